Background: an optimization exercise with open tools, aiming at small area, a short achievable clock period and few clock cycles per item. Do not read the settings as production practice.
RTL that was checked went through simulation tests only; none was proved equivalent to the original.
Order is by start time. A run may have started before the one above it ended, and the first run may already hold edits.
The series may have gaps, and a smaller design here may also do less where the tests do not look.
The RTL of run 2 was laid out without a check of its function.

## flow/constraint.sdc

```tcl
create_clock -name core_clock -period 22.0 [get_ports {clk}]
set_input_delay 4.4000 -clock core_clock [delete_from_list [all_inputs] [get_ports {clk}]]
set_output_delay 4.4000 -clock core_clock [all_outputs]
set_load 0.01 [all_outputs]
```

## flow/config.mk

```make
export PLATFORM = sky130hd
export DESIGN_NAME = chord_mac
export DESIGN_NICKNAME = chord_mac
export VERILOG_FILES = /design/flow/design.v
export SDC_FILE = /design/flow/constraint.sdc
export NUM_CORES = 4
export LEC_CHECK = 0
export CAP_MARGIN = 20
export CORE_MARGIN = 2
export CORE_UTILIZATION = 40
export SLEW_MARGIN = 20
```

## flow/run.sh

```bash
#!/bin/bash
# synth_recipe.tcl (not shown) runs the flow's synth.tcl, then flattens the netlist and writes it again
# the make line also repeats each setting of config.mk as NAME=value (left out here)
make -C /OpenROAD-flow-scripts/flow DESIGN_CONFIG=/design/flow/config.mk WORK_HOME=/design/flow/orfs CLKGATE_MAP_FILE= SYNTH_SCRIPT=/design/flow/synth_recipe.tcl finish
```

## flow/design.v

```verilog
module chord_mac (
    input  wire        clk,
    input  wire        rst,
    input  wire        in_valid,
    output wire        in_ready,
    input  wire [2:0]  in_op,
    input  wire        in_x,
    input  wire [31:0] in_a,
    input  wire [31:0] in_b,
    input  wire        in_frac,
    input  wire        in_wrap,
    input  wire        in_rnd,
    input  wire [1:0]  in_form,
    input  wire [6:0]  in_sh7,
    output reg         out_valid,
    output reg  [71:0] out_data,
    output reg         out_flag
);
    localparam [2:0] OP_MPY  = 3'd0;
    localparam [2:0] OP_MAC  = 3'd1;
    localparam [2:0] OP_MSU  = 3'd2;
    localparam [2:0] OP_CLRX = 3'd3;
    localparam [2:0] OP_LDX  = 3'd4;
    localparam [2:0] OP_EXT  = 3'd5;
    reg [71:0] xa, xb;
    reg        hold_a, hold_b;
    assign in_ready = 1'b1;
    wire [71:0] acc  = in_x ? xb : xa;
    wire        hold = in_x ? hold_b : hold_a;
    wire signed [63:0] prod_raw = $signed(in_a) * $signed(in_b);
    wire both_min = (in_a == 32'h8000_0000) && (in_b == 32'h8000_0000);
    reg  [63:0] prod;
    always @* begin
        if (in_frac) begin
            if (both_min) prod = 64'h7FFF_FFFF_FFFF_FFFF;
            else          prod = {prod_raw[62:0], 1'b0};
        end else begin
            prod = prod_raw;
        end
    end
    wire [71:0] prod72 = {{8{prod[63]}}, prod};
    wire [72:0] acc73  = {acc[71], acc};
    wire [72:0] prod73 = {prod72[71], prod72};
    wire [72:0] sum73  = (in_op == OP_MSU) ? acc73 - prod73 : acc73 + prod73;
    wire        guard_ovf = sum73[72] != sum73[71];
    wire [71:0] sat72 = sum73[72] ? {1'b1, 71'd0} : {1'b0, {71{1'b1}}};
    wire signed [7:0] sh = {in_sh7[6], in_sh7};
    wire signed [7:0] k  = (in_form == 2'b01) ? sh + 8'sd32 : sh;
    wire signed [96:0] acc97 = {{25{acc[71]}}, acc};
    reg  signed [96:0] v;
    reg  signed [96:0] bias;
    always @* begin
        bias = 97'sd0;
        if (k <= 0) begin
            v = acc97 <<< (-k);
        end else begin
            if (in_rnd) begin
                bias = 97'sd1 <<< (k - 8'sd1);
                if (acc[71]) bias = bias - 97'sd1;
            end
            v = (acc97 + bias) >>> k;
        end
    end
    wire v_hi32 = (v > 97'sd2147483647);
    wire v_lo32 = (v < -97'sd2147483648);
    wire v_hi64 = (v > 97'sd9223372036854775807);
    wire v_lo64 = (v < -97'sd9223372036854775808);
    wire [31:0] ext32 = v_hi32 ? 32'h7FFF_FFFF : v_lo32 ? 32'h8000_0000 : v[31:0];
    wire [63:0] ext64 = v_hi64 ? 64'h7FFF_FFFF_FFFF_FFFF :
                        v_lo64 ? 64'h8000_0000_0000_0000 : v[63:0];
    wire        f_sign = acc[71];
    wire [71:0] f_mag  = f_sign ? (~acc + 72'd1) : acc;
    reg  [6:0]  f_msb;
    integer i;
    always @* begin
        f_msb = 7'd0;
        for (i = 0; i < 72; i = i + 1)
            if (f_mag[i]) f_msb = i[6:0];
    end
    wire [71:0] f_norm   = f_mag << (7'd71 - f_msb);
    wire        f_guard  = f_norm[47];
    wire        f_sticky = |f_norm[46:0];
    wire        f_up     = f_guard & (f_sticky | f_norm[48]);
    wire [24:0] f_man    = {1'b0, f_norm[71:48]} + {24'd0, f_up};
    wire signed [9:0] f_exp = $signed({3'b000, f_msb}) - $signed({{3{in_sh7[6]}}, in_sh7})
                              + 10'sd127 + (f_man[24] ? 10'sd1 : 10'sd0);
    wire [22:0] f_frac   = f_man[24] ? f_man[23:1] : f_man[22:0];
    wire [31:0] f_res    = (f_mag == 72'd0) ? 32'd0 : {f_sign, f_exp[7:0], f_frac};
    reg [71:0] acc_next;
    reg        acc_we;
    reg        hold_next;
    reg [71:0] res;
    reg        flag;
    always @* begin
        acc_next  = acc;
        acc_we    = 1'b0;
        hold_next = hold;
        res       = 72'd0;
        flag      = 1'b0;
        case (in_op)
            OP_MPY: begin
                acc_next  = prod72;
                acc_we    = 1'b1;
                hold_next = 1'b0;
            end
            OP_MAC, OP_MSU: begin
                if (!hold) begin
                    acc_we = 1'b1;
                    if (guard_ovf) begin
                        flag = 1'b1;
                        if (in_wrap) begin
                            acc_next = sum73[71:0];
                        end else begin
                            acc_next  = sat72;
                            hold_next = 1'b1;
                        end
                    end else begin
                        acc_next = sum73[71:0];
                    end
                end
            end
            OP_CLRX: begin
                acc_next  = 72'd0;
                acc_we    = 1'b1;
                hold_next = 1'b0;
            end
            OP_LDX: begin
                acc_next  = {{8{in_b[31]}}, in_b, in_a};
                acc_we    = 1'b1;
                hold_next = 1'b0;
            end
            OP_EXT: begin
                case (in_form)
                    2'b00, 2'b01: begin
                        res  = {40'd0, ext32};
                        flag = v_hi32 | v_lo32;
                    end
                    2'b10: begin
                        res  = {8'd0, ext64};
                        flag = v_hi64 | v_lo64;
                    end
                    default: begin
                        res  = {40'd0, f_res};
                        flag = 1'b0;
                    end
                endcase
            end
            default: ;
        endcase
        if (in_op != OP_EXT) res = acc_next;
    end
    always @(posedge clk) begin
        if (rst) begin
            xa        <= 72'd0;
            xb        <= 72'd0;
            hold_a    <= 1'b0;
            hold_b    <= 1'b0;
            out_valid <= 1'b0;
            out_data  <= 72'd0;
            out_flag  <= 1'b0;
        end else begin
            out_valid <= 1'b0;
            if (in_valid) begin
                if (acc_we) begin
                    if (in_x) begin
                        xb     <= acc_next;
                        hold_b <= hold_next;
                    end else begin
                        xa     <= acc_next;
                        hold_a <= hold_next;
                    end
                end
                out_valid <= 1'b1;
                out_data  <= res;
                out_flag  <= flag;
            end
        end
    end
endmodule
```

==> run notes, run 1 <==
top_reg_cell synth dfxtp_1; reg-to-reg endpoint out_data[35]$_SDFFE_PP0P_; top-area cell type share of the netlist area 22.2%; Hold WC Path Type reg -> reg; grt total ovfl 0; critical path's most frequent cell buf_4; WL met2 220 mm; slowest CP cell a22oi_1; top layer in use met5; Final #Nets 14775; DRC viols 0; GPL Wtd Cong 1.15; setup ws final 1.74 ns; Vias 111129; Critical Setup Path Class in -> reg; endpoints failing setup 0; reg-to-reg slack, setup 7.85 ns; Synth area leader fa_1; die extent in y 498 µm; CTS root buffer clkbuf_16; # IOs 158; Reg-to-Reg Start xb[71]$_SDFFE_PP0P_; Max Clock Skew 0.0361 ns; postcts setup bufs 0; Worst EP arrival 20.64 ns; R2R depth 44; crit path time final 20.26 ns; clock slew at the register clock pins of the worst setup and hold paths 0.06 ns; htree depth 1; top cells by area, synth fa_1, nand2_1, inv_1; clk buf depth 3; setup_tns 0 ns; area of the mapped netlist 0.0977 mm²; outcome finished clean; Die Wd 498 µm; Seq/Total Area, Yosys 4.51%; dpl ws 1.71 ns; crit end category flop; HPWL after detailed placement 424 mm; area delta synth->final 6.55%; Slew Viols, Final 0; fmax 49.3 MHz; DIE AREA 0.248 mm²; drt pass-1 iters 8; Starting Density 40.2%; synth warn 1; Relative slew margins 10.9%; most frequent cell after synthesis nand2_1; RSZ-0062 raised after global routing false; syn_area_per_cell 7.21 µm²; gr usage total 41.5%; CTS Buf Count 27; hold-critical path depth 2; CP required 22.38 ns; Starting DRT DRC Count 17340; routed wl met3 68.1 mm; CTS tree done; remaining antenna violation count 0; number of global-route vias before repair 104465; CP max FO 18; Net Count, Synth 15089; Final Hold Viols 0; share of post-route cells with drive strength above 1 8.23%; vias per cell 6.74; hold wc startpoint out_data[17]$_SDFFE_PP0P_; wire length per cell 32.4 µm; Max-Cap Viols 0; delay of the slowest critical-path stage 0.97 ns; port bufs 156; synth cell count leaders nand2_1, inv_1, nor2_1, fa_1, a21oi_1; # rows 181; unique cell type count in the Yosys netlist 125; Post-synth ARST share 0%; Final period util 92.1%; FF+latch count, synth 220; M1 WL 197 mm; number of flops mapped to enable cells by yosys 0; initial antenna violation count 52; largest net degree at the start of global routing 92; post-synthesis cell count 13552; global-route wire length before repair 762 mm; clk latency of the worst-skew pair 0.58 ns; Worst Max-Slew Pin Slew 1.30 ns; final wirelength 534 mm; startpoint types input pin; cts repair resizes 0; # hold bufs at CTS 0; Core ar. 0.243 mm²; Worst Hold Path EP out_data[17]$_SDFFE_PP0P_; number of clock sinks 220
[per-stage QoR]
stage          std cells  cell area, µm²  utilization (%)  hold slack (ns)
2_1_floorplan      13552           97700                -            0.446
3_3_place_gp       16406          103000             42.4            0.443
3_5_place_dp       16408          103000             42.5            0.449
4_1_cts            16452          104000             42.8            0.457
5_1_grt            16462          104000             42.8            0.488
6_report           16477          104000             42.9            0.459
[per-layer routing]
metal,vias up,GRT usage (%)
met2,8167,61.1
met3,2087,12.1
met4,46,30.1
li1,46843,-
met5,-,0.367
met1,53986,51.6
[cell usage in the layout (no fill, tap or decap), types with 110 or more instances in the layout]
master,synthesis,routed
nand2_1,1918,1916
inv_1,1296,1293
nor2_1,1226,1215
fa_1,1086,1085
a21oi_1,897,893
o21ai_0,666,661
buf_4,18,487
mux2i_1,379,374
ha_1,368,367
nor3_1,367,366
and2_1,318,317
nand3_1,278,278
xnor2_1,275,265
a211oi_1,238,234
dfxtp_1,220,220
a21o_1,187,187
o22ai_1,154,152
a31oi_1,154,152
nand4_1,149,149
nor4_1,129,125
xor2_1,125,123
o211ai_1,123,123
a221oi_1,111,110
[how the worst max path moves through the flow]
stage               cells after the start       from                        end
finish                                 51  in_sh7[5]  out_data[35]$_SDFFE_PP0P_
global route                           46   in_b[13]  out_data[45]$_SDFFE_PP0P_
floorplan                              57  in_sh7[0]  out_data[17]$_SDFFE_PP0P_
CTS                                    50   in_a[13]  out_data[41]$_SDFFE_PP0P_
detailed placement                     50   in_a[13]  out_data[41]$_SDFFE_PP0P_
global placement                       51    in_b[1]  out_data[12]$_SDFFE_PP0P_
[cell type report]
cell class | instances | area, µm²
clock buffer | 33 | 708
clock inverter | 11 | 144
antenna | 22 | 55.1
timing repair buffer | 646 | 5020
multi-input combinational | 11022 | 84800
tap | 3202 | 4010
sequential | 220 | 4400
fill | 25512 | 139000
inverter | 1321 | 4970
[registers in the layout, summed over array words and instances, names as in the netlist]
register and cells:
xb 72, out_valid 1, out_flag 1, xa 72
hold_a 1, out_data 72, hold_b 1
[kinds of logic (layout without fill, tap and decap cells)]
kind of cell	after synthesis	after routing	share of synthesized area, %
AOI/OAI and AO/OA	3603	3603	24.6
adders and majority gates	1455	1455	27.0
other	1	23	0.00384
xor gates and xnor gates	401	401	3.61
and+or+nand+nor	4957	4957	23.4
muxes	605	605	7.77
DFF	220	220	4.51
buffers and inverters	2310	2011	9.14
[worst max-delay path: cells and delay by family]
family | cells | cell delay (ns)
AO/OA/AOI/OAI | 21 | 8.11
XOR/XNOR | 2 | 0.45
adder cells (fa/ha/maj) | 3 | 1.10
buffers and inverters | 10 | 2.26
multiplexers | 1 | 0.75
AND/OR/NAND/NOR | 14 | 3.47
Testbench counts, summed over its fixed seeds: cycles 24,008, items 24,000.
Power of run 1 is not shown: default switching activity piles up to over one toggle a cycle in this logic, so the estimate is an artifact.
==> inputs of run 2 (changes only) <==
==> flow/design.v (replaced) <==
module chord_mac (
    input  wire        clk,
    input  wire        rst,
    input  wire        in_valid,
    output wire        in_ready,
    input  wire [2:0]  in_op,
    input  wire        in_x,
    input  wire [31:0] in_a,
    input  wire [31:0] in_b,
    input  wire        in_frac,
    input  wire        in_wrap,
    input  wire        in_rnd,
    input  wire [1:0]  in_form,
    input  wire [6:0]  in_sh7,
    output reg         out_valid,
    output reg  [71:0] out_data,
    output reg         out_flag
);
    localparam [2:0] OP_MPY  = 3'd0;
    localparam [2:0] OP_MAC  = 3'd1;
    localparam [2:0] OP_MSU  = 3'd2;
    localparam [2:0] OP_CLRX = 3'd3;
    localparam [2:0] OP_LDX  = 3'd4;
    localparam [2:0] OP_EXT  = 3'd5;
    assign in_ready = 1'b1;
    genvar gi;
    wire i_msu = (in_op == OP_MSU);
    wire i_ldx = (in_op == OP_LDX);
    reg        v0, x0, mpy0, mac0, msu0, ext0, clr0, ldx0;
    reg        wrap0, rnd0, spec0;
    reg [1:0]  form0;
    reg [6:0]  sh0;
    reg [32:0] ma0;                  
    reg [15:0] one0, two0, neg0;     
    always @(posedge clk) begin
        v0    <= in_valid & ~rst;
        x0    <= in_x;
        mpy0  <= (in_op == OP_MPY);
        mac0  <= (in_op == OP_MAC);
        msu0  <= i_msu;
        ext0  <= (in_op == OP_EXT);
        clr0  <= (in_op == OP_CLRX);
        ldx0  <= i_ldx;
        wrap0 <= in_wrap;
        rnd0  <= in_rnd;
        form0 <= in_form;
        sh0   <= in_sh7;
        ma0   <= (in_frac & ~i_ldx) ? {in_a, 1'b0} : {in_a[31], in_a};
        spec0 <= in_frac & (in_a == 32'h8000_0000) & (in_b == 32'h8000_0000);
    end
    generate
        for (gi = 0; gi < 16; gi = gi + 1) begin : g_benc
            wire bh = in_b[2*gi+1];
            wire bm = in_b[2*gi];
            wire bl = (gi == 0) ? 1'b0 : in_b[2*gi-1];
            always @(posedge clk) begin
                one0[gi] <= bm ^ bl;
                two0[gi] <= (bh & ~bm & ~bl) | (~bh & bm & bl);
                neg0[gi] <= bh ^ i_msu;
            end
        end
    endgenerate
    wire [33:0] ma1 = {ma0[32], ma0};
    wire [33:0] ma2 = {ma0, 1'b0};
    localparam [72:0] KSUM   = {9'd0, 31'h5555_5555, 33'd0};
    localparam [72:0] KCONST = 73'd0 - KSUM;
    wire [72:0] row [0:16];
    generate
        for (gi = 0; gi < 16; gi = gi + 1) begin : g_pp
            wire [33:0] pp  = (({34{one0[gi]}} & ma1) | ({34{two0[gi]}} & ma2)) ^ {34{neg0[gi]}};
            wire [33:0] ppx = {~pp[33], pp[32:0]};
            assign row[gi] = {39'd0, ppx} << (2*gi);
        end
    endgenerate
    wire specm = spec0 & ~msu0;
    wire [72:0] xrow;
    generate
        for (gi = 0; gi < 73; gi = gi + 1) begin : g_xrow
            if (gi < 30) begin : lo
                if (gi % 2 == 0) begin : ev
                    assign xrow[gi] = neg0[gi/2] | specm;
                end else begin : od
                    assign xrow[gi] = specm;
                end
            end else if (gi == 30) begin : b30
                assign xrow[gi] = neg0[15] & ~specm;
            end else begin : hi
                assign xrow[gi] = KCONST[gi];
            end
        end
    endgenerate
    assign row[16] = xrow;
    function [145:0] csa;
        input [72:0] p, q, r;
        reg [72:0] c;
        begin
            c = (p & q) | (p & r) | (q & r);
            csa = {p ^ q ^ r, c[71:0], 1'b0};
        end
    endfunction
    wire [72:0] l1 [0:11];
    assign {l1[0],  l1[1]}  = csa(row[0],  row[1],  row[2]);
    assign {l1[2],  l1[3]}  = csa(row[3],  row[4],  row[5]);
    assign {l1[4],  l1[5]}  = csa(row[6],  row[7],  row[8]);
    assign {l1[6],  l1[7]}  = csa(row[9],  row[10], row[11]);
    assign {l1[8],  l1[9]}  = csa(row[12], row[13], row[14]);
    assign l1[10] = row[15];
    assign l1[11] = row[16];
    wire [72:0] l2 [0:7];
    assign {l2[0], l2[1]} = csa(l1[0], l1[1], l1[2]);
    assign {l2[2], l2[3]} = csa(l1[3], l1[4], l1[5]);
    assign {l2[4], l2[5]} = csa(l1[6], l1[7], l1[8]);
    assign {l2[6], l2[7]} = csa(l1[9], l1[10], l1[11]);
    wire [72:0] l3 [0:5];
    assign {l3[0], l3[1]} = csa(l2[0], l2[1], l2[2]);
    assign {l3[2], l3[3]} = csa(l2[3], l2[4], l2[5]);
    assign l3[4] = l2[6];
    assign l3[5] = l2[7];
    wire [72:0] l4 [0:3];
    assign {l4[0], l4[1]} = csa(l3[0], l3[1], l3[2]);
    assign {l4[2], l4[3]} = csa(l3[3], l3[4], l3[5]);
    wire [72:0] l5 [0:2];
    assign {l5[0], l5[1]} = csa(l4[0], l4[1], l4[2]);
    assign l5[2] = l4[3];
    wire [72:0] ps, pc;
    assign {ps, pc} = csa(l5[0], l5[1], l5[2]);
    wire [31:0] bldx;
    generate
        for (gi = 0; gi < 16; gi = gi + 1) begin : g_bldx
            assign bldx[2*gi+1] = neg0[gi];
            if (gi == 0) begin : b0
                assign bldx[0] = one0[0];
            end else begin : bn
                assign bldx[2*gi] = one0[gi] ^ neg0[gi-1];
            end
        end
    endgenerate
    wire [72:0] ldv = {{9{bldx[31]}}, bldx, ma0[31:0]};
    wire [7:0] sh8  = {sh0[6], sh0};
    wire [7:0] kk   = (form0 == 2'b01) ? sh8 + 8'd32 : sh8;
    reg        v1, x1, mpy1, mac1, msu1, ext1, clr1, ldx1, wrap1, rnd1, flt1, w641, ci1;
    reg        ga1, gb1;
    reg [6:0]  sint1, qq1;
    reg [7:0]  ce1;
    reg [72:0] s1, c1;
    reg        ha, hb, za, zb;
    wire       t2a = v1 & ~x1 & ~ext1;
    wire       t2b = v1 &  x1 & ~ext1;
    wire       za_n = rst | (t2a ? clr1 : za);
    wire       zb_n = rst | (t2b ? clr1 : zb);
    always @(posedge clk) begin
        v1    <= v0 & ~rst;
        x1    <= x0;
        mpy1  <= mpy0;
        mac1  <= mac0;
        msu1  <= msu0;
        ext1  <= ext0;
        clr1  <= clr0;
        ldx1  <= ldx0;
        wrap1 <= wrap0;
        rnd1  <= rnd0;
        flt1  <= ext0 & (form0 == 2'b11);
        w641  <= (form0 == 2'b10);
        ci1   <= spec0 & msu0;
        ga1   <= (mac0 | msu0) & ~x0 & ~za_n;
        gb1   <= (mac0 | msu0) &  x0 & ~zb_n;
        sint1 <= kk[6:0] + 7'd23;
        qq1   <= kk[6:0] + ((form0 == 2'b10) ? 7'd64 : 7'd32);
        ce1   <= 8'd127 - sh8;
        s1    <= ldx0 ? ldv : ps;
        c1    <= ldx0 ? 73'd0 : pc;
    end
    reg [71:0] xa, xb;
    wire [72:0] base = ({73{ga1}} & {xa[71], xa}) | ({73{gb1}} & {xb[71], xb});
    wire [72:0] t_s  = base ^ s1 ^ c1;
    wire [72:0] t_c  = (base & s1) | (base & c1) | (s1 & c1);
    wire [72:0] sum  = t_s + {t_c[71:0], ci1};
    wire        ovf  = sum[72] ^ sum[71];
    wire [71:0] accr = x1 ? xb : xa;
    wire        hold = x1 ? hb : ha;
    wire        zsel = x1 ? zb : za;
    wire        mm   = mac1 | msu1;
    wire        wrt  = v1 & (mpy1 | ldx1 | (mm & ~hold));
    always @(posedge clk) begin
        if (wrt & ~x1) xa <= sum[71:0];
        if (wrt &  x1) xb <= sum[71:0];
        za <= za_n;
        zb <= zb_n;
        if (rst) begin
            ha <= 1'b0; hb <= 1'b0;
        end else begin
            if (t2a & ~(mm & ha)) ha <= mm & ovf & ~wrap1;
            if (t2b & ~(mm & hb)) hb <= mm & ovf & ~wrap1;
        end
    end
    wire        sgs  = ~accr[71];
    wire [71:0] acce = hold ? {sgs, {71{~sgs}}} : accr;
    reg        v2, ext2, flt2, w642, rnd2, oz2, flag2, sat2, satn2;
    reg [6:0]  sint2, qq2;
    reg [7:0]  ce2;
    reg [71:0] r2;
    always @(posedge clk) begin
        v2    <= v1 & ~rst;
        ext2  <= ext1;
        flt2  <= flt1;
        w642  <= w641;
        rnd2  <= rnd1;
        oz2   <= ext1 ? zsel : clr1;
        flag2 <= mm & ~hold & ovf;
        sat2  <= mm & (hold | (ovf & ~wrap1));
        satn2 <= hold ? sgs : sum[72];
        sint2 <= sint1;
        qq2   <= qq1;
        ce2   <= ce1;
        r2    <= ext1 ? acce : sum[71:0];
    end
    wire        sgn  = r2[71];
    wire        fneg = flt2 & sgn;
    wire [71:0] oc   = r2 ^ {72{fneg}};
    wire [71:0] mag  = oc + {71'd0, fneg};
    wire        ez   = (r2 == 72'd0);
    wire [127:0] lzin = {56'd0, oc};
    wire [8*128-1:0]   lv;
    wire [8*128*7-1:0] lp;
    genvar gl, gn;
    generate
        for (gn = 0; gn < 128; gn = gn + 1) begin : g_l0
            assign lv[gn] = lzin[gn];
            assign lp[gn*7 +: 7] = 7'd0;
        end
        for (gl = 1; gl < 8; gl = gl + 1) begin : g_lv
            for (gn = 0; gn < (128 >> gl); gn = gn + 1) begin : g_ln
                wire vl = lv[(gl-1)*128 + 2*gn];
                wire vh = lv[(gl-1)*128 + 2*gn + 1];
                wire [6:0] pl = lp[((gl-1)*128 + 2*gn)*7 +: 7];
                wire [6:0] ph = lp[((gl-1)*128 + 2*gn + 1)*7 +: 7];
                assign lv[gl*128 + gn] = vl | vh;
                assign lp[(gl*128 + gn)*7 +: 7] = vh ? (ph | (7'd1 << (gl-1))) : pl;
            end
            for (gn = (128 >> gl); gn < 128; gn = gn + 1) begin : g_lz
                assign lv[gl*128 + gn] = 1'b0;
                assign lp[(gl*128 + gn)*7 +: 7] = 7'd0;
            end
        end
    endgenerate
    wire [6:0] msb = lp[(7*128)*7 +: 7];
    wire [71:0] dsg = r2 ^ {72{sgn}};
    wire [71:0] gem;
    generate
        for (gn = 0; gn < 72; gn = gn + 1) begin : g_gem
            assign gem[gn] = (qq2 <= gn);
        end
    endgenerate
    wire hibad = |(dsg & gem);
    reg        v2b, ext2b, flt2b, w642b, rnd2b, sgn2b, oz2b, flag2b, hib2b, sat2b, satn2b;
    reg [6:0]  s2b;
    reg [7:0]  ce2b;
    reg [71:0] r2b;
    always @(posedge clk) begin
        v2b    <= v2 & ~rst;
        ext2b  <= ext2;
        flt2b  <= flt2;
        w642b  <= w642;
        rnd2b  <= rnd2;
        sgn2b  <= sgn;
        oz2b   <= oz2 | (ext2 & ez);
        flag2b <= flag2;
        hib2b  <= hibad;
        sat2b  <= sat2;
        satn2b <= satn2;
        s2b    <= ext2 ? (flt2 ? msb : sint2) : 7'd23;
        ce2b   <= ce2;
        r2b    <= mag;
    end
    wire        fill = sgn2b & ~flt2b;
    wire [96:0] wv   = {fill, r2b, 24'd0};
    wire [96:0] us   = $signed(wv) >>> s2b;
    wire [71:0] lm;
    generate
        for (gn = 0; gn < 72; gn = gn + 1) begin : g_lm
            assign lm[gn] = (s2b >= gn + 25);
        end
    endgenerate
    reg        v3, ext3, flt3, w643, rnd3, sgn3, oz3, flag3, hib3, sat3, satn3, st3;
    reg [7:0]  e3;
    reg [66:0] u3;
    reg [5:0]  rh3;
    always @(posedge clk) begin
        v3    <= v2b & ~rst;
        ext3  <= ext2b;
        flt3  <= flt2b;
        w643  <= w642b;
        rnd3  <= rnd2b;
        sgn3  <= sgn2b;
        oz3   <= oz2b;
        flag3 <= flag2b;
        hib3  <= hib2b;
        sat3  <= sat2b;
        satn3 <= satn2b;
        st3   <= |(r2b & lm);
        e3    <= {1'b0, s2b} + ce2b;
        u3    <= us[66:0];
        rh3   <= r2b[71:66];
    end
    wire        g    = u3[0];
    wire        up   = ext3 & (flt3 ? (g & (st3 | u3[1])) : (rnd3 & g & (st3 | ~sgn3)));
    wire [65:0] vr   = u3[66:1] + {65'd0, up};
    wire vW   = w643 ? vr[64] : vr[32];
    wire vW1  = w643 ? vr[63] : vr[31];
    wire satp = ~sgn3 & (hib3 | vW | vW1);
    wire satq =  sgn3 & (hib3 | (vW & ~vW1));
    wire isat = satp | satq;
    wire [31:0] lo_sat = satp ? (w643 ? 32'hFFFF_FFFF : 32'h7FFF_FFFF) : (w643 ? 32'h0000_0000 : 32'h8000_0000);
    wire [31:0] hi_sat = satp ? 32'h7FFF_FFFF : 32'h8000_0000;
    wire [31:0] ilo    = isat ? lo_sat : vr[31:0];
    wire [31:0] ihi    = isat ? hi_sat : vr[63:32];
    wire [7:0]  fe   = e3 + {7'd0, vr[24]};
    wire [31:0] fres = {sgn3, fe, vr[22:0]};
    reg [71:0] dsel;
    reg        fsel;
    always @* begin
        if (!ext3) begin
            dsel = sat3 ? {satn3, {71{~satn3}}} : {rh3, vr[65:0]};
            fsel = flag3;
        end else if (flt3) begin
            dsel = {40'd0, fres};
            fsel = 1'b0;
        end else if (w643) begin
            dsel = {8'd0, ihi, ilo};
            fsel = isat;
        end else begin
            dsel = {40'd0, ilo};
            fsel = isat;
        end
        if (oz3) begin
            dsel = 72'd0;
            fsel = 1'b0;
        end
    end
    always @(posedge clk) begin
        out_valid <= v3 & ~rst;
        out_data  <= dsel;
        out_flag  <= fsel;
    end
endmodule
==> run 2 against run 1 <==
Against the previous run:
- sequential share of layout area increased by 19 points
- via count fell by 49%
- clock-buffer cell count rose by 88
- critical endpoint is now out_data[53]
- die area is 30% lower
- critical path type is now reg -> out
==> run notes, run 2 <==
# fillers 16587 (-35%); FF+latch count, synth 781 (+250%); Synth area leader dfxtp_1; Max Clock Skew 0.0442 ns (+0.00810 ns); DIE AREA 0.173 mm² (-30%); Final Hold Viols 0 (unchanged); crit-path cells clkdlybuf4s50_1; Net Count, Synth 8457 (-44%); Final period util 27.4% (-65 points); CTS Buf Count 86 (+220%); slowest CP cell clkdlybuf4s50_1; CP required 17.60 ns (-4.78 ns); top_reg_cell synth dfxtp_1; outcome finished clean; clk latency of the worst-skew pair 0.75 ns (+0.17 ns); port bufs 156 (unchanged); # IOs 158 (unchanged); GPL Wtd Cong 0.967 (-16%); Critical Setup Path Class reg -> out; final wirelength 235 mm (-56%); Die Wd 416 µm (-17%); endpoints failing setup 0 (unchanged); most frequent cells in the layout inv_1, a22oi_1, dfxtp_1, fa_1, xnor2_1; number of global-route vias before repair 57566 (-45%); area of the mapped netlist 0.0678 mm² (-31%); CTS root buffer clkbuf_16; Max-Cap Viols 0 (unchanged); synth warn 1 (unchanged); remaining antenna violation count 0 (unchanged); cts repair resizes 0 (unchanged); Starting DRT DRC Count 5137 (-70%); CP max FO 1 (-17); DRC viols 0 (unchanged); initial antenna violation count 2 (-96%); postcts setup bufs 0 (unchanged); crit end category primary output; WP buf/inv 1 (-9); area delta synth->final 8.32%; number of clock sinks 781 (+250%); die extent in y 416 µm (-17%); clock slew at the register clock pins of the worst setup and hold paths 0.06 ns (about the same); crit path time final 6.02 ns (-14.24 ns); global-route wire length before repair 355 mm (-53%); syn_area_per_cell 8.91 µm² (+24%); Hold WC Path Type reg -> reg; clk buf depth 3 (unchanged); top-area cell type share of the netlist area 18.8% (-3.4 points); RSZ-0062 raised after global routing false; complex-gate fraction of the synthesized area 18.4% (-6.1 points); number of flops mapped to enable cells by yosys 144 (+144); simple-gate area share of the yosys netlist 10.9% (-13 points); most frequent cell after synthesis inv_1; largest family of logic cells by synthesized area adder cells; fmax 166 MHz (+240%); Final #Nets 8119 (-45%); adder-cell share of the synthesized area 19.8% (-7.1 points); fin util 43.5% (+0.62 points); gr usage total 26.6% (-15 points); Starting Density 40.1% (-0.082 points); wire length per cell 24.6 µm (-24%); Worst Max-Slew Pin Slew 1.24 ns (-0.0642 ns); post-synthesis cell count 7609 (-44%); setup_tns 0 ns (unchanged); Slew Viols, Final 0 (unchanged); largest net degree at the start of global routing 97 (+5.4%); Worst EP arrival 1.62 ns (-19.02 ns); Vias 56488 (-49%); Top delay family on crit path buffers and inverters; Core ar. 0.169 mm² (-30%); drt pass-1 iters 6 (-2); Relative slew margins 17.6% (+6.8 points); HPWL after detailed placement 167 mm (-61%); vias per cell 5.91 (-12%); htree depth 3 (+2); Seq/Total Area, Yosys 25.2% (+21 points); mux cell area share after synthesis 5.94% (-1.8 points); # hold bufs at CTS 0 (unchanged); startpoint types flop; unique cell type count in the Yosys netlist 112 (-10%); grt total ovfl 0 (unchanged); top cells by area, synth dfxtp_1, fa_1, a22oi_1; commonest non-fill, non-tap cell in the layout inv_1; share of post-route cells with drive strength above 1 7.79% (-0.44 points); Post-synth ARST share 0% (unchanged); delay of the slowest critical-path stage 0.59 ns (-0.38 ns); xor/xnor share of the synthesized area 11.1% (+7.5 points); CTS tree done; synth cell count leaders inv_1, dfxtp_1, a22oi_1, clkbuf_1, fa_1; # rows 151 (-17%)
run 2: cell types whose count changed after synthesis, sizes merged, moves of 223 or more:
cell,change
a21oi,-579
a22oi,+496
and2,-294
clkbuf,-244
dfxtp,+417
fa,-572
inv,-461
mux2i,-288
nand2,-1481
nor2,-890
nor3,-281
o21ai,-295
xnor2,+223
xor2,+236
run 2: through the flow:
stage          worst slack [ns]  cells  instance area [µm²]  hold slack, ns
2_1_floorplan             16.34   7609                67800           0.310
3_3_place_gp              15.27   9401                70400           0.310
3_5_place_dp              15.25   9401                70400           0.312
4_1_cts                   15.93   9557                73400           0.324
5_1_grt                   15.88   9557                73400           0.326
6_report                  15.98   9558                73400           0.322
run 2: logic make-up after synthesis:
logic type / after synthesis
buf+inv: 1539
other cells: 1
mux: 304
fa+ha+maj: 767
simple gates: 1494
compound gates: 1864
flops: 781
xor+xnor: 859
run 2: cell type report:
class / count / area [µm²] / share of cell area, %
repair buffers: 259 / 2330 / 3.18
flip-flops and latches: 781 / 17200 / 23.4
diodes: 1 / 2.50 / 0.00341
inverters: 854 / 3210 / 4.37
well taps: 2218 / 2780 / 3.78
clock buffers: 121 / 2580 / 3.52
clock inverters: 35 / 462 / 0.629
multi-input cells: 5289 / 44900 / 61.2
run 2: metal layers:
metal	up-vias	wire length, µm	global-route usage, %
met2	2901	110000	44.4
met4	0	14100	14.1
met1	27509	93800	33.0
li1	25255	-	-
met5	-	0	0
met3	823	17200	4.26
run 2: final timing paths:
kind	start	slack, ns	cells past startpoint	end
hold reg to reg	qq1[1]$_DFF_P_	0.32	0	qq2[1]$_DFF_P_
setup reg to reg	ga1$_DFF_P_	16.37	16	xb[66]$_DFFE_PP_
hold / removal	qq1[1]$_DFF_P_	0.32	0	qq2[1]$_DFF_P_
setup / recovery	out_data[53]$_SDFF_PP0_	15.98	1	out_data[53]
Power of run 2 is not shown: the default activity estimate is doubtful for this run.
==> inputs of run 3 (changes only) <==
--- a/flow/design.v
+++ b/flow/design.v
@@ -27,7 +27,7 @@
     wire i_msu = (in_op == OP_MSU);
     wire i_ldx = (in_op == OP_LDX);
     reg        v0, x0, mpy0, mac0, msu0, ext0, clr0, ldx0;
-    reg        wrap0, rnd0, spec0;
+    reg        frac0, wrap0, rnd0, spec0;
     reg [1:0]  form0;
     reg [6:0]  sh0;
     reg [32:0] ma0;                  
@@ -45,7 +45,8 @@
         rnd0  <= in_rnd;
         form0 <= in_form;
         sh0   <= in_sh7;
-        ma0   <= (in_frac & ~i_ldx) ? {in_a, 1'b0} : {in_a[31], in_a};
+        frac0 <= in_frac;
+        ma0   <= in_frac ? {in_a, 1'b0} : {in_a[31], in_a};
         spec0 <= in_frac & (in_a == 32'h8000_0000) & (in_b == 32'h8000_0000);
     end
     generate
@@ -62,68 +63,1018 @@
     endgenerate
     wire [33:0] ma1 = {ma0[32], ma0};
     wire [33:0] ma2 = {ma0, 1'b0};
-    localparam [72:0] KSUM   = {9'd0, 31'h5555_5555, 33'd0};
-    localparam [72:0] KCONST = 73'd0 - KSUM;
-    wire [72:0] row [0:16];
+    wire [16*34-1:0] ppf;
     generate
         for (gi = 0; gi < 16; gi = gi + 1) begin : g_pp
-            wire [33:0] pp  = (({34{one0[gi]}} & ma1) | ({34{two0[gi]}} & ma2)) ^ {34{neg0[gi]}};
-            wire [33:0] ppx = {~pp[33], pp[32:0]};
-            assign row[gi] = {39'd0, ppx} << (2*gi);
+            wire [33:0] pp = (({34{one0[gi]}} & ma1) | ({34{two0[gi]}} & ma2)) ^ {34{neg0[gi]}};
+            assign ppf[gi*34 +: 34] = {~pp[33], pp[32:0]};
         end
     endgenerate
     wire specm = spec0 & ~msu0;
-    wire [72:0] xrow;
+    wire [30:0] xr;
     generate
-        for (gi = 0; gi < 73; gi = gi + 1) begin : g_xrow
-            if (gi < 30) begin : lo
-                if (gi % 2 == 0) begin : ev
-                    assign xrow[gi] = neg0[gi/2] | specm;
-                end else begin : od
-                    assign xrow[gi] = specm;
-                end
-            end else if (gi == 30) begin : b30
-                assign xrow[gi] = neg0[15] & ~specm;
-            end else begin : hi
-                assign xrow[gi] = KCONST[gi];
+        for (gi = 0; gi < 30; gi = gi + 1) begin : g_xr
+            if (gi % 2 == 0) begin : ev
+                assign xr[gi] = neg0[gi/2] | specm;
+            end else begin : od
+                assign xr[gi] = specm;
             end
         end
     endgenerate
-    assign row[16] = xrow;
-    function [145:0] csa;
-        input [72:0] p, q, r;
-        reg [72:0] c;
-        begin
-            c = (p & q) | (p & r) | (q & r);
-            csa = {p ^ q ^ r, c[71:0], 1'b0};
-        end
-    endfunction
-    wire [72:0] l1 [0:11];
-    assign {l1[0],  l1[1]}  = csa(row[0],  row[1],  row[2]);
-    assign {l1[2],  l1[3]}  = csa(row[3],  row[4],  row[5]);
-    assign {l1[4],  l1[5]}  = csa(row[6],  row[7],  row[8]);
-    assign {l1[6],  l1[7]}  = csa(row[9],  row[10], row[11]);
-    assign {l1[8],  l1[9]}  = csa(row[12], row[13], row[14]);
-    assign l1[10] = row[15];
-    assign l1[11] = row[16];
-    wire [72:0] l2 [0:7];
-    assign {l2[0], l2[1]} = csa(l1[0], l1[1], l1[2]);
-    assign {l2[2], l2[3]} = csa(l1[3], l1[4], l1[5]);
-    assign {l2[4], l2[5]} = csa(l1[6], l1[7], l1[8]);
-    assign {l2[6], l2[7]} = csa(l1[9], l1[10], l1[11]);
-    wire [72:0] l3 [0:5];
-    assign {l3[0], l3[1]} = csa(l2[0], l2[1], l2[2]);
-    assign {l3[2], l3[3]} = csa(l2[3], l2[4], l2[5]);
-    assign l3[4] = l2[6];
-    assign l3[5] = l2[7];
-    wire [72:0] l4 [0:3];
-    assign {l4[0], l4[1]} = csa(l3[0], l3[1], l3[2]);
-    assign {l4[2], l4[3]} = csa(l3[3], l3[4], l3[5]);
-    wire [72:0] l5 [0:2];
-    assign {l5[0], l5[1]} = csa(l4[0], l4[1], l4[2]);
-    assign l5[2] = l4[3];
+    assign xr[30] = neg0[15] & ~specm;
     wire [72:0] ps, pc;
-    assign {ps, pc} = csa(l5[0], l5[1], l5[2]);
+    wire dd1 = ppf[24] ^ ppf[56];
+    wire dd2 = ppf[24] & ppf[56];
+    wire dd3 = ppf[25] ^ ppf[57] ^ ppf[89];
+    wire dd4 = (ppf[25] & ppf[57]) | (ppf[25] & ppf[89]) | (ppf[57] & ppf[89]);
+    wire dd5 = ppf[26] ^ ppf[58] ^ ppf[90];
+    wire dd6 = (ppf[26] & ppf[58]) | (ppf[26] & ppf[90]) | (ppf[58] & ppf[90]);
+    wire dd7 = ppf[122] ^ ppf[154];
+    wire dd8 = ppf[122] & ppf[154];
+    wire dd9 = ppf[27] ^ ppf[59] ^ ppf[91];
+    wire dd10 = (ppf[27] & ppf[59]) | (ppf[27] & ppf[91]) | (ppf[59] & ppf[91]);
+    wire dd11 = ppf[123] ^ ppf[155] ^ ppf[187];
+    wire dd12 = (ppf[123] & ppf[155]) | (ppf[123] & ppf[187]) | (ppf[155] & ppf[187]);
+    wire dd13 = ppf[28] ^ ppf[60] ^ ppf[92];
+    wire dd14 = (ppf[28] & ppf[60]) | (ppf[28] & ppf[92]) | (ppf[60] & ppf[92]);
+    wire dd15 = ppf[124] ^ ppf[156] ^ ppf[188];
+    wire dd16 = (ppf[124] & ppf[156]) | (ppf[124] & ppf[188]) | (ppf[156] & ppf[188]);
+    wire dd17 = ppf[220] ^ ppf[252];
+    wire dd18 = ppf[220] & ppf[252];
+    wire dd19 = ppf[29] ^ ppf[61] ^ ppf[93];
+    wire dd20 = (ppf[29] & ppf[61]) | (ppf[29] & ppf[93]) | (ppf[61] & ppf[93]);
+    wire dd21 = ppf[125] ^ ppf[157] ^ ppf[189];
+    wire dd22 = (ppf[125] & ppf[157]) | (ppf[125] & ppf[189]) | (ppf[157] & ppf[189]);
+    wire dd23 = ppf[221] ^ ppf[253] ^ ppf[285];
+    wire dd24 = (ppf[221] & ppf[253]) | (ppf[221] & ppf[285]) | (ppf[253] & ppf[285]);
+    wire dd25 = ppf[30] ^ ppf[62] ^ ppf[94];
+    wire dd26 = (ppf[30] & ppf[62]) | (ppf[30] & ppf[94]) | (ppf[62] & ppf[94]);
+    wire dd27 = ppf[126] ^ ppf[158] ^ ppf[190];
+    wire dd28 = (ppf[126] & ppf[158]) | (ppf[126] & ppf[190]) | (ppf[158] & ppf[190]);
+    wire dd29 = ppf[222] ^ ppf[254] ^ ppf[286];
+    wire dd30 = (ppf[222] & ppf[254]) | (ppf[222] & ppf[286]) | (ppf[254] & ppf[286]);
+    wire dd31 = ppf[318] ^ ppf[350];
+    wire dd32 = ppf[318] & ppf[350];
+    wire dd33 = ppf[31] ^ ppf[63] ^ ppf[95];
+    wire dd34 = (ppf[31] & ppf[63]) | (ppf[31] & ppf[95]) | (ppf[63] & ppf[95]);
+    wire dd35 = ppf[127] ^ ppf[159] ^ ppf[191];
+    wire dd36 = (ppf[127] & ppf[159]) | (ppf[127] & ppf[191]) | (ppf[159] & ppf[191]);
+    wire dd37 = ppf[223] ^ ppf[255] ^ ppf[287];
+    wire dd38 = (ppf[223] & ppf[255]) | (ppf[223] & ppf[287]) | (ppf[255] & ppf[287]);
+    wire dd39 = ppf[319] ^ ppf[351];
+    wire dd40 = ppf[319] & ppf[351];
+    wire dd41 = ppf[32] ^ ppf[64] ^ ppf[96];
+    wire dd42 = (ppf[32] & ppf[64]) | (ppf[32] & ppf[96]) | (ppf[64] & ppf[96]);
+    wire dd43 = ppf[128] ^ ppf[160] ^ ppf[192];
+    wire dd44 = (ppf[128] & ppf[160]) | (ppf[128] & ppf[192]) | (ppf[160] & ppf[192]);
+    wire dd45 = ppf[224] ^ ppf[256] ^ ppf[288];
+    wire dd46 = (ppf[224] & ppf[256]) | (ppf[224] & ppf[288]) | (ppf[256] & ppf[288]);
+    wire dd47 = ppf[320] ^ ppf[352];
+    wire dd48 = ppf[320] & ppf[352];
+    wire dd49 = ppf[33] ^ ppf[65] ^ ppf[97];
+    wire dd50 = (ppf[33] & ppf[65]) | (ppf[33] & ppf[97]) | (ppf[65] & ppf[97]);
+    wire dd51 = ppf[129] ^ ppf[161] ^ ppf[193];
+    wire dd52 = (ppf[129] & ppf[161]) | (ppf[129] & ppf[193]) | (ppf[161] & ppf[193]);
+    wire dd53 = ppf[225] ^ ppf[257] ^ ppf[289];
+    wire dd54 = (ppf[225] & ppf[257]) | (ppf[225] & ppf[289]) | (ppf[257] & ppf[289]);
+    wire dd55 = ppf[321] ^ ppf[353] ^ ppf[385];
+    wire dd56 = (ppf[321] & ppf[353]) | (ppf[321] & ppf[385]) | (ppf[353] & ppf[385]);
+    wire dd57 = ppf[66] ^ ppf[98] ^ ppf[130];
+    wire dd58 = (ppf[66] & ppf[98]) | (ppf[66] & ppf[130]) | (ppf[98] & ppf[130]);
+    wire dd59 = ppf[162] ^ ppf[194] ^ ppf[226];
+    wire dd60 = (ppf[162] & ppf[194]) | (ppf[162] & ppf[226]) | (ppf[194] & ppf[226]);
+    wire dd61 = ppf[258] ^ ppf[290] ^ ppf[322];
+    wire dd62 = (ppf[258] & ppf[290]) | (ppf[258] & ppf[322]) | (ppf[290] & ppf[322]);
+    wire dd63 = ppf[354] ^ ppf[386];
+    wire dd64 = ppf[354] & ppf[386];
+    wire dd65 = ppf[67] ^ ppf[99] ^ ppf[131];
+    wire dd66 = (ppf[67] & ppf[99]) | (ppf[67] & ppf[131]) | (ppf[99] & ppf[131]);
+    wire dd67 = ppf[163] ^ ppf[195] ^ ppf[227];
+    wire dd68 = (ppf[163] & ppf[195]) | (ppf[163] & ppf[227]) | (ppf[195] & ppf[227]);
+    wire dd69 = ppf[259] ^ ppf[291] ^ ppf[323];
+    wire dd70 = (ppf[259] & ppf[291]) | (ppf[259] & ppf[323]) | (ppf[291] & ppf[323]);
+    wire dd71 = ppf[100] ^ ppf[132] ^ ppf[164];
+    wire dd72 = (ppf[100] & ppf[132]) | (ppf[100] & ppf[164]) | (ppf[132] & ppf[164]);
+    wire dd73 = ppf[196] ^ ppf[228] ^ ppf[260];
+    wire dd74 = (ppf[196] & ppf[228]) | (ppf[196] & ppf[260]) | (ppf[228] & ppf[260]);
+    wire dd75 = ppf[292] ^ ppf[324];
+    wire dd76 = ppf[292] & ppf[324];
+    wire dd77 = ppf[101] ^ ppf[133] ^ ppf[165];
+    wire dd78 = (ppf[101] & ppf[133]) | (ppf[101] & ppf[165]) | (ppf[133] & ppf[165]);
+    wire dd79 = ppf[197] ^ ppf[229] ^ ppf[261];
+    wire dd80 = (ppf[197] & ppf[229]) | (ppf[197] & ppf[261]) | (ppf[229] & ppf[261]);
+    wire dd81 = ppf[134] ^ ppf[166] ^ ppf[198];
+    wire dd82 = (ppf[134] & ppf[166]) | (ppf[134] & ppf[198]) | (ppf[166] & ppf[198]);
+    wire dd83 = ppf[230] ^ ppf[262];
+    wire dd84 = ppf[230] & ppf[262];
+    wire dd85 = ppf[135] ^ ppf[167] ^ ppf[199];
+    wire dd86 = (ppf[135] & ppf[167]) | (ppf[135] & ppf[199]) | (ppf[167] & ppf[199]);
+    wire dd87 = ppf[168] ^ ppf[200];
+    wire dd88 = ppf[168] & ppf[200];
+    wire dd89 = ppf[16] ^ ppf[48];
+    wire dd90 = ppf[16] & ppf[48];
+    wire dd91 = ppf[17] ^ ppf[49] ^ ppf[81];
+    wire dd92 = (ppf[17] & ppf[49]) | (ppf[17] & ppf[81]) | (ppf[49] & ppf[81]);
+    wire dd93 = ppf[18] ^ ppf[50] ^ ppf[82];
+    wire dd94 = (ppf[18] & ppf[50]) | (ppf[18] & ppf[82]) | (ppf[50] & ppf[82]);
+    wire dd95 = ppf[114] ^ ppf[146];
+    wire dd96 = ppf[114] & ppf[146];
+    wire dd97 = ppf[19] ^ ppf[51] ^ ppf[83];
+    wire dd98 = (ppf[19] & ppf[51]) | (ppf[19] & ppf[83]) | (ppf[51] & ppf[83]);
+    wire dd99 = ppf[115] ^ ppf[147] ^ ppf[179];
+    wire dd100 = (ppf[115] & ppf[147]) | (ppf[115] & ppf[179]) | (ppf[147] & ppf[179]);
+    wire dd101 = ppf[20] ^ ppf[52] ^ ppf[84];
+    wire dd102 = (ppf[20] & ppf[52]) | (ppf[20] & ppf[84]) | (ppf[52] & ppf[84]);
+    wire dd103 = ppf[116] ^ ppf[148] ^ ppf[180];
+    wire dd104 = (ppf[116] & ppf[148]) | (ppf[116] & ppf[180]) | (ppf[148] & ppf[180]);
+    wire dd105 = ppf[212] ^ ppf[244];
+    wire dd106 = ppf[212] & ppf[244];
+    wire dd107 = ppf[21] ^ ppf[53] ^ ppf[85];
+    wire dd108 = (ppf[21] & ppf[53]) | (ppf[21] & ppf[85]) | (ppf[53] & ppf[85]);
+    wire dd109 = ppf[117] ^ ppf[149] ^ ppf[181];
+    wire dd110 = (ppf[117] & ppf[149]) | (ppf[117] & ppf[181]) | (ppf[149] & ppf[181]);
+    wire dd111 = ppf[213] ^ ppf[245] ^ ppf[277];
+    wire dd112 = (ppf[213] & ppf[245]) | (ppf[213] & ppf[277]) | (ppf[245] & ppf[277]);
+    wire dd113 = ppf[22] ^ ppf[54] ^ ppf[86];
+    wire dd114 = (ppf[22] & ppf[54]) | (ppf[22] & ppf[86]) | (ppf[54] & ppf[86]);
+    wire dd115 = ppf[118] ^ ppf[150] ^ ppf[182];
+    wire dd116 = (ppf[118] & ppf[150]) | (ppf[118] & ppf[182]) | (ppf[150] & ppf[182]);
+    wire dd117 = ppf[214] ^ ppf[246] ^ ppf[278];
+    wire dd118 = (ppf[214] & ppf[246]) | (ppf[214] & ppf[278]) | (ppf[246] & ppf[278]);
+    wire dd119 = ppf[310] ^ ppf[342];
+    wire dd120 = ppf[310] & ppf[342];
+    wire dd121 = ppf[23] ^ ppf[55] ^ ppf[87];
+    wire dd122 = (ppf[23] & ppf[55]) | (ppf[23] & ppf[87]) | (ppf[55] & ppf[87]);
+    wire dd123 = ppf[119] ^ ppf[151] ^ ppf[183];
+    wire dd124 = (ppf[119] & ppf[151]) | (ppf[119] & ppf[183]) | (ppf[151] & ppf[183]);
+    wire dd125 = ppf[215] ^ ppf[247] ^ ppf[279];
+    wire dd126 = (ppf[215] & ppf[247]) | (ppf[215] & ppf[279]) | (ppf[247] & ppf[279]);
+    wire dd127 = ppf[311] ^ ppf[343] ^ ppf[375];
+    wire dd128 = (ppf[311] & ppf[343]) | (ppf[311] & ppf[375]) | (ppf[343] & ppf[375]);
+    wire dd129 = ppf[88] ^ ppf[120] ^ ppf[152];
+    wire dd130 = (ppf[88] & ppf[120]) | (ppf[88] & ppf[152]) | (ppf[120] & ppf[152]);
+    wire dd131 = ppf[184] ^ ppf[216] ^ ppf[248];
+    wire dd132 = (ppf[184] & ppf[216]) | (ppf[184] & ppf[248]) | (ppf[216] & ppf[248]);
+    wire dd133 = ppf[280] ^ ppf[312] ^ ppf[344];
+    wire dd134 = (ppf[280] & ppf[312]) | (ppf[280] & ppf[344]) | (ppf[312] & ppf[344]);
+    wire dd135 = ppf[376] ^ ppf[408] ^ xr[24];
+    wire dd136 = (ppf[376] & ppf[408]) | (ppf[376] & xr[24]) | (ppf[408] & xr[24]);
+    wire dd137 = ppf[121] ^ ppf[153] ^ ppf[185];
+    wire dd138 = (ppf[121] & ppf[153]) | (ppf[121] & ppf[185]) | (ppf[153] & ppf[185]);
+    wire dd139 = ppf[217] ^ ppf[249] ^ ppf[281];
+    wire dd140 = (ppf[217] & ppf[249]) | (ppf[217] & ppf[281]) | (ppf[249] & ppf[281]);
+    wire dd141 = ppf[313] ^ ppf[345] ^ ppf[377];
+    wire dd142 = (ppf[313] & ppf[345]) | (ppf[313] & ppf[377]) | (ppf[345] & ppf[377]);
+    wire dd143 = ppf[409] ^ xr[25] ^ dd3;
+    wire dd144 = (ppf[409] & xr[25]) | (ppf[409] & dd3) | (xr[25] & dd3);
+    wire dd145 = ppf[186] ^ ppf[218] ^ ppf[250];
+    wire dd146 = (ppf[186] & ppf[218]) | (ppf[186] & ppf[250]) | (ppf[218] & ppf[250]);
+    wire dd147 = ppf[282] ^ ppf[314] ^ ppf[346];
+    wire dd148 = (ppf[282] & ppf[314]) | (ppf[282] & ppf[346]) | (ppf[314] & ppf[346]);
+    wire dd149 = ppf[378] ^ ppf[410] ^ ppf[442];
+    wire dd150 = (ppf[378] & ppf[410]) | (ppf[378] & ppf[442]) | (ppf[410] & ppf[442]);
+    wire dd151 = xr[26] ^ dd5 ^ dd7;
+    wire dd152 = (xr[26] & dd5) | (xr[26] & dd7) | (dd5 & dd7);
+    wire dd153 = ppf[219] ^ ppf[251] ^ ppf[283];
+    wire dd154 = (ppf[219] & ppf[251]) | (ppf[219] & ppf[283]) | (ppf[251] & ppf[283]);
+    wire dd155 = ppf[315] ^ ppf[347] ^ ppf[379];
+    wire dd156 = (ppf[315] & ppf[347]) | (ppf[315] & ppf[379]) | (ppf[347] & ppf[379]);
+    wire dd157 = ppf[411] ^ ppf[443] ^ xr[27];
+    wire dd158 = (ppf[411] & ppf[443]) | (ppf[411] & xr[27]) | (ppf[443] & xr[27]);
+    wire dd159 = dd9 ^ dd11 ^ dd6;
+    wire dd160 = (dd9 & dd11) | (dd9 & dd6) | (dd11 & dd6);
+    wire dd161 = ppf[284] ^ ppf[316] ^ ppf[348];
+    wire dd162 = (ppf[284] & ppf[316]) | (ppf[284] & ppf[348]) | (ppf[316] & ppf[348]);
+    wire dd163 = ppf[380] ^ ppf[412] ^ ppf[444];
+    wire dd164 = (ppf[380] & ppf[412]) | (ppf[380] & ppf[444]) | (ppf[412] & ppf[444]);
+    wire dd165 = ppf[476] ^ xr[28] ^ dd13;
+    wire dd166 = (ppf[476] & xr[28]) | (ppf[476] & dd13) | (xr[28] & dd13);
+    wire dd167 = dd15 ^ dd17 ^ dd10;
+    wire dd168 = (dd15 & dd17) | (dd15 & dd10) | (dd17 & dd10);
+    wire dd169 = ppf[317] ^ ppf[349] ^ ppf[381];
+    wire dd170 = (ppf[317] & ppf[349]) | (ppf[317] & ppf[381]) | (ppf[349] & ppf[381]);
+    wire dd171 = ppf[413] ^ ppf[445] ^ ppf[477];
+    wire dd172 = (ppf[413] & ppf[445]) | (ppf[413] & ppf[477]) | (ppf[445] & ppf[477]);
+    wire dd173 = xr[29] ^ dd19 ^ dd21;
+    wire dd174 = (xr[29] & dd19) | (xr[29] & dd21) | (dd19 & dd21);
+    wire dd175 = dd23 ^ dd14 ^ dd16;
+    wire dd176 = (dd23 & dd14) | (dd23 & dd16) | (dd14 & dd16);
+    wire dd177 = ppf[382] ^ ppf[414] ^ ppf[446];
+    wire dd178 = (ppf[382] & ppf[414]) | (ppf[382] & ppf[446]) | (ppf[414] & ppf[446]);
+    wire dd179 = ppf[478] ^ ppf[510] ^ xr[30];
+    wire dd180 = (ppf[478] & ppf[510]) | (ppf[478] & xr[30]) | (ppf[510] & xr[30]);
+    wire dd181 = dd25 ^ dd27 ^ dd29;
+    wire dd182 = (dd25 & dd27) | (dd25 & dd29) | (dd27 & dd29);
+    wire dd183 = dd31 ^ dd20 ^ dd22;
+    wire dd184 = (dd31 & dd20) | (dd31 & dd22) | (dd20 & dd22);
+    wire dd185 = ppf[383] ^ ppf[415] ^ ppf[447];
+    wire dd186 = (ppf[383] & ppf[415]) | (ppf[383] & ppf[447]) | (ppf[415] & ppf[447]);
+    wire dd187 = ppf[479] ^ ppf[511] ^ dd33;
+    wire dd188 = (ppf[479] & ppf[511]) | (ppf[479] & dd33) | (ppf[511] & dd33);
+    wire dd189 = dd35 ^ dd37 ^ dd39;
+    wire dd190 = (dd35 & dd37) | (dd35 & dd39) | (dd37 & dd39);
+    wire dd191 = dd26 ^ dd28 ^ dd30;
+    wire dd192 = (dd26 & dd28) | (dd26 & dd30) | (dd28 & dd30);
+    wire dd193 = ppf[384] ^ ppf[416] ^ ppf[448];
+    wire dd194 = (ppf[384] & ppf[416]) | (ppf[384] & ppf[448]) | (ppf[416] & ppf[448]);
+    wire dd195 = ppf[480] ^ ppf[512] ^ dd41;
+    wire dd196 = (ppf[480] & ppf[512]) | (ppf[480] & dd41) | (ppf[512] & dd41);
+    wire dd197 = dd43 ^ dd45 ^ dd47;
+    wire dd198 = (dd43 & dd45) | (dd43 & dd47) | (dd45 & dd47);
+    wire dd199 = dd34 ^ dd36 ^ dd38;
+    wire dd200 = (dd34 & dd36) | (dd34 & dd38) | (dd36 & dd38);
+    wire dd201 = ppf[417] ^ ppf[449] ^ ppf[481];
+    wire dd202 = (ppf[417] & ppf[449]) | (ppf[417] & ppf[481]) | (ppf[449] & ppf[481]);
+    wire dd203 = ppf[513] ^ dd49 ^ dd51;
+    wire dd204 = (ppf[513] & dd49) | (ppf[513] & dd51) | (dd49 & dd51);
+    wire dd205 = dd53 ^ dd55 ^ dd42;
+    wire dd206 = (dd53 & dd55) | (dd53 & dd42) | (dd55 & dd42);
+    wire dd207 = dd44 ^ dd46 ^ dd48;
+    wire dd208 = (dd44 & dd46) | (dd44 & dd48) | (dd46 & dd48);
+    wire dd209 = ppf[418] ^ ppf[450] ^ ppf[482];
+    wire dd210 = (ppf[418] & ppf[450]) | (ppf[418] & ppf[482]) | (ppf[450] & ppf[482]);
+    wire dd211 = ppf[514] ^ dd57 ^ dd59;
+    wire dd212 = (ppf[514] & dd57) | (ppf[514] & dd59) | (dd57 & dd59);
+    wire dd213 = dd61 ^ dd63 ^ dd50;
+    wire dd214 = (dd61 & dd63) | (dd61 & dd50) | (dd63 & dd50);
+    wire dd215 = dd52 ^ dd54 ^ dd56;
+    wire dd216 = (dd52 & dd54) | (dd52 & dd56) | (dd54 & dd56);
+    wire dd217 = ppf[355] ^ ppf[387] ^ ppf[419];
+    wire dd218 = (ppf[355] & ppf[387]) | (ppf[355] & ppf[419]) | (ppf[387] & ppf[419]);
+    wire dd219 = ppf[451] ^ ppf[483] ^ ppf[515];
+    wire dd220 = (ppf[451] & ppf[483]) | (ppf[451] & ppf[515]) | (ppf[483] & ppf[515]);
+    wire dd221 = dd65 ^ dd67 ^ dd69;
+    wire dd222 = (dd65 & dd67) | (dd65 & dd69) | (dd67 & dd69);
+    wire dd223 = dd58 ^ dd60 ^ dd62;
+    wire dd224 = (dd58 & dd60) | (dd58 & dd62) | (dd60 & dd62);
+    wire dd225 = ppf[356] ^ ppf[388] ^ ppf[420];
+    wire dd226 = (ppf[356] & ppf[388]) | (ppf[356] & ppf[420]) | (ppf[388] & ppf[420]);
+    wire dd227 = ppf[452] ^ ppf[484] ^ ppf[516];
+    wire dd228 = (ppf[452] & ppf[484]) | (ppf[452] & ppf[516]) | (ppf[484] & ppf[516]);
+    wire dd229 = dd71 ^ dd73 ^ dd75;
+    wire dd230 = (dd71 & dd73) | (dd71 & dd75) | (dd73 & dd75);
+    wire dd231 = dd66 ^ dd68 ^ dd70;
+    wire dd232 = (dd66 & dd68) | (dd66 & dd70) | (dd68 & dd70);
+    wire dd233 = ppf[293] ^ ppf[325] ^ ppf[357];
+    wire dd234 = (ppf[293] & ppf[325]) | (ppf[293] & ppf[357]) | (ppf[325] & ppf[357]);
+    wire dd235 = ppf[389] ^ ppf[421] ^ ppf[453];
+    wire dd236 = (ppf[389] & ppf[421]) | (ppf[389] & ppf[453]) | (ppf[421] & ppf[453]);
+    wire dd237 = ppf[485] ^ ppf[517] ^ dd77;
+    wire dd238 = (ppf[485] & ppf[517]) | (ppf[485] & dd77) | (ppf[517] & dd77);
+    wire dd239 = dd79 ^ dd72 ^ dd74;
+    wire dd240 = (dd79 & dd72) | (dd79 & dd74) | (dd72 & dd74);
+    wire dd241 = ppf[294] ^ ppf[326] ^ ppf[358];
+    wire dd242 = (ppf[294] & ppf[326]) | (ppf[294] & ppf[358]) | (ppf[326] & ppf[358]);
+    wire dd243 = ppf[390] ^ ppf[422] ^ ppf[454];
+    wire dd244 = (ppf[390] & ppf[422]) | (ppf[390] & ppf[454]) | (ppf[422] & ppf[454]);
+    wire dd245 = ppf[486] ^ ppf[518] ^ dd81;
+    wire dd246 = (ppf[486] & ppf[518]) | (ppf[486] & dd81) | (ppf[518] & dd81);
+    wire dd247 = dd83 ^ dd78 ^ dd80;
+    wire dd248 = (dd83 & dd78) | (dd83 & dd80) | (dd78 & dd80);
+    wire dd249 = ppf[231] ^ ppf[263] ^ ppf[295];
+    wire dd250 = (ppf[231] & ppf[263]) | (ppf[231] & ppf[295]) | (ppf[263] & ppf[295]);
+    wire dd251 = ppf[327] ^ ppf[359] ^ ppf[391];
+    wire dd252 = (ppf[327] & ppf[359]) | (ppf[327] & ppf[391]) | (ppf[359] & ppf[391]);
+    wire dd253 = ppf[423] ^ ppf[455] ^ ppf[487];
+    wire dd254 = (ppf[423] & ppf[455]) | (ppf[423] & ppf[487]) | (ppf[455] & ppf[487]);
+    wire dd255 = ppf[519] ^ dd85 ^ dd82;
+    wire dd256 = (ppf[519] & dd85) | (ppf[519] & dd82) | (dd85 & dd82);
+    wire dd257 = ppf[232] ^ ppf[264] ^ ppf[296];
+    wire dd258 = (ppf[232] & ppf[264]) | (ppf[232] & ppf[296]) | (ppf[264] & ppf[296]);
+    wire dd259 = ppf[328] ^ ppf[360] ^ ppf[392];
+    wire dd260 = (ppf[328] & ppf[360]) | (ppf[328] & ppf[392]) | (ppf[360] & ppf[392]);
+    wire dd261 = ppf[424] ^ ppf[456] ^ ppf[488];
+    wire dd262 = (ppf[424] & ppf[456]) | (ppf[424] & ppf[488]) | (ppf[456] & ppf[488]);
+    wire dd263 = ppf[520] ^ dd87 ^ dd86;
+    wire dd264 = (ppf[520] & dd87) | (ppf[520] & dd86) | (dd87 & dd86);
+    wire dd265 = ppf[169] ^ ppf[201] ^ ppf[233];
+    wire dd266 = (ppf[169] & ppf[201]) | (ppf[169] & ppf[233]) | (ppf[201] & ppf[233]);
+    wire dd267 = ppf[265] ^ ppf[297] ^ ppf[329];
+    wire dd268 = (ppf[265] & ppf[297]) | (ppf[265] & ppf[329]) | (ppf[297] & ppf[329]);
+    wire dd269 = ppf[361] ^ ppf[393] ^ ppf[425];
+    wire dd270 = (ppf[361] & ppf[393]) | (ppf[361] & ppf[425]) | (ppf[393] & ppf[425]);
+    wire dd271 = ppf[457] ^ ppf[489] ^ ppf[521];
+    wire dd272 = (ppf[457] & ppf[489]) | (ppf[457] & ppf[521]) | (ppf[489] & ppf[521]);
+    wire dd273 = ppf[202] ^ ppf[234] ^ ppf[266];
+    wire dd274 = (ppf[202] & ppf[234]) | (ppf[202] & ppf[266]) | (ppf[234] & ppf[266]);
+    wire dd275 = ppf[298] ^ ppf[330] ^ ppf[362];
+    wire dd276 = (ppf[298] & ppf[330]) | (ppf[298] & ppf[362]) | (ppf[330] & ppf[362]);
+    wire dd277 = ppf[394] ^ ppf[426] ^ ppf[458];
+    wire dd278 = (ppf[394] & ppf[426]) | (ppf[394] & ppf[458]) | (ppf[426] & ppf[458]);
+    wire dd279 = ppf[490] ^ ppf[522];
+    wire dd280 = ppf[490] & ppf[522];
+    wire dd281 = ppf[203] ^ ppf[235] ^ ppf[267];
+    wire dd282 = (ppf[203] & ppf[235]) | (ppf[203] & ppf[267]) | (ppf[235] & ppf[267]);
+    wire dd283 = ppf[299] ^ ppf[331] ^ ppf[363];
+    wire dd284 = (ppf[299] & ppf[331]) | (ppf[299] & ppf[363]) | (ppf[331] & ppf[363]);
+    wire dd285 = ppf[395] ^ ppf[427] ^ ppf[459];
+    wire dd286 = (ppf[395] & ppf[427]) | (ppf[395] & ppf[459]) | (ppf[427] & ppf[459]);
+    wire dd287 = ppf[236] ^ ppf[268] ^ ppf[300];
+    wire dd288 = (ppf[236] & ppf[268]) | (ppf[236] & ppf[300]) | (ppf[268] & ppf[300]);
+    wire dd289 = ppf[332] ^ ppf[364] ^ ppf[396];
+    wire dd290 = (ppf[332] & ppf[364]) | (ppf[332] & ppf[396]) | (ppf[364] & ppf[396]);
+    wire dd291 = ppf[428] ^ ppf[460];
+    wire dd292 = ppf[428] & ppf[460];
+    wire dd293 = ppf[237] ^ ppf[269] ^ ppf[301];
+    wire dd294 = (ppf[237] & ppf[269]) | (ppf[237] & ppf[301]) | (ppf[269] & ppf[301]);
+    wire dd295 = ppf[333] ^ ppf[365] ^ ppf[397];
+    wire dd296 = (ppf[333] & ppf[365]) | (ppf[333] & ppf[397]) | (ppf[365] & ppf[397]);
+    wire dd297 = ppf[270] ^ ppf[302] ^ ppf[334];
+    wire dd298 = (ppf[270] & ppf[302]) | (ppf[270] & ppf[334]) | (ppf[302] & ppf[334]);
+    wire dd299 = ppf[366] ^ ppf[398];
+    wire dd300 = ppf[366] & ppf[398];
+    wire dd301 = ppf[271] ^ ppf[303] ^ ppf[335];
+    wire dd302 = (ppf[271] & ppf[303]) | (ppf[271] & ppf[335]) | (ppf[303] & ppf[335]);
+    wire dd303 = ppf[304] ^ ppf[336];
+    wire dd304 = ppf[304] & ppf[336];
+    wire dd305 = ppf[10] ^ ppf[42];
+    wire dd306 = ppf[10] & ppf[42];
+    wire dd307 = ppf[11] ^ ppf[43] ^ ppf[75];
+    wire dd308 = (ppf[11] & ppf[43]) | (ppf[11] & ppf[75]) | (ppf[43] & ppf[75]);
+    wire dd309 = ppf[12] ^ ppf[44] ^ ppf[76];
+    wire dd310 = (ppf[12] & ppf[44]) | (ppf[12] & ppf[76]) | (ppf[44] & ppf[76]);
+    wire dd311 = ppf[108] ^ ppf[140];
+    wire dd312 = ppf[108] & ppf[140];
+    wire dd313 = ppf[13] ^ ppf[45] ^ ppf[77];
+    wire dd314 = (ppf[13] & ppf[45]) | (ppf[13] & ppf[77]) | (ppf[45] & ppf[77]);
+    wire dd315 = ppf[109] ^ ppf[141] ^ ppf[173];
+    wire dd316 = (ppf[109] & ppf[141]) | (ppf[109] & ppf[173]) | (ppf[141] & ppf[173]);
+    wire dd317 = ppf[14] ^ ppf[46] ^ ppf[78];
+    wire dd318 = (ppf[14] & ppf[46]) | (ppf[14] & ppf[78]) | (ppf[46] & ppf[78]);
+    wire dd319 = ppf[110] ^ ppf[142] ^ ppf[174];
+    wire dd320 = (ppf[110] & ppf[142]) | (ppf[110] & ppf[174]) | (ppf[142] & ppf[174]);
+    wire dd321 = ppf[206] ^ ppf[238];
+    wire dd322 = ppf[206] & ppf[238];
+    wire dd323 = ppf[15] ^ ppf[47] ^ ppf[79];
+    wire dd324 = (ppf[15] & ppf[47]) | (ppf[15] & ppf[79]) | (ppf[47] & ppf[79]);
+    wire dd325 = ppf[111] ^ ppf[143] ^ ppf[175];
+    wire dd326 = (ppf[111] & ppf[143]) | (ppf[111] & ppf[175]) | (ppf[143] & ppf[175]);
+    wire dd327 = ppf[207] ^ ppf[239] ^ xr[15];
+    wire dd328 = (ppf[207] & ppf[239]) | (ppf[207] & xr[15]) | (ppf[239] & xr[15]);
+    wire dd329 = ppf[80] ^ ppf[112] ^ ppf[144];
+    wire dd330 = (ppf[80] & ppf[112]) | (ppf[80] & ppf[144]) | (ppf[112] & ppf[144]);
+    wire dd331 = ppf[176] ^ ppf[208] ^ ppf[240];
+    wire dd332 = (ppf[176] & ppf[208]) | (ppf[176] & ppf[240]) | (ppf[208] & ppf[240]);
+    wire dd333 = ppf[272] ^ xr[16] ^ dd89;
+    wire dd334 = (ppf[272] & xr[16]) | (ppf[272] & dd89) | (xr[16] & dd89);
+    wire dd335 = ppf[113] ^ ppf[145] ^ ppf[177];
+    wire dd336 = (ppf[113] & ppf[145]) | (ppf[113] & ppf[177]) | (ppf[145] & ppf[177]);
+    wire dd337 = ppf[209] ^ ppf[241] ^ ppf[273];
+    wire dd338 = (ppf[209] & ppf[241]) | (ppf[209] & ppf[273]) | (ppf[241] & ppf[273]);
+    wire dd339 = xr[17] ^ dd91 ^ dd90;
+    wire dd340 = (xr[17] & dd91) | (xr[17] & dd90) | (dd91 & dd90);
+    wire dd341 = ppf[178] ^ ppf[210] ^ ppf[242];
+    wire dd342 = (ppf[178] & ppf[210]) | (ppf[178] & ppf[242]) | (ppf[210] & ppf[242]);
+    wire dd343 = ppf[274] ^ ppf[306] ^ xr[18];
+    wire dd344 = (ppf[274] & ppf[306]) | (ppf[274] & xr[18]) | (ppf[306] & xr[18]);
+    wire dd345 = dd93 ^ dd95 ^ dd92;
+    wire dd346 = (dd93 & dd95) | (dd93 & dd92) | (dd95 & dd92);
+    wire dd347 = ppf[211] ^ ppf[243] ^ ppf[275];
+    wire dd348 = (ppf[211] & ppf[243]) | (ppf[211] & ppf[275]) | (ppf[243] & ppf[275]);
+    wire dd349 = ppf[307] ^ xr[19] ^ dd97;
+    wire dd350 = (ppf[307] & xr[19]) | (ppf[307] & dd97) | (xr[19] & dd97);
+    wire dd351 = dd99 ^ dd94 ^ dd96;
+    wire dd352 = (dd99 & dd94) | (dd99 & dd96) | (dd94 & dd96);
+    wire dd353 = ppf[276] ^ ppf[308] ^ ppf[340];
+    wire dd354 = (ppf[276] & ppf[308]) | (ppf[276] & ppf[340]) | (ppf[308] & ppf[340]);
+    wire dd355 = xr[20] ^ dd101 ^ dd103;
+    wire dd356 = (xr[20] & dd101) | (xr[20] & dd103) | (dd101 & dd103);
+    wire dd357 = dd105 ^ dd98 ^ dd100;
+    wire dd358 = (dd105 & dd98) | (dd105 & dd100) | (dd98 & dd100);
+    wire dd359 = ppf[309] ^ ppf[341] ^ xr[21];
+    wire dd360 = (ppf[309] & ppf[341]) | (ppf[309] & xr[21]) | (ppf[341] & xr[21]);
+    wire dd361 = dd107 ^ dd109 ^ dd111;
+    wire dd362 = (dd107 & dd109) | (dd107 & dd111) | (dd109 & dd111);
+    wire dd363 = dd102 ^ dd104 ^ dd106;
+    wire dd364 = (dd102 & dd104) | (dd102 & dd106) | (dd104 & dd106);
+    wire dd365 = ppf[374] ^ xr[22] ^ dd113;
+    wire dd366 = (ppf[374] & xr[22]) | (ppf[374] & dd113) | (xr[22] & dd113);
+    wire dd367 = dd115 ^ dd117 ^ dd119;
+    wire dd368 = (dd115 & dd117) | (dd115 & dd119) | (dd117 & dd119);
+    wire dd369 = dd108 ^ dd110 ^ dd112;
+    wire dd370 = (dd108 & dd110) | (dd108 & dd112) | (dd110 & dd112);
+    wire dd371 = xr[23] ^ dd121 ^ dd123;
+    wire dd372 = (xr[23] & dd121) | (xr[23] & dd123) | (dd121 & dd123);
+    wire dd373 = dd125 ^ dd127 ^ dd114;
+    wire dd374 = (dd125 & dd127) | (dd125 & dd114) | (dd127 & dd114);
+    wire dd375 = dd116 ^ dd118 ^ dd120;
+    wire dd376 = (dd116 & dd118) | (dd116 & dd120) | (dd118 & dd120);
+    wire dd377 = dd1 ^ dd129 ^ dd131;
+    wire dd378 = (dd1 & dd129) | (dd1 & dd131) | (dd129 & dd131);
+    wire dd379 = dd133 ^ dd135 ^ dd122;
+    wire dd380 = (dd133 & dd135) | (dd133 & dd122) | (dd135 & dd122);
+    wire dd381 = dd124 ^ dd126 ^ dd128;
+    wire dd382 = (dd124 & dd126) | (dd124 & dd128) | (dd126 & dd128);
+    wire dd383 = dd2 ^ dd137 ^ dd139;
+    wire dd384 = (dd2 & dd137) | (dd2 & dd139) | (dd137 & dd139);
+    wire dd385 = dd141 ^ dd130 ^ dd132;
+    wire dd386 = (dd141 & dd130) | (dd141 & dd132) | (dd130 & dd132);
+    wire dd387 = dd134 ^ dd136 ^ dd143;
+    wire dd388 = (dd134 & dd136) | (dd134 & dd143) | (dd136 & dd143);
+    wire dd389 = dd4 ^ dd145 ^ dd147;
+    wire dd390 = (dd4 & dd145) | (dd4 & dd147) | (dd145 & dd147);
+    wire dd391 = dd149 ^ dd138 ^ dd140;
+    wire dd392 = (dd149 & dd138) | (dd149 & dd140) | (dd138 & dd140);
+    wire dd393 = dd142 ^ dd151 ^ dd144;
+    wire dd394 = (dd142 & dd151) | (dd142 & dd144) | (dd151 & dd144);
+    wire dd395 = dd8 ^ dd153 ^ dd155;
+    wire dd396 = (dd8 & dd153) | (dd8 & dd155) | (dd153 & dd155);
+    wire dd397 = dd157 ^ dd146 ^ dd148;
+    wire dd398 = (dd157 & dd146) | (dd157 & dd148) | (dd146 & dd148);
+    wire dd399 = dd150 ^ dd159 ^ dd152;
+    wire dd400 = (dd150 & dd159) | (dd150 & dd152) | (dd159 & dd152);
+    wire dd401 = dd12 ^ dd161 ^ dd163;
+    wire dd402 = (dd12 & dd161) | (dd12 & dd163) | (dd161 & dd163);
+    wire dd403 = dd154 ^ dd156 ^ dd158;
+    wire dd404 = (dd154 & dd156) | (dd154 & dd158) | (dd156 & dd158);
+    wire dd405 = dd165 ^ dd167 ^ dd160;
+    wire dd406 = (dd165 & dd167) | (dd165 & dd160) | (dd167 & dd160);
+    wire dd407 = dd18 ^ dd169 ^ dd171;
+    wire dd408 = (dd18 & dd169) | (dd18 & dd171) | (dd169 & dd171);
+    wire dd409 = dd162 ^ dd164 ^ dd173;
+    wire dd410 = (dd162 & dd164) | (dd162 & dd173) | (dd164 & dd173);
+    wire dd411 = dd175 ^ dd166 ^ dd168;
+    wire dd412 = (dd175 & dd166) | (dd175 & dd168) | (dd166 & dd168);
+    wire dd413 = dd24 ^ dd177 ^ dd179;
+    wire dd414 = (dd24 & dd177) | (dd24 & dd179) | (dd177 & dd179);
+    wire dd415 = dd170 ^ dd172 ^ dd181;
+    wire dd416 = (dd170 & dd172) | (dd170 & dd181) | (dd172 & dd181);
+    wire dd417 = dd183 ^ dd174 ^ dd176;
+    wire dd418 = (dd183 & dd174) | (dd183 & dd176) | (dd174 & dd176);
+    wire dd419 = dd32 ^ dd185 ^ dd178;
+    wire dd420 = (dd32 & dd185) | (dd32 & dd178) | (dd185 & dd178);
+    wire dd421 = dd180 ^ dd187 ^ dd189;
+    wire dd422 = (dd180 & dd187) | (dd180 & dd189) | (dd187 & dd189);
+    wire dd423 = dd191 ^ dd182 ^ dd184;
+    wire dd424 = (dd191 & dd182) | (dd191 & dd184) | (dd182 & dd184);
+    wire dd425 = dd40 ^ dd193 ^ dd186;
+    wire dd426 = (dd40 & dd193) | (dd40 & dd186) | (dd193 & dd186);
+    wire dd427 = dd195 ^ dd197 ^ dd199;
+    wire dd428 = (dd195 & dd197) | (dd195 & dd199) | (dd197 & dd199);
+    wire dd429 = dd188 ^ dd190 ^ dd192;
+    wire dd430 = (dd188 & dd190) | (dd188 & dd192) | (dd190 & dd192);
+    wire dd431 = dd201 ^ dd194 ^ dd203;
+    wire dd432 = (dd201 & dd194) | (dd201 & dd203) | (dd194 & dd203);
+    wire dd433 = dd205 ^ dd207 ^ dd196;
+    wire dd434 = (dd205 & dd207) | (dd205 & dd196) | (dd207 & dd196);
+    wire dd435 = ~(dd198 ^ dd200);
+    wire dd436 = dd198 | dd200;
+    wire dd437 = dd209 ^ dd202 ^ dd211;
+    wire dd438 = (dd209 & dd202) | (dd209 & dd211) | (dd202 & dd211);
+    wire dd439 = dd213 ^ dd215 ^ dd204;
+    wire dd440 = (dd213 & dd215) | (dd213 & dd204) | (dd215 & dd204);
+    wire dd441 = ~(dd206 ^ dd208);
+    wire dd442 = dd206 | dd208;
+    wire dd443 = dd64 ^ dd217 ^ dd219;
+    wire dd444 = (dd64 & dd217) | (dd64 & dd219) | (dd217 & dd219);
+    wire dd445 = dd210 ^ dd221 ^ dd223;
+    wire dd446 = (dd210 & dd221) | (dd210 & dd223) | (dd221 & dd223);
+    wire dd447 = dd212 ^ dd214 ^ dd216;
+    wire dd448 = (dd212 & dd214) | (dd212 & dd216) | (dd214 & dd216);
+    wire dd449 = dd225 ^ dd227 ^ dd218;
+    wire dd450 = (dd225 & dd227) | (dd225 & dd218) | (dd227 & dd218);
+    wire dd451 = dd220 ^ dd229 ^ dd231;
+    wire dd452 = (dd220 & dd229) | (dd220 & dd231) | (dd229 & dd231);
+    wire dd453 = ~(dd222 ^ dd224);
+    wire dd454 = dd222 | dd224;
+    wire dd455 = dd76 ^ dd233 ^ dd235;
+    wire dd456 = (dd76 & dd233) | (dd76 & dd235) | (dd233 & dd235);
+    wire dd457 = dd226 ^ dd228 ^ dd237;
+    wire dd458 = (dd226 & dd228) | (dd226 & dd237) | (dd228 & dd237);
+    wire dd459 = dd239 ^ dd230 ^ dd232;
+    wire dd460 = (dd239 & dd230) | (dd239 & dd232) | (dd230 & dd232);
+    wire dd461 = dd241 ^ dd243 ^ dd234;
+    wire dd462 = (dd241 & dd243) | (dd241 & dd234) | (dd243 & dd234);
+    wire dd463 = dd236 ^ dd245 ^ dd247;
+    wire dd464 = (dd236 & dd245) | (dd236 & dd247) | (dd245 & dd247);
+    wire dd465 = ~(dd238 ^ dd240);
+    wire dd466 = dd238 | dd240;
+    wire dd467 = dd84 ^ dd249 ^ dd251;
+    wire dd468 = (dd84 & dd249) | (dd84 & dd251) | (dd249 & dd251);
+    wire dd469 = dd253 ^ dd242 ^ dd244;
+    wire dd470 = (dd253 & dd242) | (dd253 & dd244) | (dd242 & dd244);
+    wire dd471 = dd255 ^ dd246 ^ dd248;
+    wire dd472 = (dd255 & dd246) | (dd255 & dd248) | (dd246 & dd248);
+    wire dd473 = dd257 ^ dd259 ^ dd261;
+    wire dd474 = (dd257 & dd259) | (dd257 & dd261) | (dd259 & dd261);
+    wire dd475 = dd250 ^ dd252 ^ dd254;
+    wire dd476 = (dd250 & dd252) | (dd250 & dd254) | (dd252 & dd254);
+    wire dd477 = ~(dd263 ^ dd256);
+    wire dd478 = dd263 | dd256;
+    wire dd479 = dd88 ^ dd265 ^ dd267;
+    wire dd480 = (dd88 & dd265) | (dd88 & dd267) | (dd265 & dd267);
+    wire dd481 = dd269 ^ dd271 ^ dd258;
+    wire dd482 = (dd269 & dd271) | (dd269 & dd258) | (dd271 & dd258);
+    wire dd483 = dd260 ^ dd262 ^ dd264;
+    wire dd484 = (dd260 & dd262) | (dd260 & dd264) | (dd262 & dd264);
+    wire dd485 = dd273 ^ dd275 ^ dd277;
+    wire dd486 = (dd273 & dd275) | (dd273 & dd277) | (dd275 & dd277);
+    wire dd487 = dd279 ^ dd266 ^ dd268;
+    wire dd488 = (dd279 & dd266) | (dd279 & dd268) | (dd266 & dd268);
+    wire dd489 = ~(dd270 ^ dd272);
+    wire dd490 = dd270 | dd272;
+    wire dd491 = ppf[491] ^ ppf[523] ^ dd281;
+    wire dd492 = (ppf[491] & ppf[523]) | (ppf[491] & dd281) | (ppf[523] & dd281);
+    wire dd493 = dd283 ^ dd285 ^ dd274;
+    wire dd494 = (dd283 & dd285) | (dd283 & dd274) | (dd285 & dd274);
+    wire dd495 = dd276 ^ dd278 ^ dd280;
+    wire dd496 = (dd276 & dd278) | (dd276 & dd280) | (dd278 & dd280);
+    wire dd497 = ppf[492] ^ ppf[524] ^ dd287;
+    wire dd498 = (ppf[492] & ppf[524]) | (ppf[492] & dd287) | (ppf[524] & dd287);
+    wire dd499 = dd289 ^ dd291 ^ dd282;
+    wire dd500 = (dd289 & dd291) | (dd289 & dd282) | (dd291 & dd282);
+    wire dd501 = ~(dd284 ^ dd286);
+    wire dd502 = dd284 | dd286;
+    wire dd503 = ppf[429] ^ ppf[461] ^ ppf[493];
+    wire dd504 = (ppf[429] & ppf[461]) | (ppf[429] & ppf[493]) | (ppf[461] & ppf[493]);
+    wire dd505 = ppf[525] ^ dd293 ^ dd295;
+    wire dd506 = (ppf[525] & dd293) | (ppf[525] & dd295) | (dd293 & dd295);
+    wire dd507 = dd288 ^ dd290 ^ dd292;
+    wire dd508 = (dd288 & dd290) | (dd288 & dd292) | (dd290 & dd292);
+    wire dd509 = ppf[430] ^ ppf[462] ^ ppf[494];
+    wire dd510 = (ppf[430] & ppf[462]) | (ppf[430] & ppf[494]) | (ppf[462] & ppf[494]);
+    wire dd511 = ppf[526] ^ dd297 ^ dd299;
+    wire dd512 = (ppf[526] & dd297) | (ppf[526] & dd299) | (dd297 & dd299);
+    wire dd513 = ~(dd294 ^ dd296);
+    wire dd514 = dd294 | dd296;
+    wire dd515 = ppf[367] ^ ppf[399] ^ ppf[431];
+    wire dd516 = (ppf[367] & ppf[399]) | (ppf[367] & ppf[431]) | (ppf[399] & ppf[431]);
+    wire dd517 = ppf[463] ^ ppf[495] ^ ppf[527];
+    wire dd518 = (ppf[463] & ppf[495]) | (ppf[463] & ppf[527]) | (ppf[495] & ppf[527]);
+    wire dd519 = dd301 ^ dd298 ^ dd300;
+    wire dd520 = (dd301 & dd298) | (dd301 & dd300) | (dd298 & dd300);
+    wire dd521 = ppf[368] ^ ppf[400] ^ ppf[432];
+    wire dd522 = (ppf[368] & ppf[400]) | (ppf[368] & ppf[432]) | (ppf[400] & ppf[432]);
+    wire dd523 = ppf[464] ^ ppf[496] ^ ppf[528];
+    wire dd524 = (ppf[464] & ppf[496]) | (ppf[464] & ppf[528]) | (ppf[496] & ppf[528]);
+    wire dd525 = ~(dd303 ^ dd302);
+    wire dd526 = dd303 | dd302;
+    wire dd527 = ppf[305] ^ ppf[337] ^ ppf[369];
+    wire dd528 = (ppf[305] & ppf[337]) | (ppf[305] & ppf[369]) | (ppf[337] & ppf[369]);
+    wire dd529 = ppf[401] ^ ppf[433] ^ ppf[465];
+    wire dd530 = (ppf[401] & ppf[433]) | (ppf[401] & ppf[465]) | (ppf[433] & ppf[465]);
+    wire dd531 = ppf[497] ^ ppf[529] ^ dd304;
+    wire dd532 = (ppf[497] & ppf[529]) | (ppf[497] & dd304) | (ppf[529] & dd304);
+    wire dd533 = ppf[338] ^ ppf[370] ^ ppf[402];
+    wire dd534 = (ppf[338] & ppf[370]) | (ppf[338] & ppf[402]) | (ppf[370] & ppf[402]);
+    wire dd535 = ppf[434] ^ ppf[466] ^ ppf[498];
+    wire dd536 = (ppf[434] & ppf[466]) | (ppf[434] & ppf[498]) | (ppf[466] & ppf[498]);
+    wire dd537 = ~ppf[530];
+    wire dd538 = ppf[530];
+    wire dd539 = ppf[339] ^ ppf[371] ^ ppf[403];
+    wire dd540 = (ppf[339] & ppf[371]) | (ppf[339] & ppf[403]) | (ppf[371] & ppf[403]);
+    wire dd541 = ppf[435] ^ ppf[467] ^ ppf[499];
+    wire dd542 = (ppf[435] & ppf[467]) | (ppf[435] & ppf[499]) | (ppf[467] & ppf[499]);
+    wire dd543 = ppf[372] ^ ppf[404] ^ ppf[436];
+    wire dd544 = (ppf[372] & ppf[404]) | (ppf[372] & ppf[436]) | (ppf[404] & ppf[436]);
+    wire dd545 = ppf[468] ^ ppf[500];
+    wire dd546 = ppf[468] & ppf[500];
+    wire dd547 = ppf[373] ^ ppf[405] ^ ppf[437];
+    wire dd548 = (ppf[373] & ppf[405]) | (ppf[373] & ppf[437]) | (ppf[405] & ppf[437]);
+    wire dd549 = ppf[406] ^ ppf[438];
+    wire dd550 = ppf[406] & ppf[438];
+    wire dd551 = ppf[6] ^ ppf[38];
+    wire dd552 = ppf[6] & ppf[38];
+    wire dd553 = ppf[7] ^ ppf[39] ^ ppf[71];
+    wire dd554 = (ppf[7] & ppf[39]) | (ppf[7] & ppf[71]) | (ppf[39] & ppf[71]);
+    wire dd555 = ppf[8] ^ ppf[40] ^ ppf[72];
+    wire dd556 = (ppf[8] & ppf[40]) | (ppf[8] & ppf[72]) | (ppf[40] & ppf[72]);
+    wire dd557 = ppf[104] ^ ppf[136];
+    wire dd558 = ppf[104] & ppf[136];
+    wire dd559 = ppf[9] ^ ppf[41] ^ ppf[73];
+    wire dd560 = (ppf[9] & ppf[41]) | (ppf[9] & ppf[73]) | (ppf[41] & ppf[73]);
+    wire dd561 = ppf[105] ^ ppf[137] ^ xr[9];
+    wire dd562 = (ppf[105] & ppf[137]) | (ppf[105] & xr[9]) | (ppf[137] & xr[9]);
+    wire dd563 = ppf[74] ^ ppf[106] ^ ppf[138];
+    wire dd564 = (ppf[74] & ppf[106]) | (ppf[74] & ppf[138]) | (ppf[106] & ppf[138]);
+    wire dd565 = ppf[170] ^ xr[10] ^ dd305;
+    wire dd566 = (ppf[170] & xr[10]) | (ppf[170] & dd305) | (xr[10] & dd305);
+    wire dd567 = ppf[107] ^ ppf[139] ^ ppf[171];
+    wire dd568 = (ppf[107] & ppf[139]) | (ppf[107] & ppf[171]) | (ppf[139] & ppf[171]);
+    wire dd569 = xr[11] ^ dd307 ^ dd306;
+    wire dd570 = (xr[11] & dd307) | (xr[11] & dd306) | (dd307 & dd306);
+    wire dd571 = ppf[172] ^ ppf[204] ^ xr[12];
+    wire dd572 = (ppf[172] & ppf[204]) | (ppf[172] & xr[12]) | (ppf[204] & xr[12]);
+    wire dd573 = dd309 ^ dd311 ^ dd308;
+    wire dd574 = (dd309 & dd311) | (dd309 & dd308) | (dd311 & dd308);
+    wire dd575 = ppf[205] ^ xr[13] ^ dd313;
+    wire dd576 = (ppf[205] & xr[13]) | (ppf[205] & dd313) | (xr[13] & dd313);
+    wire dd577 = dd315 ^ dd310 ^ dd312;
+    wire dd578 = (dd315 & dd310) | (dd315 & dd312) | (dd310 & dd312);
+    wire dd579 = xr[14] ^ dd317 ^ dd319;
+    wire dd580 = (xr[14] & dd317) | (xr[14] & dd319) | (dd317 & dd319);
+    wire dd581 = dd321 ^ dd314 ^ dd316;
+    wire dd582 = (dd321 & dd314) | (dd321 & dd316) | (dd314 & dd316);
+    wire dd583 = dd323 ^ dd325 ^ dd327;
+    wire dd584 = (dd323 & dd325) | (dd323 & dd327) | (dd325 & dd327);
+    wire dd585 = dd318 ^ dd320 ^ dd322;
+    wire dd586 = (dd318 & dd320) | (dd318 & dd322) | (dd320 & dd322);
+    wire dd587 = dd329 ^ dd331 ^ dd324;
+    wire dd588 = (dd329 & dd331) | (dd329 & dd324) | (dd331 & dd324);
+    wire dd589 = dd326 ^ dd328 ^ dd333;
+    wire dd590 = (dd326 & dd328) | (dd326 & dd333) | (dd328 & dd333);
+    wire dd591 = dd335 ^ dd337 ^ dd330;
+    wire dd592 = (dd335 & dd337) | (dd335 & dd330) | (dd337 & dd330);
+    wire dd593 = dd332 ^ dd339 ^ dd334;
+    wire dd594 = (dd332 & dd339) | (dd332 & dd334) | (dd339 & dd334);
+    wire dd595 = dd341 ^ dd343 ^ dd336;
+    wire dd596 = (dd341 & dd343) | (dd341 & dd336) | (dd343 & dd336);
+    wire dd597 = dd338 ^ dd345 ^ dd340;
+    wire dd598 = (dd338 & dd345) | (dd338 & dd340) | (dd345 & dd340);
+    wire dd599 = dd347 ^ dd342 ^ dd344;
+    wire dd600 = (dd347 & dd342) | (dd347 & dd344) | (dd342 & dd344);
+    wire dd601 = dd349 ^ dd351 ^ dd346;
+    wire dd602 = (dd349 & dd351) | (dd349 & dd346) | (dd351 & dd346);
+    wire dd603 = dd353 ^ dd348 ^ dd355;
+    wire dd604 = (dd353 & dd348) | (dd353 & dd355) | (dd348 & dd355);
+    wire dd605 = dd357 ^ dd350 ^ dd352;
+    wire dd606 = (dd357 & dd350) | (dd357 & dd352) | (dd350 & dd352);
+    wire dd607 = dd359 ^ dd354 ^ dd361;
+    wire dd608 = (dd359 & dd354) | (dd359 & dd361) | (dd354 & dd361);
+    wire dd609 = dd363 ^ dd356 ^ dd358;
+    wire dd610 = (dd363 & dd356) | (dd363 & dd358) | (dd356 & dd358);
+    wire dd611 = dd360 ^ dd365 ^ dd367;
+    wire dd612 = (dd360 & dd365) | (dd360 & dd367) | (dd365 & dd367);
+    wire dd613 = dd369 ^ dd362 ^ dd364;
+    wire dd614 = (dd369 & dd362) | (dd369 & dd364) | (dd362 & dd364);
+    wire dd615 = dd371 ^ dd373 ^ dd375;
+    wire dd616 = (dd371 & dd373) | (dd371 & dd375) | (dd373 & dd375);
+    wire dd617 = dd366 ^ dd368 ^ dd370;
+    wire dd618 = (dd366 & dd368) | (dd366 & dd370) | (dd368 & dd370);
+    wire dd619 = dd377 ^ dd379 ^ dd381;
+    wire dd620 = (dd377 & dd379) | (dd377 & dd381) | (dd379 & dd381);
+    wire dd621 = dd372 ^ dd374 ^ dd376;
+    wire dd622 = (dd372 & dd374) | (dd372 & dd376) | (dd374 & dd376);
+    wire dd623 = dd383 ^ dd385 ^ dd378;
+    wire dd624 = (dd383 & dd385) | (dd383 & dd378) | (dd385 & dd378);
+    wire dd625 = dd380 ^ dd382 ^ dd387;
+    wire dd626 = (dd380 & dd382) | (dd380 & dd387) | (dd382 & dd387);
+    wire dd627 = dd389 ^ dd391 ^ dd384;
+    wire dd628 = (dd389 & dd391) | (dd389 & dd384) | (dd391 & dd384);
+    wire dd629 = dd386 ^ dd393 ^ dd388;
+    wire dd630 = (dd386 & dd393) | (dd386 & dd388) | (dd393 & dd388);
+    wire dd631 = dd395 ^ dd397 ^ dd390;
+    wire dd632 = (dd395 & dd397) | (dd395 & dd390) | (dd397 & dd390);
+    wire dd633 = dd392 ^ dd399 ^ dd394;
+    wire dd634 = (dd392 & dd399) | (dd392 & dd394) | (dd399 & dd394);
+    wire dd635 = dd401 ^ dd403 ^ dd396;
+    wire dd636 = (dd401 & dd403) | (dd401 & dd396) | (dd403 & dd396);
+    wire dd637 = dd398 ^ dd405 ^ dd400;
+    wire dd638 = (dd398 & dd405) | (dd398 & dd400) | (dd405 & dd400);
+    wire dd639 = dd407 ^ dd402 ^ dd404;
+    wire dd640 = (dd407 & dd402) | (dd407 & dd404) | (dd402 & dd404);
+    wire dd641 = dd409 ^ dd411 ^ dd406;
+    wire dd642 = (dd409 & dd411) | (dd409 & dd406) | (dd411 & dd406);
+    wire dd643 = dd413 ^ dd408 ^ dd415;
+    wire dd644 = (dd413 & dd408) | (dd413 & dd415) | (dd408 & dd415);
+    wire dd645 = dd417 ^ dd410 ^ dd412;
+    wire dd646 = (dd417 & dd410) | (dd417 & dd412) | (dd410 & dd412);
+    wire dd647 = dd419 ^ dd414 ^ dd421;
+    wire dd648 = (dd419 & dd414) | (dd419 & dd421) | (dd414 & dd421);
+    wire dd649 = dd423 ^ dd416 ^ dd418;
+    wire dd650 = (dd423 & dd416) | (dd423 & dd418) | (dd416 & dd418);
+    wire dd651 = dd425 ^ dd420 ^ dd427;
+    wire dd652 = (dd425 & dd420) | (dd425 & dd427) | (dd420 & dd427);
+    wire dd653 = dd429 ^ dd422 ^ dd424;
+    wire dd654 = (dd429 & dd422) | (dd429 & dd424) | (dd422 & dd424);
+    wire dd655 = dd426 ^ dd431 ^ dd433;
+    wire dd656 = (dd426 & dd431) | (dd426 & dd433) | (dd431 & dd433);
+    wire dd657 = dd435 ^ dd428 ^ dd430;
+    wire dd658 = (dd435 & dd428) | (dd435 & dd430) | (dd428 & dd430);
+    wire dd659 = dd437 ^ dd439 ^ dd441;
+    wire dd660 = (dd437 & dd439) | (dd437 & dd441) | (dd439 & dd441);
+    wire dd661 = dd432 ^ dd434 ^ dd436;
+    wire dd662 = (dd432 & dd434) | (dd432 & dd436) | (dd434 & dd436);
+    wire dd663 = dd443 ^ dd445 ^ dd447;
+    wire dd664 = (dd443 & dd445) | (dd443 & dd447) | (dd445 & dd447);
+    wire dd665 = dd438 ^ dd440 ^ dd442;
+    wire dd666 = (dd438 & dd440) | (dd438 & dd442) | (dd440 & dd442);
+    wire dd667 = dd449 ^ dd444 ^ dd451;
+    wire dd668 = (dd449 & dd444) | (dd449 & dd451) | (dd444 & dd451);
+    wire dd669 = dd453 ^ dd446 ^ dd448;
+    wire dd670 = (dd453 & dd446) | (dd453 & dd448) | (dd446 & dd448);
+    wire dd671 = dd455 ^ dd450 ^ dd457;
+    wire dd672 = (dd455 & dd450) | (dd455 & dd457) | (dd450 & dd457);
+    wire dd673 = dd459 ^ dd452 ^ dd454;
+    wire dd674 = (dd459 & dd452) | (dd459 & dd454) | (dd452 & dd454);
+    wire dd675 = dd461 ^ dd456 ^ dd463;
+    wire dd676 = (dd461 & dd456) | (dd461 & dd463) | (dd456 & dd463);
+    wire dd677 = dd465 ^ dd458 ^ dd460;
+    wire dd678 = (dd465 & dd458) | (dd465 & dd460) | (dd458 & dd460);
+    wire dd679 = dd467 ^ dd469 ^ dd462;
+    wire dd680 = (dd467 & dd469) | (dd467 & dd462) | (dd469 & dd462);
+    wire dd681 = dd471 ^ dd464 ^ dd466;
+    wire dd682 = (dd471 & dd464) | (dd471 & dd466) | (dd464 & dd466);
+    wire dd683 = dd473 ^ dd475 ^ dd468;
+    wire dd684 = (dd473 & dd475) | (dd473 & dd468) | (dd475 & dd468);
+    wire dd685 = dd470 ^ dd477 ^ dd472;
+    wire dd686 = (dd470 & dd477) | (dd470 & dd472) | (dd477 & dd472);
+    wire dd687 = dd479 ^ dd481 ^ dd474;
+    wire dd688 = (dd479 & dd481) | (dd479 & dd474) | (dd481 & dd474);
+    wire dd689 = dd476 ^ dd483 ^ dd478;
+    wire dd690 = (dd476 & dd483) | (dd476 & dd478) | (dd483 & dd478);
+    wire dd691 = dd485 ^ dd487 ^ dd489;
+    wire dd692 = (dd485 & dd487) | (dd485 & dd489) | (dd487 & dd489);
+    wire dd693 = dd480 ^ dd482 ^ dd484;
+    wire dd694 = (dd480 & dd482) | (dd480 & dd484) | (dd482 & dd484);
+    wire dd695 = dd491 ^ dd493 ^ dd495;
+    wire dd696 = (dd491 & dd493) | (dd491 & dd495) | (dd493 & dd495);
+    wire dd697 = dd486 ^ dd488 ^ dd490;
+    wire dd698 = (dd486 & dd488) | (dd486 & dd490) | (dd488 & dd490);
+    wire dd699 = dd497 ^ dd499 ^ dd501;
+    wire dd700 = (dd497 & dd499) | (dd497 & dd501) | (dd499 & dd501);
+    wire dd701 = dd492 ^ dd494 ^ dd496;
+    wire dd702 = (dd492 & dd494) | (dd492 & dd496) | (dd494 & dd496);
+    wire dd703 = dd503 ^ dd505 ^ dd507;
+    wire dd704 = (dd503 & dd505) | (dd503 & dd507) | (dd505 & dd507);
+    wire dd705 = dd498 ^ dd500 ^ dd502;
+    wire dd706 = (dd498 & dd500) | (dd498 & dd502) | (dd500 & dd502);
+    wire dd707 = dd509 ^ dd504 ^ dd511;
+    wire dd708 = (dd509 & dd504) | (dd509 & dd511) | (dd504 & dd511);
+    wire dd709 = dd513 ^ dd506 ^ dd508;
+    wire dd710 = (dd513 & dd506) | (dd513 & dd508) | (dd506 & dd508);
+    wire dd711 = dd515 ^ dd517 ^ dd510;
+    wire dd712 = (dd515 & dd517) | (dd515 & dd510) | (dd517 & dd510);
+    wire dd713 = dd519 ^ dd512 ^ dd514;
+    wire dd714 = (dd519 & dd512) | (dd519 & dd514) | (dd512 & dd514);
+    wire dd715 = dd521 ^ dd523 ^ dd516;
+    wire dd716 = (dd521 & dd523) | (dd521 & dd516) | (dd523 & dd516);
+    wire dd717 = dd518 ^ dd525 ^ dd520;
+    wire dd718 = (dd518 & dd525) | (dd518 & dd520) | (dd525 & dd520);
+    wire dd719 = dd527 ^ dd529 ^ dd522;
+    wire dd720 = (dd527 & dd529) | (dd527 & dd522) | (dd529 & dd522);
+    wire dd721 = dd524 ^ dd531 ^ dd526;
+    wire dd722 = (dd524 & dd531) | (dd524 & dd526) | (dd531 & dd526);
+    wire dd723 = dd537 ^ dd533 ^ dd535;
+    wire dd724 = (dd537 & dd533) | (dd537 & dd535) | (dd533 & dd535);
+    wire dd725 = dd528 ^ dd530 ^ dd532;
+    wire dd726 = (dd528 & dd530) | (dd528 & dd532) | (dd530 & dd532);
+    wire dd727 = ppf[531] ^ dd538 ^ dd539;
+    wire dd728 = (ppf[531] & dd538) | (ppf[531] & dd539) | (dd538 & dd539);
+    wire dd729 = dd541 ^ dd534 ^ dd536;
+    wire dd730 = (dd541 & dd534) | (dd541 & dd536) | (dd534 & dd536);
+    wire dd731 = ppf[532] ^ dd543 ^ dd545;
+    wire dd732 = (ppf[532] & dd543) | (ppf[532] & dd545) | (dd543 & dd545);
+    wire dd733 = ~(dd540 ^ dd542);
+    wire dd734 = dd540 | dd542;
+    wire dd735 = ppf[469] ^ ppf[501] ^ ppf[533];
+    wire dd736 = (ppf[469] & ppf[501]) | (ppf[469] & ppf[533]) | (ppf[501] & ppf[533]);
+    wire dd737 = dd547 ^ dd544 ^ dd546;
+    wire dd738 = (dd547 & dd544) | (dd547 & dd546) | (dd544 & dd546);
+    wire dd739 = ppf[470] ^ ppf[502] ^ ppf[534];
+    wire dd740 = (ppf[470] & ppf[502]) | (ppf[470] & ppf[534]) | (ppf[502] & ppf[534]);
+    wire dd741 = ~(dd549 ^ dd548);
+    wire dd742 = dd549 | dd548;
+    wire dd743 = ppf[407] ^ ppf[439] ^ ppf[471];
+    wire dd744 = (ppf[407] & ppf[439]) | (ppf[407] & ppf[471]) | (ppf[439] & ppf[471]);
+    wire dd745 = ppf[503] ^ ppf[535] ^ dd550;
+    wire dd746 = (ppf[503] & ppf[535]) | (ppf[503] & dd550) | (ppf[535] & dd550);
+    wire dd747 = ppf[440] ^ ppf[472] ^ ppf[504];
+    wire dd748 = (ppf[440] & ppf[472]) | (ppf[440] & ppf[504]) | (ppf[472] & ppf[504]);
+    wire dd749 = ~ppf[536];
+    wire dd750 = ppf[536];
+    wire dd751 = ppf[441] ^ ppf[473] ^ ppf[505];
+    wire dd752 = (ppf[441] & ppf[473]) | (ppf[441] & ppf[505]) | (ppf[473] & ppf[505]);
+    wire dd753 = ppf[474] ^ ppf[506];
+    wire dd754 = ppf[474] & ppf[506];
+    wire dd755 = ppf[4] ^ ppf[36];
+    wire dd756 = ppf[4] & ppf[36];
+    wire dd757 = ppf[5] ^ ppf[37] ^ ppf[69];
+    wire dd758 = (ppf[5] & ppf[37]) | (ppf[5] & ppf[69]) | (ppf[37] & ppf[69]);
+    wire dd759 = ppf[70] ^ ppf[102] ^ xr[6];
+    wire dd760 = (ppf[70] & ppf[102]) | (ppf[70] & xr[6]) | (ppf[102] & xr[6]);
+    wire dd761 = ppf[103] ^ xr[7] ^ dd553;
+    wire dd762 = (ppf[103] & xr[7]) | (ppf[103] & dd553) | (xr[7] & dd553);
+    wire dd763 = xr[8] ^ dd555 ^ dd557;
+    wire dd764 = (xr[8] & dd555) | (xr[8] & dd557) | (dd555 & dd557);
+    wire dd765 = dd559 ^ dd561 ^ dd556;
+    wire dd766 = (dd559 & dd561) | (dd559 & dd556) | (dd561 & dd556);
+    wire dd767 = dd563 ^ dd560 ^ dd562;
+    wire dd768 = (dd563 & dd560) | (dd563 & dd562) | (dd560 & dd562);
+    wire dd769 = dd567 ^ dd564 ^ dd569;
+    wire dd770 = (dd567 & dd564) | (dd567 & dd569) | (dd564 & dd569);
+    wire dd771 = dd571 ^ dd568 ^ dd573;
+    wire dd772 = (dd571 & dd568) | (dd571 & dd573) | (dd568 & dd573);
+    wire dd773 = dd572 ^ dd575 ^ dd577;
+    wire dd774 = (dd572 & dd575) | (dd572 & dd577) | (dd575 & dd577);
+    wire dd775 = dd579 ^ dd581 ^ dd576;
+    wire dd776 = (dd579 & dd581) | (dd579 & dd576) | (dd581 & dd576);
+    wire dd777 = dd583 ^ dd585 ^ dd580;
+    wire dd778 = (dd583 & dd585) | (dd583 & dd580) | (dd585 & dd580);
+    wire dd779 = dd587 ^ dd584 ^ dd586;
+    wire dd780 = (dd587 & dd584) | (dd587 & dd586) | (dd584 & dd586);
+    wire dd781 = dd591 ^ dd588 ^ dd593;
+    wire dd782 = (dd591 & dd588) | (dd591 & dd593) | (dd588 & dd593);
+    wire dd783 = dd595 ^ dd592 ^ dd597;
+    wire dd784 = (dd595 & dd592) | (dd595 & dd597) | (dd592 & dd597);
+    wire dd785 = dd599 ^ dd596 ^ dd601;
+    wire dd786 = (dd599 & dd596) | (dd599 & dd601) | (dd596 & dd601);
+    wire dd787 = dd600 ^ dd603 ^ dd605;
+    wire dd788 = (dd600 & dd603) | (dd600 & dd605) | (dd603 & dd605);
+    wire dd789 = dd607 ^ dd609 ^ dd604;
+    wire dd790 = (dd607 & dd609) | (dd607 & dd604) | (dd609 & dd604);
+    wire dd791 = dd611 ^ dd613 ^ dd608;
+    wire dd792 = (dd611 & dd613) | (dd611 & dd608) | (dd613 & dd608);
+    wire dd793 = dd615 ^ dd617 ^ dd612;
+    wire dd794 = (dd615 & dd617) | (dd615 & dd612) | (dd617 & dd612);
+    wire dd795 = dd619 ^ dd621 ^ dd616;
+    wire dd796 = (dd619 & dd621) | (dd619 & dd616) | (dd621 & dd616);
+    wire dd797 = dd623 ^ dd620 ^ dd622;
+    wire dd798 = (dd623 & dd620) | (dd623 & dd622) | (dd620 & dd622);
+    wire dd799 = dd627 ^ dd624 ^ dd629;
+    wire dd800 = (dd627 & dd624) | (dd627 & dd629) | (dd624 & dd629);
+    wire dd801 = dd631 ^ dd628 ^ dd633;
+    wire dd802 = (dd631 & dd628) | (dd631 & dd633) | (dd628 & dd633);
+    wire dd803 = dd635 ^ dd632 ^ dd637;
+    wire dd804 = (dd635 & dd632) | (dd635 & dd637) | (dd632 & dd637);
+    wire dd805 = dd639 ^ dd636 ^ dd641;
+    wire dd806 = (dd639 & dd636) | (dd639 & dd641) | (dd636 & dd641);
+    wire dd807 = dd640 ^ dd643 ^ dd645;
+    wire dd808 = (dd640 & dd643) | (dd640 & dd645) | (dd643 & dd645);
+    wire dd809 = dd647 ^ dd649 ^ dd644;
+    wire dd810 = (dd647 & dd649) | (dd647 & dd644) | (dd649 & dd644);
+    wire dd811 = dd651 ^ dd653 ^ dd648;
+    wire dd812 = (dd651 & dd653) | (dd651 & dd648) | (dd653 & dd648);
+    wire dd813 = dd655 ^ dd657 ^ dd652;
+    wire dd814 = (dd655 & dd657) | (dd655 & dd652) | (dd657 & dd652);
+    wire dd815 = dd659 ^ dd661 ^ dd656;
+    wire dd816 = (dd659 & dd661) | (dd659 & dd656) | (dd661 & dd656);
+    wire dd817 = dd663 ^ dd665 ^ dd660;
+    wire dd818 = (dd663 & dd665) | (dd663 & dd660) | (dd665 & dd660);
+    wire dd819 = dd667 ^ dd669 ^ dd664;
+    wire dd820 = (dd667 & dd669) | (dd667 & dd664) | (dd669 & dd664);
+    wire dd821 = dd671 ^ dd673 ^ dd668;
+    wire dd822 = (dd671 & dd673) | (dd671 & dd668) | (dd673 & dd668);
+    wire dd823 = dd675 ^ dd677 ^ dd672;
+    wire dd824 = (dd675 & dd677) | (dd675 & dd672) | (dd677 & dd672);
+    wire dd825 = dd679 ^ dd681 ^ dd676;
+    wire dd826 = (dd679 & dd681) | (dd679 & dd676) | (dd681 & dd676);
+    wire dd827 = dd683 ^ dd680 ^ dd685;
+    wire dd828 = (dd683 & dd680) | (dd683 & dd685) | (dd680 & dd685);
+    wire dd829 = dd687 ^ dd684 ^ dd689;
+    wire dd830 = (dd687 & dd684) | (dd687 & dd689) | (dd684 & dd689);
+    wire dd831 = dd691 ^ dd688 ^ dd693;
+    wire dd832 = (dd691 & dd688) | (dd691 & dd693) | (dd688 & dd693);
+    wire dd833 = dd695 ^ dd697 ^ dd692;
+    wire dd834 = (dd695 & dd697) | (dd695 & dd692) | (dd697 & dd692);
+    wire dd835 = dd699 ^ dd701 ^ dd696;
+    wire dd836 = (dd699 & dd701) | (dd699 & dd696) | (dd701 & dd696);
+    wire dd837 = dd703 ^ dd705 ^ dd700;
+    wire dd838 = (dd703 & dd705) | (dd703 & dd700) | (dd705 & dd700);
+    wire dd839 = dd707 ^ dd709 ^ dd704;
+    wire dd840 = (dd707 & dd709) | (dd707 & dd704) | (dd709 & dd704);
+    wire dd841 = dd711 ^ dd713 ^ dd708;
+    wire dd842 = (dd711 & dd713) | (dd711 & dd708) | (dd713 & dd708);
+    wire dd843 = dd715 ^ dd712 ^ dd717;
+    wire dd844 = (dd715 & dd712) | (dd715 & dd717) | (dd712 & dd717);
+    wire dd845 = dd719 ^ dd716 ^ dd721;
+    wire dd846 = (dd719 & dd716) | (dd719 & dd721) | (dd716 & dd721);
+    wire dd847 = dd723 ^ dd720 ^ dd725;
+    wire dd848 = (dd723 & dd720) | (dd723 & dd725) | (dd720 & dd725);
+    wire dd849 = dd727 ^ dd729 ^ dd724;
+    wire dd850 = (dd727 & dd729) | (dd727 & dd724) | (dd729 & dd724);
+    wire dd851 = dd731 ^ dd733 ^ dd728;
+    wire dd852 = (dd731 & dd733) | (dd731 & dd728) | (dd733 & dd728);
+    wire dd853 = dd735 ^ dd737 ^ dd732;
+    wire dd854 = (dd735 & dd737) | (dd735 & dd732) | (dd737 & dd732);
+    wire dd855 = dd739 ^ dd736 ^ dd741;
+    wire dd856 = (dd739 & dd736) | (dd739 & dd741) | (dd736 & dd741);
+    wire dd857 = dd743 ^ dd740 ^ dd745;
+    wire dd858 = (dd743 & dd740) | (dd743 & dd745) | (dd740 & dd745);
+    wire dd859 = dd749 ^ dd747 ^ dd744;
+    wire dd860 = (dd749 & dd747) | (dd749 & dd744) | (dd747 & dd744);
+    wire dd861 = ppf[537] ^ dd750 ^ dd751;
+    wire dd862 = (ppf[537] & dd750) | (ppf[537] & dd751) | (dd750 & dd751);
+    wire dd863 = ppf[538] ^ dd753 ^ dd752;
+    wire dd864 = (ppf[538] & dd753) | (ppf[538] & dd752) | (dd753 & dd752);
+    wire dd865 = ppf[475] ^ ppf[507] ^ ppf[539];
+    wire dd866 = (ppf[475] & ppf[507]) | (ppf[475] & ppf[539]) | (ppf[507] & ppf[539]);
+    wire dd867 = ppf[508] ^ ppf[540];
+    wire dd868 = ppf[508] & ppf[540];
+    wire dd869 = ppf[2] ^ ppf[34];
+    wire dd870 = ppf[2] & ppf[34];
+    wire dd871 = ppf[3] ^ ppf[35] ^ xr[3];
+    wire dd872 = (ppf[3] & ppf[35]) | (ppf[3] & xr[3]) | (ppf[35] & xr[3]);
+    wire dd873 = ppf[68] ^ xr[4] ^ dd755;
+    wire dd874 = (ppf[68] & xr[4]) | (ppf[68] & dd755) | (xr[4] & dd755);
+    wire dd875 = xr[5] ^ dd757 ^ dd756;
+    wire dd876 = (xr[5] & dd757) | (xr[5] & dd756) | (dd757 & dd756);
+    wire dd877 = dd551 ^ dd759 ^ dd758;
+    wire dd878 = (dd551 & dd759) | (dd551 & dd758) | (dd759 & dd758);
+    wire dd879 = dd552 ^ dd760 ^ dd761;
+    wire dd880 = (dd552 & dd760) | (dd552 & dd761) | (dd760 & dd761);
+    wire dd881 = dd554 ^ dd763 ^ dd762;
+    wire dd882 = (dd554 & dd763) | (dd554 & dd762) | (dd763 & dd762);
+    wire dd883 = dd558 ^ dd765 ^ dd764;
+    wire dd884 = (dd558 & dd765) | (dd558 & dd764) | (dd765 & dd764);
+    wire dd885 = dd565 ^ dd767 ^ dd766;
+    wire dd886 = (dd565 & dd767) | (dd565 & dd766) | (dd767 & dd766);
+    wire dd887 = dd566 ^ dd768 ^ dd769;
+    wire dd888 = (dd566 & dd768) | (dd566 & dd769) | (dd768 & dd769);
+    wire dd889 = dd570 ^ dd771 ^ dd770;
+    wire dd890 = (dd570 & dd771) | (dd570 & dd770) | (dd771 & dd770);
+    wire dd891 = dd574 ^ dd773 ^ dd772;
+    wire dd892 = (dd574 & dd773) | (dd574 & dd772) | (dd773 & dd772);
+    wire dd893 = dd578 ^ dd775 ^ dd774;
+    wire dd894 = (dd578 & dd775) | (dd578 & dd774) | (dd775 & dd774);
+    wire dd895 = dd582 ^ dd777 ^ dd776;
+    wire dd896 = (dd582 & dd777) | (dd582 & dd776) | (dd777 & dd776);
+    wire dd897 = dd589 ^ dd779 ^ dd778;
+    wire dd898 = (dd589 & dd779) | (dd589 & dd778) | (dd779 & dd778);
+    wire dd899 = dd590 ^ dd780 ^ dd781;
+    wire dd900 = (dd590 & dd780) | (dd590 & dd781) | (dd780 & dd781);
+    wire dd901 = dd594 ^ dd783 ^ dd782;
+    wire dd902 = (dd594 & dd783) | (dd594 & dd782) | (dd783 & dd782);
+    wire dd903 = dd598 ^ dd785 ^ dd784;
+    wire dd904 = (dd598 & dd785) | (dd598 & dd784) | (dd785 & dd784);
+    wire dd905 = dd602 ^ dd787 ^ dd786;
+    wire dd906 = (dd602 & dd787) | (dd602 & dd786) | (dd787 & dd786);
+    wire dd907 = dd606 ^ dd789 ^ dd788;
+    wire dd908 = (dd606 & dd789) | (dd606 & dd788) | (dd789 & dd788);
+    wire dd909 = dd610 ^ dd791 ^ dd790;
+    wire dd910 = (dd610 & dd791) | (dd610 & dd790) | (dd791 & dd790);
+    wire dd911 = dd614 ^ dd793 ^ dd792;
+    wire dd912 = (dd614 & dd793) | (dd614 & dd792) | (dd793 & dd792);
+    wire dd913 = dd618 ^ dd795 ^ dd794;
+    wire dd914 = (dd618 & dd795) | (dd618 & dd794) | (dd795 & dd794);
+    wire dd915 = dd625 ^ dd797 ^ dd796;
+    wire dd916 = (dd625 & dd797) | (dd625 & dd796) | (dd797 & dd796);
+    wire dd917 = dd626 ^ dd798 ^ dd799;
+    wire dd918 = (dd626 & dd798) | (dd626 & dd799) | (dd798 & dd799);
+    wire dd919 = dd630 ^ dd801 ^ dd800;
+    wire dd920 = (dd630 & dd801) | (dd630 & dd800) | (dd801 & dd800);
+    wire dd921 = dd634 ^ dd803 ^ dd802;
+    wire dd922 = (dd634 & dd803) | (dd634 & dd802) | (dd803 & dd802);
+    wire dd923 = dd638 ^ dd805 ^ dd804;
+    wire dd924 = (dd638 & dd805) | (dd638 & dd804) | (dd805 & dd804);
+    wire dd925 = dd642 ^ dd807 ^ dd806;
+    wire dd926 = (dd642 & dd807) | (dd642 & dd806) | (dd807 & dd806);
+    wire dd927 = dd646 ^ dd809 ^ dd808;
+    wire dd928 = (dd646 & dd809) | (dd646 & dd808) | (dd809 & dd808);
+    wire dd929 = dd650 ^ dd811 ^ dd810;
+    wire dd930 = (dd650 & dd811) | (dd650 & dd810) | (dd811 & dd810);
+    wire dd931 = dd654 ^ dd813 ^ dd812;
+    wire dd932 = (dd654 & dd813) | (dd654 & dd812) | (dd813 & dd812);
+    wire dd933 = dd658 ^ dd815 ^ dd814;
+    wire dd934 = (dd658 & dd815) | (dd658 & dd814) | (dd815 & dd814);
+    wire dd935 = dd662 ^ dd817 ^ dd816;
+    wire dd936 = (dd662 & dd817) | (dd662 & dd816) | (dd817 & dd816);
+    wire dd937 = dd666 ^ dd819 ^ dd818;
+    wire dd938 = (dd666 & dd819) | (dd666 & dd818) | (dd819 & dd818);
+    wire dd939 = dd670 ^ dd821 ^ dd820;
+    wire dd940 = (dd670 & dd821) | (dd670 & dd820) | (dd821 & dd820);
+    wire dd941 = dd674 ^ dd823 ^ dd822;
+    wire dd942 = (dd674 & dd823) | (dd674 & dd822) | (dd823 & dd822);
+    wire dd943 = dd678 ^ dd825 ^ dd824;
+    wire dd944 = (dd678 & dd825) | (dd678 & dd824) | (dd825 & dd824);
+    wire dd945 = dd682 ^ dd827 ^ dd826;
+    wire dd946 = (dd682 & dd827) | (dd682 & dd826) | (dd827 & dd826);
+    wire dd947 = dd686 ^ dd829 ^ dd828;
+    wire dd948 = (dd686 & dd829) | (dd686 & dd828) | (dd829 & dd828);
+    wire dd949 = dd690 ^ dd831 ^ dd830;
+    wire dd950 = (dd690 & dd831) | (dd690 & dd830) | (dd831 & dd830);
+    wire dd951 = dd694 ^ dd833 ^ dd832;
+    wire dd952 = (dd694 & dd833) | (dd694 & dd832) | (dd833 & dd832);
+    wire dd953 = dd698 ^ dd835 ^ dd834;
+    wire dd954 = (dd698 & dd835) | (dd698 & dd834) | (dd835 & dd834);
+    wire dd955 = dd702 ^ dd837 ^ dd836;
+    wire dd956 = (dd702 & dd837) | (dd702 & dd836) | (dd837 & dd836);
+    wire dd957 = dd706 ^ dd839 ^ dd838;
+    wire dd958 = (dd706 & dd839) | (dd706 & dd838) | (dd839 & dd838);
+    wire dd959 = dd710 ^ dd841 ^ dd840;
+    wire dd960 = (dd710 & dd841) | (dd710 & dd840) | (dd841 & dd840);
+    wire dd961 = dd714 ^ dd843 ^ dd842;
+    wire dd962 = (dd714 & dd843) | (dd714 & dd842) | (dd843 & dd842);
+    wire dd963 = dd718 ^ dd845 ^ dd844;
+    wire dd964 = (dd718 & dd845) | (dd718 & dd844) | (dd845 & dd844);
+    wire dd965 = dd722 ^ dd847 ^ dd846;
+    wire dd966 = (dd722 & dd847) | (dd722 & dd846) | (dd847 & dd846);
+    wire dd967 = dd726 ^ dd849 ^ dd848;
+    wire dd968 = (dd726 & dd849) | (dd726 & dd848) | (dd849 & dd848);
+    wire dd969 = dd730 ^ dd851 ^ dd850;
+    wire dd970 = (dd730 & dd851) | (dd730 & dd850) | (dd851 & dd850);
+    wire dd971 = dd734 ^ dd853 ^ dd852;
+    wire dd972 = (dd734 & dd853) | (dd734 & dd852) | (dd853 & dd852);
+    wire dd973 = dd738 ^ dd855 ^ dd854;
+    wire dd974 = (dd738 & dd855) | (dd738 & dd854) | (dd855 & dd854);
+    wire dd975 = dd742 ^ dd857 ^ dd856;
+    wire dd976 = (dd742 & dd857) | (dd742 & dd856) | (dd857 & dd856);
+    wire dd977 = dd746 ^ dd859 ^ dd858;
+    wire dd978 = (dd746 & dd859) | (dd746 & dd858) | (dd859 & dd858);
+    wire dd979 = dd748 ^ dd861 ^ dd860;
+    wire dd980 = (dd748 & dd861) | (dd748 & dd860) | (dd861 & dd860);
+    wire dd981 = ~(dd863 ^ dd862);
+    wire dd982 = dd863 | dd862;
+    wire dd983 = dd754 ^ dd865 ^ dd864;
+    wire dd984 = (dd754 & dd865) | (dd754 & dd864) | (dd865 & dd864);
+    wire dd985 = ~(dd867 ^ dd866);
+    wire dd986 = dd867 | dd866;
+    wire dd987 = ppf[509] ^ ppf[541] ^ dd868;
+    wire dd988 = (ppf[509] & ppf[541]) | (ppf[509] & dd868) | (ppf[541] & dd868);
+    wire dd989 = ~ppf[542];
+    wire dd990 = ppf[542];
+    assign ps = {1'b1, 1'b1, 1'b1, 1'b1, 1'b1, 1'b1, 1'b1, 1'b1, 1'b1, ppf[543], dd989, dd987, dd985, dd983, dd981, dd979, dd977, dd975, dd973, dd971, dd969, dd967, dd965, dd963, dd961, dd959, dd957, dd955, dd953, dd951, dd949, dd947, dd945, dd943, dd941, dd939, dd937, dd935, dd933, dd931, dd929, dd927, dd925, dd923, dd921, dd919, dd917, dd915, dd913, dd911, dd909, dd907, dd905, dd903, dd901, dd899, dd897, dd895, dd893, dd891, dd889, dd887, dd885, dd883, dd881, dd879, dd877, dd875, dd873, dd871, xr[2], ppf[1], ppf[0]};
+    assign pc = {1'b0, 1'b0, 1'b0, 1'b0, 1'b0, 1'b0, 1'b0, 1'b0, 1'b0, dd990, dd988, dd986, dd984, dd982, dd980, dd978, dd976, dd974, dd972, dd970, dd968, dd966, dd964, dd962, dd960, dd958, dd956, dd954, dd952, dd950, dd948, dd946, dd944, dd942, dd940, dd938, dd936, dd934, dd932, dd930, dd928, dd926, dd924, dd922, dd920, dd918, dd916, dd914, dd912, dd910, dd908, dd906, dd904, dd902, dd900, dd898, dd896, dd894, dd892, dd890, dd888, dd886, dd884, dd882, dd880, dd878, dd876, dd874, dd872, dd870, dd869, xr[1], xr[0]};
     wire [31:0] bldx;
     generate
         for (gi = 0; gi < 16; gi = gi + 1) begin : g_bldx
@@ -135,13 +1086,11 @@
             end
         end
     endgenerate
-    wire [72:0] ldv = {{9{bldx[31]}}, bldx, ma0[31:0]};
-    wire [7:0] sh8  = {sh0[6], sh0};
-    wire [7:0] kk   = (form0 == 2'b01) ? sh8 + 8'd32 : sh8;
-    reg        v1, x1, mpy1, mac1, msu1, ext1, clr1, ldx1, wrap1, rnd1, flt1, w641, ci1;
+    wire [31:0] aldx = frac0 ? ma0[32:1] : ma0[31:0];
+    wire [72:0] ldv  = {{9{bldx[31]}}, bldx, aldx};
+    reg        v1, x1, mpy1, mac1, msu1, ext1, clr1, ldx1, wrap1, rnd1, flt1, w641, k321, ci1;
     reg        ga1, gb1;
-    reg [6:0]  sint1, qq1;
-    reg [7:0]  ce1;
+    reg [6:0]  sh1;
     reg [72:0] s1, c1;
     reg        ha, hb, za, zb;
     wire       t2a = v1 & ~x1 & ~ext1;
@@ -164,9 +1113,8 @@
         ci1   <= spec0 & msu0;
         ga1   <= (mac0 | msu0) & ~x0 & ~za_n;
         gb1   <= (mac0 | msu0) &  x0 & ~zb_n;
-        sint1 <= kk[6:0] + 7'd23;
-        qq1   <= kk[6:0] + ((form0 == 2'b10) ? 7'd64 : 7'd32);
-        ce1   <= 8'd127 - sh8;
+        k321  <= (form0 == 2'b01);
+        sh1   <= sh0;
         s1    <= ldx0 ? ldv : ps;
         c1    <= ldx0 ? 73'd0 : pc;
     end
@@ -195,9 +1143,8 @@
     end
     wire        sgs  = ~accr[71];
     wire [71:0] acce = hold ? {sgs, {71{~sgs}}} : accr;
-    reg        v2, ext2, flt2, w642, rnd2, oz2, flag2, sat2, satn2;
-    reg [6:0]  sint2, qq2;
-    reg [7:0]  ce2;
+    reg        v2, ext2, flt2, w642, k322, rnd2, oz2, flag2, sat2, satn2;
+    reg [6:0]  sh2;
     reg [71:0] r2;
     always @(posedge clk) begin
         v2    <= v1 & ~rst;
@@ -209,9 +1156,8 @@
         flag2 <= mm & ~hold & ovf;
         sat2  <= mm & (hold | (ovf & ~wrap1));
         satn2 <= hold ? sgs : sum[72];
-        sint2 <= sint1;
-        qq2   <= qq1;
-        ce2   <= ce1;
+        k322  <= k321;
+        sh2   <= sh1;
         r2    <= ext1 ? acce : sum[71:0];
     end
     wire        sgn  = r2[71];
@@ -219,6 +1165,9 @@
     wire [71:0] oc   = r2 ^ {72{fneg}};
     wire [71:0] mag  = oc + {71'd0, fneg};
     wire        ez   = (r2 == 72'd0);
+    wire [6:0]  kk   = k322 ? sh2 + 7'd32 : sh2;
+    wire [6:0]  sint = kk + 7'd23;
+    wire [6:0]  qq   = kk + (w642 ? 7'd64 : 7'd32);    
     wire [127:0] lzin = {56'd0, oc};
     wire [8*128-1:0]   lv;
     wire [8*128*7-1:0] lp;
@@ -248,13 +1197,12 @@
     wire [71:0] gem;
     generate
         for (gn = 0; gn < 72; gn = gn + 1) begin : g_gem
-            assign gem[gn] = (qq2 <= gn);
+            assign gem[gn] = (qq <= gn);
         end
     endgenerate
     wire hibad = |(dsg & gem);
     reg        v2b, ext2b, flt2b, w642b, rnd2b, sgn2b, oz2b, flag2b, hib2b, sat2b, satn2b;
-    reg [6:0]  s2b;
-    reg [7:0]  ce2b;
+    reg [6:0]  s2b, sh2b;
     reg [71:0] r2b;
     always @(posedge clk) begin
         v2b    <= v2 & ~rst;
@@ -268,8 +1216,8 @@
         hib2b  <= hibad;
         sat2b  <= sat2;
         satn2b <= satn2;
-        s2b    <= ext2 ? (flt2 ? msb : sint2) : 7'd23;
-        ce2b   <= ce2;
+        s2b    <= ext2 ? (flt2 ? msb : sint) : 7'd23;
+        sh2b   <= sh2;
         r2b    <= mag;
     end
     wire        fill = sgn2b & ~flt2b;
@@ -298,7 +1246,7 @@
         sat3  <= sat2b;
         satn3 <= satn2b;
         st3   <= |(r2b & lm);
-        e3    <= {1'b0, s2b} + ce2b;
+        e3    <= {1'b0, s2b} + 8'd127 - {sh2b[6], sh2b};
         u3    <= us[66:0];
         rh3   <= r2b[71:66];
     end
==> flow/flow/run.sh (new file) <==
#!/bin/bash
# The standard ORFS layout with two changes to how it is built:
#  - the port buffers are plain buffers (buf_2) instead of the delay cell
#    buffer_ports picks by default;
#  - the repair steps (floorplan, CTS, global route) aim at a larger setup
#    slack than the 22 ns clock needs, so they size and buffer the critical
#    paths instead of stopping at the constraint.
# The SDC, clock period and all other settings are the standard flow's.
set -euo pipefail
bash standard.sh SETUP_SLACK_MARGIN=17 "BUFFER_PORTS_ARGS=-buffer_cell sky130_fd_sc_hd__buf_2" finish > standard_flow.log 2>&1
==> flow/standard.sh (new file) <==
#!/bin/bash
# synth_recipe.tcl (not shown) runs the flow's synth.tcl, then flattens the netlist and writes it again
# the make line also repeats each setting of config.mk as NAME=value (left out here)
make -C /OpenROAD-flow-scripts/flow DESIGN_CONFIG=/design/flow/config.mk WORK_HOME=/design/flow/orfs CLKGATE_MAP_FILE= SYNTH_SCRIPT=/design/flow/synth_recipe.tcl "${@:-finish}"
removed: flow/run.sh
==> run 3 against run 2 <==
Against the previous run:
- clock skew is 0.022 ns higher
- sequential cell count is 26 lower
- sequential share of layout area is 0.081 points lower
- global-route usage is 2.3 points higher
- synthesized area is 2.7% lower
- maximum frequency is 7.4% higher
- final cell count is 1.2% lower
- via count hardly changed
- first-iteration DRC count is 23% higher
- largest cell class unchanged
==> run notes, run 3 <==
grt total ovfl 0 (unchanged); synth cell count leaders inv_1, dfxtp_1, a22oi_1, clkbuf_1, fa_1; Reg-to-Reg Start one0[5]$_DFF_P_; Worst Max-Slew Pin Slew 1.13 ns (-0.108 ns); # rows 149 (-1.3%); area of the mapped netlist 0.0659 mm² (-2.7%); # IOs 158 (unchanged); top cells by area, synth dfxtp_1, fa_1, a22oi_1; clk latency of the worst-skew pair 0.74 ns (about the same); Die Wd 410 µm (-1.4%); drt pass-1 iters 9 (+3); Critical Setup Path Class reg -> out; number of flops mapped to enable cells by yosys 144 (unchanged); Worst EP arrival 1.21 ns (-0.41 ns); crit end category primary output; reg-to-reg slack, setup 17.11 ns (+0.74 ns); # fillers 16125 (-2.8%); unique cell type count in the Yosys netlist 90 (-20%); gr usage total 28.9% (+2.3 points); slowest CP cell dfxtp_4; share of post-route cells with drive strength above 1 10.3% (+2.5 points); Hold WC Path Type reg -> reg; Final #Nets 7918 (-2.5%); R2R depth 12 (-4); vias per cell 5.99 (+1.3%); synth warn 1 (unchanged); Core ar. 0.164 mm² (-2.6%); Top delay family on crit path flip-flops; CTS Buf Count 90 (+4.7%); startpoint types flop; RSZ-0062 raised after global routing true; endpoints failing setup 0 (unchanged); clk buf depth 3 (unchanged); Final Hold Viols 0 (unchanged); dpl cells 9273 (-1.4%); # hold bufs at CTS 0 (unchanged); Synth area leader dfxtp_1; CTS root buffer clkbuf_16; setup ws final 16.39 ns (+0.415 ns); syn_area_per_cell 8.82 µm² (-1.0%); final wirelength 249 mm (+5.8%); reg-to-reg endpoint s1[37]$_DFF_P_; number of global-route vias before repair 57327 (-0.42%); Net Count, Synth 8219 (-2.8%); Post-synth ARST share 0% (unchanged); setup_tns 0 ns (unchanged); Final period util 25.5% (-1.9 points); DIE AREA 0.168 mm² (-2.7%); wire length per cell 26.3 µm (+7.0%); largest net degree at the start of global routing 86 (-11%); clock slew at the register clock pins of the worst setup and hold paths 0.06 ns (about the same); global-route wire length before repair 369 mm (+3.9%); most frequent cells in the layout inv_1, a22oi_1, dfxtp_1, fa_1, xor2_1; outcome finished clean; Max Clock Skew 0.0662 ns (+0.0220 ns); FF+latch count, synth 755 (-3.3%); area delta synth->final 8.75%; commonest non-fill, non-tap cell in the layout inv_1; crit-path cells buf_6; Non-Filler Instances 9444 (-1.2%); CP required 17.60 ns (about the same); HPWL after detailed placement 171 mm (+2.6%); fmax 178 MHz (+7.4%); Starting Density 40.1% (about the same); Starting DRT DRC Count 6319 (+23%); Relative slew margins 24.5% (+6.9 points); die extent in y 410 µm (-1.4%); Crit. Startpoint out_data[26]$_SDFF_PP0_; WP buf/inv 1 (unchanged); number of clock sinks 755 (-3.3%); port bufs 156 (unchanged); Max-Cap Viols 0 (unchanged); Vias 56542 (+0.096%); post-synthesis cell count 7478 (-1.7%); crit path capture out_data[26]; top_reg_cell synth dfxtp_1; CP max FO 1 (unchanged); remaining antenna violation count 0 (unchanged); GPL Wtd Cong 0.988 (+2.1%); top-area cell type share of the netlist area 18.5% (-0.26 points); DRC viols 0 (unchanged); initial antenna violation count 4 (+2); Slew Viols, Final 0 (unchanged); dpl ws 16.18 ns (+0.929 ns); Seq/Total Area, Yosys 25.1% (-0.082 points); most frequent cell after synthesis inv_1; CTS tree done; htree depth 3 (unchanged); crit path time final 5.61 ns (-0.415 ns); delay of the slowest critical-path stage 0.41 ns (-0.18 ns); Critical Path Stages 1 (unchanged)
## run 3: changes by cell type in the layout (fill, tap and decap cells not counted), moves of 70 or more
cell	change
inv_1	-70
xor2_1	+127
mux2i_1	+109
clkdlybuf4s50_1	-156
a21o_1	+76
xnor2_1	-142
ha_1	-109
buf_2	+109
a21oi_1	+89
## run 3: kinds of logic after synthesis
family	count (synthesis)	synth area share (%)
compound gates	1916	19.0
fa+ha+maj	661	18.4
flops	755	25.1
other cells	1	0.00569
buf+inv	1462	8.36
mux	381	7.15
simple gates	1456	10.7
xor+xnor	846	11.3
## run 3: layout make-up
type / count / area, µm² / area share, %
Antenna cell: 3 / 7.51 / 0.0105
Clock buffer: 122 / 2620 / 3.65
Clock inverter: 45 / 447 / 0.623
Inverter: 782 / 2940 / 4.10
Multi-Input combinational cell: 5261 / 44100 / 61.5
Sequential cell: 755 / 16700 / 23.3
Tap cell: 2189 / 2740 / 3.82
Timing Repair Buffer: 287 / 2140 / 2.99
## run 3: worst min-delay path by stage
stage          depth (start not counted)              to            from  slack, ns
3_5_place_dp                           0    flt2$_DFF_P_    flt1$_DFF_P_       0.31
5_1_grt                                0    ext3$_DFF_P_   ext2b$_DFF_P_       0.33
6_report                               0  sh2[0]$_DFF_P_  sh1[0]$_DFF_P_       0.32
3_3_place_gp                           0  sh1[0]$_DFF_P_  sh0[0]$_DFF_P_       0.31
2_1_floorplan                          0    clr1$_DFF_P_    clr0$_DFF_P_       0.31
4_1_cts                                0    flt2$_DFF_P_    flt1$_DFF_P_       0.33
## run 3: per-layer routing
layer	wire length, µm	track usage, %	vias up
li1	-	-	24964
met1	93800	34.6	27308
met2	116000	47.5	3333
met3	21800	6.07	931
met4	17300	17.4	6
met5	46	0	-
## run 3: metrics by stage
| stage | hold slack, ns | utilization, % | cell area [µm²] |
|---|---|---|---|
| after detailed placement | 0.312 | 41.4 | 68100 |
| after floorplan | 0.310 | - | 66200 |
| after CTS | 0.326 | 43.5 | 71500 |
| after global placement | 0.313 | 41.4 | 68100 |
| after global routing | 0.330 | 43.6 | 71700 |
| final | 0.324 | 43.6 | 71700 |
## run 3: repair_timing
item	in CTS	in global routing
pin swaps	0	2
setup buffers	0	1
hold endpoints to repair	0	0
gates cloned	0	0
resized for setup	112	45
endpoints found under the setup margin	125	132
Testbench counts for the RTL of run 3, summed over its fixed seeds: cycles 24,048, items 24,000.
Power of run 3 is not shown: the default activity estimate is doubtful for this run.
==> inputs of run 4 (changes only) <==
==> flow/run.sh (new file) <==
#!/bin/bash
# synth_recipe.tcl (not shown) runs the flow's synth.tcl, then flattens the netlist and writes it again
# the make line also repeats each setting of config.mk as NAME=value (left out here)
make -C /OpenROAD-flow-scripts/flow DESIGN_CONFIG=/design/flow/config.mk WORK_HOME=/design/flow/orfs CLKGATE_MAP_FILE= SYNTH_SCRIPT=/design/flow/synth_recipe.tcl finish
removed: flow/flow/run.sh
removed: flow/standard.sh
==> run 4 against run 3 <==
Against the previous run:
- synthesized area unchanged
- die area unchanged
- register-to-register slack got worse by 0.93 ns
- final area increased by 0.14%
- routed wire length increased by 1.4%
- synthesized cell count unchanged
- first-iteration DRC count decreased by 7.3%
- critical path type unchanged
==> run notes, run 4 <==
Worst Max-Slew Pin Slew 1.20 ns (+0.0709 ns); commonest non-fill, non-tap cell in the layout inv_1; wire length per cell 26.7 µm (+1.5%); Worst Hold Path EP oz3$_DFF_P_; # IOs 158 (unchanged); top cells by area, synth dfxtp_1, fa_1, a22oi_1; hold wc startpoint oz2b$_DFF_P_; unique cell type count in the Yosys netlist 90 (unchanged); slowest CP cell clkdlybuf4s50_1; CP required 17.60 ns (about the same); syn_area_per_cell 8.82 µm² (unchanged); reg-to-reg slack, setup 16.18 ns (-0.93 ns); Starting Density 40.1% (unchanged); remaining antenna violation count 0 (unchanged); GPL Wtd Cong 1.00 (+1.3%); CTS tree done; top_reg_cell synth dfxtp_1; Final #Nets 7915 (-0.038%); number of flops mapped to enable cells by yosys 144 (unchanged); CTS Buf Count 89 (-1.1%); endpoints failing setup 0 (unchanged); setup ws final 15.99 ns (-0.396 ns); die extent in y 410 µm (unchanged); # rows 149 (unchanged); # fillers 16083 (-0.26%); DIE AREA 0.168 mm² (unchanged); clock slew at the register clock pins of the worst setup and hold paths 0.06 ns (about the same); Non-Filler Instances 9438 (-0.064%); final wirelength 252 mm (+1.4%); RSZ-0062 raised after global routing false; number of clock sinks 755 (unchanged); setup_tns 0 ns (unchanged); Final Hold Viols 0 (unchanged); port bufs 156 (unchanged); share of post-route cells with drive strength above 1 7.27% (-3.0 points); vias per cell 6.03 (+0.67%); Net Count, Synth 8219 (unchanged); synth cell count leaders inv_1, dfxtp_1, a22oi_1, clkbuf_1, fa_1; crit path time final 6.01 ns (+0.396 ns); post-synthesis cell count 7478 (unchanged); Reg-to-Reg Start ga1$_DFF_P_; area delta synth->final 8.90%; Seq/Total Area, Yosys 25.1% (unchanged); Post-synth ARST share 0% (unchanged); synth warn 1 (unchanged); crit-path cells clkdlybuf4s50_1; WP buf/inv 1 (unchanged); CP max FO 1 (unchanged); R2R depth 18 (+6); global-route wire length before repair 375 mm (+1.6%); Slew Viols, Final 0 (unchanged); Top delay family on crit path buffers and inverters; Core ar. 0.164 mm² (unchanged); # hold bufs at CTS 0 (unchanged); fmax 166 MHz (-6.6%); most frequent cell after synthesis inv_1; Die Wd 410 µm (unchanged); postcts setup bufs 0 (unchanged); clk latency of the worst-skew pair 0.71 ns (-0.03 ns); Synth area leader dfxtp_1; reg-to-reg endpoint r2[70]$_DFF_P_; fin util 43.7% (+0.059 points); cts repair resizes 0 (-100%); htree depth 3 (unchanged); clk buf depth 3 (unchanged); HPWL after detailed placement 173 mm (+0.97%); most frequent cells in the layout inv_1, a22oi_1, dfxtp_1, fa_1, xor2_1; Final period util 27.3% (+1.8 points); DRC viols 0 (unchanged); area of the mapped netlist 0.0659 mm² (unchanged); Hold WC Path Type reg -> reg; top-area cell type share of the netlist area 18.5% (unchanged); Max Clock Skew 0.0246 ns (-0.0416 ns); outcome finished clean; dpl ws 15.77 ns (-0.406 ns); number of global-route vias before repair 57915 (+1.0%); gr usage total 29.4% (+0.49 points); dpl cells 9272 (-0.011%); crit end category primary output; delay of the slowest critical-path stage 0.60 ns (+0.19 ns); Vias 56884 (+0.60%); FF+latch count, synth 755 (unchanged); Worst EP arrival 1.61 ns (+0.40 ns); Critical Setup Path Class reg -> out; largest net degree at the start of global routing 87 (+1.2%); CTS root buffer clkbuf_16; Max-Cap Viols 0 (unchanged); drt pass-1 iters 8 (-1); Relative slew margins 19.3% (-5.2 points); initial antenna violation count 5 (+1); grt total ovfl 0 (unchanged); Starting DRT DRC Count 5856 (-7.3%); hold-critical path depth 0 (unchanged); startpoint types flop
-- run 4: logic make-up (layout without fill, tap and decap cells) --
group                    after synthesis  count (layout)  synth area share [%]
XOR/XNOR                             846             846                  11.3
buffers and inverters               1462            1232                  8.36
multiplexers                         381             381                  7.15
AND/OR/NAND/NOR                     1456            1456                  10.7
adder cells (fa/ha/maj)              661             661                  18.4
AO/OA/AOI/OAI                       1916            1916                  19.0
other                                  1               2               0.00569
flip-flops                           755             755                  25.1
-- run 4: final cells by class --
class	instances	area, µm²	share of cell area (%)
repair buffers	285	2530	3.52
multi-input cells	5261	43900	61.2
flip-flops and latches	755	16600	23.1
clock inverters	51	559	0.779
inverters	782	2940	4.09
clock buffers	114	2500	3.48
diodes	1	2.50	0.00348
well taps	2189	2740	3.81
-- run 4: worst max path at each step --
stage	startpoint	cells past startpoint	endpoint
after floorplan	in_op[2]	4	neg0[0]$_DFF_P_
after global placement	in_b[29]	5	spec0$_DFF_P_
after detailed placement	in_b[29]	5	spec0$_DFF_P_
after CTS	out_data[25]$_SDFF_PP0_	1	out_data[25]
after global routing	ga1$_DFF_P_	18	r2[70]$_DFF_P_
final	out_data[26]$_SDFF_PP0_	1	out_data[26]
-- run 4: through the flow --
stage / hold slack [ns] / cell area (µm²)
2_1_floorplan: 0.310 / 65900
3_3_place_gp: 0.312 / 68800
3_5_place_dp: 0.312 / 68800
4_1_cts: 0.325 / 71800
5_1_grt: 0.332 / 71800
6_report: 0.324 / 71800
-- run 4: layer usage --
layer | share of wire, % | global-route usage [%] | vias up
li1 | - | - | 24971
met1 | 38 | 35.5 | 27631
met2 | 46 | 48.1 | 3352
met3 | 9.2 | 6.07 | 920
met4 | 6.7 | 17.5 | 10
met5 | 0.038 | 0 | -
Power of run 4 is not shown: the default activity estimate is doubtful for this run.
==> inputs of run 5 (changes only) <==
--- a/flow/design.v
+++ b/flow/design.v
@@ -27,7 +27,7 @@
     wire i_msu = (in_op == OP_MSU);
     wire i_ldx = (in_op == OP_LDX);
     reg        v0, x0, mpy0, mac0, msu0, ext0, clr0, ldx0;
-    reg        frac0, wrap0, rnd0, spec0;
+    reg        wrap0, rnd0, spec0;
     reg [1:0]  form0;
     reg [6:0]  sh0;
     reg [32:0] ma0;                  
@@ -45,9 +45,8 @@
         rnd0  <= in_rnd;
         form0 <= in_form;
         sh0   <= in_sh7;
-        frac0 <= in_frac;
-        ma0   <= in_frac ? {in_a, 1'b0} : {in_a[31], in_a};
-        spec0 <= in_frac & (in_a == 32'h8000_0000) & (in_b == 32'h8000_0000);
+        ma0   <= i_ldx ? {in_b, 1'b0} : in_frac ? {in_a, 1'b0} : {in_a[31], in_a};
+        spec0 <= in_frac & ~i_ldx & (in_a == 32'h8000_0000) & (in_b == 32'h8000_0000);
     end
     generate
         for (gi = 0; gi < 16; gi = gi + 1) begin : g_benc
@@ -55,33 +54,37 @@
             wire bm = in_b[2*gi];
             wire bl = (gi == 0) ? 1'b0 : in_b[2*gi-1];
             always @(posedge clk) begin
-                one0[gi] <= bm ^ bl;
-                two0[gi] <= (bh & ~bm & ~bl) | (~bh & bm & bl);
-                neg0[gi] <= bh ^ i_msu;
+                one0[gi] <= i_ldx ? in_a[gi]    : bm ^ bl;
+                two0[gi] <= i_ldx ? in_a[16+gi] : (bh & ~bm & ~bl) | (~bh & bm & bl);
+                neg0[gi] <= ~i_ldx & (bh ^ i_msu);
             end
         end
     endgenerate
+    wire [31:0] al   = {two0, one0};
+    wire [15:0] onee = one0 & {16{~ldx0}};
+    wire [15:0] twoe = (two0 & {16{~ldx0}}) | {ldx0, 15'd0};
     wire [33:0] ma1 = {ma0[32], ma0};
     wire [33:0] ma2 = {ma0, 1'b0};
     wire [16*34-1:0] ppf;
     generate
         for (gi = 0; gi < 16; gi = gi + 1) begin : g_pp
-            wire [33:0] pp = (({34{one0[gi]}} & ma1) | ({34{two0[gi]}} & ma2)) ^ {34{neg0[gi]}};
+            wire [33:0] pp = (({34{onee[gi]}} & ma1) | ({34{twoe[gi]}} & ma2)) ^ {34{neg0[gi]}};
             assign ppf[gi*34 +: 34] = {~pp[33], pp[32:0]};
         end
     endgenerate
     wire specm = spec0 & ~msu0;
-    wire [30:0] xr;
+    wire [31:0] xr;
     generate
         for (gi = 0; gi < 30; gi = gi + 1) begin : g_xr
             if (gi % 2 == 0) begin : ev
-                assign xr[gi] = neg0[gi/2] | specm;
+                assign xr[gi] = neg0[gi/2] | specm | (ldx0 & al[gi]);
             end else begin : od
-                assign xr[gi] = specm;
+                assign xr[gi] = specm | (ldx0 & al[gi]);
             end
         end
     endgenerate
-    assign xr[30] = neg0[15] & ~specm;
+    assign xr[30] = (neg0[15] & ~specm) | (ldx0 & al[30]);
+    assign xr[31] = ldx0 & al[31];
     wire [72:0] ps, pc;
     wire dd1 = ppf[24] ^ ppf[56];
     wire dd2 = ppf[24] & ppf[56];
@@ -121,8 +124,8 @@
     wire dd36 = (ppf[127] & ppf[159]) | (ppf[127] & ppf[191]) | (ppf[159] & ppf[191]);
     wire dd37 = ppf[223] ^ ppf[255] ^ ppf[287];
     wire dd38 = (ppf[223] & ppf[255]) | (ppf[223] & ppf[287]) | (ppf[255] & ppf[287]);
-    wire dd39 = ppf[319] ^ ppf[351];
-    wire dd40 = ppf[319] & ppf[351];
+    wire dd39 = ppf[319] ^ ppf[351] ^ ppf[383];
+    wire dd40 = (ppf[319] & ppf[351]) | (ppf[319] & ppf[383]) | (ppf[351] & ppf[383]);
     wire dd41 = ppf[32] ^ ppf[64] ^ ppf[96];
     wire dd42 = (ppf[32] & ppf[64]) | (ppf[32] & ppf[96]) | (ppf[64] & ppf[96]);
     wire dd43 = ppf[128] ^ ppf[160] ^ ppf[192];
@@ -267,10 +270,10 @@
     wire dd182 = (dd25 & dd27) | (dd25 & dd29) | (dd27 & dd29);
     wire dd183 = dd31 ^ dd20 ^ dd22;
     wire dd184 = (dd31 & dd20) | (dd31 & dd22) | (dd20 & dd22);
-    wire dd185 = ppf[383] ^ ppf[415] ^ ppf[447];
-    wire dd186 = (ppf[383] & ppf[415]) | (ppf[383] & ppf[447]) | (ppf[415] & ppf[447]);
-    wire dd187 = ppf[479] ^ ppf[511] ^ dd33;
-    wire dd188 = (ppf[479] & ppf[511]) | (ppf[479] & dd33) | (ppf[511] & dd33);
+    wire dd185 = ppf[415] ^ ppf[447] ^ ppf[479];
+    wire dd186 = (ppf[415] & ppf[447]) | (ppf[415] & ppf[479]) | (ppf[447] & ppf[479]);
+    wire dd187 = ppf[511] ^ xr[31] ^ dd33;
+    wire dd188 = (ppf[511] & xr[31]) | (ppf[511] & dd33) | (xr[31] & dd33);
     wire dd189 = dd35 ^ dd37 ^ dd39;
     wire dd190 = (dd35 & dd37) | (dd35 & dd39) | (dd37 & dd39);
     wire dd191 = dd26 ^ dd28 ^ dd30;
@@ -1075,19 +1078,6 @@
     wire dd990 = ppf[542];
     assign ps = {1'b1, 1'b1, 1'b1, 1'b1, 1'b1, 1'b1, 1'b1, 1'b1, 1'b1, ppf[543], dd989, dd987, dd985, dd983, dd981, dd979, dd977, dd975, dd973, dd971, dd969, dd967, dd965, dd963, dd961, dd959, dd957, dd955, dd953, dd951, dd949, dd947, dd945, dd943, dd941, dd939, dd937, dd935, dd933, dd931, dd929, dd927, dd925, dd923, dd921, dd919, dd917, dd915, dd913, dd911, dd909, dd907, dd905, dd903, dd901, dd899, dd897, dd895, dd893, dd891, dd889, dd887, dd885, dd883, dd881, dd879, dd877, dd875, dd873, dd871, xr[2], ppf[1], ppf[0]};
     assign pc = {1'b0, 1'b0, 1'b0, 1'b0, 1'b0, 1'b0, 1'b0, 1'b0, 1'b0, dd990, dd988, dd986, dd984, dd982, dd980, dd978, dd976, dd974, dd972, dd970, dd968, dd966, dd964, dd962, dd960, dd958, dd956, dd954, dd952, dd950, dd948, dd946, dd944, dd942, dd940, dd938, dd936, dd934, dd932, dd930, dd928, dd926, dd924, dd922, dd920, dd918, dd916, dd914, dd912, dd910, dd908, dd906, dd904, dd902, dd900, dd898, dd896, dd894, dd892, dd890, dd888, dd886, dd884, dd882, dd880, dd878, dd876, dd874, dd872, dd870, dd869, xr[1], xr[0]};
-    wire [31:0] bldx;
-    generate
-        for (gi = 0; gi < 16; gi = gi + 1) begin : g_bldx
-            assign bldx[2*gi+1] = neg0[gi];
-            if (gi == 0) begin : b0
-                assign bldx[0] = one0[0];
-            end else begin : bn
-                assign bldx[2*gi] = one0[gi] ^ neg0[gi-1];
-            end
-        end
-    endgenerate
-    wire [31:0] aldx = frac0 ? ma0[32:1] : ma0[31:0];
-    wire [72:0] ldv  = {{9{bldx[31]}}, bldx, aldx};
     reg        v1, x1, mpy1, mac1, msu1, ext1, clr1, ldx1, wrap1, rnd1, flt1, w641, k321, ci1;
     reg        ga1, gb1;
     reg [6:0]  sh1;
@@ -1111,12 +1101,12 @@
         flt1  <= ext0 & (form0 == 2'b11);
         w641  <= (form0 == 2'b10);
         ci1   <= spec0 & msu0;
-        ga1   <= (mac0 | msu0) & ~x0 & ~za_n;
-        gb1   <= (mac0 | msu0) &  x0 & ~zb_n;
+        ga1   <= (mac0 | msu0 | ext0) & ~x0 & ~za_n;
+        gb1   <= (mac0 | msu0 | ext0) &  x0 & ~zb_n;
         k321  <= (form0 == 2'b01);
         sh1   <= sh0;
-        s1    <= ldx0 ? ldv : ps;
-        c1    <= ldx0 ? 73'd0 : pc;
+        s1    <= ps;
+        c1    <= pc;
     end
     reg [71:0] xa, xb;
     wire [72:0] base = ({73{ga1}} & {xa[71], xa}) | ({73{gb1}} & {xb[71], xb});
@@ -1124,9 +1114,8 @@
     wire [72:0] t_c  = (base & s1) | (base & c1) | (s1 & c1);
     wire [72:0] sum  = t_s + {t_c[71:0], ci1};
     wire        ovf  = sum[72] ^ sum[71];
-    wire [71:0] accr = x1 ? xb : xa;
+    wire [71:0] accr = base[71:0];       
     wire        hold = x1 ? hb : ha;
-    wire        zsel = x1 ? zb : za;
     wire        mm   = mac1 | msu1;
     wire        wrt  = v1 & (mpy1 | ldx1 | (mm & ~hold));
     always @(posedge clk) begin
@@ -1143,31 +1132,11 @@
     end
     wire        sgs  = ~accr[71];
     wire [71:0] acce = hold ? {sgs, {71{~sgs}}} : accr;
-    reg        v2, ext2, flt2, w642, k322, rnd2, oz2, flag2, sat2, satn2;
-    reg [6:0]  sh2;
-    reg [71:0] r2;
-    always @(posedge clk) begin
-        v2    <= v1 & ~rst;
-        ext2  <= ext1;
-        flt2  <= flt1;
-        w642  <= w641;
-        rnd2  <= rnd1;
-        oz2   <= ext1 ? zsel : clr1;
-        flag2 <= mm & ~hold & ovf;
-        sat2  <= mm & (hold | (ovf & ~wrap1));
-        satn2 <= hold ? sgs : sum[72];
-        k322  <= k321;
-        sh2   <= sh1;
-        r2    <= ext1 ? acce : sum[71:0];
-    end
-    wire        sgn  = r2[71];
-    wire        fneg = flt2 & sgn;
-    wire [71:0] oc   = r2 ^ {72{fneg}};
-    wire [71:0] mag  = oc + {71'd0, fneg};
-    wire        ez   = (r2 == 72'd0);
-    wire [6:0]  kk   = k322 ? sh2 + 7'd32 : sh2;
+    wire        sgn  = acce[71];
+    wire [71:0] oc   = acce ^ {72{sgn}};
+    wire [6:0]  kk   = k321 ? sh1 + 7'd32 : sh1;
     wire [6:0]  sint = kk + 7'd23;
-    wire [6:0]  qq   = kk + (w642 ? 7'd64 : 7'd32);    
+    wire [6:0]  qq   = kk + (w641 ? 7'd64 : 7'd32);    
     wire [127:0] lzin = {56'd0, oc};
     wire [8*128-1:0]   lv;
     wire [8*128*7-1:0] lp;
@@ -1193,34 +1162,29 @@
         end
     endgenerate
     wire [6:0] msb = lp[(7*128)*7 +: 7];
-    wire [71:0] dsg = r2 ^ {72{sgn}};
-    wire [71:0] gem;
-    generate
-        for (gn = 0; gn < 72; gn = gn + 1) begin : g_gem
-            assign gem[gn] = (qq <= gn);
-        end
-    endgenerate
-    wire hibad = |(dsg & gem);
+    wire       lzv = lv[7*128];
+    wire hibad = lzv & (msb >= qq);
+    wire ez    = ~lzv & ~sgn;
     reg        v2b, ext2b, flt2b, w642b, rnd2b, sgn2b, oz2b, flag2b, hib2b, sat2b, satn2b;
     reg [6:0]  s2b, sh2b;
     reg [71:0] r2b;
     always @(posedge clk) begin
-        v2b    <= v2 & ~rst;
-        ext2b  <= ext2;
-        flt2b  <= flt2;
-        w642b  <= w642;
-        rnd2b  <= rnd2;
+        v2b    <= v1 & ~rst;
+        ext2b  <= ext1;
+        flt2b  <= flt1;
+        w642b  <= w641;
+        rnd2b  <= rnd1;
         sgn2b  <= sgn;
-        oz2b   <= oz2 | (ext2 & ez);
-        flag2b <= flag2;
+        oz2b   <= ext1 ? ez : clr1;
+        flag2b <= mm & ~hold & ovf;
         hib2b  <= hibad;
-        sat2b  <= sat2;
-        satn2b <= satn2;
-        s2b    <= ext2 ? (flt2 ? msb : sint) : 7'd23;
-        sh2b   <= sh2;
-        r2b    <= mag;
+        sat2b  <= mm & (hold | (ovf & ~wrap1));
+        satn2b <= hold ? sgs : sum[72];
+        s2b    <= ext1 ? (flt1 ? msb : sint) : 7'd23;
+        sh2b   <= sh1;
+        r2b    <= ext1 ? acce : sum[71:0];
     end
-    wire        fill = sgn2b & ~flt2b;
+    wire        fill = sgn2b;
     wire [96:0] wv   = {fill, r2b, 24'd0};
     wire [96:0] us   = $signed(wv) >>> s2b;
     wire [71:0] lm;
@@ -1250,9 +1214,11 @@
         u3    <= us[66:0];
         rh3   <= r2b[71:66];
     end
+    wire        finv = flt3 & sgn3;
     wire        g    = u3[0];
-    wire        up   = ext3 & (flt3 ? (g & (st3 | u3[1])) : (rnd3 & g & (st3 | ~sgn3)));
-    wire [65:0] vr   = u3[66:1] + {65'd0, up};
+    wire        upf  = finv ? (~g | (~st3 & ~u3[1])) : (g & (st3 | u3[1]));
+    wire        up   = ext3 & (flt3 ? upf : (rnd3 & g & (st3 | ~sgn3)));
+    wire [65:0] vr   = {u3[66:26], u3[25:1] ^ {25{finv}}} + {65'd0, up};
     wire vW   = w643 ? vr[64] : vr[32];
     wire vW1  = w643 ? vr[63] : vr[31];
     wire satp = ~sgn3 & (hib3 | vW | vW1);
==> flow/flow/run.sh (new file) <==
#!/bin/bash
set -euo pipefail
bash standard.sh SETUP_SLACK_MARGIN=16.5 "BUFFER_PORTS_ARGS=-buffer_cell sky130_fd_sc_hd__buf_2" finish > standard_flow.log 2>&1
==> flow/standard.sh (new file) <==
#!/bin/bash
# synth_recipe.tcl (not shown) runs the flow's synth.tcl, then flattens the netlist and writes it again
# the make line also repeats each setting of config.mk as NAME=value (left out here)
make -C /OpenROAD-flow-scripts/flow DESIGN_CONFIG=/design/flow/config.mk WORK_HOME=/design/flow/orfs CLKGATE_MAP_FILE= SYNTH_SCRIPT=/design/flow/synth_recipe.tcl "${@:-finish}"
--- a/flow/config.mk
+++ b/flow/config.mk
@@ -8,4 +8,6 @@
 export CAP_MARGIN = 20
 export CORE_MARGIN = 2
 export CORE_UTILIZATION = 40
+export CTS_CLUSTER_DIAMETER = 100
+export CTS_CLUSTER_SIZE = 24
 export SLEW_MARGIN = 20
removed: flow/run.sh
==> run 5 against run 4 <==
Against the previous run:
- clock skew rose by 0.042 ns
- largest cell class unchanged
- critical path type unchanged
- final area fell by 12%
- routed wire length fell by 18%
- utilization fell by 0.80 points
==> run notes, run 5 <==
Worst Hold Path EP sh1[4]$_DFF_P_; CTS Buf Count 41 (-54%); Die Wd 390 µm (-4.9%); final wirelength 208 mm (-18%); drt pass-1 iters 6 (-2); # fillers 14599 (-9.2%); crit path time final 5.54 ns (-0.468 ns); gr usage total 26.8% (-2.6 points); GPL Wtd Cong 0.966 (-3.5%); DIE AREA 0.152 mm² (-9.6%); Hold WC Path Type reg -> reg; HPWL after detailed placement 147 mm (-15%); CTS root buffer clkbuf_16; Worst EP arrival 1.14 ns (-0.47 ns); # rows 141 (-5.4%); post-synthesis cell count 6667 (-11%); # hold bufs at CTS 0 (unchanged); endpoints failing setup 0 (unchanged); reg-to-reg endpoint s1[32]$_DFF_P_; commonest non-fill, non-tap cell in the layout inv_1; clk latency of the worst-skew pair 0.68 ns (-0.03 ns); fin util 42.9% (-0.80 points); CP required 17.60 ns (about the same); share of post-route cells with drive strength above 1 10.1% (+2.8 points); top cells by area, synth dfxtp_1, fa_1, edfxtp_1; top_reg_cell synth dfxtp_1; fmax 181 MHz (+8.4%); most frequent cells in the layout inv_1, a22oi_1, nand2_1, fa_1, dfxtp_1; synth warn 1 (unchanged); Starting DRT DRC Count 5117 (-13%); outcome finished clean; unique cell type count in the Yosys netlist 101 (+12%); Core ar. 0.148 mm² (-10%); Max-Cap Viols 0 (unchanged); crit end category primary output; Top delay family on crit path flip-flops; R2R depth 15 (-3); area of the mapped netlist 0.0596 mm² (-9.7%); reg-to-reg slack, setup 16.68 ns (+0.50 ns); remaining antenna violation count 0 (unchanged); crit-path cells buf_6; WP buf/inv 1 (unchanged); # IOs 158 (unchanged); startpoint types flop; DRC viols 0 (unchanged); initial antenna violation count 2 (-3); Max Clock Skew 0.0664 ns (+0.0418 ns); Final Hold Viols 0 (unchanged); CP max FO 1 (unchanged); FF+latch count, synth 664 (-12%); slowest CP cell dfxtp_2; setup_tns 0 ns (unchanged); number of clock sinks 664 (-12%); Starting Density 40.3% (+0.18 points); largest net degree at the start of global routing 124 (+43%); number of global-route vias before repair 50232 (-13%); Reg-to-Reg Start ldx0$_DFF_P_; top-area cell type share of the netlist area 17.5% (-1.1 points); Vias 49999 (-12%); syn_area_per_cell 8.93 µm² (+1.3%); Relative slew margins 19.7% (+0.37 points); wire length per cell 24.8 µm (-7.1%); Net Count, Synth 7400 (-10%); htree depth 2 (-1); die extent in y 390 µm (-4.9%); hold-critical path depth 0 (unchanged); Critical Setup Path Class reg -> out; Post-synth ARST share 0% (unchanged); most frequent cell after synthesis inv_1; clock slew at the register clock pins of the worst setup and hold paths 0.09 ns (+0.03 ns); number of flops mapped to enable cells by yosys 144 (unchanged); Slew Viols, Final 0 (unchanged); synth cell count leaders inv_1, a22oi_1, nand2_1, dfxtp_1, fa_1; Worst Max-Slew Pin Slew 1.20 ns (+0.00294 ns); hold wc startpoint sh0[4]$_DFF_P_; clk buf depth 3 (unchanged); Final #Nets 7135 (-9.9%); grt total ovfl 0 (unchanged); CTS tree done; global-route wire length before repair 314 mm (-16%); Synth area leader dfxtp_1; Seq/Total Area, Yosys 24.7% (-0.36 points); area delta synth->final 6.44%; delay of the slowest critical-path stage 0.34 ns (-0.26 ns); Final period util 25.2% (-2.1 points); vias per cell 5.98 (-0.81%); port bufs 156 (unchanged); RSZ-0062 raised after global routing true
run 5: metal layers:
layer | global-route usage [%] | part of all wire, % | vias up
met1 | 34.5 | 40 | 24456
met2 | 43.5 | 46 | 2714
li1 | - | - | 22224
met5 | 0 | 0 | -
met4 | 12.8 | 5.4 | 0
met3 | 4.61 | 8.8 | 605
run 5: worst max-delay path by stage:
stage | start | end | slack, ns | cells after the start
finish | out_data[31]$_SDFF_PP0_ | out_data[31] | 16.46 | 1
floorplan | in_op[0] | ma0[28]$_DFF_P_ | 16.50 | 5
CTS | in_op[0] | one0[0]$_DFF_P_ | 16.38 | 5
global route | out_data[59]$_SDFF_PP0_ | out_data[59] | 16.42 | 1
global placement | in_op[0] | one0[0]$_DFF_P_ | 15.32 | 5
detailed placement | in_op[0] | one0[0]$_DFF_P_ | 15.34 | 5
run 5: worst register-to-register path: stages (launching register included):
cell and delay [ns]:
dfxtp_2 0.33, buf_6 0.27, nor2b_4 0.56, buf_4 0.42, a22oi_1 0.18, xnor2_1 0.20, fa_1 0.59, inv_1 0.07
fa_1 0.39, fa_1 0.51, inv_1 0.05, fa_1 0.54, inv_1 0.05, fa_1 0.52, inv_1 0.07, fa_1 0.45
run 5: timing repair:
action                     CTS  global route
setup buffers                0             4
resized for setup           52            44
setup endpoints to repair  226           247
gates cloned                 0             1
run 5: stage by stage:
stage	setup WS [ns]	area [µm²]	std cells	hold slack (ns)
after floorplan	16.50	59600	6667	0.310
after global placement	15.32	61500	8284	0.312
after detailed placement	15.34	61500	8284	0.312
after CTS	16.38	63100	8354	0.287
after global routing	16.42	63400	8359	0.294
final	16.46	63400	8363	0.289
run 5: cells by family (layout without fill, tap and decap cells):
logic type	count (synthesis)	in the layout	share of synthesized area (%)
multiplexers	285	285	6.36
AND/OR/NAND/NOR	1301	1301	10.3
adder cells (fa/ha/maj)	651	651	20.2
buffers and inverters	1314	1076	8.38
AO/OA/AOI/OAI	1719	1719	19.2
XOR/XNOR	732	732	10.8
other	1	5	0.00630
flip-flops	664	664	24.7
run 5: area by class of cell:
class                           count  area (µm²)  share of cell area (%)
Clock buffer                       50        1070                    1.69
Sequential cell                   664       14800                    23.4
Inverter                          744        2790                    4.41
Antenna cell                        4        10.0                  0.0158
Multi-Input combinational cell   4689       40100                    63.2
Timing Repair Buffer              262        1840                    2.91
Clock inverter                     20         334                   0.527
Tap cell                         1930        2410                    3.81
Testbench counts for the RTL of run 5, summed over its fixed seeds: cycles 24,040, items 24,000.
Power of run 5 is not shown: the default activity estimate is doubtful for this run.
==> inputs of run 6 (changes only) <==
==> flow/run.sh (new file) <==
#!/bin/bash
# synth_recipe.tcl (not shown) runs the flow's synth.tcl, then flattens the netlist and writes it again
# the make line also repeats each setting of config.mk as NAME=value (left out here)
make -C /OpenROAD-flow-scripts/flow DESIGN_CONFIG=/design/flow/config.mk WORK_HOME=/design/flow/orfs CLKGATE_MAP_FILE= SYNTH_SCRIPT=/design/flow/synth_recipe.tcl finish
removed: flow/flow/run.sh
removed: flow/standard.sh
==> run 6 against run 5 <==
Against the previous run:
- first-iteration DRC count grew 6.2%
- sequential share of layout area is 0.20 points lower
- final area up 0.58%
- utilization is 0.25 points higher
- clock skew fell by 0.013 ns
- via count is 0.12% higher
- synthesized area stayed put
==> run notes, run 6 <==
Post-synth ARST share 0% (unchanged); DRC viols 0 (unchanged); top_reg_cell synth dfxtp_1; DIE AREA 0.152 mm² (unchanged); setup_tns 0 ns (unchanged); Starting DRT DRC Count 5436 (+6.2%); Hold WC Path Type reg -> reg; number of clock sinks 664 (unchanged); drt pass-1 iters 6 (unchanged); Non-Filler Instances 8357 (-0.072%); # rows 141 (unchanged); crit path time final 6.28 ns (+0.743 ns); Max Clock Skew 0.0531 ns (-0.0132 ns); Net Count, Synth 7400 (unchanged); area delta synth->final 7.06%; # IOs 158 (unchanged); CP required 22.56 ns (+4.96 ns); vias per cell 5.99 (+0.19%); Final #Nets 7130 (-0.070%); Relative slew margins 16.7% (-3.0 points); clk buf depth 3 (unchanged); commonest non-fill, non-tap cell in the layout inv_1; wire length per cell 25.1 µm (+1.0%); crit end category flop; unique cell type count in the Yosys netlist 101 (unchanged); Core ar. 0.148 mm² (unchanged); Slew Viols, Final 0 (unchanged); initial antenna violation count 3 (+1); number of global-route vias before repair 50196 (-0.072%); clock slew at the register clock pins of the worst setup and hold paths 0.09 ns (about the same); clk latency of the worst-skew pair 0.67 ns (about the same); startpoint types input pin; postcts setup bufs 0 (unchanged); htree depth 2 (unchanged); most frequent cell after synthesis inv_1; Synth area leader dfxtp_1; global-route wire length before repair 315 mm (+0.47%); # hold bufs at CTS 0 (unchanged); Vias 50060 (+0.12%); largest net degree at the start of global routing 124 (unchanged); syn_area_per_cell 8.93 µm² (unchanged); RSZ-0062 raised after global routing false; most frequent cells in the layout inv_1, a22oi_1, nand2_1, fa_1, dfxtp_1; Final Hold Viols 0 (unchanged); die extent in y 390 µm (unchanged); fmax 159 MHz (-12%); grt total ovfl 0 (unchanged); Critical Setup Path Class in -> reg; CP max FO 123 (+122); Final period util 28.6% (+3.4 points); area of the mapped netlist 0.0596 mm² (unchanged); number of flops mapped to enable cells by yosys 144 (unchanged); outcome finished clean; final wirelength 210 mm (+0.94%); Worst Max-Slew Pin Slew 1.25 ns (+0.0453 ns); top cells by area, synth dfxtp_1, fa_1, edfxtp_1; CTS root buffer clkbuf_16; synth cell count leaders inv_1, a22oi_1, nand2_1, dfxtp_1, fa_1; synth warn 1 (unchanged); port bufs 156 (unchanged); gr usage total 26.9% (+0.14 points); remaining antenna violation count 0 (unchanged); top-area cell type share of the netlist area 17.5% (unchanged); Starting Density 40.3% (unchanged); Worst EP arrival 6.84 ns (+5.70 ns); endpoints failing setup 0 (unchanged); dpl cells 8283 (-0.012%); CTS Buf Count 42 (+2.4%); GPL Wtd Cong 0.980 (+1.5%); post-synthesis cell count 6667 (unchanged); Max-Cap Viols 0 (unchanged); share of post-route cells with drive strength above 1 6.92% (-3.1 points); cts repair resizes 0 (-100%); Die Wd 390 µm (unchanged); Seq/Total Area, Yosys 24.7% (unchanged); CTS tree done; FF+latch count, synth 664 (unchanged); HPWL after detailed placement 147 mm (about the same)
[run 6: cell counts after synthesis]
No cell type changed its count.
[run 6: critical path, stage by stage]
cell,delay [ns]
clkdlybuf4s50_1,0.56
nor3b_2,0.21
buf_4,0.35
buf_4,0.82
mux2_2,0.43
[run 6: path summary, 6_finish.rpt]
check / start / to / slack [ns] / depth (start not counted)
max: in_op[2] / one0[0]$_DFF_P_ / 15.72 / 5
min: sh0[1]$_DFF_P_ / sh1[1]$_DFF_P_ / 0.31 / 0
max reg2reg: gb1$_DFF_P_ / hib2b$_DFF_P_ / 15.72 / 22
min reg2reg: sh0[1]$_DFF_P_ / sh1[1]$_DFF_P_ / 0.31 / 0
[run 6: cell type report]
class,count,area [µm²]
Fill cell,14490,84100
Multi-Input combinational cell,4689,40000
Sequential cell,664,14800
Inverter,744,2790
Tap cell,1930,2410
Timing Repair Buffer,256,2320
Clock buffer,51,1080
Clock inverter,22,345
Antenna cell,1,2.50
[run 6: per-layer routing]
| layer | vias to the layer above | share of wire, % | global-route usage [%] |
|---|---|---|---|
| met3 | 729 | 9.0 | 5.26 |
| met4 | 6 | 5.9 | 13.8 |
| met1 | 24395 | 39 | 33.9 |
| met2 | 2717 | 46 | 43.9 |
| met5 | - | 0.021 | 0.0957 |
| li1 | 22213 | - | - |
[run 6: stage by stage]
| stage | setup WS, ns | cell area (µm²) | utilization (%) | hold slack (ns) |
|---|---|---|---|---|
| floorplan | 16.22 | 59600 | - | 0.310 |
| global placement | 15.07 | 62300 | 42.1 | 0.310 |
| detailed placement | 15.02 | 62300 | 42.1 | 0.312 |
| CTS | 15.74 | 63700 | 43.1 | 0.304 |
| global route | 15.37 | 63800 | 43.1 | 0.323 |
| finish | 15.72 | 63800 | 43.1 | 0.310 |
[run 6: cell families (layout without fill, tap and decap cells)]
| group | count (synthesis) | after routing | share of synthesized area [%] |
|---|---|---|---|
| simple gates | 1301 | 1301 | 10.3 |
| compound gates | 1719 | 1719 | 19.2 |
| xor+xnor | 732 | 732 | 10.8 |
| other cells | 1 | 2 | 0.00630 |
| mux | 285 | 285 | 6.36 |
| flops | 664 | 664 | 24.7 |
| buf+inv | 1314 | 1073 | 8.38 |
| fa+ha+maj | 651 | 651 | 20.2 |
Power of run 6 is not shown: the default activity estimate is doubtful for this run.
==> inputs of run 7 (changes only) <==
--- a/flow/design.v
+++ b/flow/design.v
@@ -1185,14 +1185,18 @@
         r2b    <= ext1 ? acce : sum[71:0];
     end
     wire        fill = sgn2b;
-    wire [96:0] wv   = {fill, r2b, 24'd0};
-    wire [96:0] us   = $signed(wv) >>> s2b;
-    wire [71:0] lm;
-    generate
-        for (gn = 0; gn < 72; gn = gn + 1) begin : g_lm
-            assign lm[gn] = (s2b >= gn + 25);
-        end
-    endgenerate
+    wire [96:0] sx0 = {fill, r2b, 24'd0};
+    wire [96:0] sx1 = s2b[0] ? {{ 1{fill}}, sx0[96:1]}  : sx0;
+    wire [96:0] sx2 = s2b[1] ? {{ 2{fill}}, sx1[96:2]}  : sx1;
+    wire [96:0] sx3 = s2b[2] ? {{ 4{fill}}, sx2[96:4]}  : sx2;
+    wire [96:0] sx4 = s2b[3] ? {{ 8{fill}}, sx3[96:8]}  : sx3;
+    wire [96:0] sx5 = s2b[4] ? {{16{fill}}, sx4[96:16]} : sx4;
+    wire [96:0] sx6 = s2b[5] ? {{32{fill}}, sx5[96:32]} : sx5;
+    wire [96:0] sx7 = s2b[6] ? {{64{fill}}, sx6[96:64]} : sx6;
+    wire        stk = (s2b[0] & sx0[0])      | (s2b[1] & |sx1[1:0])  |
+                      (s2b[2] & |sx2[3:0])   | (s2b[3] & |sx3[7:0])  |
+                      (s2b[4] & |sx4[15:0])  | (s2b[5] & |sx5[31:0]) |
+                      (s2b[6] & |sx6[63:0]);
     reg        v3, ext3, flt3, w643, rnd3, sgn3, oz3, flag3, hib3, sat3, satn3, st3;
     reg [7:0]  e3;
     reg [66:0] u3;
@@ -1209,9 +1213,9 @@
         hib3  <= hib2b;
         sat3  <= sat2b;
         satn3 <= satn2b;
-        st3   <= |(r2b & lm);
+        st3   <= stk;
         e3    <= {1'b0, s2b} + 8'd127 - {sh2b[6], sh2b};
-        u3    <= us[66:0];
+        u3    <= sx7[66:0];
         rh3   <= r2b[71:66];
     end
     wire        finv = flt3 & sgn3;
==> flow/flow/run.sh (new file) <==
#!/bin/bash
set -euo pipefail
bash standard.sh SETUP_SLACK_MARGIN=16.5 "BUFFER_PORTS_ARGS=-buffer_cell sky130_fd_sc_hd__buf_2" finish > standard_flow.log 2>&1
==> flow/standard.sh (new file) <==
#!/bin/bash
# synth_recipe.tcl (not shown) runs the flow's synth.tcl, then flattens the netlist and writes it again
# the make line also repeats each setting of config.mk as NAME=value (left out here)
make -C /OpenROAD-flow-scripts/flow DESIGN_CONFIG=/design/flow/config.mk WORK_HOME=/design/flow/orfs CLKGATE_MAP_FILE= SYNTH_SCRIPT=/design/flow/synth_recipe.tcl "${@:-finish}"
removed: flow/run.sh
==> run 7 against run 6 <==
Against the previous run:
- still clean
- worst hold slack better by 0.024 ns
- clock-buffer cell count is 5 lower
- register-to-register slack better by 0.90 ns
- maximum frequency is 14% higher
- sequential cell count stayed put
- critical path type is now reg -> out
==> run notes, run 7 <==
crit-path cells buf_6; Critical Setup Path Class reg -> out; global-route wire length before repair 301 mm (-4.5%); # IOs 158 (unchanged); Synth area leader dfxtp_1; area delta synth->final 6.25%; most frequent cells in the layout inv_1, a22oi_1, fa_1, dfxtp_1, nand2_1; final wirelength 200 mm (-4.7%); htree depth 2 (unchanged); CP max FO 1 (-99%); clk latency of the worst-skew pair 0.65 ns (-0.02 ns); RSZ-0062 raised after global routing true; gr usage total 25.9% (-0.98 points); Starting DRT DRC Count 5245 (-3.5%); endpoints failing setup 0 (unchanged); CP required 17.60 ns (-4.96 ns); grt total ovfl 0 (unchanged); syn_area_per_cell 9.17 µm² (+2.6%); die extent in y 387 µm (-0.77%); Starting Density 40.3% (about the same); number of clock sinks 664 (unchanged); drt pass-1 iters 7 (+1); Max-Cap Viols 0 (unchanged); Slew Viols, Final 0 (unchanged); # rows 140 (-0.71%); Core ar. 0.146 mm² (-1.5%); most frequent cell after synthesis inv_1; slowest CP cell dfxtp_2; reg-to-reg slack, setup 16.62 ns (+0.90 ns); wire length per cell 24.6 µm (-1.7%); crit path time final 5.50 ns (-0.784 ns); Final period util 25.0% (-3.6 points); Worst EP arrival 1.10 ns (-5.74 ns); Top delay family on crit path flip-flops; initial antenna violation count 3 (unchanged); delay of the slowest critical-path stage 0.34 ns (-0.48 ns); startpoint types flop; remaining antenna violation count 0 (unchanged); dpl ws 15.31 ns (+0.296 ns); top_reg_cell synth dfxtp_1; hold-critical path depth 0 (unchanged); Worst Hold Path EP sh1[1]$_DFF_P_; Relative slew margins 24.3% (+7.6 points); clock slew at the register clock pins of the worst setup and hold paths 0.10 ns (about the same); Seq/Total Area, Yosys 25.1% (+0.39 points); synth warn 1 (unchanged); outcome finished clean; GPL Wtd Cong 0.966 (-1.4%); CTS tree done; Final Hold Viols 0 (unchanged); share of post-route cells with drive strength above 1 10.8% (+3.9 points); area of the mapped netlist 0.0586 mm² (-1.6%); setup_tns 0 ns (unchanged); Max Clock Skew 0.0576 ns (+0.00447 ns); Vias 48167 (-3.8%); post-synthesis cell count 6394 (-4.1%); Hold WC Path Type reg -> reg; R2R depth 12 (-45%); Final #Nets 6894 (-3.3%); Net Count, Synth 7127 (-3.7%); WP buf/inv 1 (-2); Post-synth ARST share 0% (unchanged); port bufs 156 (unchanged); setup ws final 16.50 ns (+0.784 ns); top-area cell type share of the netlist area 17.8% (+0.28 points); CTS Buf Count 37 (-12%); synth cell count leaders inv_1, a22oi_1, dfxtp_1, fa_1, clkbuf_1; Reg-to-Reg Start ldx0$_DFF_P_; fmax 182 MHz (+14%); reg-to-reg endpoint s1[31]$_DFF_P_; crit end category primary output; CTS root buffer clkbuf_16; FF+latch count, synth 664 (unchanged); DIE AREA 0.150 mm² (-1.5%); hold wc startpoint sh0[1]$_DFF_P_; Worst Max-Slew Pin Slew 1.14 ns (-0.112 ns); clk buf depth 3 (unchanged); DRC viols 0 (unchanged); number of global-route vias before repair 48559 (-3.3%); vias per cell 5.95 (-0.75%); fin util 42.8% (-0.34 points); WHS 0.333 ns (+0.0237 ns); HPWL after detailed placement 139 mm (-5.8%); number of flops mapped to enable cells by yosys 144 (unchanged); commonest non-fill, non-tap cell in the layout inv_1; top cells by area, synth dfxtp_1, fa_1, edfxtp_1; unique cell type count in the Yosys netlist 92 (-8.9%); Die Wd 387 µm (-0.77%); largest net degree at the start of global routing 93 (-25%)
run 7: cell types whose count changed in the layout (fill, tap and decap cells not counted), sizes merged, moves of 17 or more:
cell	delta
clkdlybuf4s50	-155
o211ai	-23
a21oi	-33
nor2	-45
mux2	+34
mux4	+17
inv	+17
o21ai	-72
nand2	-104
a21boi	-44
buf	+166
a21o	+38
run 7: worst register-to-register path, delay by kind of cell, from the launching register on:
family,cells,cell delay [ns]
xor+xnor,1,0.20
compound gates,1,0.18
buf+inv,3,0.77
flops,1,0.33
fa+ha+maj,6,3.18
simple gates,1,0.57
run 7: cell type report:
class	instances	area, µm²
repair buffers	269	1840
clock inverters	16	173
multi-input cells	4422	39200
diodes	1	2.50
flip-flops and latches	664	14800
fillers	14228	83300
clock buffers	46	992
well taps	1917	2400
inverters	767	2880
run 7: kinds of logic after synthesis:
group | share of synthesized area [%]
and+or+nand+nor | 9.37
AOI/OAI and AO/OA | 17.6
muxes | 7.90
xor gates and xnor gates | 11.1
buffers and inverters | 8.45
adders and majority gates | 20.5
other | 0.00640
DFF | 25.1
run 7: worst max-delay path by stage:
stage | startpoint | endpoint | slack, ns | depth (start not counted)
4_1_cts | in_op[0] | one0[0]$_DFF_P_ | 16.39 | 5
3_3_place_gp | in_op[0] | one0[0]$_DFF_P_ | 15.30 | 5
5_1_grt | gb1$_DFF_P_ | hib2b$_DFF_P_ | 16.29 | 21
3_5_place_dp | in_op[0] | one0[0]$_DFF_P_ | 15.31 | 5
2_1_floorplan | in_op[0] | ma0[28]$_DFF_P_ | 16.50 | 5
6_report | out_data[13]$_SDFF_PP0_ | out_data[13] | 16.50 | 1
run 7: routing by layer:
metal / wire (µm) / global-route usage, % / share of wire (%)
met1: 78200 / 32.6 / 39
met2: 89300 / 41.6 / 45
met3: 20000 / 5.94 / 10
met4: 12100 / 13.5 / 6.1
met5: 13 / 0 / 0.0065
run 7: repair_timing:
item / 4_1_cts / 5_1_grt
hold buffers: 0 / 0
hold endpoints to repair: 0 / 0
pin swaps: 0 / 1
endpoints found under the setup margin: 192 / 140
setup buffers: 0 / 1
gates cloned: 1 / 0
resized for setup: 31 / 46
run 7: through the flow:
stage,cell area [µm²],instances
final,62300,8102
after global routing,62300,8101
after CTS,62100,8099
after detailed placement,60800,8036
after global placement,60800,8034
after floorplan,58600,6394
Testbench counts for the RTL of run 7, summed over its fixed seeds: cycles 24,040, items 24,000.
Power of run 7 is not shown: the default activity estimate is doubtful for this run.
==> inputs of run 8 (changes only) <==
--- a/flow/config.mk
+++ b/flow/config.mk
@@ -7,7 +7,7 @@
 export LEC_CHECK = 0
 export CAP_MARGIN = 20
 export CORE_MARGIN = 2
-export CORE_UTILIZATION = 40
+export CORE_UTILIZATION = 55
 export CTS_CLUSTER_DIAMETER = 100
 export CTS_CLUSTER_SIZE = 24
 export SLEW_MARGIN = 20
==> run 8 against run 7 <==
Against the previous run:
- still clean
- worst setup slack better by 0.0056 ns
- routed wire length is 1.3% higher
- register-to-register slack worse by 0.04 ns
- worst hold slack worse by 0.0013 ns
- synthesized cell count stayed put
- clock skew is 0.030 ns lower
- critical path depth stayed put
- die area is 27% lower
- non-clock buffer count is 8 higher
- final cell count is 6.4% lower
- global-route usage is 11 points higher
- critical path type unchanged
- largest cell class unchanged
- highest routed layer unchanged
==> run notes, run 8 <==
remaining antenna violation count 0 (unchanged); number of clock sinks 664 (unchanged); Max Clock Skew 0.0279 ns (-0.0297 ns); Relative slew margins 17.6% (-6.7 points); port bufs 156 (unchanged); Final period util 25.0% (-0.025 points); DRC viols 0 (unchanged); synth warn 1 (unchanged); most frequent cells in the layout inv_1, a22oi_1, fa_1, dfxtp_1, nand2_1; area of the mapped netlist 0.0586 mm² (unchanged); Seq/Total Area, Yosys 25.1% (unchanged); top_reg_cell synth dfxtp_1; Core ar. 0.106 mm² (-27%); Synth area leader dfxtp_1; crit path time final 5.49 ns (-0.00560 ns); Worst EP arrival 1.09 ns (about the same); top-area cell type share of the netlist area 17.8% (unchanged); area of the multi-input gates 0.0392 mm² (about the same); top cells by area, synth dfxtp_1, fa_1, edfxtp_1; outcome finished clean; register area 0.0148 mm² (+0.19%); CTS root buffer clkbuf_16; endpoints failing setup 0 (unchanged); CP required 17.60 ns (about the same); number of global-route vias before repair 48016 (-1.1%); Vias 48264 (+0.20%); GPL Wtd Cong 1.02 (+6.0%); Net Count, Synth 7127 (unchanged); RSZ-0062 raised after global routing true; final wirelength 202 mm (+1.3%); Starting DRT DRC Count 4767 (-9.1%); Final #Nets 6901 (+0.10%); WP buf/inv 1 (unchanged); largest net degree at the start of global routing 116 (+25%); die extent in y 330 µm (-15%); startpoint types flop; Max-Cap Viols 0 (unchanged); Hold WC Path Type reg -> reg; Top delay family on crit path flip-flops; fmax 182 MHz (+0.10%); CP max FO 1 (unchanged); CTS Buf Count 37 (unchanged); Area after DPL 0.0602 mm² (-1.0%); wire length per cell 26.7 µm (+8.2%); slowest CP cell dfxtp_2; Starting Density 55.5% (+15 points); unique cell type count in the Yosys netlist 92 (unchanged); post-route design area 0.0618 mm² (-0.82%); clock slew at the register clock pins of the worst setup and hold paths 0.09 ns (about the same); HPWL after detailed placement 141 mm (+1.9%); grt total ovfl 0 (unchanged); crit-path cells buf_6; number of flops mapped to enable cells by yosys 144 (unchanged); # fillers 9464 (-33%); initial antenna violation count 1 (-2); drt pass-1 iters 7 (unchanged); Worst Max-Slew Pin Slew 1.23 ns (+0.0979 ns); # IOs 158 (unchanged); Final Hold Viols 0 (unchanged); htree depth 2 (unchanged); area delta synth->final 5.38%; vias per cell 6.37 (+7.1%); global-route wire length before repair 301 mm (about the same); fin util 58.5% (+16 points); setup_tns 0 ns (unchanged); synth cell count leaders inv_1, a22oi_1, dfxtp_1, fa_1, clkbuf_1; FF+latch count, synth 664 (unchanged); DIE AREA 0.109 mm² (-27%); clk latency of the worst-skew pair 0.64 ns (about the same); share of post-route cells with drive strength above 1 11.2% (+0.35 points); Post-synth ARST share 0% (unchanged); clk buf depth 3 (unchanged); crit end category primary output; # rows 119 (-15%); Critical Setup Path Class reg -> out; Die Wd 330 µm (-15%); most frequent cell after synthesis inv_1; CTS tree done; post-synthesis cell count 6394 (unchanged); Slew Viols, Final 0 (unchanged); syn_area_per_cell 9.17 µm² (unchanged); gr usage total 36.6% (+11 points); delay of the slowest critical-path stage 0.34 ns (about the same); commonest non-fill, non-tap cell in the layout inv_1
-- run 8: cell counts after synthesis --
Identical to the previous run, type by type.
-- run 8: worst paths after layout --
path | startpoint | end | slack, ns | cells after the start
setup reg to reg | gb1$_DFF_P_ | hib2b$_DFF_P_ | 16.58 | 22
hold / removal | clr0$_DFF_P_ | clr1$_DFF_P_ | 0.33 | 0
setup / recovery | out_data[29]$_SDFF_PP0_ | out_data[29] | 16.51 | 1
hold reg to reg | clr0$_DFF_P_ | clr1$_DFF_P_ | 0.33 | 0
-- run 8: through the flow --
| step | std cells | hold slack [ns] | setup slack (ns) |
|---|---|---|---|
| floorplan | 6394 | 0.310 | 16.50 |
| CTS | 7574 | 0.333 | 16.45 |
| finish | 7581 | 0.332 | 16.51 |
| global route | 7580 | 0.340 | 16.38 |
| detailed placement | 7514 | 0.312 | 15.54 |
| global placement | 7513 | 0.310 | 15.57 |
-- run 8: worst reg2reg max path: cells and delay by family (launching register included) --
family          cells  cell delay, ns
fa+ha+maj           1            0.27
buf+inv             2            0.42
compound gates     10            2.36
simple gates        9            1.76
flops               1            0.52
-- run 8: final cells by class --
type / count / share of cell area [%]
multi-input combinational: 4421 / 63.4
sequential: 664 / 24.0
inverter: 767 / 4.66
timing repair buffer: 277 / 3.27
tap: 1391 / 2.82
clock buffer: 44 / 1.54
clock inverter: 16 / 0.294
antenna: 1 / 0.00405
-- run 8: logic make-up (layout without fill, tap and decap cells) --
group	after synthesis	count (layout)	share of synthesized area (%)
compound gates	1543	1543	17.6
other cells	1	2	0.00640
simple gates	1143	1143	9.37
xor+xnor	740	740	11.1
mux	343	343	7.90
fa+ha+maj	651	651	20.5
buf+inv	1309	1104	8.45
flops	664	664	25.1
-- run 8: timing repair --
| action | 4_1_cts | 5_1_grt |
|---|---|---|
| gates resized for setup | 38 | 74 |
| gates cloned | 0 | 0 |
| setup buffers | 0 | 6 |
| pin swaps | 0 | 2 |
| hold buffers | 0 | 0 |
| endpoints found under the setup margin | 168 | 114 |
-- run 8: routing by layer --
metal / global-route usage [%] / part of all wire [%]
met3: 7.28 / 9.1
met5: 0 / 0.0035
met1: 43.9 / 37
met4: 23.7 / 7.7
met2: 60.2 / 46
Power of run 8 is not shown: the default activity estimate is doubtful for this run.
==> inputs of run 9 (changes only) <==
==> flow/config.mk (replaced) <==
export PLATFORM = sky130hd
export DESIGN_NAME = chord_mac
export DESIGN_NICKNAME = chord_mac
export VERILOG_FILES = /design/flow/design.v
export SDC_FILE = /design/flow/constraint.sdc
export NUM_CORES = 4
export LEC_CHECK = 0
export CAP_MARGIN = 5
export CORE_MARGIN = 2
export CORE_UTILIZATION = 40
export CTS_CLUSTER_DIAMETER = 100
export CTS_CLUSTER_SIZE = 24
export SLEW_MARGIN = 5
==> run 9 against run 8 <==
Against the previous run:
- clock skew increased by 0.031 ns
- maximum frequency hardly changed
- utilization is 16 points lower
- first-iteration DRC count rose by 5.4%
- critical path depth is the same
- synthesized cell count unchanged
- synthesized area unchanged
- global-route usage is 11 points lower
- sequential share of layout area decreased by 0.27 points
==> run notes, run 9 <==
outcome finished clean; vias per cell 5.94 (-6.6%); Critical Path Stages 1 (unchanged); CP required 17.60 ns (about the same); Die Wd 387 µm (+17%); crit-path cells buf_6; Max Clock Skew 0.0587 ns (+0.0308 ns); number of global-route vias before repair 48512 (+1.0%); top-area cell type share of the netlist area 17.8% (unchanged); wire length per cell 24.7 µm (-7.4%); Vias 48161 (-0.21%); global-route wire length before repair 302 mm (+0.21%); Worst Max-Slew Pin Slew 1.29 ns (+0.0521 ns); # hold bufs at CTS 0 (unchanged); clk latency of the worst-skew pair 0.65 ns (about the same); port bufs 156 (unchanged); Net Count, Synth 7127 (unchanged); Worst EP arrival 1.09 ns (about the same); synth warn 1 (unchanged); Slew Viols, Final 0 (unchanged); Starting DRT DRC Count 5024 (+5.4%); crit path time final 5.49 ns (+0.00210 ns); dpl cells 8034 (+6.9%); FF+latch count, synth 664 (unchanged); RSZ-0062 raised after global routing true; startpoint types flop; DRC viols 0 (unchanged); CTS Buf Count 38 (+2.7%); final wirelength 200 mm (-1.0%); post-synthesis cell count 6394 (unchanged); Non-Filler Instances 8103 (+6.9%); Max-Cap Viols 0 (unchanged); Hold WC Path Type reg -> reg; drt pass-1 iters 10 (+3); largest net degree at the start of global routing 93 (-20%); crit end category primary output; gr usage total 26.0% (-11 points); number of clock sinks 664 (unchanged); Starting Density 40.3% (-15 points); Critical Setup Path Class reg -> out; GPL Wtd Cong 0.966 (-5.7%); Final period util 25.0% (about the same); setup_tns 0 ns (unchanged); reg-to-reg slack, setup 16.58 ns (about the same); htree depth 2 (unchanged); unique cell type count in the Yosys netlist 92 (unchanged); Core ar. 0.146 mm² (+38%); CTS root buffer clkbuf_16; syn_area_per_cell 9.17 µm² (unchanged); fmax 182 MHz (about the same); synth cell count leaders inv_1, a22oi_1, dfxtp_1, fa_1, clkbuf_1; Relative slew margins 12.1% (-5.5 points); top_reg_cell synth dfxtp_1; Final Hold Viols 0 (unchanged); DIE AREA 0.150 mm² (+37%); crit path capture out_data[69]; commonest non-fill, non-tap cell in the layout inv_1; HPWL after detailed placement 138 mm (-2.0%); top cells by area, synth dfxtp_1, fa_1, edfxtp_1; slowest CP cell dfxtp_2; WHS 0.334 ns (+0.00162 ns); clk buf depth 3 (unchanged); die extent in y 387 µm (+17%); # fillers 14161 (+50%); Top delay family on crit path flip-flops; area of the mapped netlist 0.0586 mm² (unchanged); CP max FO 1 (unchanged); # rows 140 (+18%); clock slew at the register clock pins of the worst setup and hold paths 0.09 ns (about the same); Post-synth ARST share 0% (unchanged); remaining antenna violation count 0 (unchanged); most frequent cells in the layout inv_1, a22oi_1, fa_1, dfxtp_1, nand2_1; delay of the slowest critical-path stage 0.36 ns (+0.02 ns); most frequent cell after synthesis inv_1; Final #Nets 6894 (-0.10%); Synth area leader dfxtp_1; endpoints failing setup 0 (unchanged); grt total ovfl 0 (unchanged); share of post-route cells with drive strength above 1 10.8% (-0.41 points); # IOs 158 (unchanged); initial antenna violation count 3 (+2); CTS tree done; area delta synth->final 6.32%; WP buf/inv 1 (unchanged); reg-to-reg endpoint s1[31]$_DFF_P_; R2R depth 12 (-45%); Reg-to-Reg Start ldx0$_DFF_P_; number of flops mapped to enable cells by yosys 144 (unchanged); Seq/Total Area, Yosys 25.1% (unchanged); Crit. Startpoint out_data[69]$_SDFF_PP0_
## run 9: cell counts after synthesis
No cell type changed its count.
## run 9: metal layers
metal | wire, µm | GRT usage, % | vias to the layer above
li1 | - | - | 21301
met1 | 79300 | 32.7 | 23427
met2 | 90000 | 41.8 | 2728
met3 | 19000 | 5.79 | 703
met4 | 11700 | 13.3 | 2
met5 | 10 | 0 | -
## run 9: layout make-up
class                           instances  area [µm²]  share of cell area [%]
Clock inverter                         14         175                   0.281
Timing Repair Buffer                  268        1780                    2.86
Tap cell                             1917        2400                    3.85
Antenna cell                            2        5.00                 0.00803
Multi-Input combinational cell       4422       39200                    62.9
Inverter                              767        2880                    4.62
Sequential cell                       664       14800                    23.8
Clock buffer                           49        1100                    1.76
## run 9: worst min-delay path by stage
stage | from | endpoint | slack [ns] | depth (start not counted)
4_1_cts | sh0[1]$_DFF_P_ | sh1[1]$_DFF_P_ | 0.33 | 0
3_5_place_dp | flt2b$_DFF_P_ | flt3$_DFF_P_ | 0.31 | 0
5_1_grt | sh0[0]$_DFF_P_ | sh1[0]$_DFF_P_ | 0.34 | 0
6_report | rnd1$_DFF_P_ | rnd2b$_DFF_P_ | 0.33 | 0
3_3_place_gp | flt2b$_DFF_P_ | flt3$_DFF_P_ | 0.31 | 0
2_1_floorplan | clr0$_DFF_P_ | clr1$_DFF_P_ | 0.31 | 0
## run 9: kinds of logic after synthesis
logic type               share of synthesized area, %
AND/OR/NAND/NOR                                  9.37
buffers and inverters                            8.45
other                                         0.00640
multiplexers                                     7.90
flip-flops                                       25.1
XOR/XNOR                                         11.1
adder cells (fa/ha/maj)                          20.5
AO/OA/AOI/OAI                                    17.6
## run 9: repair_timing
action / CTS / global route
gates cloned: 1 / 0
setup buffers: 0 / 3
endpoints found under the setup margin: 201 / 119
resized for setup: 28 / 39
pin swaps: 0 / 1
endpoints found under the hold margin: 0 / 0
## run 9: through the flow
| stage | worst slack, ns | utilization, % | instance area [µm²] |
|---|---|---|---|
| 2_1_floorplan | 16.50 | - | 58600 |
| 3_3_place_gp | 15.30 | 41.7 | 60800 |
| 3_5_place_dp | 15.30 | 41.7 | 60800 |
| 4_1_cts | 16.45 | 42.7 | 62200 |
| 5_1_grt | 16.25 | 42.8 | 62300 |
| 6_report | 16.51 | 42.8 | 62300 |
Power of run 9 is not shown: the default activity estimate is doubtful for this run.
==> inputs of run 10 (changes only) <==
--- a/flow/config.mk
+++ b/flow/config.mk
@@ -5,9 +5,9 @@
 export SDC_FILE = /design/flow/constraint.sdc
 export NUM_CORES = 4
 export LEC_CHECK = 0
-export CAP_MARGIN = 5
+export CAP_MARGIN = 0
 export CORE_MARGIN = 2
 export CORE_UTILIZATION = 40
 export CTS_CLUSTER_DIAMETER = 100
 export CTS_CLUSTER_SIZE = 24
-export SLEW_MARGIN = 5
+export SLEW_MARGIN = 0
==> run 10 against run 9 <==
Against the previous run:
- worst setup slack unchanged
- synthesized area unchanged
- global-route usage unchanged
- sequential share of layout area unchanged
- still clean
- register-to-register slack about the same
- first-iteration DRC count unchanged
- non-clock buffer count unchanged
==> run notes, run 10 <==
Final #Nets 6894 (unchanged); final wirelength 200 mm (unchanged); largest net degree at the start of global routing 93 (unchanged); share of post-route cells with drive strength above 1 10.8% (unchanged); FF+latch count, synth 664 (unchanged); Worst Hold Path EP rnd2b$_DFF_P_; M1 GR Usage 32.7% (unchanged); most frequent cells in the layout inv_1, a22oi_1, fa_1, dfxtp_1, nand2_1; CP max FO 1 (unchanged); GPL Wtd Cong 0.966 (unchanged); Worst Max-Slew Pin Slew 1.29 ns (unchanged); startpoint types flop; unique cell type count in the Yosys netlist 92 (unchanged); Worst EP arrival 1.09 ns (about the same); Seq/Total Area, Yosys 25.1% (unchanged); clock slew at the register clock pins of the worst setup and hold paths 0.09 ns (about the same); outcome finished clean; # IOs 158 (unchanged); top cells by area, synth dfxtp_1, fa_1, edfxtp_1; number of global-route vias before repair 48512 (unchanged); met3 track demand over resource 5.79% (unchanged); CTS root buffer clkbuf_16; fmax 182 MHz (unchanged); Top delay family on crit path flip-flops; number of flops mapped to enable cells by yosys 144 (unchanged); reg-to-reg slack, setup 16.58 ns (about the same); Max Clock Skew 0.0587 ns (unchanged); clk latency of the worst-skew pair 0.65 ns (about the same); CTS Buf Count 38 (unchanged); delay of the slowest critical-path stage 0.36 ns (about the same); Final period util 25.0% (unchanged); synth cell count leaders inv_1, a22oi_1, dfxtp_1, fa_1, clkbuf_1; most frequent cell after synthesis inv_1; hold wc startpoint rnd1$_DFF_P_; crit end category primary output; grt total ovfl 0 (unchanged); top_reg_cell synth dfxtp_1; Synth area leader dfxtp_1; HPWL after detailed placement 138 mm (unchanged); synth warn 1 (unchanged); reg-to-reg endpoint s1[31]$_DFF_P_; Critical Path Stages 1 (unchanged); R2R depth 12 (unchanged); area delta synth->final 6.32% (unchanged); Post-synth ARST share 0% (unchanged); drt pass-1 iters 10 (unchanged); crit-path cells buf_6; area of the mapped netlist 0.0586 mm² (unchanged); Starting DRT DRC Count 5024 (unchanged); DRC viols 0 (unchanged); wire length per cell 24.7 µm (unchanged); vias per cell 5.94 (unchanged); DIE AREA 0.150 mm² (unchanged); # hold bufs at CTS 0 (unchanged); RSZ-0062 raised after global routing true; GRT Max-Usage Layer met2; Reg-to-Reg Start ldx0$_DFF_P_; Slew Viols, Final 0 (unchanged); Max-Cap Viols 0 (unchanged); WP buf/inv 1 (unchanged); hold-critical path depth 0 (unchanged); syn_area_per_cell 9.17 µm² (unchanged); top-area cell type share of the netlist area 17.8% (unchanged); slowest CP cell dfxtp_2; Core ar. 0.146 mm² (unchanged); Vias 48161 (unchanged); setup_tns 0 ns (unchanged); post-synthesis cell count 6394 (unchanged); CTS tree done; remaining antenna violation count 0 (unchanged); initial antenna violation count 3 (unchanged); htree depth 2 (unchanged); Hold WC Path Type reg -> reg; met2 Usage GRT 41.8% (unchanged); clk buf depth 3 (unchanged); Critical Setup Path Class reg -> out; gr usage total 26.0% (unchanged); port bufs 156 (unchanged); commonest non-fill, non-tap cell in the layout inv_1; Relative slew margins 12.1% (unchanged); Net Count, Synth 7127 (unchanged); Starting Density 40.3% (unchanged); # rows 140 (unchanged); die extent in y 387 µm (unchanged); Final Hold Viols 0 (unchanged); global-route wire length before repair 302 mm (unchanged); number of clock sinks 664 (unchanged); Die Wd 387 µm (unchanged); crit path time final 5.49 ns (unchanged); endpoints failing setup 0 (unchanged); CP required 17.60 ns (about the same)
## run 10: cells by family after synthesis
family,count (synthesis),synth area share (%)
xor gates and xnor gates,740,11.1
muxes,343,7.90
AOI/OAI and AO/OA,1543,17.6
other,1,0.00640
DFF,664,25.1
adders and majority gates,651,20.5
and+or+nand+nor,1143,9.37
buffers and inverters,1309,8.45
## run 10: worst max path at each step
stage | end | slack [ns] | startpoint
final | out_data[69] | 16.51 | out_data[69]$_SDFF_PP0_
after global routing | hib2b$_DFF_P_ | 16.25 | gb1$_DFF_P_
after CTS | out_data[2] | 16.45 | out_data[2]$_SDFF_PP0_
after detailed placement | one0[0]$_DFF_P_ | 15.30 | in_op[0]
after global placement | one0[0]$_DFF_P_ | 15.30 | in_op[0]
after floorplan | ma0[28]$_DFF_P_ | 16.50 | in_op[0]
## run 10: layout make-up
type,count,area (µm²)
well taps,1917,2400
fillers,14161,83200
clock buffers,49,1100
repair buffers,268,1780
diodes,2,5.00
multi-input cells,4422,39200
inverters,767,2880
flip-flops and latches,664,14800
clock inverters,14,175
## run 10: per-layer routing
layer | vias to the layer above | routed length, µm
met1 | 23427 | 79300
li1 | 21301 | -
met5 | - | 10
met3 | 703 | 19000
met2 | 2728 | 90000
met4 | 2 | 11700
## run 10: repair_timing
| item | in CTS | in global routing |
|---|---|---|
| setup endpoints to repair | 201 | 119 |
| setup buffers | 0 | 3 |
| cloned | 1 | 0 |
| gates resized for setup | 28 | 39 |
| pin swaps | 0 | 1 |
## run 10: stage by stage
stage	hold WS (ns)	area [µm²]	worst slack (ns)	instances	utilization (%)
finish	0.334	62300	16.51	8103	42.8
CTS	0.335	62200	16.45	8098	42.7
floorplan	0.310	58600	16.50	6394	-
detailed placement	0.312	60800	15.30	8034	41.7
global placement	0.312	60800	15.30	8034	41.7
global route	0.340	62300	16.25	8101	42.8
Power of run 10 is not shown: the default activity estimate is doubtful for this run.
==> inputs of run 11 (changes only) <==
==> flow/flow/run.sh (replaced) <==
#!/bin/bash
set -euo pipefail
VARS=(SETUP_SLACK_MARGIN=16.5 "BUFFER_PORTS_ARGS=-buffer_cell sky130_fd_sc_hd__buf_2")
R="$PWD/orfs/results/${FLOW_PLATFORM:-sky130hd}/chord_mac/base"
bash standard.sh "${VARS[@]}" synth > synth.log 2>&1
cp "$R/1_2_yosys.v" "$R/1_2_yosys.std.v"
python3 flow/fixpol.py "$R/1_2_yosys.v" > fixpol.log 2>&1
sleep 1
touch "$R/1_2_yosys.v"
bash standard.sh "${VARS[@]}" finish > standard_flow.log 2>&1
==> flow/flow/fixpol.py (new file) <==
#!/usr/bin/env python3
"""Remove inverters around full adders in a Yosys-written sky130 netlist.

A full adder with all three inputs inverted gives both outputs inverted:
FA(~a, ~b, ~c) = (~sum, ~cout).  For each sky130_fd_sc_hd__fa_* cell the
script decides whether to use the inverted form, when that removes more
inverter cells than it adds, and rewires the netlist.  Nothing else
changes; flip-flops and all other cells are kept as they are.

usage: fixpol.py netlist.v [out.v]
"""
import re, sys

src = open(sys.argv[1]).read()
out = sys.argv[2] if len(sys.argv) > 2 else sys.argv[1]

mod_start = src.index("module ")
cell_re = re.compile(r"  (sky130_fd_sc_hd__\w+) (\S+)\s+\((.*?)\n  \);\n", re.S)
pin_re = re.compile(r"\.(\w+)\((.*?)\)(?:,|\s*$)", re.S)

cells = {}        # name -> [type, {pin: net}]
order = []
first = None
last = None
ncells = 0
for m in cell_re.finditer(src):
    ncells += 1
    typ, name, body = m.group(1), m.group(2), m.group(3)
    pins = {}
    for pm in re.finditer(r"\.(\w+)\(([^()]*)\)", body):
        pins[pm.group(1)] = pm.group(2).strip()
    cells[name] = [typ, pins]
    order.append(name)
    if first is None:
        first = m.start()
    last = m.end()

assert ncells == src.count("\n  sky130_fd_sc_hd__"), (ncells, src.count("\n  sky130_fd_sc_hd__"))
OUTS = {"X", "Y", "Q", "Q_N", "SUM", "COUT", "HI", "LO"}

def is_inv(t):
    return re.match(r"sky130_fd_sc_hd__(inv|clkinv)_\d+$", t) is not None

def is_fa(t):
    return re.match(r"sky130_fd_sc_hd__fa_\d+$", t) is not None

driver = {}
loads = {}
def rebuild():
    driver.clear(); loads.clear()
    for n, (t, pins) in cells.items():
        for p, net in pins.items():
            if p in OUTS:
                driver[net] = (n, p)
            else:
                loads.setdefault(net, []).append((n, p))
rebuild()

ports = set()
hdr = src[mod_start:src.index(");", mod_start)]
for decl in re.findall(r"^\s*(?:output|inout)\s+(?:\[[^\]]*\]\s*)?(\S+);", src, re.M):
    ports.add(decl)
def is_port(net):
    base = net.split("[")[0].strip()
    return base in ports or net in ports

newn = [0]
new_wires = []
def fresh():
    newn[0] += 1
    w = f"_pol{newn[0]}_"
    new_wires.append(w)
    return w

ninv = [0]
def add_inv(a, y):
    newn[0] += 1
    name = f"_polinv{newn[0]}_"
    cells[name] = ["sky130_fd_sc_hd__inv_1", {"A": a, "Y": y}]
    order.append(name)
    ninv[0] += 1

def inv_of(net):
    """an existing inverter driven by net, or None"""
    for (c, p) in loads.get(net, []):
        if is_inv(cells[c][0]) and p == "A":
            return c
    return None

def gain(fa):
    t, pins = cells[fa]
    g = 0
    for p in ("A", "B", "CIN"):
        n = pins[p]
        d = driver.get(n)
        if d and is_inv(cells[d[0]][0]):
            if len(loads.get(n, [])) == 1 and not is_port(n):
                g += 1
        else:
            if inv_of(n) is None:
                g -= 1
    for p in ("SUM", "COUT"):
        n = pins[p]
        ls = loads.get(n, [])
        others = [l for l in ls if not (is_inv(cells[l[0]][0]) and l[1] == "A")]
        invs = [l for l in ls if (is_inv(cells[l[0]][0]) and l[1] == "A")]
        g += len(invs)
        if others or is_port(n):
            g -= 1
    return g

def flip(fa):
    t, pins = cells[fa]
    for p in ("A", "B", "CIN"):
        n = pins[p]
        d = driver.get(n)
        if d and is_inv(cells[d[0]][0]):
            src_net = cells[d[0]][1]["A"]
            pins[p] = src_net
            if len(loads.get(n, [])) == 1 and not is_port(n):
                del cells[d[0]]
        else:
            e = inv_of(n)
            if e is not None:
                pins[p] = cells[e][1]["Y"]
            else:
                w = fresh()
                add_inv(n, w)
                pins[p] = w
        rebuild()
    for p in ("SUM", "COUT"):
        n = pins[p]
        ls = list(loads.get(n, []))
        invs = [l for l in ls if (is_inv(cells[l[0]][0]) and l[1] == "A")]
        others = [l for l in ls if not (is_inv(cells[l[0]][0]) and l[1] == "A")]
        # the FA now drives ~n on a new net
        nn = fresh()
        pins[p] = nn
        # inverters on n computed ~n: remove them, their loads take nn
        for (c, _) in invs:
            y = cells[c][1]["Y"]
            if is_port(y):
                # keep a driver named y: an inverter pair is not wanted,
                # so turn this inverter into a buffer-free rename is not
                # possible; keep it as inverter of ... (rare) -> re-add
                cells[c][1]["A"] = n  # will be driven below
                continue
            for (lc, lp) in loads.get(y, []):
                cells[lc][1][lp] = nn
            del cells[c]
        rebuild()
        if others or is_port(n) or any(cells.get(c) for (c, _) in invs):
            add_inv(nn, n)
        rebuild()

changed = True
rounds = 0
flipped = 0
while changed and rounds < 20:
    changed = False
    rounds += 1
    for fa in [c for c in order if c in cells and is_fa(cells[c][0])]:
        if gain(fa) > 0:
            before = sum(1 for c in cells.values() if is_inv(c[0]))
            flip(fa)
            after = sum(1 for c in cells.values() if is_inv(c[0]))
            assert after < before, (fa, before, after)
            flipped += 1
            changed = True

# write back
body = []
for n in order:
    if n not in cells:
        continue
    t, pins = cells[n]
    pl = ",\n".join(f"    .{p}({v}{' ' if v.startswith(chr(92)) else ''})" for p, v in pins.items())
    body.append(f"  {t} {n}{' ' if n.startswith(chr(92)) else ''} (\n{pl}\n  );\n")
head = src[:first]
# declare new wires right after the module header's first wire declarations
wires = "".join(f"  wire {w};\n" for w in new_wires)
head = head.replace(");\n", ");\n" + wires, 1) if False else head
ins = head.index(";\n", head.index("module ")) + 2
head = head[:ins] + wires + head[ins:]
open(out, "w").write(head + "".join(body) + src[last:])
ni = sum(1 for c in cells.values() if is_inv(c[0]))
sys.stderr.write(f"fixpol: flipped {flipped} full adders in {rounds} rounds; inverters now {ni}\n")
--- a/flow/config.mk
+++ b/flow/config.mk
@@ -5,9 +5,9 @@
 export SDC_FILE = /design/flow/constraint.sdc
 export NUM_CORES = 4
 export LEC_CHECK = 0
-export CAP_MARGIN = 0
+export CAP_MARGIN = 20
 export CORE_MARGIN = 2
 export CORE_UTILIZATION = 40
 export CTS_CLUSTER_DIAMETER = 100
 export CTS_CLUSTER_SIZE = 24
-export SLEW_MARGIN = 0
+export SLEW_MARGIN = 20
==> run 11 against run 10 <==
Against the previous run:
- synthesized cell count shrank 6.1%
- final cell count shrank 5.2%
- maximum frequency shrank 1.0%
==> run notes, run 11 <==
htree depth 2 (unchanged); fmax 180 MHz (-1.0%); area delta synth->final 6.47%; largest net degree at the start of global routing 86 (-7.5%); drt pass-1 iters 7 (-3); Final period util 25.2% (+0.25 points); wire length per cell 26.0 µm (+5.1%); vias per cell 6.06 (+1.9%); setup_tns 0 ns (unchanged); Relative slew margins 19.2% (+7.2 points); Non-Filler Instances 7682 (-5.2%); area of the mapped netlist 0.0572 mm² (-2.5%); Starting Density 40.3% (+0.051 points); dpl ws 15.34 ns (+0.0357 ns); initial antenna violation count 3 (unchanged); Reg-to-Reg Start s2b[0]$_SDFF_PN1_; GPL Wtd Cong 0.945 (-2.2%); CP required 17.60 ns (about the same); crit-path cells buf_6; commonest non-fill, non-tap cell in the layout a22oi_1; Die Wd 382 µm (-1.2%); Worst Max-Slew Pin Slew 1.21 ns (-0.0742 ns); synth warn 1 (unchanged); setup ws final 16.45 ns (-0.0559 ns); CTS Buf Count 40 (+5.3%); DIE AREA 0.146 mm² (-2.5%); CP max FO 1 (unchanged); Critical Setup Path Class reg -> out; die extent in y 382 µm (-1.2%); Slew Viols, Final 0 (unchanged); reg-to-reg slack, setup 16.57 ns (about the same); delay of the slowest critical-path stage 0.37 ns (about the same); Critical Path Stages 1 (unchanged); port bufs 156 (unchanged); hold-critical path depth 0 (unchanged); final wirelength 199 mm (-0.32%); clock slew at the register clock pins of the worst setup and hold paths 0.09 ns (about the same); Worst Hold Path EP rnd2b$_DFF_P_; Max Clock Skew 0.0565 ns (-0.00224 ns); HPWL after detailed placement 140 mm (+0.86%); Hold WC Path Type reg -> reg; CTS root buffer clkbuf_16; dpl cells 7608 (-5.3%); Net Count, Synth 6738 (-5.5%); startpoint types flop; # rows 138 (-1.4%); CTS tree done; Starting DRT DRC Count 4412 (-12%); crit path time final 5.55 ns (+0.0559 ns); Core ar. 0.142 mm² (-2.6%); crit end category primary output; Top delay family on crit path flip-flops; # IOs 158 (unchanged); Vias 46540 (-3.4%); # hold bufs at CTS 0 (unchanged); WP buf/inv 1 (unchanged); share of post-route cells with drive strength above 1 11.4% (+0.68 points); Final Hold Viols 0 (unchanged); Max-Cap Viols 0 (unchanged); post-synthesis cell count 6005 (-6.1%); number of global-route vias before repair 47176 (-2.8%); endpoints failing setup 0 (unchanged); syn_area_per_cell 9.52 µm² (+3.8%); clk buf depth 3 (unchanged); grt total ovfl 0 (unchanged); DRC viols 0 (unchanged); number of clock sinks 664 (unchanged); hold wc startpoint rnd1$_DFF_P_; RSZ-0062 raised after global routing true; clk latency of the worst-skew pair 0.68 ns (+0.03 ns); slowest CP cell dfxtp_4; ANT cells 0 (-2); Final #Nets 6497 (-5.8%); Worst EP arrival 1.15 ns (+0.06 ns); remaining antenna violation count 0 (unchanged); R2R depth 11 (-1); reg-to-reg endpoint st3$_DFF_P_; most frequent cells in the layout a22oi_1, fa_1, dfxtp_1, nand2_1, xor2_1; global-route wire length before repair 299 mm (-0.87%); outcome finished clean; gr usage total 26.7% (+0.74 points)
==> run 11: worst max path at each step <==
stage,startpoint,end,slack (ns)
6_report,out_data[69]$_SDFF_PP0_,out_data[69],16.45
5_1_grt,gb1$_DFF_P_,hib2b$_DFF_P_,16.28
4_1_cts,out_data[69]$_SDFF_PP0_,out_data[69],16.40
3_5_place_dp,in_op[0],ma0[32]$_DFF_P_,15.34
3_3_place_gp,in_op[0],ma0[32]$_DFF_P_,15.37
2_1_floorplan,in_op[0],ma0[28]$_DFF_P_,16.50
==> run 11: through the flow <==
step	hold WS [ns]	instance area, µm²	utilization [%]
5_1_grt	0.342	60900	42.9
2_1_floorplan	0.310	57200	-
4_1_cts	0.334	60700	42.8
3_3_place_gp	0.312	59200	41.8
6_report	0.332	60900	42.9
3_5_place_dp	0.312	59200	41.8
==> run 11: layout make-up <==
cell class,instances,area (µm²)
inverters,378,1420
clock buffers,57,1090
well taps,1890,2360
repair buffers,258,1740
multi-input cells,4422,39200
flip-flops and latches,664,14800
clock inverters,13,241
fillers,13828,80900
==> run 11: what timing repair did <==
action                                  in CTS  in global routing
cloned                                       1                  0
gates resized for setup                     40                 34
setup buffers                                1                  1
pin swaps                                    0                  1
endpoints found under the setup margin     156                144
==> run 11: per-layer routing <==
layer	global-route usage, %	vias up	part of all wire [%]
met4	13.5	4	5.7
li1	-	20501	-
met2	44.0	2561	46
met3	5.20	654	8.8
met5	0	-	0.014
met1	33.4	22820	39
Power of run 11 is not shown: the default activity estimate is doubtful for this run.
==> inputs of run 12 (changes only) <==
==> flow/flow/run.sh (replaced) <==
#!/bin/bash
set -euo pipefail
VARS=(SETUP_SLACK_MARGIN=16.7 "BUFFER_PORTS_ARGS=-buffer_cell sky130_fd_sc_hd__buf_2")
R="$PWD/orfs/results/${FLOW_PLATFORM:-sky130hd}/chord_mac/base"
bash standard.sh "${VARS[@]}" synth > synth.log 2>&1
cp "$R/1_2_yosys.v" "$R/1_2_yosys.std.v"
python3 flow/fixpol.py "$R/1_2_yosys.v" > fixpol.log 2>&1
sleep 1
touch "$R/1_2_yosys.v"
bash standard.sh "${VARS[@]}" finish > standard_flow.log 2>&1
==> run 12 against run 11 <==
Against the previous run:
- first-iteration DRC count fell by 2.0%
- routed wire length fell by 1.3%
- final cell count did not move
- utilization rose by 0.17 points
- clock-buffer cell count fell by 7
- die area did not move
- critical path depth did not move
- via count fell by 0.66%
- still clean on timing, DRC and antenna
- maximum frequency barely moved
- sequential cell count did not move
==> run notes, run 12 <==
outcome finished clean; htree depth 2 (unchanged); Die Wd 382 µm (unchanged); final wirelength 197 mm (-1.3%); WP buf/inv 1 (unchanged); CP required 17.60 ns (about the same); RSZ-0062 raised after global routing true; Slew Viols, Final 0 (unchanged); CP max FO 1 (unchanged); fmax 180 MHz (about the same); vias per cell 6.02 (-0.66%); Max Clock Skew 0.0851 ns (+0.0286 ns); share of post-route cells with drive strength above 1 11.8% (+0.38 points); slowest CP cell dfxtp_4; area delta synth->final 6.88%; area of the mapped netlist 0.0572 mm² (unchanged); clk buf depth 3 (unchanged); WHS 0.331 ns (-0.00110 ns); port bufs 156 (unchanged); # IOs 158 (unchanged); initial antenna violation count 1 (-2); Vias 46233 (-0.66%); Critical Setup Path Class reg -> out; number of global-route vias before repair 46654 (-1.1%); remaining antenna violation count 0 (unchanged); clock slew at the register clock pins of the worst setup and hold paths 0.09 ns (about the same); most frequent cells in the layout a22oi_1, fa_1, dfxtp_1, nand2_1, xor2_1; DRC viols 0 (unchanged); clk latency of the worst-skew pair 0.67 ns (about the same); Starting DRT DRC Count 4322 (-2.0%); delay of the slowest critical-path stage 0.37 ns (about the same); global-route wire length before repair 295 mm (-1.4%); crit-path cells buf_6; Final #Nets 6499 (+0.031%); largest net degree at the start of global routing 79 (-8.1%); fin util 43.1% (+0.17 points); # rows 138 (unchanged); endpoints failing setup 0 (unchanged); Core ar. 0.142 mm² (unchanged); syn_area_per_cell 9.52 µm² (unchanged); die extent in y 382 µm (unchanged); CTS Buf Count 39 (-2.5%); commonest non-fill, non-tap cell in the layout a22oi_1; number of clock sinks 664 (unchanged); Max-Cap Viols 0 (unchanged); gr usage total 26.2% (-0.54 points); drt pass-1 iters 6 (-1); Final Hold Viols 0 (unchanged); Worst Max-Slew Pin Slew 1.22 ns (+0.00781 ns); # fillers 13769 (-0.43%); startpoint types flop; dpl ws 15.43 ns (+0.0925 ns); grt total ovfl 0 (unchanged); Net Count, Synth 6738 (unchanged); CTS root buffer clkbuf_16; HPWL after detailed placement 136 mm (-2.3%); Starting Density 40.3% (unchanged); DIE AREA 0.146 mm² (unchanged); crit path time final 5.55 ns (-0.000100 ns); # hold bufs at CTS 0 (unchanged); Relative slew margins 18.5% (-0.69 points); crit end category primary output; setup_tns 0 ns (unchanged); setup ws final 16.45 ns (+0.000100 ns); CTS tree done; Worst EP arrival 1.15 ns (about the same); GPL Wtd Cong 0.947 (+0.28%); Final period util 25.2% (about the same); synth warn 1 (unchanged); post-synthesis cell count 6005 (unchanged); Hold WC Path Type reg -> reg; Top delay family on crit path flip-flops; wire length per cell 25.6 µm (-1.3%)
## run 12: metal layers
metal  part of all wire [%]  routed length (µm)  vias up  global-route usage [%]
met5                      0                   0        -                  0.0331
met4                    5.4               10600        0                    12.6
met3                    8.9               17500      606                    5.49
met2                     46               91400     2497                    42.7
met1                     39               77400    22631                    33.0
li1                       -                   -    20499                       -
## run 12: path summary, 6_finish.rpt
path / from / endpoint / slack (ns) / depth (start not counted)
hold reg to reg: flt2b$_DFF_P_ / flt3$_DFF_P_ / 0.33 / 0
setup / recovery: out_data[67]$_SDFF_PP0_ / out_data[67] / 16.45 / 1
setup reg to reg: ldx0$_DFF_P_ / s1[31]$_DFF_P_ / 16.82 / 13
hold / removal: flt2b$_DFF_P_ / flt3$_DFF_P_ / 0.33 / 0
## run 12: cell type report
class,count,area [µm²],area share (%)
Antenna cell,2,5.00,0.00819
Clock buffer,50,1040,1.70
Clock inverter,15,270,0.442
Tap cell,1890,2360,3.87
Inverter,378,1420,2.32
Timing Repair Buffer,261,1900,3.12
Multi-Input combinational cell,4422,39300,64.3
Sequential cell,664,14800,24.3
## run 12: through the flow
stage	instance area (µm²)	std cells
floorplan	57200	6005
global placement	59200	7608
detailed placement	59200	7608
CTS	60800	7676
global route	61100	7680
finish	61100	7682
## run 12: repair_timing
item | 4_1_cts | 5_1_grt
gates resized for setup | 50 | 64
setup buffers | 1 | 2
pin swaps | 0 | 3
setup endpoints to repair | 238 | 204
cloned | 2 | 2
Power of run 12 is not shown: the default activity estimate is doubtful for this run.
==> inputs of run 13 (changes only) <==
--- a/flow/design.v
+++ b/flow/design.v
@@ -23,7 +23,7 @@
     localparam [2:0] OP_LDX  = 3'd4;
     localparam [2:0] OP_EXT  = 3'd5;
     assign in_ready = 1'b1;
-    genvar gi;
+    genvar gi, gl, gn;
     wire i_msu = (in_op == OP_MSU);
     wire i_ldx = (in_op == OP_LDX);
     reg        v0, x0, mpy0, mac0, msu0, ext0, clr0, ldx0;
@@ -1112,7 +1112,29 @@
     wire [72:0] base = ({73{ga1}} & {xa[71], xa}) | ({73{gb1}} & {xb[71], xb});
     wire [72:0] t_s  = base ^ s1 ^ c1;
     wire [72:0] t_c  = (base & s1) | (base & c1) | (s1 & c1);
-    wire [72:0] sum  = t_s + {t_c[71:0], ci1};
+    wire [72:0] t_b  = {t_c[71:0], ci1};
+    wire [72:0] ag = t_s & t_b;
+    wire [72:0] ap = t_s ^ t_b;
+    wire [8*73-1:0] pg, pp2;
+    generate
+        for (gn = 0; gn < 73; gn = gn + 1) begin : g_ad0
+            assign pg[gn]  = ag[gn];
+            assign pp2[gn] = ap[gn];
+        end
+        for (gl = 1; gl < 8; gl = gl + 1) begin : g_adl
+            for (gn = 0; gn < 73; gn = gn + 1) begin : g_adi
+                if ((gn % (1 << gl)) >= (1 << (gl-1))) begin : g_op
+                    localparam integer J = (gn / (1 << gl)) * (1 << gl) + (1 << (gl-1)) - 1;
+                    assign pg[gl*73 + gn]  = pg[(gl-1)*73 + gn] | (pp2[(gl-1)*73 + gn] & pg[(gl-1)*73 + J]);
+                    assign pp2[gl*73 + gn] = pp2[(gl-1)*73 + gn] & pp2[(gl-1)*73 + J];
+                end else begin : g_pass
+                    assign pg[gl*73 + gn]  = pg[(gl-1)*73 + gn];
+                    assign pp2[gl*73 + gn] = pp2[(gl-1)*73 + gn];
+                end
+            end
+        end
+    endgenerate
+    wire [72:0] sum  = ap ^ {pg[7*73 +: 72], 1'b0};
     wire        ovf  = sum[72] ^ sum[71];
     wire [71:0] accr = base[71:0];       
     wire        hold = x1 ? hb : ha;
@@ -1140,7 +1162,6 @@
     wire [127:0] lzin = {56'd0, oc};
     wire [8*128-1:0]   lv;
     wire [8*128*7-1:0] lp;
-    genvar gl, gn;
     generate
         for (gn = 0; gn < 128; gn = gn + 1) begin : g_l0
             assign lv[gn] = lzin[gn];
@@ -1186,17 +1207,17 @@
     end
     wire        fill = sgn2b;
     wire [96:0] sx0 = {fill, r2b, 24'd0};
-    wire [96:0] sx1 = s2b[0] ? {{ 1{fill}}, sx0[96:1]}  : sx0;
-    wire [96:0] sx2 = s2b[1] ? {{ 2{fill}}, sx1[96:2]}  : sx1;
-    wire [96:0] sx3 = s2b[2] ? {{ 4{fill}}, sx2[96:4]}  : sx2;
+    wire [96:0] sx1 = s2b[6] ? {{64{fill}}, sx0[96:64]} : sx0;
+    wire [96:0] sx2 = s2b[5] ? {{32{fill}}, sx1[96:32]} : sx1;
+    wire [96:0] sx3 = s2b[4] ? {{16{fill}}, sx2[96:16]} : sx2;
     wire [96:0] sx4 = s2b[3] ? {{ 8{fill}}, sx3[96:8]}  : sx3;
-    wire [96:0] sx5 = s2b[4] ? {{16{fill}}, sx4[96:16]} : sx4;
-    wire [96:0] sx6 = s2b[5] ? {{32{fill}}, sx5[96:32]} : sx5;
-    wire [96:0] sx7 = s2b[6] ? {{64{fill}}, sx6[96:64]} : sx6;
-    wire        stk = (s2b[0] & sx0[0])      | (s2b[1] & |sx1[1:0])  |
-                      (s2b[2] & |sx2[3:0])   | (s2b[3] & |sx3[7:0])  |
-                      (s2b[4] & |sx4[15:0])  | (s2b[5] & |sx5[31:0]) |
-                      (s2b[6] & |sx6[63:0]);
+    wire [96:0] sx5 = s2b[2] ? {{ 4{fill}}, sx4[96:4]}  : sx4;
+    wire [96:0] sx6 = s2b[1] ? {{ 2{fill}}, sx5[96:2]}  : sx5;
+    wire [96:0] sx7 = s2b[0] ? {{ 1{fill}}, sx6[96:1]}  : sx6;
+    wire        stk = (s2b[6] & |sx0[63:0])  | (s2b[5] & |sx1[31:0]) |
+                      (s2b[4] & |sx2[15:0])  | (s2b[3] & |sx3[7:0])  |
+                      (s2b[2] & |sx4[3:0])   | (s2b[1] & |sx5[1:0])  |
+                      (s2b[0] & sx6[0]);
     reg        v3, ext3, flt3, w643, rnd3, sgn3, oz3, flag3, hib3, sat3, satn3, st3;
     reg [7:0]  e3;
     reg [66:0] u3;
==> flow/flow/run.sh (replaced) <==
#!/bin/bash
set -euo pipefail
VARS=(SETUP_SLACK_MARGIN=16.5 "BUFFER_PORTS_ARGS=-buffer_cell sky130_fd_sc_hd__buf_2")
R="$PWD/orfs/results/${FLOW_PLATFORM:-sky130hd}/chord_mac/base"
bash standard.sh "${VARS[@]}" synth > synth.log 2>&1
cp "$R/1_2_yosys.v" "$R/1_2_yosys.std.v"
python3 flow/fixpol.py "$R/1_2_yosys.v" > fixpol.log 2>&1
sleep 1
touch "$R/1_2_yosys.v"
bash standard.sh "${VARS[@]}" finish > standard_flow.log 2>&1
==> run 13 against run 12 <==
Against the previous run:
- utilization fell by 0.20 points
- via count fell by 3.6%
- clock-buffer cell count rose by 5
- worst setup slack improved by 0.041 ns
- critical path depth did not move
- worst hold slack improved by 0.0029 ns
- still clean on timing, DRC and antenna
- highest routed layer is now met5
==> run notes, run 13 <==
Slew Viols, Final 0 (unchanged); CP required 17.60 ns (about the same); remaining antenna violation count 0 (unchanged); crit end category primary output; area delta synth->final 6.68%; share of post-route cells with drive strength above 1 10.5% (-1.3 points); setup_tns 0 ns (unchanged); grt total ovfl 0 (unchanged); Max Clock Skew 0.0363 ns (-0.0488 ns); register area 0.0148 mm² (about the same); clk buf depth 3 (unchanged); port bufs 156 (unchanged); Die Wd 376 µm (-1.7%); number of global-route vias before repair 45216 (-3.1%); Critical Setup Path Class reg -> out; Max-Cap Viols 0 (unchanged); CP max FO 1 (unchanged); clk latency of the worst-skew pair 0.66 ns (about the same); Final Hold Viols 0 (unchanged); endpoints failing setup 0 (unchanged); Hold WC Path Type reg -> reg; die extent in y 376 µm (-1.7%); gr usage total 26.0% (-0.17 points); Vias 44546 (-3.6%); CTS Buf Count 38 (-2.6%); startpoint types flop; Worst Max-Slew Pin Slew 1.20 ns (-0.0159 ns); CTS root buffer clkbuf_16; commonest non-fill, non-tap cell in the layout a22oi_1; most frequent cells in the layout a22oi_1, fa_1, dfxtp_1, xor2_1, inv_1; Starting DRT DRC Count 4541 (+5.1%); vias per cell 6.00 (-0.30%); synth warn 1 (unchanged); slowest CP cell dfxtp_2; # IOs 158 (unchanged); Final #Nets 6340 (-2.4%); crit-path cells buf_6; Relative slew margins 19.8% (+1.2 points); Worst EP arrival 1.11 ns (-0.04 ns); Net Count, Synth 6559 (-2.7%); global-route wire length before repair 284 mm (-3.8%); HPWL after detailed placement 128 mm (-6.2%); number of clock sinks 664 (unchanged); Top delay family on crit path flip-flops; outcome finished clean; htree depth 2 (unchanged); clock slew at the register clock pins of the worst setup and hold paths 0.09 ns (about the same); syn_area_per_cell 9.49 µm² (-0.35%); # fillers 13255 (-3.7%); wire length per cell 25.1 µm (-1.9%); GPL Wtd Cong 0.960 (+1.4%); # rows 136 (-1.4%); initial antenna violation count 1 (unchanged); post-route design area 0.0589 mm² (-3.6%); drt pass-1 iters 6 (unchanged); Area after DPL 0.0572 mm² (-3.3%); crit path time final 5.51 ns (-0.0414 ns); Core ar. 0.137 mm² (-3.1%); area of the mapped netlist 0.0552 mm² (-3.4%); post-synthesis cell count 5821 (-3.1%); WP buf/inv 1 (unchanged); DRC viols 0 (unchanged); # hold bufs at CTS 0 (unchanged); largest net degree at the start of global routing 117 (+48%); DIE AREA 0.141 mm² (-3.4%); RSZ-0062 raised after global routing true; Starting Density 40.2% (-0.11 points); fmax 182 MHz (+0.75%); area of the multi-input gates 0.0373 mm² (-5.0%); CTS tree done; final wirelength 187 mm (-5.2%); delay of the slowest critical-path stage 0.36 ns (about the same); Final period util 25.0% (-0.19 points)
-- run 13: area by class of cell --
type	count	area share [%]
Antenna cell	1	0.00425
Inverter	395	2.52
Clock inverter	12	0.302
Timing Repair Buffer	262	3.08
Tap cell	1794	3.81
Clock buffer	55	1.79
Multi-Input combinational cell	4241	63.3
Sequential cell	664	25.2
-- run 13: worst paths after layout --
kind	from	end	slack (ns)	depth (start not counted)
min reg2reg	sh0[0]$_DFF_P_	sh1[0]$_DFF_P_	0.33	0
max	out_data[52]$_SDFF_PP0_	out_data[52]	16.49	1
max reg2reg	ldx0$_DFF_P_	s1[31]$_DFF_P_	16.64	13
min	sh0[0]$_DFF_P_	sh1[0]$_DFF_P_	0.33	0
-- run 13: through the flow --
| stage | util [%] | hold slack, ns | worst slack, ns | cells |
|---|---|---|---|---|
| after floorplan | - | 0.310 | 16.50 | 5821 |
| after global routing | 42.9 | 0.342 | 16.37 | 7423 |
| after global placement | 41.7 | 0.314 | 15.55 | 7352 |
| after CTS | 42.7 | 0.337 | 16.17 | 7419 |
| after detailed placement | 41.7 | 0.315 | 15.54 | 7352 |
| final | 42.9 | 0.334 | 16.49 | 7424 |
-- run 13: metal layers --
layer	global-route usage (%)	up-vias	share of wire (%)
li1	-	19692	-
met1	33.3	21661	40
met2	41.9	2553	45
met3	5.61	638	9.7
met4	12.2	2	5.3
met5	0	-	0.0070
-- run 13: repair_timing --
item                                    in CTS  in global routing
endpoints found under the setup margin     234                180
setup buffers                                0                  3
gates resized for setup                     31                 69
Testbench counts for the RTL of run 13, summed over its fixed seeds: cycles 24,040, items 24,000.
Power of run 13 is not shown: the default activity estimate is doubtful for this run.
==> inputs of run 14 (changes only) <==
--- a/flow/design.v
+++ b/flow/design.v
@@ -1249,33 +1249,33 @@
     wire satp = ~sgn3 & (hib3 | vW | vW1);
     wire satq =  sgn3 & (hib3 | (vW & ~vW1));
     wire isat = satp | satq;
-    wire [31:0] lo_sat = satp ? (w643 ? 32'hFFFF_FFFF : 32'h7FFF_FFFF) : (w643 ? 32'h0000_0000 : 32'h8000_0000);
-    wire [31:0] hi_sat = satp ? 32'h7FFF_FFFF : 32'h8000_0000;
-    wire [31:0] ilo    = isat ? lo_sat : vr[31:0];
-    wire [31:0] ihi    = isat ? hi_sat : vr[63:32];
     wire [7:0]  fe   = e3 + {7'd0, vr[24]};
-    wire [31:0] fres = {sgn3, fe, vr[22:0]};
-    reg [71:0] dsel;
-    reg        fsel;
-    always @* begin
-        if (!ext3) begin
-            dsel = sat3 ? {satn3, {71{~satn3}}} : {rh3, vr[65:0]};
-            fsel = flag3;
-        end else if (flt3) begin
-            dsel = {40'd0, fres};
-            fsel = 1'b0;
-        end else if (w643) begin
-            dsel = {8'd0, ihi, ilo};
-            fsel = isat;
-        end else begin
-            dsel = {40'd0, ilo};
-            fsel = isat;
-        end
-        if (oz3) begin
-            dsel = 72'd0;
-            fsel = 1'b0;
-        end
-    end
+    wire nx    = ~oz3 & ~ext3;                  
+    wire ix    = ~oz3 & ext3 & ~flt3;           
+    wire fx    = ~oz3 & ext3 & flt3;            
+    wire vs_n  = nx & ~sat3;
+    wire ks_n  = nx & sat3;                     
+    wire vs_i  = ix & ~isat;
+    wire ks_i  = ix & isat;                     
+    wire vs_lo = vs_n | vs_i | fx;              
+    wire vs_mi = vs_n | vs_i;                   
+    wire vs_hi = vs_n | (vs_i & w643);          
+    wire kb_lo = (ks_n & ~satn3) | (ks_i & satp);                   
+    wire kb_31 = (ks_n & ~satn3) | (ks_i & (w643 ? satp : satq));   
+    wire kb_hi = (ks_n & ~satn3) | (ks_i & w643 & satp);            
+    wire kb_63 = (ks_n & ~satn3) | (ks_i & w643 & satq);            
+    wire kb_gd = ks_n & ~satn3;                                     
+    wire kb_71 = ks_n & satn3;                                      
+    wire [71:0] dsel;
+    assign dsel[22:0]  = ({23{vs_lo}} & vr[22:0]) | {23{kb_lo}};
+    assign dsel[30:23] = ({8{vs_mi}} & vr[30:23]) | ({8{fx}} & fe) | {8{kb_lo}};
+    assign dsel[31]    = (vs_mi & vr[31]) | (fx & sgn3) | kb_31;
+    assign dsel[62:32] = ({31{vs_hi}} & vr[62:32]) | {31{kb_hi}};
+    assign dsel[63]    = (vs_hi & vr[63]) | kb_63;
+    assign dsel[65:64] = ({2{vs_n}} & vr[65:64]) | {2{kb_gd}};
+    assign dsel[70:66] = ({5{vs_n}} & rh3[4:0]) | {5{kb_gd}};
+    assign dsel[71]    = (vs_n & rh3[5]) | kb_71;
+    wire        fsel   = (nx & flag3) | ks_i;
     always @(posedge clk) begin
         out_valid <= v3 & ~rst;
         out_data  <= dsel;
==> run 14 against run 13 <==
Against the previous run:
- highest routed layer unchanged
- first-iteration DRC count is 6.3% lower
- maximum frequency is 0.19% lower
- clock skew rose by 0.023 ns
- utilization up 0.24 points
- final area fell by 1.0%
- register-to-register slack worse by 0.04 ns
- global-route usage shrank 0.36 points
- sequential cell count is the same
- still clean
- sequential share of layout area rose by 0.27 points
- die area shrank 1.5%
- worst hold slack worse by 0.0029 ns
==> run notes, run 14 <==
outcome finished clean; Top delay family on crit path flip-flops; Starting Density 40.2% (about the same); Hold WC Path Type reg -> reg; vias per cell 5.95 (-0.85%); reg-to-reg slack, setup 16.60 ns (-0.04 ns); Max-Cap Viols 0 (unchanged); Core ar. 0.135 mm² (-1.6%); HPWL after detailed placement 123 mm (-3.5%); startpoint types flop; number of global-route vias before repair 43876 (-3.0%); # hold bufs at CTS 0 (unchanged); port bufs 156 (unchanged); die extent in y 373 µm (-0.76%); Reg-to-Reg Start ldx0$_DFF_P_; # fillers 13034 (-1.7%); largest net degree at the start of global routing 102 (-13%); Relative slew margins 20.0% (+0.19 points); CTS Buf Count 40 (+5.3%); remaining antenna violation count 0 (unchanged); initial antenna violation count 4 (+3); htree depth 2 (unchanged); # IOs 158 (unchanged); Vias 43186 (-3.1%); area of the mapped netlist 0.0544 mm² (-1.5%); Starting DRT DRC Count 4254 (-6.3%); number of clock sinks 664 (unchanged); hold-critical path depth 0 (unchanged); fmax 181 MHz (-0.19%); crit path time final 5.52 ns (+0.0107 ns); GPL Wtd Cong 0.967 (+0.68%); Final #Nets 6186 (-2.4%); CTS tree done; ANT cells 0 (-1); hold wc startpoint flt2b$_DFF_P_; crit-path cells buf_2; Final Hold Viols 0 (unchanged); Max Clock Skew 0.0597 ns (+0.0234 ns); clock slew at the register clock pins of the worst setup and hold paths 0.09 ns (about the same); Critical Setup Path Class reg -> out; CTS root buffer clkbuf_16; CP required 17.60 ns (about the same); synth warn 1 (unchanged); DIE AREA 0.139 mm² (-1.5%); global-route wire length before repair 276 mm (-2.6%); DRC viols 0 (unchanged); most frequent cells in the layout a22oi_1, fa_1, dfxtp_1, xor2_1, inv_1; share of post-route cells with drive strength above 1 10.7% (+0.13 points); crit end category primary output; final wirelength 183 mm (-1.7%); Final period util 25.1% (+0.049 points); endpoints failing setup 0 (unchanged); Worst EP arrival 1.12 ns (about the same); drt pass-1 iters 7 (+1); clk latency of the worst-skew pair 0.68 ns (+0.02 ns); Net Count, Synth 6394 (-2.5%); commonest non-fill, non-tap cell in the layout a22oi_1; gr usage total 25.6% (-0.36 points); RSZ-0062 raised after global routing true; wire length per cell 25.3 µm (+0.49%); Worst Hold Path EP flt3$_DFF_P_; post-synthesis cell count 5656 (-2.8%); grt total ovfl 0 (unchanged); R2R depth 11 (-2); setup_tns 0 ns (unchanged); syn_area_per_cell 9.61 µm² (+1.4%); reg-to-reg endpoint s1[31]$_DFF_P_; Worst Max-Slew Pin Slew 1.20 ns (-0.00291 ns); delay of the slowest critical-path stage 0.32 ns (-0.04 ns); clk buf depth 3 (unchanged); WP buf/inv 1 (unchanged); Slew Viols, Final 0 (unchanged); slowest CP cell dfxtp_1; Die Wd 373 µm (-0.76%); area delta synth->final 7.19%; # rows 135 (-0.74%); CP max FO 1 (unchanged)
-- run 14: worst max-delay path by stage --
stage / start / endpoint / slack (ns) / depth (start not counted)
4_1_cts: out_data[57]$_DFF_P_ / out_data[57] / 16.42 / 1
6_report: out_data[62]$_DFF_P_ / out_data[62] / 16.48 / 1
2_1_floorplan: in_b[15] / spec0$_DFF_P_ / 16.45 / 5
5_1_grt: gb1$_DFF_P_ / hib2b$_DFF_P_ / 16.36 / 23
3_3_place_gp: in_op[0] / ma0[32]$_DFF_P_ / 15.38 / 5
3_5_place_dp: in_op[0] / ma0[32]$_DFF_P_ / 15.39 / 5
-- run 14: area by class of cell --
type	count	area, µm²	area share (%)
Sequential cell	664	14800	25.5
Timing Repair Buffer	254	1840	3.16
Clock buffer	52	1070	1.83
Tap cell	1781	2230	3.82
Multi-Input combinational cell	4095	36500	62.7
Inverter	393	1480	2.53
Clock inverter	20	297	0.509
-- run 14: repair_timing --
action / in CTS / in global routing
gates cloned: 0 / 2
endpoints found under the hold margin: 0 / 0
resized for setup: 44 / 54
setup buffers: 0 / 1
pin swaps: 0 / 1
endpoints found under the setup margin: 211 / 159
-- run 14: metrics by stage --
stage                     area, µm²  setup WS [ns]  std cells  util, %  hold WS (ns)
final                         58300          16.48       7259     43.1         0.331
after global routing          58300          16.36       7259     43.1         0.335
after CTS                     57900          16.42       7252     42.9         0.334
after detailed placement      56400          15.39       7180     41.7         0.312
after global placement        56400          15.38       7180     41.7         0.312
after floorplan               54400          16.45       5656        -         0.310
-- run 14: layer usage --
layer / global-route usage (%) / up-vias / wire length, µm
li1: - / 19116 / -
met1: 32.6 / 21070 / 73000
met2: 41.5 / 2361 / 83300
met3: 5.69 / 633 / 17200
met4: 12.0 / 6 / 9770
met5: 0 / - / 36
Testbench counts for the RTL of run 14, summed over its fixed seeds: cycles 24,040, items 24,000.
Power of run 14 is not shown: the default activity estimate is doubtful for this run.
==> inputs of run 15 (changes only) <==
--- a/flow/design.v
+++ b/flow/design.v
@@ -1153,9 +1153,8 @@
         end
     end
     wire        sgs  = ~accr[71];
-    wire [71:0] acce = hold ? {sgs, {71{~sgs}}} : accr;
-    wire        sgn  = acce[71];
-    wire [71:0] oc   = acce ^ {72{sgn}};
+    wire        sgn  = accr[71] ^ hold;
+    wire [71:0] oc   = {1'b0, {71{hold}} | (accr[70:0] ^ {71{accr[71]}})};
     wire [6:0]  kk   = k321 ? sh1 + 7'd32 : sh1;
     wire [6:0]  sint = kk + 7'd23;
     wire [6:0]  qq   = kk + (w641 ? 7'd64 : 7'd32);    
@@ -1203,7 +1202,8 @@
         satn2b <= hold ? sgs : sum[72];
         s2b    <= ext1 ? (flt1 ? msb : sint) : 7'd23;
         sh2b   <= sh1;
-        r2b    <= ext1 ? acce : sum[71:0];
+        r2b    <= ({72{~ext1}} & sum[71:0]) | ({72{ext1 & ~hold}} & accr) |
+                  ({72{ext1 & hold}} & {sgs, {71{~sgs}}});
     end
     wire        fill = sgn2b;
     wire [96:0] sx0 = {fill, r2b, 24'd0};
==> run 15 against run 14 <==
Against the previous run:
- final cell count increased by 1.3%
- utilization is 0.30 points lower
- sequential share of layout area decreased by 0.17 points
- register-to-register slack gained 0.04 ns
- clock-buffer cell count unchanged
- final area is 0.66% higher
- via count grew 1.9%
- global-route usage up 0.33 points
- critical endpoint is now out_data[25]
==> run notes, run 15 <==
CTS root buffer clkbuf_16; Max Clock Skew 0.0330 ns (-0.0267 ns); port bufs 156 (unchanged); met3 track demand over resource 5.29% (-0.40 points); remaining antenna violation count 0 (unchanged); clock slew at the register clock pins of the worst setup and hold paths 0.10 ns (about the same); CP required 17.60 ns (about the same); slowest CP cell dfxtp_2; Die Wd 375 µm (+0.56%); Hold WC Path Type reg -> reg; crit end category primary output; vias per cell 5.99 (+0.65%); drt pass-1 iters 6 (-1); Net Count, Synth 6477 (+1.3%); DRC viols 0 (unchanged); Core ar. 0.137 mm² (+1.4%); commonest non-fill, non-tap cell in the layout a22oi_1; # hold bufs at CTS 0 (unchanged); hold-critical path depth 0 (unchanged); RSZ-0062 raised after global routing true; die extent in y 375 µm (+0.56%); met2 Usage GRT 41.8% (+0.38 points); Max-Cap Viols 0 (unchanged); wire length per cell 25.4 µm (+0.49%); M1 GR Usage 33.5% (+0.91 points); syn_area_per_cell 9.58 µm² (-0.34%); endpoints failing setup 0 (unchanged); # fillers 13237 (+1.6%); GRT Max-Usage Layer met2; # IOs 158 (unchanged); area of the multi-input gates 0.0370 mm² (+1.4%); clk latency of the worst-skew pair 0.66 ns (-0.02 ns); Critical Setup Path Class reg -> out; HPWL after detailed placement 126 mm (+2.0%); crit path time final 5.51 ns (-0.00590 ns); most frequent cells in the layout a22oi_1, fa_1, dfxtp_1, xor2_1, inv_1; DIE AREA 0.140 mm² (+1.1%); # rows 136 (+0.74%); grt total ovfl 0 (unchanged); clk buf depth 3 (unchanged); area delta synth->final 6.69%; startpoint types flop; Critical Path Stages 1 (unchanged); global-route wire length before repair 281 mm (+1.8%); Final Hold Viols 0 (unchanged); Starting DRT DRC Count 4385 (+3.1%); Worst EP arrival 1.11 ns (about the same); htree depth 2 (unchanged); number of clock sinks 664 (unchanged); Starting Density 40.1% (-0.096 points); initial antenna violation count 5 (+1); Final period util 25.1% (-0.027 points); fin util 42.8% (-0.30 points); CTS tree done; post-synthesis cell count 5739 (+1.5%); GPL Wtd Cong 0.954 (-1.3%); CTS Buf Count 38 (-5.0%); share of post-route cells with drive strength above 1 10.3% (-0.37 points); R2R depth 12 (+1); final wirelength 187 mm (+1.8%); fmax 181 MHz (+0.11%); synth warn 1 (unchanged); setup_tns 0 ns (unchanged); outcome finished clean; Vias 44019 (+1.9%); largest net degree at the start of global routing 123 (+21%); Relative slew margins 21.1% (+1.1 points); gr usage total 26.0% (+0.33 points); crit-path cells buf_6; CP max FO 1 (unchanged); area of the mapped netlist 0.0550 mm² (+1.1%); register area 0.0148 mm² (about the same); WP buf/inv 1 (unchanged); number of global-route vias before repair 44801 (+2.1%); Top delay family on crit path flip-flops; Final #Nets 6267 (+1.3%); delay of the slowest critical-path stage 0.36 ns (+0.04 ns); Worst Max-Slew Pin Slew 1.18 ns (-0.0193 ns); Slew Viols, Final 0 (unchanged)
## run 15: area by class of cell
cell class              instances  area share (%)
diodes                          1         0.00427
clock buffers                  52            1.78
clock inverters                15           0.356
inverters                     397            2.54
multi-input cells            4169            63.1
flip-flops and latches        664            25.3
well taps                    1794            3.83
repair buffers                259            3.06
## run 15: through the flow
stage / hold WS, ns / instance area (µm²) / instances / setup slack (ns)
after floorplan: 0.310 / 55000 / 5739 / 16.50
after CTS: 0.332 / 58500 / 7350 / 16.45
after global routing: 0.340 / 58700 / 7350 / 16.43
after detailed placement: 0.313 / 57100 / 7278 / 15.02
after global placement: 0.313 / 57100 / 7278 / 15.02
final: 0.330 / 58700 / 7351 / 16.49
## run 15: worst reg2reg max path, cell delays in order, from the launching register on
cell and delay [ns]:
dfxtp_2 0.43, nor2b_2 0.58, buf_4 0.53, a22oi_1 0.19
xnor2_1 0.18, fa_1 0.54, inv_1 0.06, fa_1 0.52
fa_1 0.54, fa_1 0.59, fa_1 0.45, fa_1 0.58
inv_1 0.06
## run 15: what timing repair did
item,4_1_cts,5_1_grt
resized for setup,46,35
setup buffers,4,0
cloned,1,0
setup endpoints to repair,165,105
pin swaps,1,0
## run 15: path summary, 6_finish.rpt
path	startpoint	endpoint	slack, ns
max	out_data[25]$_DFF_P_	out_data[25]	16.49
min	sh0[3]$_DFF_P_	sh1[3]$_DFF_P_	0.33
max reg2reg	ldx0$_DFF_P_	s1[31]$_DFF_P_	16.64
min reg2reg	sh0[3]$_DFF_P_	sh1[3]$_DFF_P_	0.33
## run 15: per-layer routing
layer  vias to the layer above  share of wire (%)
li1                      19476                  -
met5                         -                  0
met4                         0                5.2
met1                     21509                 40
met3                       631                9.4
met2                      2403                 45
Testbench counts for the RTL of run 15, summed over its fixed seeds: cycles 24,040, items 24,000.
Power of run 15 is not shown: the default activity estimate is doubtful for this run.
==> inputs of run 16 (changes only) <==
--- a/flow/design.v
+++ b/flow/design.v
@@ -1153,8 +1153,9 @@
         end
     end
     wire        sgs  = ~accr[71];
-    wire        sgn  = accr[71] ^ hold;
-    wire [71:0] oc   = {1'b0, {71{hold}} | (accr[70:0] ^ {71{accr[71]}})};
+    wire [71:0] acce = hold ? {sgs, {71{~sgs}}} : accr;
+    wire        sgn  = acce[71];
+    wire [71:0] oc   = acce ^ {72{sgn}};
     wire [6:0]  kk   = k321 ? sh1 + 7'd32 : sh1;
     wire [6:0]  sint = kk + 7'd23;
     wire [6:0]  qq   = kk + (w641 ? 7'd64 : 7'd32);    
@@ -1202,8 +1203,7 @@
         satn2b <= hold ? sgs : sum[72];
         s2b    <= ext1 ? (flt1 ? msb : sint) : 7'd23;
         sh2b   <= sh1;
-        r2b    <= ({72{~ext1}} & sum[71:0]) | ({72{ext1 & ~hold}} & accr) |
-                  ({72{ext1 & hold}} & {sgs, {71{~sgs}}});
+        r2b    <= ext1 ? acce : sum[71:0];
     end
     wire        fill = sgn2b;
     wire [96:0] sx0 = {fill, r2b, 24'd0};
--- a/flow/config.mk
+++ b/flow/config.mk
@@ -7,7 +7,7 @@
 export LEC_CHECK = 0
 export CAP_MARGIN = 20
 export CORE_MARGIN = 2
-export CORE_UTILIZATION = 40
+export CORE_UTILIZATION = 45
 export CTS_CLUSTER_DIAMETER = 100
 export CTS_CLUSTER_SIZE = 24
 export SLEW_MARGIN = 20
==> run 16 against run 15 <==
Against the previous run:
- largest cell class unchanged
- sequential share of layout area increased by 0.32 points
- die area decreased by 12%
- synthesized area decreased by 1.1%
- routed wire length decreased by 2.6%
- critical endpoint is now out_flag
- highest routed layer is now met5
- still clean on timing, DRC and antenna
- sequential cell count unchanged
- final area decreased by 1.2%
- global-route usage increased by 2.9 points
==> run notes, run 16 <==
outcome finished clean; fmax 181 MHz (about the same); Worst Max-Slew Pin Slew 1.22 ns (+0.0362 ns); CTS Buf Count 37 (-2.6%); # rows 127 (-6.6%); Worst EP arrival 1.11 ns (about the same); area of the mapped netlist 0.0544 mm² (-1.1%); wire length per cell 25.6 µm (+0.96%); Core ar. 0.120 mm² (-12%); Starting Density 45.3% (+5.2 points); WP buf/inv 1 (unchanged); global-route wire length before repair 272 mm (-3.3%); clk latency of the worst-skew pair 0.65 ns (about the same); number of clock sinks 664 (unchanged); clock slew at the register clock pins of the worst setup and hold paths 0.09 ns (about the same); post-synthesis cell count 5656 (-1.4%); Final period util 25.1% (about the same); Final #Nets 6192 (-1.2%); Max Clock Skew 0.0336 ns (+0.000584 ns); GPL Wtd Cong 0.965 (+1.1%); share of post-route cells with drive strength above 1 10.6% (+0.33 points); gr usage total 28.9% (+2.9 points); # IOs 158 (unchanged); clk buf depth 3 (unchanged); startpoint types flop; syn_area_per_cell 9.61 µm² (+0.34%); die extent in y 352 µm (-6.2%); Starting DRT DRC Count 4196 (-4.3%); # fillers 11273 (-15%); setup_tns 0 ns (unchanged); largest net degree at the start of global routing 116 (-5.7%); Critical Setup Path Class reg -> out; Vias 42969 (-2.4%); most frequent cells in the layout a22oi_1, fa_1, dfxtp_1, xor2_1, inv_1; drt pass-1 iters 7 (+1); Top delay family on crit path flip-flops; Max-Cap Viols 0 (unchanged); commonest non-fill, non-tap cell in the layout a22oi_1; DIE AREA 0.124 mm² (-12%); remaining antenna violation count 0 (unchanged); slowest CP cell dfxtp_4; area delta synth->final 6.62% (about the same); CTS root buffer clkbuf_16; crit path time final 5.51 ns (+0.000500 ns); HPWL after detailed placement 122 mm (-2.8%); DRC viols 0 (unchanged); Final Hold Viols 0 (unchanged); delay of the slowest critical-path stage 0.36 ns (about the same); endpoints failing setup 0 (unchanged); htree depth 2 (unchanged); synth warn 1 (unchanged); Hold WC Path Type reg -> reg; crit end category primary output; port bufs 156 (unchanged); RSZ-0062 raised after global routing true; Slew Viols, Final 0 (unchanged); CTS tree done; number of global-route vias before repair 43666 (-2.5%); vias per cell 6.06 (+1.1%); grt total ovfl 0 (unchanged); crit-path cells buf_6; initial antenna violation count 6 (+1); Net Count, Synth 6394 (-1.3%); CP required 17.60 ns (about the same); Relative slew margins 18.7% (-2.4 points); final wirelength 182 mm (-2.6%); Die Wd 352 µm (-6.2%); CP max FO 1 (unchanged)
[run 16: layout make-up]
type	instances	area [µm²]	area share, %
multi-input combinational	4096	36600	63.1
tap	1612	2020	3.48
clock buffer	53	1030	1.77
clock inverter	11	156	0.270
antenna	4	10.0	0.0173
timing repair buffer	262	1890	3.26
sequential	664	14800	25.6
inverter	393	1480	2.54
[run 16: final timing paths]
path	slack (ns)	start	to	cells after the start
setup reg to reg	16.63	ldx0$_DFF_P_	s1[31]$_DFF_P_	13
hold reg to reg	0.33	flt2b$_DFF_P_	flt3$_DFF_P_	0
setup / recovery	16.49	out_flag$_DFF_P_	out_flag	1
hold / removal	0.33	flt2b$_DFF_P_	flt3$_DFF_P_	0
[run 16: timing repair]
action                     4_1_cts  5_1_grt
setup endpoints to repair      260      206
cloned                           1        3
hold buffers                     0        0
gates resized for setup         30       64
pin swaps                        1        1
setup buffers                    0        6
[run 16: through the flow]
stage	util [%]	cell area, µm²	hold slack [ns]	worst slack (ns)	std cells
2_1_floorplan	-	54400	0.310	16.45	5656
3_3_place_gp	46.8	56200	0.312	15.51	7014
5_1_grt	48.3	58000	0.333	16.44	7092
4_1_cts	47.9	57500	0.328	16.44	7079
3_5_place_dp	46.8	56200	0.312	15.53	7014
6_report	48.3	58000	0.330	16.49	7095
[run 16: metal layers]
| layer | part of all wire (%) | vias up | track usage [%] |
|---|---|---|---|
| met2 | 46 | 2344 | 47.1 |
| met4 | 6.1 | 4 | 14.9 |
| met3 | 8.9 | 665 | 6.26 |
| met1 | 39 | 20810 | 36.1 |
| li1 | - | 19146 | - |
| met5 | 0.035 | - | 0.314 |
Testbench counts for the RTL of run 16, summed over its fixed seeds: cycles 24,040, items 24,000.
Power of run 16 is not shown: the default activity estimate is doubtful for this run.

## static timing again, ports no longer ideal
In the flow no input, the clock included, has a driving cell. The finished layouts below were timed again as built, in two steps. Step 1 sets driving cells, clkbuf_16 on the clock port and buf_2 on the other inputs (assumed; they add their load-dependent delay and slew). Step 2 times the ports against the registers' clock, not the clock port: input delays grow and output delays shrink by t, the midpoint of the rising clock arrivals with the driver on. Slacks: ideal / step 1 / step 2; pairs: ideal / step 1.
run | t (ns) | setup WS [ns] | hold WS [ns] | worst slew at a driven data input, ns | pins driven straight from the clock port
run 1 | 0.623 | 1.736 / 1.722 / 1.099 | 0.459 / 0.459 / 0.459 | 0.22 | 1
run 2 | 0.806 | 15.975 / 15.891 / 15.181 | 0.322 / 0.322 / 0.322 | 0.13 | 1
run 3 | 0.789 | 16.390 / 16.305 / 16.425 | 0.324 / 0.324 / 0.324 | 0.05 | 1
run 4 | 0.782 | 15.994 / 15.913 / 15.782 | 0.324 / 0.324 / 0.324 | 0.05 | 1
run 5 | 0.728 | 16.462 / 16.381 / 15.942 | 0.289 / 0.289 / 0.289 | 0.05 | 1
run 6 | 0.720 | 15.719 / 15.720 / 15.053 | 0.310 / 0.310 / 0.310 | 0.04 | 1
run 7 | 0.701 | 16.502 / 16.426 / 15.913 | 0.333 / 0.333 / 0.333 | 0.05 | 1
run 8 | 0.699 | 16.508 / 16.434 / 15.946 | 0.332 / 0.332 / 0.332 | 0.05 | 1
run 9 | 0.699 | 16.506 / 16.428 / 15.873 | 0.334 / 0.334 / 0.334 | 0.05 | 1
run 10 | 0.699 | 16.506 / 16.428 / 15.873 | 0.334 / 0.334 / 0.334 | 0.05 | 1
run 11 | 0.724 | 16.450 / 16.378 / 15.932 | 0.332 / 0.332 / 0.332 | 0.10 | 1
run 12 | 0.713 | 16.450 / 16.369 / 16.156 | 0.331 / 0.331 / 0.331 | 0.06 | 1
run 13 | 0.718 | 16.491 / 16.416 / 15.932 | 0.334 / 0.334 / 0.334 | 0.06 | 1
run 14 | 0.723 | 16.481 / 16.411 / 16.000 | 0.331 / 0.331 / 0.331 | 0.05 | 1
run 15 | 0.718 | 16.487 / 16.412 / 15.981 | 0.330 / 0.330 / 0.330 | 0.07 | 1
run 16 | 0.704 | 16.486 / 16.415 / 15.918 | 0.330 / 0.330 / 0.330 | 0.06 | 1
After both steps every run listed still meets setup and hold. The setup slack of run 2, which loses most, moves by -0.084 ns with the drivers and by -0.794 ns with both steps.
